What follows belongs to an exercise in optimizing a design on an open flow for small area; a production flow would make more cautious choices.
Where RTL was checked, it was by simulation tests only, not by an equivalence proof against the original.
Runs are listed by start time; runs that overlapped did not see each other's results, and the first one shown may already differ from the original design.
Not every run is shown, and edits may drop behaviour that the tests do not exercise.
For runs 7 and 8, only the layout was checked, not whether the RTL still works.
Power and IR drop assume default switching activity.

### config.mk
export PLATFORM = sky130hd
export DESIGN_NAME = sd_input
export DESIGN_NICKNAME = sd_input
export VERILOG_FILES = /design/flow/design.v
export SDC_FILE = /design/flow/constraint.sdc
export NUM_CORES = 4
export LEC_CHECK = 0
export CAP_MARGIN = 20
export CORE_MARGIN = 2
export CORE_UTILIZATION = 40
export PLACE_DENSITY = 0.6
export SLEW_MARGIN = 20
### constraint.sdc
create_clock -name core_clock -period 180.0 [get_ports {clk}]
set_input_delay 36.0000 -clock core_clock [delete_from_list [all_inputs] [get_ports {clk}]]
set_output_delay 36.0000 -clock core_clock [all_outputs]
set_load 0.01 [all_outputs]
### design.v
module sinc3_filter #(
    parameter RMAX = 256,               
    parameter RW   = 9                  
) (
    input  wire          clk,
    input  wire          clr,           
    input  wire          edge_in,       
    input  wire          d,
    input  wire [RW-1:0] r,             
    input  wire          calc,          
    output reg  [23:0]   result         
);
    localparam W  = 3 * $clog2(RMAX) + 1;    
    localparam NH = 3 * RMAX;
    reg [NH-1:0] hist;                  
    reg [W-1:0]  i1, i2, i3;
    wire xr  = hist[r - 1];
    wire x2r = hist[2 * r - 1];
    wire x3r = hist[3 * r - 1];
    wire signed [W-1:0] c = $signed({{(W-1){1'b0}}, d})
                          - 3 * $signed({{(W-1){1'b0}}, xr})
                          + 3 * $signed({{(W-1){1'b0}}, x2r})
                          - $signed({{(W-1){1'b0}}, x3r});
    wire [W-1:0] i1_n = i1 + c;
    wire [W-1:0] i2_n = i2 + i1_n;
    wire [W-1:0] i3_n = i3 + i2_n;
    always @(posedge clk) begin
        if (clr) begin
            hist <= {NH{1'b0}};
            i1   <= {W{1'b0}};
            i2   <= {W{1'b0}};
            i3   <= {W{1'b0}};
        end else if (edge_in) begin
            hist <= {hist[NH-2:0], d};
            i1   <= i1_n;
            i2   <= i2_n;
            i3   <= i3_n;
        end
    end
    wire [W-1:0] r3  = r * r * r;
    wire [W:0]   den = {r3, 1'b0};
    wire [24:0]  low = r3;              
    reg [W+1:0] rem;
    reg [24:0]  q;
    integer k;
    always @(*) begin
        rem = {2'b00, i3};
        for (k = 24; k >= 0; k = k - 1) begin
            rem = {rem[W:0], low[k]};
            if (rem >= {1'b0, den}) begin
                rem  = rem - {1'b0, den};
                q[k] = 1'b1;
            end else begin
                q[k] = 1'b0;
            end
        end
    end
    always @(posedge clk) begin
        if (calc) begin
            if (q >= (1 << 24))
                result <= 24'h7FFFFF;
            else
                result <= q[23:0] - 24'h800000;
        end
    end
endmodule
module sd_input (
    input  wire        clk,
    input  wire        rst,
    input  wire        en,
    input  wire        cmp_en,
    input  wire [8:0]  ctl_osr,
    input  wire [5:0]  prot_osr,
    input  wire [7:0]  cmp_cnt,
    input  wire [15:0] thr_hi,
    input  wire [15:0] thr_lo,
    input  wire [14:0] hys,
    input  wire        smp,
    input  wire        d,
    output reg  [23:0] ctl_res,
    output reg  [23:0] prot_res,
    output reg         cmp,
    output reg         stuck,
    output wire        invalid
);
    wire [8:0] ctl_r  = (ctl_osr < 9'd64)   ? 9'd64  :
                        (ctl_osr > 9'd256)  ? 9'd256 : ctl_osr;
    wire [5:0] prot_r = (prot_osr < 6'd16)  ? 6'd16  :
                        (prot_osr > 6'd32)  ? 6'd32  : prot_osr;
    wire [7:0] cnt    = (cmp_cnt == 8'd0) ? 8'd1 : cmp_cnt;
    reg  en_q;
    wire clr   = en & ~en_q;             
    wire edge0 = smp & en & en_q;
    reg        v1, v2;
    reg        d1, d2;
    reg [15:0] hi1, lo1, hi2, lo2;
    reg [14:0] hys1, hys2;
    always @(posedge clk) begin
        if (rst) begin
            en_q <= 1'b0;
            v1   <= 1'b0;
            v2   <= 1'b0;
        end else begin
            en_q <= en;
            v1   <= edge0;
            v2   <= v1;
        end
        d1 <= d;
        d2 <= d1;
        if (edge0) begin                 
            hi1  <= thr_hi;
            lo1  <= thr_lo;
            hys1 <= hys;
        end
        if (v1) begin
            hi2  <= hi1;
            lo2  <= lo1;
            hys2 <= hys1;
        end
    end
    wire [23:0] ctl_q, prot_q;
    sinc3_filter #(.RMAX(256), .RW(9)) u_ctl (
        .clk(clk), .clr(clr), .edge_in(edge0), .d(d), .r(ctl_r),
        .calc(v1), .result(ctl_q)
    );
    sinc3_filter #(.RMAX(32), .RW(6)) u_prot (
        .clk(clk), .clr(clr), .edge_in(edge0), .d(d), .r(prot_r),
        .calc(v1), .result(prot_q)
    );
    wire signed [23:0] p    = prot_q;
    wire signed [24:0] hi_o = {thr_sx(hi2), 8'hFF};
    wire signed [24:0] lo_o = {thr_sx(lo2), 8'h00};
    wire signed [16:0] lo_h = $signed({lo2[15], lo2}) + $signed({2'b00, hys2});
    wire signed [16:0] hi_h = $signed({hi2[15], hi2}) - $signed({2'b00, hys2});
    wire signed [24:0] lo_i = {lo_h, 8'h00};
    wire signed [24:0] hi_i = {hi_h, 8'h00};
    wire signed [24:0] p25  = {p[23], p};
    wire outside = (p25 > hi_o) || (p25 < lo_o);
    wire in_band  = (p25 >= lo_i) && (p25 <= hi_i);
    function [16:0] thr_sx(input [15:0] v);
        thr_sx = {v[15], v};
    endfunction
    reg [7:0] n_out, n_in;
    wire [7:0] n_out_n = outside ? ((n_out == 8'hFF) ? n_out : n_out + 8'd1) : 8'd0;
    wire [7:0] n_in_n  = in_band  ? ((n_in  == 8'hFF) ? n_in  : n_in  + 8'd1) : 8'd0;
    reg        last;
    reg [8:0]  run;
    reg [9:0]  clear_in;
    wire       change = d2 ^ last;
    wire [8:0] run_n  = change ? 9'd0 : ((run == 9'h1FF) ? run : run + 9'd1);
    wire       stuck_m = (clear_in == 10'd1) ? 1'b0 : stuck;
    wire [9:0] clear_m = (clear_in != 10'd0)  ? clear_in - 10'd1 :
                         (change && stuck)    ? 3 * ctl_r - 10'd2 : 10'd0;
    wire       hit     = (run_n == 9'd256);
    wire       stuck_n = hit ? 1'b1 : stuck_m;
    wire [9:0] clear_n = (hit && stuck_m) ? 10'd0 : clear_m;
    always @(posedge clk) begin
        if (rst) begin
            ctl_res  <= 24'd0;
            prot_res <= 24'd0;
            cmp      <= 1'b0;
            stuck    <= 1'b0;
            n_out    <= 8'd0;
            n_in     <= 8'd0;
            last     <= 1'b0;
            run      <= 9'd0;
            clear_in <= 10'd0;
        end else if (clr) begin
            stuck    <= 1'b0;
            n_out    <= 8'd0;
            n_in     <= 8'd0;
            last     <= 1'b0;
            run      <= 9'd0;
            clear_in <= 10'd0;
        end else if (!en) begin
            cmp      <= 1'b0;
            n_out    <= 8'd0;
            n_in     <= 8'd0;
        end else if (v2) begin
            ctl_res  <= ctl_q;
            prot_res <= prot_q;
            if (cmp_en) begin
                n_out <= n_out_n;
                n_in  <= n_in_n;
                if (!cmp && n_out_n >= cnt)
                    cmp <= 1'b1;
                else if (cmp && n_in_n >= cnt)
                    cmp <= 1'b0;
            end
            last     <= d2;
            run      <= run_n;
            stuck    <= stuck_n;
            clear_in <= clear_n;
        end
    end
    assign invalid = ~en | stuck;
endmodule
### run.sh
#!/bin/bash
# synth_recipe.tcl (not shown) runs the flow's synth.tcl, then flattens the netlist and writes it again
# the make line also repeats each setting of config.mk as NAME=value (left out here)
make -C /OpenROAD-flow-scripts/flow DESIGN_CONFIG=/design/flow/config.mk WORK_HOME=/design/flow/orfs CLKGATE_MAP_FILE= SYNTH_SCRIPT=/design/flow/synth_recipe.tcl finish
==> notes.md, run 1 <==
* Most common cell on crit path: o21ai_0
* Ports at 127
* Fin nets at 17,000
* WHS Path Cells at 0
* CTS resizes at 0
* Bufs and invs on worst path at 25
* Final Hold Vio Count at 0
* Worst path arrival time at 166,920 ps
* WL per Instance at 20.6 microns
* Yosys top cell area share at 0.155
* Multi-input gate area at 97,000 sq um
* RSZ-0062 raised after global routing: no
* Setup crit end: u_ctl.result[0]$_SDFFCE_PP1P_
* Setup repair bufs after CTS at 0
* Outcome: complete, no violations
* Final period utilization at 0.925
* Synth warn at 3
* Min-delay src: d1$_DFF_P_
* FP Rows at 206
* Critical path startpoint: ctl_osr[7]
* Final wirelength at 404,000 microns
* Die Height at 566 microns
* EDFF count, synth at 142
* Reg2reg end: u_ctl.result[0]$_SDFFCE_PP1P_
* Post-synthesis async set-or-reset flop share at 0
* Sequential share of the synthesized area at 0.189
* Worst setup margin at 13,560 ps
* Share of cells above drive strength 1 at 0.0842
* Clk buf depth at 4
* Post-synth top cells: nand2_1, ha_1, dfxtp_1, a21oi_1, inv_1
* CP required at 180,480 ps
* Maximum number of pins on one net before global-route repair at 211
* Residual DRC at 0
* GRT Overall Usage at 0.241
* CP endpoint kind: flip-flop
* CTS tree: done
* Mean area per synthesized cell at 8.11 sq um
* Sink Count at 1,124
* Worst Path Max Fanout at 49
* CP max stage delay at 790 ps
* Worst R2R Setup Slack at 60,200 ps
* Hpwl dp at 284,000 microns
* Hold endpoint: d2$_DFF_P_
* Synth unique cells at 130
* Crit Path Class: in2reg
* Top-count cell post-synth: nand2_1
* Vias in the first global route at 110,000
* Reg2reg start: u_ctl.i3[1]$_SDFFE_PP0P_
* Hold Crit Class: reg2reg
* Sequential standard cell area at 23,900 sq um
* Hold buffers post-CTS at 0
* # setup viols final at 0
* Crit path depth at 582
* Pre-Repair DR Iteration Count at 6
* Max cap viols at 0
* Min cycle time layout at 166,440 ps
* Post-Place Worst Slack at 14,930 ps
* Rel. slew slack at 0.267
* Syn Inst Count at 15,600
* Dominant cell type by area after synthesis: dfxtp_1
* Die X at 566 microns
* First-pass GRT wire length at 634,000 microns
* Via/cell ratio at 5.94
* CTS clock-pin slew for the worst setup and hold paths at 60 ps
* Initial DRC Count at 9,799
* H-Tree Level Count at 4
* Overflow after GRT at 0
* CTS Buf Count at 141
* Fillcell total at 31,600
* Clock Skews at 90.2 ps
* Initial antenna violation count at 8
* IO Port Bufs at 126
* Ys flop type: dfxtp_1
* Antenna-violating nets left at 0
* Synth Cell Area at 127,000 sq um
* Startpoint types: input pin
* Routability cong. at 0.968
* Post-route setup TNS at 0 ps
* CTS root buf: clkbuf_16
* Core area at 315,000 sq um
* Max Slew Vio Count at 0
* Worst reg2reg path depth at 547
* Total number of vias at 116,000
* Synth top area cells: dfxtp_1, ha_1, nand2_1
* Clk latency of the worst-skew pair at 840 ps
* Initial Util at 0.402
* Cell family with most CP delay: compound AO/OA/AOI/OAI gates
* Max Freq at 6.01 MHz
* Worst-margin pin slew at 1090 ps
* Full die area at 321,000 sq um
* Area grow syn2layout at 8.05%
* Register bit total from synthesis at 1,124
* Slowest cell on crit path: or4_4
* Finished Core Util at 0.434
[registers in the layout, indices dropped and copies added (netlist names), 24 cells and up]
signal         count
prot_res          24
u_ctl.i2          25
u_ctl.hist       768
u_prot.result     24
ctl_res           24
u_ctl.i3          25
u_ctl.result      24
u_ctl.i1          25
[cells by family after synthesis]
kind of cell               after synthesis  share of synthesized area
adders and majority gates             1658                      0.178
and+or+nand+nor                       4949                      0.179
other                                    2                  0.0000594
buffers and inverters                 1597                     0.0495
AOI/OAI and AO/OA                     4392                      0.244
DFF                                   1124                      0.189
xor gates and xnor gates               995                     0.0691
muxes                                  890                     0.0911
[metal layers]
metal / track usage / routed length, microns
met5: 0 / 27
met4: 0.0764 / 13400
met3: 0.0227 / 22200
met2: 0.394 / 183000
met1: 0.334 / 186000
[per-stage QoR]
step / cells / instance area (sq um) / hold slack (ps)
after floorplan: 15600 / 127000 / 310
after global placement: 19300 / 132000 / 314
after detailed placement: 19300 / 132000 / 312
after CTS: 19600 / 137000 / 326
after global routing: 19600 / 137000 / 333
final: 19600 / 137000 / 327
[final cells by class]
cell class | count | area share
Multi-Input combinational cell | 12900 | 0.709
Sequential cell | 1124 | 0.175
Tap cell | 4160 | 0.0381
Clock buffer | 181 | 0.0286
Inverter | 837 | 0.0231
Timing Repair Buffer | 309 | 0.0204
Clock inverter | 58 | 0.00528
Antenna cell | 11 | 0.000201
[placed cells by master (no fill, tap or decap), types with 30 or more instances in the layout]
cell / instances
clkdlybuf4s50_1: 125
fa_1: 242
ha_1: 1407
edfxtp_1: 142
and2_1: 119
a21oi_1: 942
buf_4: 170
nor2b_1: 158
nor3_1: 141
o221ai_1: 38
xnor2_1: 537
a22o_1: 796
nand2_1: 2278
nor4_1: 42
a21boi_0: 87
o21a_1: 110
or3_1: 30
dfxtp_1: 981
a221oi_1: 54
nand2b_1: 218
o21bai_1: 187
a31oi_1: 108
mux2i_1: 150
clkbuf_16: 144
a21o_1: 713
mux2_2: 542
o21ai_0: 590
o31ai_1: 81
a211oi_1: 73
inv_1: 823
and3_1: 171
nor2_1: 670
mux4_2: 140
nand4_1: 196
o211ai_1: 49
nand3_1: 781
or2_2: 30
xor2_1: 414
o22ai_1: 67
a311oi_1: 203
Power of run 1 is not shown: the default activity estimate is doubtful for this run.
==> inputs of run 2 (changes only) <==
==> design.v (replaced) <==
module sinc3_filter #(
    parameter RW  = 9,                  
    parameter W1  = 11,                 
    parameter W2  = 18,
    parameter W3  = 25,
    parameter DW  = 24,                 
    parameter NS  = 4,                  
    parameter NA  = 7,                  
    parameter PA  = 3,                  
    parameter NE  = 8                   
) (
    input  wire          clk,
    input  wire          clr,           
    input  wire          edge_in,       
    input  wire          d,
    input  wire          xr,            
    input  wire          x2r,
    input  wire          x3r,
    input  wire [DW:0]   r3,            
    input  wire          zero,          
    input  wire          start,         
    input  wire          hold_d,        
    output wire [23:0]   result         
);
    localparam NB = NE / NS;            
    reg  [W1-1:0] i1;
    reg  [W2-1:0] i2;
    reg  [W3-1:0] i3;
    wire dd = edge_in & d;
    wire [W1-1:0] cpart = (x2r ? 3 : 0) - (xr ? 3 : 0) - (x3r ? 1 : 0);
    wire [W1-1:0] u = i1 + cpart + {{(W1-1){1'b0}}, dd};
    wire [W2-1:0] v = i2 + {{(W2-W1){u[W1-1]}}, u};
    wire [W3-1:0] k = i3 + {{(W3-W2){v[W2-1]}}, v};
    always @(posedge clk) begin
        if (clr) begin
            i1 <= {W1{1'b0}};
            i2 <= {W2{1'b0}};
            i3 <= {W3{1'b0}};
        end else if (edge_in) begin
            i1 <= u;
            i2 <= v;
            i3 <= k;
        end
    end
    reg  [3:0]    ph;                   
    reg  [DW-1:0] rem;
    reg  [24:0]   a;
    reg  [NE-1:0] e;
    wire phA0 = (ph == 4'd0);
    wire phA  = (ph < NA);
    wire phB0 = zero | (ph == NA);
    wire phB  = zero | ((ph >= NA) && (ph < NA + NB));
    reg  [DW-1:0] rin;
    reg  [NS-1:0] bin;
    integer m;
    always @(*) begin
        rin = rem;
        bin = {NS{1'b0}};
        if (zero) begin
            rin = {{(DW-1){1'b0}}, 1'b1} << (25 - NE);
        end else if (phA0) begin
            rin = k[DW-1:0] >> PA;
            for (m = 0; m < PA; m = m + 1)
                bin[NS-PA+m] = k[m];
        end else if (phB0) begin
            rin = (rem >> NE) | ({{(DW-1){1'b0}}, 1'b1} << (25 - NE));
            bin = rem[NE-1:NE-NS];
        end else if (phB) begin
            bin = e[NE-1:NE-NS];
        end
    end
    reg  [DW-1:0] rs [0:NS];
    reg  [NS-1:0] qs;
    reg  [DW:0]   t;
    reg  [DW+1:0] df;
    integer j;
    always @(*) begin
        rs[0] = rin;
        for (j = 0; j < NS; j = j + 1) begin
            t  = {rs[j], bin[NS-1-j]};
            df = {1'b0, t} - {1'b0, r3};
            qs[NS-1-j] = ~df[DW+1];
            rs[j+1] = df[DW+1] ? t[DW-1:0] : df[DW-1:0];
        end
    end
    always @(posedge clk) begin
        rem <= rs[NS];
        if (zero)
            ph <= NA + 1;
        else if (start)
            ph <= 4'd0;
        else if (ph < NA + NB)
            ph <= ph + 4'd1;
        if (zero)
            a <= 25'd0;
        else if (phA)
            a <= {a[24-NS:0], qs};
        if (phB0)
            e <= {(zero ? {(NE-NS){1'b0}} : rem[NE-NS-1:0]), qs};
        else if (phB)
            e <= {e[NE-NS-1:0], qs};
    end
    wire [25:0] ae = {1'b0, a} + (hold_d ? {{(26-NE){1'b0}}, e} : 26'd0) + 26'd1;
    wire [24:0] q  = ae[25:1];
    assign result = q[24] ? 24'h7FFFFF : {~q[23], q[22:0]};
endmodule
module sd_input (
    input  wire        clk,
    input  wire        rst,
    input  wire        en,
    input  wire        cmp_en,
    input  wire [8:0]  ctl_osr,
    input  wire [5:0]  prot_osr,
    input  wire [7:0]  cmp_cnt,
    input  wire [15:0] thr_hi,
    input  wire [15:0] thr_lo,
    input  wire [14:0] hys,
    input  wire        smp,
    input  wire        d,
    output reg  [23:0] ctl_res,
    output reg  [23:0] prot_res,
    output reg         cmp,
    output reg         stuck,
    output wire        invalid
);
    wire [8:0] ctl_r  = (ctl_osr < 9'd64)   ? 9'd64  :
                        (ctl_osr > 9'd256)  ? 9'd256 : ctl_osr;
    wire [5:0] prot_r = (prot_osr < 6'd16)  ? 6'd16  :
                        (prot_osr > 6'd32)  ? 6'd32  : prot_osr;
    wire [7:0] cnt    = (cmp_cnt == 8'd0) ? 8'd1 : cmp_cnt;
    reg  en_q;
    wire clr   = en & ~en_q;             
    wire edge0 = smp & en & en_q;
    reg        v1, v2;
    reg [15:0] hi1, lo1;
    reg [14:0] hys1;
    always @(posedge clk) begin
        if (rst) begin
            en_q <= 1'b0;
            v1   <= 1'b0;
            v2   <= 1'b0;
        end else begin
            en_q <= en;
            v1   <= edge0;
            v2   <= v1;
        end
        if (edge0) begin                 
            hi1  <= thr_hi;
            lo1  <= thr_lo;
            hys1 <= hys;
        end
    end
    reg [767:0] hist;                    
    reg [9:0]   nedge;                   
    always @(posedge clk) begin
        if (edge0)
            hist <= {hist[766:0], d};
        if (clr)
            nedge <= 10'd0;
        else if (edge0 && !(nedge[9] && nedge[8]))
            nedge <= nedge + 10'd1;
    end
    wire [192:0] tc1, tc2, tc3;
    wire [16:0]  tp1, tp2, tp3;
    genvar g;
    generate
        for (g = 0; g < 193; g = g + 1) begin : g_tc
            assign tc1[g] = hist[g + 63];
            assign tc2[g] = hist[2 * g + 127];
            assign tc3[g] = hist[3 * g + 191];
        end
        for (g = 0; g < 17; g = g + 1) begin : g_tp
            assign tp1[g] = hist[g + 15];
            assign tp2[g] = hist[2 * g + 31];
            assign tp3[g] = hist[3 * g + 47];
        end
    endgenerate
    wire [7:0] ci = ctl_r - 9'd64;
    wire [4:0] pi = prot_r - 6'd16;
    wire [9:0] ctl_2r = {ctl_r, 1'b0};
    wire [9:0] ctl_3r = {ctl_r, 1'b0} + {1'b0, ctl_r};
    wire [9:0] prot_2r = {3'b000, prot_r, 1'b0};
    wire [9:0] prot_3r = {3'b000, prot_r, 1'b0} + {4'b0000, prot_r};
    wire c_x1 = tc1[ci] & (nedge >= {1'b0, ctl_r});
    wire c_x2 = tc2[ci] & (nedge >= ctl_2r);
    wire c_x3 = tc3[ci] & (nedge >= ctl_3r);
    wire p_x1 = tp1[pi] & (nedge >= {4'b0000, prot_r});
    wire p_x2 = tp2[pi] & (nedge >= prot_2r);
    wire p_x3 = tp3[pi] & (nedge >= prot_3r);
    wire [24:0] ctl_r3 = ctl_r * ctl_r * ctl_r;
    reg  [15:0] prot_r3;
    always @(*) begin
        case (prot_r)
            6'd16: prot_r3 = 16'd4096;
            6'd17: prot_r3 = 16'd4913;
            6'd18: prot_r3 = 16'd5832;
            6'd19: prot_r3 = 16'd6859;
            6'd20: prot_r3 = 16'd8000;
            6'd21: prot_r3 = 16'd9261;
            6'd22: prot_r3 = 16'd10648;
            6'd23: prot_r3 = 16'd12167;
            6'd24: prot_r3 = 16'd13824;
            6'd25: prot_r3 = 16'd15625;
            6'd26: prot_r3 = 16'd17576;
            6'd27: prot_r3 = 16'd19683;
            6'd28: prot_r3 = 16'd21952;
            6'd29: prot_r3 = 16'd24389;
            6'd30: prot_r3 = 16'd27000;
            6'd31: prot_r3 = 16'd29791;
            default: prot_r3 = 16'd32768;
        endcase
    end
    wire [23:0] ctl_q, prot_q;
    wire        zero = clr;
    sinc3_filter #(.RW(9), .W1(11), .W2(18), .W3(25), .DW(24),
                   .NS(4), .NA(7), .PA(3), .NE(8)) u_ctl (
        .clk(clk), .clr(clr), .edge_in(edge0), .d(d),
        .xr(c_x1), .x2r(c_x2), .x3r(c_x3), .r3(ctl_r3),
        .zero(zero), .start(v2), .hold_d(hist[0]), .result(ctl_q)
    );
    sinc3_filter #(.RW(6), .W1(8), .W2(12), .W3(16), .DW(15),
                   .NS(5), .NA(5), .PA(0), .NE(15)) u_prot (
        .clk(clk), .clr(clr), .edge_in(edge0), .d(d),
        .xr(p_x1), .x2r(p_x2), .x3r(p_x3), .r3(prot_r3),
        .zero(zero), .start(v2), .hold_d(hist[0]), .result(prot_q)
    );
    wire signed [23:0] p    = prot_q;
    wire signed [24:0] hi_o = {thr_sx(hi1), 8'hFF};
    wire signed [24:0] lo_o = {thr_sx(lo1), 8'h00};
    wire signed [16:0] lo_h = $signed({lo1[15], lo1}) + $signed({2'b00, hys1});
    wire signed [16:0] hi_h = $signed({hi1[15], hi1}) - $signed({2'b00, hys1});
    wire signed [24:0] lo_i = {lo_h, 8'h00};
    wire signed [24:0] hi_i = {hi_h, 8'h00};
    wire signed [24:0] p25  = {p[23], p};
    wire outside = (p25 > hi_o) || (p25 < lo_o);
    wire in_band  = (p25 >= lo_i) && (p25 <= hi_i);
    function [16:0] thr_sx(input [15:0] v);
        thr_sx = {v[15], v};
    endfunction
    reg [7:0] n_out, n_in;
    wire [7:0] n_out_n = outside ? ((n_out == 8'hFF) ? n_out : n_out + 8'd1) : 8'd0;
    wire [7:0] n_in_n  = in_band  ? ((n_in  == 8'hFF) ? n_in  : n_in  + 8'd1) : 8'd0;
    reg  [8:0] run;
    reg  [9:0] clear_in;
    wire       last   = hist[1] & (nedge > 10'd1);
    wire       change = hist[0] ^ last;
    wire [8:0] run_n  = change ? 9'd0 : ((run == 9'h1FF) ? run : run + 9'd1);
    wire       stuck_m = (clear_in == 10'd1) ? 1'b0 : stuck;
    wire [9:0] clear_m = (clear_in != 10'd0)  ? clear_in - 10'd1 :
                         (change && stuck)    ? 3 * ctl_r - 10'd2 : 10'd0;
    wire       hit     = (run_n == 9'd256);
    wire       stuck_n = hit ? 1'b1 : stuck_m;
    wire [9:0] clear_n = (hit && stuck_m) ? 10'd0 : clear_m;
    always @(posedge clk) begin
        if (rst) begin
            ctl_res  <= 24'd0;
            prot_res <= 24'd0;
            cmp      <= 1'b0;
            stuck    <= 1'b0;
            n_out    <= 8'd0;
            n_in     <= 8'd0;
            run      <= 9'd0;
            clear_in <= 10'd0;
        end else if (clr) begin
            stuck    <= 1'b0;
            n_out    <= 8'd0;
            n_in     <= 8'd0;
            run      <= 9'd0;
            clear_in <= 10'd0;
        end else if (!en) begin
            cmp      <= 1'b0;
            n_out    <= 8'd0;
            n_in     <= 8'd0;
        end else if (v2) begin
            ctl_res  <= ctl_q;
            prot_res <= prot_q;
            if (cmp_en) begin
                n_out <= n_out_n;
                n_in  <= n_in_n;
                if (!cmp && n_out_n >= cnt)
                    cmp <= 1'b1;
                else if (cmp && n_in_n >= cnt)
                    cmp <= 1'b0;
            end
            run      <= run_n;
            stuck    <= stuck_n;
            clear_in <= clear_n;
        end
    end
    assign invalid = ~en | stuck;
endmodule
==> run 2 against run 1 <==
- sequential cell count fell by 3
- die area shrank 45%
- critical path depth down 578
- count of clock-buffer cells in the layout down 41
- via count decreased by 56%
- area after synthesis shrank 45%
- largest cell class unchanged
- worst hold slack better by 70 ps
- still clean on timing, DRC and antenna
- first-iteration DRC count fell by 56%
- wire length fell by 55%
- worst setup slack better by 93000 ps
==> notes.md, run 2 <==
* Min cycle time layout at 73,540 ps (-92,910 ps)
* Top Registers: hist x768, u_ctl.a x25, u_prot.a x25
* Post-route setup TNS at 0 ps (unchanged)
* Reg with most FFs: hist
* CTS Buf Count at 118 (-16%)
* Yosys top cell area share at 0.362 (+0.207)
* Register bit total from synthesis at 1,121 (-0.27%)
* CTS tree: done
* Sequential share of the synthesized area at 0.444 (+0.255)
* CTS clock-pin slew for the worst setup and hold paths at 60 ps (about the same)
* WL per Instance at 19.5 microns (-5.5%)
* Outcome: complete, no violations
* Via/cell ratio at 5.55 (-6.5%)
* Sink Count at 1,121 (-0.27%)
* Routability cong. at 0.888 (-8.3%)
* Total number of vias at 51,400 (-56%)
* EDFF count, synth at 838 (+490%)
* RSZ-0062 raised after global routing: no
* Hpwl dp at 126,000 microns (-56%)
* Die X at 421 microns (-26%)
* H-Tree Level Count at 3 (-1)
* Worst hold slack at 397 ps (+70.1 ps)
* Max cap viols at 0 (unchanged)
* Hold Crit Class: reg2reg
* Top-count cell post-synth: nand2_1
* Synth Cell Area at 69,500 sq um (-45%)
* Initial antenna violation count at 1 (-7)
* Worst-margin pin slew at 1180 ps (+93.0 ps)
* Ports at 127 (unchanged)
* Syn Inst Count at 6,769 (-57%)
* Initial Util at 0.404 (+0.00195)
* CTS root buf: clkbuf_16
* Clk latency of the worst-skew pair at 800 ps (-40 ps)
* Synth top area cells: edfxtp_1, ha_1, dfxtp_1
* Post-synthesis async set-or-reset flop share at 0 (unchanged)
* Clk buf depth at 3 (-1)
* Finished Core Util at 0.449 (+0.0148)
* Post-synth top cells: nand2_1, edfxtp_1, ha_1, a21oi_1, inv_1
* Pre-Repair DR Iteration Count at 6 (unchanged)
* Ys flop type: edfxtp_1
* First-pass GRT wire length at 281,000 microns (-56%)
* Vias in the first global route at 49,700 (-55%)
* # setup viols final at 0 (unchanged)
* Residual DRC at 0 (unchanged)
* Startpoint types: input pin
* Synth warn at 5 (+2)
* IO Port Bufs at 126 (unchanged)
* Setup repair bufs after CTS at 0 (unchanged)
* Overflow after GRT at 0 (unchanged)
* Most common cell after layout, fill and taps aside: nand2_1
* Synth unique cells at 117 (-10%)
* Worst path arrival time at 37,540 ps (-129,380 ps)
* Max Slew Vio Count at 0 (unchanged)
* Design area at 77,300 sq um (-43%)
* Antenna-violating nets left at 0 (unchanged)
* Clock Skews at 101 ps (+10.3 ps)
* FP Rows at 152 (-26%)
* Core area at 172,000 sq um (-45%)
* Fin nets at 7,645 (-55%)
* CP required at 144,000 ps (-36,480 ps)
* Worst Path Max Fanout at 8 (-84%)
* Final Hold Vio Count at 0 (unchanged)
* Full die area at 177,000 sq um (-45%)
* CP endpoint kind: output port
* Commonest non-fill, non-tap cells in the layout: nand2_1, edfxtp_1, ha_1
* Initial DRC Count at 4,327 (-56%)
* Crit Path Class: in2out
* Final wirelength at 180,000 microns (-55%)
* Ant diodes at 0 (-11)
* Dominant cell type by area after synthesis: edfxtp_1
* Max Freq at 13.6 MHz (+130%)
* Rel. slew slack at 0.190 (-0.0775)
* Final period utilization at 0.409 (-0.516)
* GRT Overall Usage at 0.200 (-0.0417)
* Die Height at 421 microns (-26%)
* CTS resizes at 0 (unchanged)
* Placed Area at 73,200 sq um (-45%)
* Hold buffers post-CTS at 0 (unchanged)
* Max reg flops at 768 (unchanged)
* Area grow syn2layout at 11.2%
* Maximum number of pins on one net before global-route repair at 179 (-15%)
* Mean area per synthesized cell at 10.3 sq um (+27%)
* Share of cells above drive strength 1 at 0.0681 (-0.0161)
-- run 2: changes by cell type in the layout (fill, tap and decap cells not counted), moves of 591 or more --
| cell | delta |
|---|---|
| a21o_1 | -591 |
| a22o_1 | -786 |
| dfxtp_1 | -698 |
| edfxtp_1 | +696 |
| ha_1 | -842 |
| nand2_1 | -1398 |
-- run 2: area by class of cell --
class                           count  area [sq um]
Multi-Input combinational cell   4948         36000
Timing Repair Buffer              199          1820
Fill cell                       16100         94800
Sequential cell                  1121         30800
Clock buffer                      140          3120
Clock inverter                     81           910
Tap cell                         2310          2890
Inverter                          446          1690
-- run 2: worst max-delay path: stages --
cell	delay, ps
clkdlybuf4s50_1	460
buf_4	240
nand2b_1	260
clkdlybuf4s50_1	550
-- run 2: worst paths after layout --
| kind | depth (start not counted) | slack, ps | start | to |
|---|---|---|---|---|
| setup / recovery | 4 | 106470 | en | invalid |
| setup reg to reg | 87 | 156850 | nedge[0]$_SDFFE_PP0P_ | u_prot.rem[8]$_DFF_P_ |
| hold / removal | 0 | 400 | hist[418]$_DFFE_PP_ | hist[419]$_DFFE_PP_ |
| hold reg to reg | 0 | 400 | hist[418]$_DFFE_PP_ | hist[419]$_DFFE_PP_ |
-- run 2: kinds of logic (layout without fill, tap and decap cells) --
kind of cell,after synthesis,after routing,share of synthesized area
and+or+nand+nor,2138,2138,0.142
AOI/OAI and AO/OA,1505,1505,0.144
DFF,1121,1121,0.444
adders and majority gates,735,735,0.151
buffers and inverters,711,866,0.0399
xor gates and xnor gates,343,343,0.0437
muxes,214,214,0.0361
other,2,13,0.000108
-- run 2: metrics by stage --
step	instances	setup slack [ps]
floorplan	6780	107700
CTS	9245	106430
global route	9245	106450
detailed placement	9024	106440
global placement	9024	106440
finish	9245	106470
-- run 2: per-layer routing --
layer	routed length [microns]	global-route usage
met3	10000	0.0287
met5	0	0
met2	83000	0.325
met4	4730	0.0576
met1	82500	0.276
Power of run 2 is left out: the tool's default activity adds up to more than one toggle a clock period on the data nets, which glitch-free logic cannot reach.
==> inputs of run 3 (changes only) <==
==> design.v (replaced) <==
module sinc3_filter #(
    parameter RW  = 9,                  
    parameter W1  = 11,                 
    parameter W2  = 18,
    parameter W3  = 25,
    parameter DW  = 24,                 
    parameter NS  = 4,                  
    parameter NA  = 7,                  
    parameter PA  = 3,                  
    parameter NE  = 8,                  
    parameter EZ  = 0                   
) (
    input  wire          clk,
    input  wire          clr,           
    input  wire          edge_in,       
    input  wire          d,
    input  wire          xr,            
    input  wire          x2r,
    input  wire          x3r,
    input  wire [DW:0]   r3,            
    input  wire          zero,          
    input  wire [NE-1:0] e_init,        
    input  wire          start,         
    input  wire          hold_d,        
    output wire [23:0]   result         
);
    localparam NB = NE / NS;            
    reg  [W1-1:0] i1;
    reg  [W2-1:0] i2;
    reg  [W3-1:0] i3;
    wire dd = edge_in & d;
    wire [W1-1:0] cpart = (x2r ? 3 : 0) - (xr ? 3 : 0) - (x3r ? 1 : 0);
    wire [W1-1:0] u;
    wire [W2-1:0] v;
    wire [W3-1:0] k;
    wire          u_co, v_co, k_co;
    rca #(W1) u_add (.a(i1), .b(cpart), .ci(dd), .s(u), .co(u_co));
    rca #(W2) v_add (.a(i2), .b({{(W2-W1){u[W1-1]}}, u}), .ci(1'b0), .s(v), .co(v_co));
    rca #(W3) k_add (.a(i3), .b({{(W3-W2){v[W2-1]}}, v}), .ci(1'b0), .s(k), .co(k_co));
    always @(posedge clk) begin
        if (clr) begin
            i1 <= {W1{1'b0}};
            i2 <= {W2{1'b0}};
            i3 <= {W3{1'b0}};
        end else if (edge_in) begin
            i1 <= u;
            i2 <= v;
            i3 <= k;
        end
    end
    reg  [3:0]    ph;                   
    reg  [DW-1:0] rem;
    reg  [24:0]   a;
    reg  [NE-1:0] e;
    wire phA0 = (ph == 4'd0);
    wire phA  = (ph < NA);
    wire zb   = zero & (EZ == 0);       
    wire phB0 = zb | (ph == NA);
    wire phB  = zb | ((ph >= NA) && (ph < NA + NB));
    reg  [DW-1:0] rin;
    reg  [NS-1:0] bin;
    integer m;
    always @(*) begin
        rin = rem;
        bin = {NS{1'b0}};
        if (zb) begin
            rin = {{(DW-1){1'b0}}, 1'b1} << (25 - NE);
        end else if (phA0) begin
            rin = k[DW-1:0] >> PA;
            for (m = 0; m < PA; m = m + 1)
                bin[NS-PA+m] = k[m];
        end else if (phB0) begin
            rin = (rem >> NE) | ({{(DW-1){1'b0}}, 1'b1} << (25 - NE));
            bin = rem[NE-1:NE-NS];
        end else if (phB) begin
            bin = e[NE-1:NE-NS];
        end
    end
    wire [DW-1:0] rs [0:NS];
    wire [NS-1:0] qs;
    assign rs[0] = rin;
    genvar gs, gb;
    generate
        for (gs = 0; gs < NS; gs = gs + 1) begin : g_st
            wire [DW:0]   t = {rs[gs], bin[NS-1-gs]};
            wire [DW+1:0] bw;           
            wire [DW:0]   df;
            assign bw[0] = 1'b0;
            for (gb = 0; gb <= DW; gb = gb + 1) begin : g_b
                assign df[gb]   = t[gb] ^ r3[gb] ^ bw[gb];
                assign bw[gb+1] = (~t[gb] & r3[gb]) | (~(t[gb] ^ r3[gb]) & bw[gb]);
            end
            assign qs[NS-1-gs] = ~bw[DW+1];
            assign rs[gs+1] = bw[DW+1] ? t[DW-1:0] : df[DW-1:0];
        end
    endgenerate
    always @(posedge clk) begin
        rem <= rs[NS];
        if (zero)
            ph <= (EZ != 0) ? NA + NB : NA + 1;
        else if (start)
            ph <= 4'd0;
        else if (ph < NA + NB)
            ph <= ph + 4'd1;
        if (zero)
            a <= 25'd0;
        else if (phA)
            a <= {a[24-NS:0], qs};
        if (zero && EZ != 0)
            e <= e_init;
        else if (phB0)
            e <= {(zb ? {(NE-NS){1'b0}} : rem[NE-NS-1:0]), qs};
        else if (phB)
            e <= {e[NE-NS-1:0], qs};
    end
    wire [24:0] ae;
    wire        ae_co;
    rca #(25) o_add (.a(a), .b(hold_d ? {{(25-NE){1'b0}}, e} : 25'd0), .ci(1'b1),
                     .s(ae), .co(ae_co));
    wire [24:0] q = {ae_co, ae[24:1]};
    assign result = q[24] ? 24'h7FFFFF : {~q[23], q[22:0]};
endmodule
module rca #(
    parameter N = 8
) (
    input  wire [N-1:0] a,
    input  wire [N-1:0] b,
    input  wire         ci,
    output wire [N-1:0] s,
    output wire         co
);
    wire [N:0] c;
    assign c[0] = ci;
    genvar i;
    generate
        for (i = 0; i < N; i = i + 1) begin : g_bit
            assign s[i]   = a[i] ^ b[i] ^ c[i];
            assign c[i+1] = (a[i] & b[i]) | (c[i] & (a[i] ^ b[i]));
        end
    endgenerate
    assign co = c[N];
endmodule
module sd_input (
    input  wire        clk,
    input  wire        rst,
    input  wire        en,
    input  wire        cmp_en,
    input  wire [8:0]  ctl_osr,
    input  wire [5:0]  prot_osr,
    input  wire [7:0]  cmp_cnt,
    input  wire [15:0] thr_hi,
    input  wire [15:0] thr_lo,
    input  wire [14:0] hys,
    input  wire        smp,
    input  wire        d,
    output reg  [23:0] ctl_res,
    output reg  [23:0] prot_res,
    output reg         cmp,
    output reg         stuck,
    output wire        invalid
);
    wire [8:0] ctl_r  = (ctl_osr < 9'd64)   ? 9'd64  :
                        (ctl_osr > 9'd256)  ? 9'd256 : ctl_osr;
    wire [5:0] prot_r = (prot_osr < 6'd16)  ? 6'd16  :
                        (prot_osr > 6'd32)  ? 6'd32  : prot_osr;
    wire [7:0] cnt    = (cmp_cnt == 8'd0) ? 8'd1 : cmp_cnt;
    reg  en_q;
    wire clr   = en & ~en_q;             
    wire edge0 = smp & en & en_q;
    reg        v1, v2;
    always @(posedge clk) begin
        if (rst) begin
            en_q <= 1'b0;
            v1   <= 1'b0;
            v2   <= 1'b0;
        end else begin
            en_q <= en;
            v1   <= edge0;
            v2   <= v1;
        end
    end
    reg [767:0] hist;                    
    reg [9:0]   nedge;                   
    wire [9:0]  nedge_p1;
    wire        ne_co;
    rca #(10) ne_inc (.a(nedge), .b(10'd0), .ci(1'b1), .s(nedge_p1), .co(ne_co));
    always @(posedge clk) begin
        if (edge0)
            hist <= {hist[766:0], d};
        if (clr)
            nedge <= 10'd0;
        else if (edge0 && !(nedge[9] && nedge[8]))
            nedge <= nedge_p1;
    end
    wire [7:0]   ci = ctl_r - 9'd64;
    wire [4:0]   pi = prot_r - 6'd16;
    wire [15:0]  ci_lo = 16'd1 << ci[3:0];
    wire [12:0]  ci_hi = 13'd1 << ci[7:4];
    wire [207:0] tc1, tc2, tc3;
    wire [12:0]  gc1, gc2, gc3;
    wire [16:0]  tp1, tp2, tp3;
    genvar g;
    generate
        for (g = 0; g < 208; g = g + 1) begin : g_tc
            if (g < 193) begin : g_in
                assign tc1[g] = hist[g + 63] & ci_lo[g % 16];
                assign tc2[g] = hist[2 * g + 127] & ci_lo[g % 16];
                assign tc3[g] = hist[3 * g + 191] & ci_lo[g % 16];
            end else begin : g_out
                assign tc1[g] = 1'b0;
                assign tc2[g] = 1'b0;
                assign tc3[g] = 1'b0;
            end
        end
        for (g = 0; g < 13; g = g + 1) begin : g_gc
            assign gc1[g] = (|tc1[16 * g +: 16]) & ci_hi[g];
            assign gc2[g] = (|tc2[16 * g +: 16]) & ci_hi[g];
            assign gc3[g] = (|tc3[16 * g +: 16]) & ci_hi[g];
        end
        for (g = 0; g < 17; g = g + 1) begin : g_tp
            assign tp1[g] = hist[g + 15];
            assign tp2[g] = hist[2 * g + 31];
            assign tp3[g] = hist[3 * g + 47];
        end
    endgenerate
    wire [9:0] ctl_2r = {ctl_r, 1'b0};
    wire [9:0] ctl_3r;
    wire [6:0] prot_2r = {prot_r, 1'b0};
    wire [6:0] prot_3r;
    wire       c3_co, p3_co;
    rca #(10) c3_add (.a(ctl_2r), .b({1'b0, ctl_r}), .ci(1'b0), .s(ctl_3r), .co(c3_co));
    rca #(7)  p3_add (.a(prot_2r), .b({1'b0, prot_r}), .ci(1'b0), .s(prot_3r), .co(p3_co));
    wire c_m1, c_m2, c_m3, p_m1, p_m2, p_m3;
    uge #(10) c_ge1 (.a(nedge), .b({1'b0, ctl_r}), .ge(c_m1));
    uge #(10) c_ge2 (.a(nedge), .b(ctl_2r), .ge(c_m2));
    uge #(10) c_ge3 (.a(nedge), .b(ctl_3r), .ge(c_m3));
    uge #(10) p_ge1 (.a(nedge), .b({4'b0000, prot_r}), .ge(p_m1));
    uge #(10) p_ge2 (.a(nedge), .b({3'b000, prot_2r}), .ge(p_m2));
    uge #(10) p_ge3 (.a(nedge), .b({3'b000, prot_3r}), .ge(p_m3));
    wire c_x1 = (|gc1) & c_m1;
    wire c_x2 = (|gc2) & c_m2;
    wire c_x3 = (|gc3) & c_m3;
    wire p_x1 = tp1[pi] & p_m1;
    wire p_x2 = tp2[pi] & p_m2;
    wire p_x3 = tp3[pi] & p_m3;
    reg  [24:0] ctl_r3;
    always @(*) begin
        case (ctl_r)
            9'd64: ctl_r3 = 25'd262144;
            9'd65: ctl_r3 = 25'd274625;
            9'd66: ctl_r3 = 25'd287496;
            9'd67: ctl_r3 = 25'd300763;
            9'd68: ctl_r3 = 25'd314432;
            9'd69: ctl_r3 = 25'd328509;
            9'd70: ctl_r3 = 25'd343000;
            9'd71: ctl_r3 = 25'd357911;
            9'd72: ctl_r3 = 25'd373248;
            9'd73: ctl_r3 = 25'd389017;
            9'd74: ctl_r3 = 25'd405224;
            9'd75: ctl_r3 = 25'd421875;
            9'd76: ctl_r3 = 25'd438976;
            9'd77: ctl_r3 = 25'd456533;
            9'd78: ctl_r3 = 25'd474552;
            9'd79: ctl_r3 = 25'd493039;
            9'd80: ctl_r3 = 25'd512000;
            9'd81: ctl_r3 = 25'd531441;
            9'd82: ctl_r3 = 25'd551368;
            9'd83: ctl_r3 = 25'd571787;
            9'd84: ctl_r3 = 25'd592704;
            9'd85: ctl_r3 = 25'd614125;
            9'd86: ctl_r3 = 25'd636056;
            9'd87: ctl_r3 = 25'd658503;
            9'd88: ctl_r3 = 25'd681472;
            9'd89: ctl_r3 = 25'd704969;
            9'd90: ctl_r3 = 25'd729000;
            9'd91: ctl_r3 = 25'd753571;
            9'd92: ctl_r3 = 25'd778688;
            9'd93: ctl_r3 = 25'd804357;
            9'd94: ctl_r3 = 25'd830584;
            9'd95: ctl_r3 = 25'd857375;
            9'd96: ctl_r3 = 25'd884736;
            9'd97: ctl_r3 = 25'd912673;
            9'd98: ctl_r3 = 25'd941192;
            9'd99: ctl_r3 = 25'd970299;
            9'd100: ctl_r3 = 25'd1000000;
            9'd101: ctl_r3 = 25'd1030301;
            9'd102: ctl_r3 = 25'd1061208;
            9'd103: ctl_r3 = 25'd1092727;
            9'd104: ctl_r3 = 25'd1124864;
            9'd105: ctl_r3 = 25'd1157625;
            9'd106: ctl_r3 = 25'd1191016;
            9'd107: ctl_r3 = 25'd1225043;
            9'd108: ctl_r3 = 25'd1259712;
            9'd109: ctl_r3 = 25'd1295029;
            9'd110: ctl_r3 = 25'd1331000;
            9'd111: ctl_r3 = 25'd1367631;
            9'd112: ctl_r3 = 25'd1404928;
            9'd113: ctl_r3 = 25'd1442897;
            9'd114: ctl_r3 = 25'd1481544;
            9'd115: ctl_r3 = 25'd1520875;
            9'd116: ctl_r3 = 25'd1560896;
            9'd117: ctl_r3 = 25'd1601613;
            9'd118: ctl_r3 = 25'd1643032;
            9'd119: ctl_r3 = 25'd1685159;
            9'd120: ctl_r3 = 25'd1728000;
            9'd121: ctl_r3 = 25'd1771561;
            9'd122: ctl_r3 = 25'd1815848;
            9'd123: ctl_r3 = 25'd1860867;
            9'd124: ctl_r3 = 25'd1906624;
            9'd125: ctl_r3 = 25'd1953125;
            9'd126: ctl_r3 = 25'd2000376;
            9'd127: ctl_r3 = 25'd2048383;
            9'd128: ctl_r3 = 25'd2097152;
            9'd129: ctl_r3 = 25'd2146689;
            9'd130: ctl_r3 = 25'd2197000;
            9'd131: ctl_r3 = 25'd2248091;
            9'd132: ctl_r3 = 25'd2299968;
            9'd133: ctl_r3 = 25'd2352637;
            9'd134: ctl_r3 = 25'd2406104;
            9'd135: ctl_r3 = 25'd2460375;
            9'd136: ctl_r3 = 25'd2515456;
            9'd137: ctl_r3 = 25'd2571353;
            9'd138: ctl_r3 = 25'd2628072;
            9'd139: ctl_r3 = 25'd2685619;
            9'd140: ctl_r3 = 25'd2744000;
            9'd141: ctl_r3 = 25'd2803221;
            9'd142: ctl_r3 = 25'd2863288;
            9'd143: ctl_r3 = 25'd2924207;
            9'd144: ctl_r3 = 25'd2985984;
            9'd145: ctl_r3 = 25'd3048625;
            9'd146: ctl_r3 = 25'd3112136;
            9'd147: ctl_r3 = 25'd3176523;
            9'd148: ctl_r3 = 25'd3241792;
            9'd149: ctl_r3 = 25'd3307949;
            9'd150: ctl_r3 = 25'd3375000;
            9'd151: ctl_r3 = 25'd3442951;
            9'd152: ctl_r3 = 25'd3511808;
            9'd153: ctl_r3 = 25'd3581577;
            9'd154: ctl_r3 = 25'd3652264;
            9'd155: ctl_r3 = 25'd3723875;
            9'd156: ctl_r3 = 25'd3796416;
            9'd157: ctl_r3 = 25'd3869893;
            9'd158: ctl_r3 = 25'd3944312;
            9'd159: ctl_r3 = 25'd4019679;
            9'd160: ctl_r3 = 25'd4096000;
            9'd161: ctl_r3 = 25'd4173281;
            9'd162: ctl_r3 = 25'd4251528;
            9'd163: ctl_r3 = 25'd4330747;
            9'd164: ctl_r3 = 25'd4410944;
            9'd165: ctl_r3 = 25'd4492125;
            9'd166: ctl_r3 = 25'd4574296;
            9'd167: ctl_r3 = 25'd4657463;
            9'd168: ctl_r3 = 25'd4741632;
            9'd169: ctl_r3 = 25'd4826809;
            9'd170: ctl_r3 = 25'd4913000;
            9'd171: ctl_r3 = 25'd5000211;
            9'd172: ctl_r3 = 25'd5088448;
            9'd173: ctl_r3 = 25'd5177717;
            9'd174: ctl_r3 = 25'd5268024;
            9'd175: ctl_r3 = 25'd5359375;
            9'd176: ctl_r3 = 25'd5451776;
            9'd177: ctl_r3 = 25'd5545233;
            9'd178: ctl_r3 = 25'd5639752;
            9'd179: ctl_r3 = 25'd5735339;
            9'd180: ctl_r3 = 25'd5832000;
            9'd181: ctl_r3 = 25'd5929741;
            9'd182: ctl_r3 = 25'd6028568;
            9'd183: ctl_r3 = 25'd6128487;
            9'd184: ctl_r3 = 25'd6229504;
            9'd185: ctl_r3 = 25'd6331625;
            9'd186: ctl_r3 = 25'd6434856;
            9'd187: ctl_r3 = 25'd6539203;
            9'd188: ctl_r3 = 25'd6644672;
            9'd189: ctl_r3 = 25'd6751269;
            9'd190: ctl_r3 = 25'd6859000;
            9'd191: ctl_r3 = 25'd6967871;
            9'd192: ctl_r3 = 25'd7077888;
            9'd193: ctl_r3 = 25'd7189057;
            9'd194: ctl_r3 = 25'd7301384;
            9'd195: ctl_r3 = 25'd7414875;
            9'd196: ctl_r3 = 25'd7529536;
            9'd197: ctl_r3 = 25'd7645373;
            9'd198: ctl_r3 = 25'd7762392;
            9'd199: ctl_r3 = 25'd7880599;
            9'd200: ctl_r3 = 25'd8000000;
            9'd201: ctl_r3 = 25'd8120601;
            9'd202: ctl_r3 = 25'd8242408;
            9'd203: ctl_r3 = 25'd8365427;
            9'd204: ctl_r3 = 25'd8489664;
            9'd205: ctl_r3 = 25'd8615125;
            9'd206: ctl_r3 = 25'd8741816;
            9'd207: ctl_r3 = 25'd8869743;
            9'd208: ctl_r3 = 25'd8998912;
            9'd209: ctl_r3 = 25'd9129329;
            9'd210: ctl_r3 = 25'd9261000;
            9'd211: ctl_r3 = 25'd9393931;
            9'd212: ctl_r3 = 25'd9528128;
            9'd213: ctl_r3 = 25'd9663597;
            9'd214: ctl_r3 = 25'd9800344;
            9'd215: ctl_r3 = 25'd9938375;
            9'd216: ctl_r3 = 25'd10077696;
            9'd217: ctl_r3 = 25'd10218313;
            9'd218: ctl_r3 = 25'd10360232;
            9'd219: ctl_r3 = 25'd10503459;
            9'd220: ctl_r3 = 25'd10648000;
            9'd221: ctl_r3 = 25'd10793861;
            9'd222: ctl_r3 = 25'd10941048;
            9'd223: ctl_r3 = 25'd11089567;
            9'd224: ctl_r3 = 25'd11239424;
            9'd225: ctl_r3 = 25'd11390625;
            9'd226: ctl_r3 = 25'd11543176;
            9'd227: ctl_r3 = 25'd11697083;
            9'd228: ctl_r3 = 25'd11852352;
            9'd229: ctl_r3 = 25'd12008989;
            9'd230: ctl_r3 = 25'd12167000;
            9'd231: ctl_r3 = 25'd12326391;
            9'd232: ctl_r3 = 25'd12487168;
            9'd233: ctl_r3 = 25'd12649337;
            9'd234: ctl_r3 = 25'd12812904;
            9'd235: ctl_r3 = 25'd12977875;
            9'd236: ctl_r3 = 25'd13144256;
            9'd237: ctl_r3 = 25'd13312053;
            9'd238: ctl_r3 = 25'd13481272;
            9'd239: ctl_r3 = 25'd13651919;
            9'd240: ctl_r3 = 25'd13824000;
            9'd241: ctl_r3 = 25'd13997521;
            9'd242: ctl_r3 = 25'd14172488;
            9'd243: ctl_r3 = 25'd14348907;
            9'd244: ctl_r3 = 25'd14526784;
            9'd245: ctl_r3 = 25'd14706125;
            9'd246: ctl_r3 = 25'd14886936;
            9'd247: ctl_r3 = 25'd15069223;
            9'd248: ctl_r3 = 25'd15252992;
            9'd249: ctl_r3 = 25'd15438249;
            9'd250: ctl_r3 = 25'd15625000;
            9'd251: ctl_r3 = 25'd15813251;
            9'd252: ctl_r3 = 25'd16003008;
            9'd253: ctl_r3 = 25'd16194277;
            9'd254: ctl_r3 = 25'd16387064;
            9'd255: ctl_r3 = 25'd16581375;
            default: ctl_r3 = 25'd16777216;
        endcase
    end
    reg  [15:0] prot_r3;
    always @(*) begin
        case (prot_r)
            6'd16: prot_r3 = 16'd4096;
            6'd17: prot_r3 = 16'd4913;
            6'd18: prot_r3 = 16'd5832;
            6'd19: prot_r3 = 16'd6859;
            6'd20: prot_r3 = 16'd8000;
            6'd21: prot_r3 = 16'd9261;
            6'd22: prot_r3 = 16'd10648;
            6'd23: prot_r3 = 16'd12167;
            6'd24: prot_r3 = 16'd13824;
            6'd25: prot_r3 = 16'd15625;
            6'd26: prot_r3 = 16'd17576;
            6'd27: prot_r3 = 16'd19683;
            6'd28: prot_r3 = 16'd21952;
            6'd29: prot_r3 = 16'd24389;
            6'd30: prot_r3 = 16'd27000;
            6'd31: prot_r3 = 16'd29791;
            default: prot_r3 = 16'd32768;
        endcase
    end
    reg  [14:0] prot_e0;
    always @(*) begin
        case (prot_r)
            6'd16: prot_e0 = 15'd8192;
            6'd17: prot_e0 = 15'd6829;
            6'd18: prot_e0 = 15'd5753;
            6'd19: prot_e0 = 15'd4892;
            6'd20: prot_e0 = 15'd4194;
            6'd21: prot_e0 = 15'd3623;
            6'd22: prot_e0 = 15'd3151;
            6'd23: prot_e0 = 15'd2757;
            6'd24: prot_e0 = 15'd2427;
            6'd25: prot_e0 = 15'd2147;
            6'd26: prot_e0 = 15'd1909;
            6'd27: prot_e0 = 15'd1704;
            6'd28: prot_e0 = 15'd1528;
            6'd29: prot_e0 = 15'd1375;
            6'd30: prot_e0 = 15'd1242;
            6'd31: prot_e0 = 15'd1126;
            default: prot_e0 = 15'd1024;
        endcase
    end
    wire [23:0] ctl_q, prot_q;
    wire        zero = clr;
    sinc3_filter #(.RW(9), .W1(11), .W2(18), .W3(25), .DW(24),
                   .NS(4), .NA(7), .PA(3), .NE(8)) u_ctl (
        .clk(clk), .clr(clr), .edge_in(edge0), .d(d),
        .xr(c_x1), .x2r(c_x2), .x3r(c_x3), .r3(ctl_r3),
        .zero(zero), .e_init(8'd0), .start(v1), .hold_d(hist[0]),
        .result(ctl_q)
    );
    sinc3_filter #(.RW(6), .W1(8), .W2(12), .W3(16), .DW(15),
                   .NS(5), .NA(5), .PA(0), .NE(15), .EZ(1)) u_prot (
        .clk(clk), .clr(clr), .edge_in(edge0), .d(d),
        .xr(p_x1), .x2r(p_x2), .x3r(p_x3), .r3(prot_r3),
        .zero(zero), .e_init(prot_e0), .start(v1),
        .hold_d(edge0 ? d : hist[0]), .result(prot_q)
    );
    wire [15:0] pp = prot_q[23:8];
    wire        nz = |prot_q[7:0];
    wire [16:0] d1, d2;
    wire [17:0] d1h, d2h;
    wire        d1_co, d2_co, d1h_co, d2h_co;
    rca #(17) d1_sub (.a({pp[15], pp}), .b(~{thr_lo[15], thr_lo}), .ci(1'b1), .s(d1), .co(d1_co));
    rca #(17) d2_sub (.a({thr_hi[15], thr_hi}), .b(~{pp[15], pp}), .ci(1'b1), .s(d2), .co(d2_co));
    rca #(18) d1h_sub (.a({d1[16], d1}), .b(~{3'b000, hys}), .ci(1'b1), .s(d1h), .co(d1h_co));
    rca #(18) d2h_sub (.a({d2[16], d2}), .b(~{3'b000, hys}), .ci(~nz), .s(d2h), .co(d2h_co));
    reg  out_b, in_b;                    
    always @(posedge clk)
        if (edge0) begin
            out_b <= d1[16] | d2[16];
            in_b  <= ~d1h[17] & ~d2h[17];
        end
    wire outside = out_b;
    wire in_band = in_b;
    reg [7:0] n_out, n_in;
    wire [7:0] n_out_p1, n_in_p1;
    wire       no_co, ni_co;
    rca #(8) no_inc (.a(n_out), .b(8'd0), .ci(1'b1), .s(n_out_p1), .co(no_co));
    rca #(8) ni_inc (.a(n_in), .b(8'd0), .ci(1'b1), .s(n_in_p1), .co(ni_co));
    wire [7:0] n_out_n = outside ? ((n_out == 8'hFF) ? n_out : n_out_p1) : 8'd0;
    wire [7:0] n_in_n  = in_band ? ((n_in  == 8'hFF) ? n_in  : n_in_p1)  : 8'd0;
    wire       out_hit, in_hit;
    uge #(8) c_oh (.a(n_out_n), .b(cnt), .ge(out_hit));
    uge #(8) c_ih (.a(n_in_n), .b(cnt), .ge(in_hit));
    reg  [8:0] run;
    reg  [9:0] clear_in;
    wire       last   = hist[1] & (nedge > 10'd1);
    wire       change = hist[0] ^ last;
    wire [8:0] run_p1;
    wire [9:0] clear_d1, ctl_3r2;
    wire       ru_co, cd_co, c32_co;
    rca #(9)  ru_inc (.a(run), .b(9'd0), .ci(1'b1), .s(run_p1), .co(ru_co));
    rca #(10) cd_dec (.a(clear_in), .b(10'h3FF), .ci(1'b0), .s(clear_d1), .co(cd_co));
    rca #(10) c32_sub (.a(ctl_3r), .b(10'h3FE), .ci(1'b0), .s(ctl_3r2), .co(c32_co));
    wire [8:0] run_n  = change ? 9'd0 : ((run == 9'h1FF) ? run : run_p1);
    wire       stuck_m = (clear_in == 10'd1) ? 1'b0 : stuck;
    wire [9:0] clear_m = (clear_in != 10'd0)  ? clear_d1 :
                         (change && stuck)    ? ctl_3r2 : 10'd0;
    wire       hit     = (run_n == 9'd256);
    wire       stuck_n = hit ? 1'b1 : stuck_m;
    wire [9:0] clear_n = (hit && stuck_m) ? 10'd0 : clear_m;
    always @(posedge clk) begin
        if (rst) begin
            ctl_res  <= 24'd0;
            prot_res <= 24'd0;
            cmp      <= 1'b0;
            stuck    <= 1'b0;
            n_out    <= 8'd0;
            n_in     <= 8'd0;
            run      <= 9'd0;
            clear_in <= 10'd0;
        end else if (clr) begin
            stuck    <= 1'b0;
            n_out    <= 8'd0;
            n_in     <= 8'd0;
            run      <= 9'd0;
            clear_in <= 10'd0;
        end else if (!en) begin
            cmp      <= 1'b0;
            n_out    <= 8'd0;
            n_in     <= 8'd0;
        end else if (v2) begin
            ctl_res  <= ctl_q;
            prot_res <= prot_q;
            if (cmp_en) begin
                n_out <= n_out_n;
                n_in  <= n_in_n;
                if (!cmp && out_hit)
                    cmp <= 1'b1;
                else if (cmp && in_hit)
                    cmp <= 1'b0;
            end
            run      <= run_n;
            stuck    <= stuck_n;
            clear_in <= clear_n;
        end
    end
    assign invalid = ~en | stuck;
endmodule
module uge #(
    parameter N = 8
) (
    input  wire [N-1:0] a,
    input  wire [N-1:0] b,
    output wire         ge
);
    wire [N-1:0] s;
    rca #(N) u_sub (.a(a), .b(~b), .ci(1'b1), .s(s), .co(ge));
endmodule
module sge #(
    parameter N = 8
) (
    input  wire [N-1:0] a,
    input  wire [N-1:0] b,
    output wire         ge
);
    uge #(N) u_ge (.a({~a[N-1], a[N-2:0]}), .b({~b[N-1], b[N-2:0]}), .ge(ge));
endmodule
--- a/config.mk
+++ b/config.mk
@@ -5,8 +5,11 @@
 export SDC_FILE = /design/flow/constraint.sdc
 export NUM_CORES = 4
 export LEC_CHECK = 0
+export ABC_AREA = 1
 export CAP_MARGIN = 20
 export CORE_MARGIN = 2
-export CORE_UTILIZATION = 40
-export PLACE_DENSITY = 0.6
+export CORE_UTILIZATION = 50
+export CTS_BUF_LIST = sky130_fd_sc_hd__clkbuf_4 sky130_fd_sc_hd__clkbuf_8
+export PLACE_DENSITY = 0.65
 export SLEW_MARGIN = 20
+export SYNTH_MEMORY_MAX_BITS = 100000
==> run 3 against run 2 <==
- largest cell class is now sequential cells
- worst setup slack got worse by 12000 ps
- global-route usage rose by 7.9 points
- highest routed layer unchanged
- still clean
- cell count fell by 25%
==> notes.md, run 3 <==
* Outcome: complete, no violations
* Fillcell total at 9,517 (-41%)
* Ys flop type: edfxtp_1
* Most common cell after layout, fill and taps aside: nand2_1
* Sw power at 0.519 mW
* Max reg flops at 768 (unchanged)
* Routability cong. at 1.05 (+19%)
* Full die area at 114,000 sq um (-36%)
* Top Registers: hist x768, u_ctl.a x25, u_prot.a x25
* Clk buf depth at 3 (unchanged)
* Dominant cell type by area after synthesis: edfxtp_1
* Hold Crit Class: reg2reg
* Total power at 1.16 mW
* CTS root buf: clkbuf_8
* Final Hold Vio Count at 0 (unchanged)
* Initial DRC Count at 5,175 (+20%)
* Pre-Repair DR Iteration Count at 7 (+1)
* IO Port Bufs at 126 (unchanged)
* Overflow after GRT at 0 (unchanged)
* Sink Count at 1,076 (-4.0%)
* Max Freq at 11.7 MHz (-14%)
* Ports at 127 (unchanged)
* M2 GR Usage at 0.412 (+0.0867)
* GRT Overall Usage at 0.278 (+0.0788)
* Via/cell ratio at 5.82 (+4.8%)
* Maximum number of pins on one net before global-route repair at 204 (+14%)
* Peak supply drop at 0.0555 mV
* Clock Skews at 66.6 ps (-33.9 ps)
* Fin nets at 5,899 (-23%)
* Post-synthesis async set-or-reset flop share at 0 (unchanged)
* Final wirelength at 158,000 microns (-12%)
* Antenna-violating nets left at 0 (unchanged)
* Synth Cell Area at 55,700 sq um (-20%)
* Worst R2R Setup Slack at 133,550 ps (-23,300 ps)
* Sequential share of power at 0.258
* Post-synth top cells: nand2_1, edfxtp_1, inv_1, o21ai_0, nor2_1
* Internal cell power at 0.637 mW
* Slowest cell on crit path: inv_1
* WL per Instance at 22.9 microns (+17%)
* Residual DRC at 0 (unchanged)
* Synth warn at 3 (-2)
* Combinational Power Share at 0.553
* FP Rows at 122 (-20%)
* Reg with most FFs: hist
* RSZ-0062 raised after global routing: no
* Worst Path Max Fanout at 25 (+17)
* First-pass GRT wire length at 240,000 microns (-15%)
* Die X at 338 microns (-20%)
* Max Slew Vio Count at 0 (unchanged)
* Final period utilization at 0.475 (+0.0665)
* Crit Path Class: in2reg
* Rel. slew slack at 0.172 (-0.0179)
* Setup repair bufs after CTS at 0 (unchanged)
* Hold buffers post-CTS at 0 (unchanged)
* Sequential share of the synthesized area at 0.529 (+0.0855)
* # setup viols final at 0 (unchanged)
* Startpoint types: input pin
* Initial antenna violation count at 3 (+2)
* Syn Inst Count at 5,142 (-24%)
* CP endpoint kind: flip-flop
* Grt met3 use at 0.0536 (+0.0249)
* CP max stage delay at 740 ps (+190 ps)
* Die Height at 338 microns (-20%)
* Share of cells above drive strength 1 at 0.0814 (+0.0134)
* Clk latency of the worst-skew pair at 890 ps (+90 ps)
* Vias in the first global route at 39,300 (-21%)
* Worst path arrival time at 86,240 ps (+48,700 ps)
* Mean area per synthesized cell at 10.8 sq um (+5.5%)
* Area grow syn2layout at 11.5%
* Core area at 111,000 sq um (-36%)
* Register bit total from synthesis at 1,076 (-4.0%)
* Commonest non-fill, non-tap cells in the layout: nand2_1, edfxtp_1, inv_1
* Worst-margin pin slew at 1230 ps (+48.1 ps)
* LEAKAGE at 23.0 nW
* Sw Share at 0.449
* CP required at 180,740 ps (+36,740 ps)
* Initial Util at 0.504 (+0.100)
* Clock share of power at 0.189
* Met1 layer usage reported by global route at 0.406 (+0.130)
* Post-route setup TNS at 0 ps (unchanged)
* CTS clock-pin slew for the worst setup and hold paths at 60 ps (about the same)
* CTS Buf Count at 174 (+47%)
* Max cap viols at 0 (unchanged)
* H-Tree Level Count at 4 (+1)
* Worst hold slack at 395 ps (-1.96 ps)
* Post-Place Worst Slack at 93,760 ps (-12,680 ps)
* Min cycle time layout at 85,500 ps (+11,970 ps)
* Non-Filler Instances at 6,920 (-25%)
* Hpwl dp at 107,000 microns (-15%)
* Yosys top cell area share at 0.428 (+0.0653)
* Top-count cell post-synth: nand2_1
* Placed Instances at 6,604 (-27%)
* CTS tree: done
* Synth top area cells: edfxtp_1, fa_1, dfxtp_1
* GR peak layer: met2
* CTS resizes at 0 (unchanged)
* EDFF count, synth at 793 (-5.4%)
* Power Density at 18.6 nW/um^2
* Worst setup margin at 94,500 ps (-11,970 ps)
* Total number of vias at 40,300 (-22%)
* Most common cell on crit path: fa_1
* Synth unique cells at 70 (-40%)
==> run 3: logic make-up after synthesis <==
logic type / count (synthesis) / share of synthesized area
buffers and inverters: 808 / 0.0572
multiplexers: 80 / 0.0144
flip-flops: 1076 / 0.529
adder cells (fa/ha/maj): 531 / 0.161
AO/OA/AOI/OAI: 1100 / 0.122
XOR/XNOR: 20 / 0.00314
AND/OR/NAND/NOR: 1527 / 0.113
==> run 3: area by class of cell <==
class,count,area (sq um),share of cell area
clock inverters,59,488,0.00786
well taps,1488,1860,0.0300
inverters,588,2220,0.0358
diodes,3,7.51,0.000121
flip-flops and latches,1076,29500,0.475
multi-input cells,3258,23100,0.373
clock buffers,254,3090,0.0498
repair buffers,194,1810,0.0292
==> run 3: final timing paths <==
| kind | startpoint | to | cells past startpoint |
|---|---|---|---|
| setup reg to reg | nedge[2]$_SDFFE_PP0P_ | u_ctl.rem[1]$_DFF_P_ | 140 |
| hold / removal | hist[628]$_DFFE_PP_ | hist[629]$_DFFE_PP_ | 0 |
| setup / recovery | ctl_osr[8] | u_ctl.rem[1]$_DFF_P_ | 154 |
| hold reg to reg | hist[628]$_DFFE_PP_ | hist[629]$_DFFE_PP_ | 0 |
==> run 3: per-layer routing <==
layer,part of all wire,up-vias,wire length (microns)
li1,-,18200,-
met2,0.44,2047,69200
met1,0.43,19700,68400
met4,0.039,0,6170
met5,0,-,0
met3,0.092,350,14600
==> run 3: worst max-delay path, delay by kind of cell <==
kind | cells | cell delay [ps]
adder cells (fa/ha/maj) | 105 | 40580
buffers and inverters | 28 | 5530
AND/OR/NAND/NOR | 10 | 1870
XOR/XNOR | 3 | 1200
AO/OA/AOI/OAI | 8 | 970
==> run 3: through the flow <==
step | utilization | instance area (sq um)
after global routing | 0.562 | 62100
after global placement | 0.529 | 58500
after detailed placement | 0.529 | 58500
after CTS | 0.562 | 62100
final | 0.562 | 62100
after floorplan | - | 55700
==> run 3: power by group through the flow <==
stage / Sequential (mW) / Combinational, mW / Clock, mW
finish: 0.298 / 0.640 / 0.218
global route: 0.299 / 0.730 / 0.234
CTS: 0.298 / 0.637 / 0.223
detailed placement: 0.303 / 0.632 / 0
global placement: 0.303 / 0.610 / 0
floorplan: 0.303 / 0.461 / 0
==> inputs of run 4 (changes only) <==
--- a/config.mk
+++ b/config.mk
@@ -9,7 +9,6 @@
 export CAP_MARGIN = 20
 export CORE_MARGIN = 2
 export CORE_UTILIZATION = 50
-export CTS_BUF_LIST = sky130_fd_sc_hd__clkbuf_4 sky130_fd_sc_hd__clkbuf_8
 export PLACE_DENSITY = 0.65
 export SLEW_MARGIN = 20
 export SYNTH_MEMORY_MAX_BITS = 100000
==> run 4 against run 3 <==
- still clean on timing, DRC and antenna
- sequential share of layout area is essentially flat
- fmax shrank 0.23%
- clock skew decreased by 6.7 ps
- critical path depth unchanged
- worst hold slack better by 5.7 ps
- cell count decreased by 1.6%
- worst setup slack got worse by 190 ps
- wire length fell by 0.56%
- count of clock-buffer cells in the layout shrank 119
- synthesized cell count stayed put
- non-clock buffer count did not move
- register-to-register slack gained 30 ps
- largest cell class unchanged
- largest power group unchanged
- highest routed layer unchanged
==> notes.md, run 4 <==
* CTS Buf Count at 109 (-37%)
* # setup viols final at 0 (unchanged)
* Design area at 62,100 sq um (about the same)
* CTS resizes at 0 (unchanged)
* Finished Core Util at 0.561 (about the same)
* Crit Path Class: in2reg
* Combinational Power Share at 0.550 (-0.003)
* Power Density at 18.7 nW/um^2 (+0.64%)
* CTS root buf: clkbuf_16
* Die X at 338 microns (unchanged)
* Commonest non-fill, non-tap cells in the layout: nand2_1, edfxtp_1, inv_1
* RSZ-0062 raised after global routing: no
* First-pass GRT wire length at 238,000 microns (-0.66%)
* Sink Count at 1,076 (unchanged)
* Clk buf depth at 3 (unchanged)
* Most common cell on crit path: fa_1
* Overflow after GRT at 0 (unchanged)
* Full die area at 114,000 sq um (unchanged)
* CTS clock-pin slew for the worst setup and hold paths at 70 ps (about the same)
* Dominant cell type by area after synthesis: edfxtp_1
* CP endpoint kind: flip-flop
* Max cap viols at 0 (unchanged)
* Antenna-violating nets left at 0 (unchanged)
* Sw power at 0.517 mW (-0.41%)
* Register bit total from synthesis at 1,076 (unchanged)
* Pre-Repair DR Iteration Count at 6 (-1)
* Slowest cell on crit path: inv_1
* Ys flop type: edfxtp_1
* Maximum number of pins on one net before global-route repair at 204 (unchanged)
* Worst Path Max Fanout at 25 (unchanged)
* Worst setup margin at 94,310 ps (-194 ps)
* Initial DRC Count at 5,141 (-0.66%)
* IO Port Bufs at 126 (unchanged)
* Synth warn at 3 (unchanged)
* Via/cell ratio at 5.84 (+0.39%)
* Most common cell after layout, fill and taps aside: nand2_1
* Hpwl dp at 107,000 microns (unchanged)
* Core area at 111,000 sq um (unchanged)
* Hold buffers post-CTS at 0 (unchanged)
* Worst path arrival time at 86,280 ps (+40 ps)
* Yosys top cell area share at 0.428 (unchanged)
* Reg with most FFs: hist
* Rel. slew slack at 0.179 (+0.00768)
* Post-route setup TNS at 0 ps (unchanged)
* Residual DRC at 0 (unchanged)
* Min cycle time layout at 85,690 ps (+194 ps)
* Initial antenna violation count at 1 (-2)
* EDFF count, synth at 793 (unchanged)
* Syn Inst Count at 5,142 (unchanged)
* Post-Place Worst Slack at 93,760 ps (unchanged)
* Total power at 1.16 mW (+0.59%)
* Synth Cell Area at 55,700 sq um (unchanged)
* H-Tree Level Count at 3 (-1)
* Ports at 127 (unchanged)
* Share of cells above drive strength 1 at 0.0615 (-0.0199)
* Fin nets at 5,834 (-1.1%)
* Sequential share of power at 0.257 (about the same)
* Ant diodes at 0 (-3)
* Die Height at 338 microns (unchanged)
* Clock Skews at 59.9 ps (-6.74 ps)
* Post-synth top cells: nand2_1, edfxtp_1, inv_1, o21ai_0, nor2_1
* Post-synthesis async set-or-reset flop share at 0 (unchanged)
* Placed Instances at 6,604 (unchanged)
* Worst-margin pin slew at 1220 ps (-11.4 ps)
* Mean area per synthesized cell at 10.8 sq um (unchanged)
* Internal cell power at 0.646 mW (+1.4%)
* Sw Share at 0.444 (-0.00444)
* Vias in the first global route at 38,800 (-1.2%)
* CTS tree: done
* Initial Util at 0.504 (unchanged)
* Area grow syn2layout at 11.4% (about the same)
* Sequential share of the synthesized area at 0.529 (unchanged)
* Non-Filler Instances at 6,807 (-1.6%)
* Total number of vias at 39,800 (-1.2%)
* Placed Area at 58,500 sq um (unchanged)
* Synth unique cells at 70 (unchanged)
* Max Freq at 11.7 MHz (-0.23%)
* Routability cong. at 1.05 (unchanged)
* Top-count cell post-synth: nand2_1
* FP Rows at 122 (unchanged)
* Final Hold Vio Count at 0 (unchanged)
* Final wirelength at 157,000 microns (-0.56%)
* LEAKAGE at 22.8 nW (-0.71%)
* Clock share of power at 0.193 (+0.004)
* Hold Crit Class: reg2reg
* Final period utilization at 0.476 (+0.00108)
* GRT Overall Usage at 0.276 (-0.00234)
* Worst hold slack at 400 ps (+5.70 ps)
* CP max stage delay at 740 ps (about the same)
* Clk latency of the worst-skew pair at 720 ps (-170 ps)
* Outcome: complete, no violations
* Max reg flops at 768 (unchanged)
* Synth top area cells: edfxtp_1, fa_1, dfxtp_1
* Top Registers: hist x768, u_ctl.a x25, u_prot.a x25
* CP required at 180,580 ps (-160 ps)
* Peak supply drop at 0.0544 mV (-2.0%)
* Startpoint types: input pin
* Setup repair bufs after CTS at 0 (unchanged)
* WL per Instance at 23.1 microns (+1.1%)
* Max Slew Vio Count at 0 (unchanged)
-- run 4: cell counts after synthesis --
No cell type changed its count.
-- run 4: cells by family (layout without fill, tap and decap cells) --
| family | after synthesis | count (layout) | share of synthesized area |
|---|---|---|---|
| flip-flops | 1076 | 1076 | 0.529 |
| adder cells (fa/ha/maj) | 531 | 531 | 0.161 |
| AND/OR/NAND/NOR | 1527 | 1527 | 0.113 |
| multiplexers | 80 | 80 | 0.0144 |
| AO/OA/AOI/OAI | 1100 | 1100 | 0.122 |
| XOR/XNOR | 20 | 20 | 0.00314 |
| buffers and inverters | 808 | 985 | 0.0572 |
-- run 4: critical path, delay by kind of cell --
kind | cells | cell delay [ps]
compound gates | 8 | 970
xor+xnor | 3 | 1170
fa+ha+maj | 105 | 40630
buf+inv | 28 | 5510
simple gates | 10 | 1900
-- run 4: power groups by stage --
stage | Sequential (mW) | Combinational, mW | Clock, mW
after floorplan | 0.303 | 0.461 | 0
after global placement | 0.303 | 0.610 | 0
after detailed placement | 0.303 | 0.632 | 0
after CTS | 0.298 | 0.637 | 0.229
after global routing | 0.299 | 0.730 | 0.239
final | 0.298 | 0.640 | 0.225
-- run 4: worst paths after layout --
kind                         start              endpoint  slack (ps)  cells after the start
min             hist[75]$_DFFE_PP_    hist[76]$_DFFE_PP_         400                      0
min reg2reg     hist[75]$_DFFE_PP_    hist[76]$_DFFE_PP_         400                      0
max reg2reg  nedge[2]$_SDFFE_PP0P_  u_ctl.rem[1]$_DFF_P_      133580                    140
max                     ctl_osr[8]  u_ctl.rem[1]$_DFF_P_       94310                    154
-- run 4: routing by layer --
metal  track usage  up-vias  share of wire
met1         0.401    19500           0.43
met5             0        -              0
met2         0.413     1922           0.44
li1              -    18100              -
met3        0.0512      331          0.092
met4         0.104        0          0.038
-- run 4: final cells by class --
class	instances	area [sq um]
multi-input combinational	3258	23100
sequential	1076	29500
timing repair buffer	194	1810
inverter	588	2220
clock inverter	68	609
tap	1488	1860
clock buffer	135	2940
fill	9494	48500
==> inputs of run 5 (changes only) <==
--- a/config.mk
+++ b/config.mk
@@ -9,6 +9,8 @@
 export CAP_MARGIN = 20
 export CORE_MARGIN = 2
 export CORE_UTILIZATION = 50
+export CTS_CLUSTER_DIAMETER = 150
+export CTS_CLUSTER_SIZE = 24
 export PLACE_DENSITY = 0.65
 export SLEW_MARGIN = 20
 export SYNTH_MEMORY_MAX_BITS = 100000
==> run 5 against run 4 <==
- core utilization down 1.9 points
- design area down 3.4%
- clock skew down 21 ps
- clock power down 41%
- power down 8.2%
- first-iteration DRC count up 2.0%
- non-clock buffer count unchanged
==> notes.md, run 5 <==
* Outcome: complete, no violations
* Die X at 338 microns (unchanged)
* Slowest cell on crit path: inv_1
* CTS resizes at 0 (unchanged)
* Fillcell total at 9,692 (+2.1%)
* LEAKAGE at 21.8 nW (-4.6%)
* Met1 layer usage reported by global route at 0.403 (+0.00150)
* Grt met3 use at 0.0402 (-0.0110)
* Power Density at 17.8 nW/um^2 (-5.0%)
* Commonest non-fill, non-tap cells in the layout: nand2_1, edfxtp_1, inv_1
* Clk latency of the worst-skew pair at 680 ps (-40 ps)
* Synth unique cells at 70 (unchanged)
* Syn Inst Count at 5,142 (unchanged)
* GR peak layer: met2
* Share of cells above drive strength 1 at 0.0406 (-0.0209)
* Rel. slew slack at 0.215 (+0.0361)
* Max Freq at 11.7 MHz (+0.12%)
* Worst Path Max Fanout at 25 (unchanged)
* CP endpoint kind: flip-flop
* M2 GR Usage at 0.406 (-0.00680)
* Sequential standard cell area at 29,500 sq um (unchanged)
* CP max stage delay at 730 ps (about the same)
* CP required at 180,570 ps (about the same)
* Most common cell after layout, fill and taps aside: nand2_1
* Via/cell ratio at 5.88 (+0.71%)
* Clock Skews at 39.1 ps (-20.8 ps)
* RSZ-0062 raised after global routing: no
* Sequential share of the synthesized area at 0.529 (unchanged)
* Combinational Power Share at 0.598 (+0.048)
* First-pass GRT wire length at 235,000 microns (-1.4%)
* Hpwl dp at 107,000 microns (unchanged)
* Max Slew Vio Count at 0 (unchanged)
* GRT Overall Usage at 0.271 (-0.00459)
* Sink Count at 1,076 (unchanged)
* Pre-Repair DR Iteration Count at 7 (+1)
* Multi-input gate area at 23,100 sq um (unchanged)
* Worst-margin pin slew at 1170 ps (-53.8 ps)
* IO Port Bufs at 126 (unchanged)
* Reg with most FFs: hist
* Crit Path Class: in2reg
* CTS Buf Count at 50 (-54%)
* H-Tree Level Count at 2 (-1)
* Sequential share of power at 0.279 (+0.022)
* Clock share of power at 0.123 (-0.070)
* Total number of vias at 39,300 (-1.1%)
* Hold Crit Class: reg2reg
* Ys flop type: edfxtp_1
* Peak supply drop at 0.0519 mV (-4.6%)
* Yosys top cell area share at 0.428 (unchanged)
* Most common cell on crit path: fa_1
* CTS tree: done
* Worst path arrival time at 86,170 ps (-110 ps)
* Vias in the first global route at 38,000 (-2.2%)
* Synth Cell Area at 55,700 sq um (unchanged)
* Startpoint types: input pin
* Top-count cell post-synth: nand2_1
* Internal cell power at 0.574 mW (-11%)
* Dominant cell type by area after synthesis: edfxtp_1
* Reg2reg start: nedge[2]$_SDFFE_PP0P_
* Full die area at 114,000 sq um (unchanged)
* Total power at 1.07 mW (-8.2%)
* Core area at 111,000 sq um (unchanged)
* FP Rows at 122 (unchanged)
* Sw power at 0.493 mW (-4.6%)
* Area grow syn2layout at 7.61%
* Final wirelength at 156,000 microns (-1.2%)
* Final period utilization at 0.476 (-0.000552)
* WL per Instance at 23.3 microns (+0.62%)
* Mean area per synthesized cell at 10.8 sq um (unchanged)
* Routability cong. at 1.05 (unchanged)
* Clk buf depth at 3 (unchanged)
* Design area at 59,900 sq um (-3.4%)
* Sw Share at 0.462 (+0.0176)
* Initial Util at 0.504 (unchanged)
* Ports at 127 (unchanged)
* CTS root buf: clkbuf_16
* Antenna-violating nets left at 0 (unchanged)
* # setup viols final at 0 (unchanged)
* Top Registers: hist x768, u_ctl.a x25, u_prot.a x25
* Residual DRC at 0 (unchanged)
* Finished Core Util at 0.542 (-0.0191)
* Hold buffers post-CTS at 0 (unchanged)
* Min cycle time layout at 85,590 ps (-99.3 ps)
* Post-synthesis async set-or-reset flop share at 0 (unchanged)
* Post-route setup TNS at 0 ps (unchanged)
* Synth top area cells: edfxtp_1, fa_1, dfxtp_1
* Placed Area at 58,500 sq um (unchanged)
* Min-delay src: hist[372]$_DFFE_PP_
* Initial antenna violation count at 2 (+1)
* Initial DRC Count at 5,246 (+2.0%)
* CTS clock-pin slew for the worst setup and hold paths at 100 ps (+30 ps)
* EDFF count, synth at 793 (unchanged)
* Post-synth top cells: nand2_1, edfxtp_1, inv_1, o21ai_0, nor2_1
* Critical path startpoint: ctl_osr[8]
* Maximum number of pins on one net before global-route repair at 204 (unchanged)
* Synth warn at 3 (unchanged)
* Register bit total from synthesis at 1,076 (unchanged)
* Max reg flops at 768 (unchanged)
* Die Height at 338 microns (unchanged)
* Overflow after GRT at 0 (unchanged)
* Setup repair bufs after CTS at 0 (unchanged)
* Final Hold Vio Count at 0 (unchanged)
* Max cap viols at 0 (unchanged)
* Fin nets at 5,775 (-1.0%)
## run 5: cell counts after synthesis
No cell type changed its count.
## run 5: final timing paths
kind | end | slack, ps | cells past startpoint
max | u_ctl.rem[1]$_DFF_P_ | 94410 | 154
min | hist[373]$_DFFE_PP_ | 420 | 0
max reg2reg | u_ctl.rem[1]$_DFF_P_ | 133670 | 140
min reg2reg | hist[373]$_DFFE_PP_ | 420 | 0
## run 5: cell families (layout without fill, tap and decap cells)
| family | count (synthesis) | count (layout) | synth area share |
|---|---|---|---|
| XOR/XNOR | 20 | 20 | 0.00314 |
| AND/OR/NAND/NOR | 1527 | 1527 | 0.113 |
| other | 0 | 1 | 0 |
| buffers and inverters | 808 | 860 | 0.0572 |
| flip-flops | 1076 | 1076 | 0.529 |
| AO/OA/AOI/OAI | 1100 | 1100 | 0.122 |
| multiplexers | 80 | 80 | 0.0144 |
| adder cells (fa/ha/maj) | 531 | 531 | 0.161 |
## run 5: metal layers
metal | part of all wire | wire [microns] | vias to the layer above
met4 | 0.040 | 6230 | 2
met3 | 0.086 | 13300 | 315
met5 | 0.000084 | 13 | -
met1 | 0.44 | 68200 | 19300
met2 | 0.44 | 67800 | 1852
li1 | - | - | 17900
## run 5: metrics by stage
stage          std cells  hold slack, ps  setup slack [ps]
6_report            6683             416             94410
5_1_grt             6682             423             92220
4_1_cts             6682             417             94460
3_5_place_dp        6604             405             93760
3_3_place_gp        6603             400             94560
2_1_floorplan       5142             400             97650
## run 5: worst max-delay path, delay by kind of cell
kind / cells / cell delay, ps
AOI/OAI and AO/OA: 8 / 980
xor gates and xnor gates: 3 / 1170
adders and majority gates: 105 / 40530
buffers and inverters: 28 / 5490
and+or+nand+nor: 10 / 1870
## run 5: cell type report
type,instances,area share
Multi-Input combinational cell,3258,0.386
Tap cell,1488,0.0311
Antenna cell,1,0.0000417
Sequential cell,1076,0.492
Timing Repair Buffer,194,0.0302
Inverter,588,0.0370
Clock buffer,75,0.0224
Clock inverter,3,0.00150
## run 5: power groups by stage
stage / clock, mW / sequential, mW / combinational (mW)
after CTS: 0.135 / 0.298 / 0.636
after global placement: 0 / 0.303 / 0.610
final: 0.132 / 0.298 / 0.638
after floorplan: 0 / 0.303 / 0.461
after global routing: 0.143 / 0.299 / 0.730
after detailed placement: 0 / 0.303 / 0.632
==> inputs of run 6 (changes only) <==
--- a/config.mk
+++ b/config.mk
@@ -9,8 +9,8 @@
 export CAP_MARGIN = 20
 export CORE_MARGIN = 2
 export CORE_UTILIZATION = 50
-export CTS_CLUSTER_DIAMETER = 150
-export CTS_CLUSTER_SIZE = 24
+export CTS_CLUSTER_DIAMETER = 100
+export CTS_CLUSTER_SIZE = 30
 export PLACE_DENSITY = 0.65
 export SLEW_MARGIN = 20
 export SYNTH_MEMORY_MAX_BITS = 100000
==> run 6 against run 5 <==
- count of clock-buffer cells in the layout shrank 13
- sequential cell count is the same
- area after synthesis is the same
- cell count is essentially flat
- still clean
- synthesized cell count is the same
- non-clock buffer count grew 1
==> notes.md, run 6 <==
* Clk buf depth at 3 (unchanged)
* Max cap viols at 0 (unchanged)
* Fillcell total at 9,675 (-0.18%)
* # setup viols final at 0 (unchanged)
* Hold Crit Class: reg2reg
* Reg with most FFs: hist
* Top-count cell post-synth: nand2_1
* Top Registers: hist x768, u_ctl.a x25, u_prot.a x25
* Final wirelength at 156,000 microns (about the same)
* Area grow syn2layout at 7.75%
* Worst R2R Setup Slack at 133,590 ps (-80 ps)
* EDFF count, synth at 793 (unchanged)
* First-pass GRT wire length at 235,000 microns (about the same)
* CTS tree: done
* Vias in the first global route at 37,900 (-0.047%)
* Pre-Repair DR Iteration Count at 6 (-1)
* Fin nets at 5,772 (-0.052%)
* Via/cell ratio at 5.88 (-0.13%)
* CP max stage delay at 730 ps (about the same)
* Post-route setup TNS at 0 ps (unchanged)
* Worst-margin pin slew at 1230 ps (+59.1 ps)
* Synth top area cells: edfxtp_1, fa_1, dfxtp_1
* Min-delay src: hist[408]$_DFFE_PP_
* Mean area per synthesized cell at 10.8 sq um (unchanged)
* Ys flop type: edfxtp_1
* CTS clock-pin slew for the worst setup and hold paths at 120 ps (+20 ps)
* CTS Buf Count at 46 (-8.0%)
* Hold endpoint: hist[409]$_DFFE_PP_
* Worst Path Max Fanout at 25 (unchanged)
* Setup repair bufs after CTS at 0 (unchanged)
* Worst setup margin at 94,400 ps (-4.30 ps)
* Die Height at 338 microns (unchanged)
* Routability cong. at 1.05 (unchanged)
* Crit Path Class: in2reg
* Max reg flops at 768 (unchanged)
* CTS resizes at 0 (unchanged)
* Syn Inst Count at 5,142 (unchanged)
* Hpwl dp at 107,000 microns (unchanged)
* Final Hold Vio Count at 0 (unchanged)
* Startpoint types: input pin
* Post-synth top cells: nand2_1, edfxtp_1, inv_1, o21ai_0, nor2_1
* Post-synthesis async set-or-reset flop share at 0 (unchanged)
* Antenna-violating nets left at 0 (unchanged)
* Synth warn at 3 (unchanged)
* Initial antenna violation count at 1 (-1)
* Ant diodes at 0 (-1)
* Rel. slew slack at 0.176 (-0.0397)
* Register bit total from synthesis at 1,076 (unchanged)
* Sink Count at 1,076 (unchanged)
* Total number of vias at 39,300 (-0.16%)
* IO Port Bufs at 126 (unchanged)
* Worst path arrival time at 86,180 ps (about the same)
* Worst reg2reg path depth at 140 (unchanged)
* Outcome: complete, no violations
* Max Slew Vio Count at 0 (unchanged)
* Overflow after GRT at 0 (unchanged)
* Most common cell after layout, fill and taps aside: nand2_1
* Yosys top cell area share at 0.428 (unchanged)
* Sequential share of the synthesized area at 0.529 (unchanged)
* Dominant cell type by area after synthesis: edfxtp_1
* Reg2reg end: u_ctl.rem[1]$_DFF_P_
* FP Rows at 122 (unchanged)
* Share of cells above drive strength 1 at 0.0424 (+0.00174)
* H-Tree Level Count at 2 (unchanged)
* Core area at 111,000 sq um (unchanged)
* Final period utilization at 0.476 (about the same)
* WHS Path Cells at 0 (unchanged)
* Initial DRC Count at 5,202 (-0.84%)
* CTS root buf: clkbuf_16
* CP endpoint kind: flip-flop
* Most common cell on crit path: fa_1
* RSZ-0062 raised after global routing: no
* Synth unique cells at 70 (unchanged)
* Initial Util at 0.504 (unchanged)
* Min cycle time layout at 85,600 ps (+4.30 ps)
* Clk latency of the worst-skew pair at 690 ps (about the same)
* Residual DRC at 0 (unchanged)
* Slowest cell on crit path: inv_1
* Commonest non-fill, non-tap cells in the layout: nand2_1, edfxtp_1, inv_1
* Post-Place Worst Slack at 93,760 ps (unchanged)
* Reg2reg start: nedge[2]$_SDFFE_PP0P_
* Hold buffers post-CTS at 0 (unchanged)
* Maximum number of pins on one net before global-route repair at 204 (unchanged)
* WL per Instance at 23.3 microns (about the same)
* Full die area at 114,000 sq um (unchanged)
* Die X at 338 microns (unchanged)
* CP required at 180,590 ps (+20 ps)
* GRT Overall Usage at 0.271 (-0.000352)
* Synth Cell Area at 55,700 sq um (unchanged)
* Max Freq at 11.7 MHz (about the same)
* Ports at 127 (unchanged)
* Clock Skews at 56.3 ps (+17.2 ps)
==> run 6: critical path, delay by kind of cell <==
kind                     cells  cell delay (ps)
AO/OA/AOI/OAI                8              950
XOR/XNOR                     3             1170
adder cells (fa/ha/maj)    105            40600
buffers and inverters       28             5480
AND/OR/NAND/NOR             10             1880
==> run 6: worst max-delay path by stage <==
stage / endpoint / from / cells after the start
6_report: u_ctl.rem[1]$_DFF_P_ / ctl_osr[8] / 154
5_1_grt: u_ctl.rem[1]$_DFF_P_ / ctl_osr[8] / 154
4_1_cts: u_ctl.rem[1]$_DFF_P_ / ctl_osr[8] / 154
3_5_place_dp: u_ctl.rem[1]$_DFF_P_ / ctl_osr[8] / 154
3_3_place_gp: u_ctl.rem[1]$_DFF_P_ / ctl_osr[8] / 155
2_1_floorplan: u_ctl.a[0]$_SDFFE_PP0N_ / ctl_osr[5] / 154
==> run 6: per-stage QoR <==
stage / instance area (sq um) / utilization / hold slack, ps / instances
after CTS: 60000 / 0.543 / 413 / 6680
after detailed placement: 58500 / 0.529 / 405 / 6604
after global routing: 60000 / 0.543 / 425 / 6681
after global placement: 58500 / 0.529 / 400 / 6603
after floorplan: 55700 / - / 400 / 5142
final: 60000 / 0.543 / 418 / 6681
==> run 6: logic make-up (layout without fill, tap and decap cells) <==
family                     count (synthesis)  after routing  synth area share
muxes                                     80             80            0.0144
and+or+nand+nor                         1527           1527             0.113
DFF                                     1076           1076             0.529
xor gates and xnor gates                  20             20           0.00314
adders and majority gates                531            531             0.161
buffers and inverters                    808            859            0.0572
AOI/OAI and AO/OA                       1100           1100             0.122
==> run 6: layout make-up <==
cell class,count,area (sq um),share of cell area
well taps,1488,1860,0.0310
multi-input cells,3258,23100,0.385
clock buffers,62,1230,0.0205
inverters,588,2220,0.0370
flip-flops and latches,1076,29500,0.491
clock inverters,14,253,0.00421
repair buffers,195,1840,0.0306
==> run 6: per-layer routing <==
layer  vias to the layer above  global-route usage  part of all wire
met1                     19400               0.403              0.44
met3                       293              0.0380             0.082
met2                      1758               0.407              0.44
met4                         2              0.0969             0.039
li1                      17800                   -                 -
met5                         -                   0          0.000084
Power of run 6 is not shown: the default activity estimate is doubtful for this run.
==> inputs of run 7 (changes only) <==
--- a/design.v
+++ b/design.v
@@ -510,24 +510,19 @@
     rca #(17) d2_sub (.a({thr_hi[15], thr_hi}), .b(~{pp[15], pp}), .ci(1'b1), .s(d2), .co(d2_co));
     rca #(18) d1h_sub (.a({d1[16], d1}), .b(~{3'b000, hys}), .ci(1'b1), .s(d1h), .co(d1h_co));
     rca #(18) d2h_sub (.a({d2[16], d2}), .b(~{3'b000, hys}), .ci(~nz), .s(d2h), .co(d2h_co));
-    reg  out_b, in_b;                    
+    wire outside = d1[16] | d2[16];
+    wire in_band = ~d1h[17] & ~d2h[17];
+    reg        cls_b;                    
     always @(posedge clk)
-        if (edge0) begin
-            out_b <= d1[16] | d2[16];
-            in_b  <= ~d1h[17] & ~d2h[17];
-        end
-    wire outside = out_b;
-    wire in_band = in_b;
-    reg [7:0] n_out, n_in;
-    wire [7:0] n_out_p1, n_in_p1;
-    wire       no_co, ni_co;
-    rca #(8) no_inc (.a(n_out), .b(8'd0), .ci(1'b1), .s(n_out_p1), .co(no_co));
-    rca #(8) ni_inc (.a(n_in), .b(8'd0), .ci(1'b1), .s(n_in_p1), .co(ni_co));
-    wire [7:0] n_out_n = outside ? ((n_out == 8'hFF) ? n_out : n_out_p1) : 8'd0;
-    wire [7:0] n_in_n  = in_band ? ((n_in  == 8'hFF) ? n_in  : n_in_p1)  : 8'd0;
-    wire       out_hit, in_hit;
-    uge #(8) c_oh (.a(n_out_n), .b(cnt), .ge(out_hit));
-    uge #(8) c_ih (.a(n_in_n), .b(cnt), .ge(in_hit));
+        if (edge0)
+            cls_b <= cmp ? in_band : outside;
+    reg  [7:0] n_cls;
+    wire [7:0] n_cls_p1;
+    wire       nc_co;
+    rca #(8) nc_inc (.a(n_cls), .b(8'd0), .ci(1'b1), .s(n_cls_p1), .co(nc_co));
+    wire [7:0] n_cls_n = cls_b ? ((n_cls == 8'hFF) ? n_cls : n_cls_p1) : 8'd0;
+    wire       cls_hit;
+    uge #(8) c_hit (.a(n_cls_n), .b(cnt), .ge(cls_hit));
     reg  [8:0] run;
     reg  [9:0] clear_in;
     wire       last   = hist[1] & (nedge > 10'd1);
@@ -551,30 +546,27 @@
             prot_res <= 24'd0;
             cmp      <= 1'b0;
             stuck    <= 1'b0;
-            n_out    <= 8'd0;
-            n_in     <= 8'd0;
+            n_cls    <= 8'd0;
             run      <= 9'd0;
             clear_in <= 10'd0;
         end else if (clr) begin
             stuck    <= 1'b0;
-            n_out    <= 8'd0;
-            n_in     <= 8'd0;
+            n_cls    <= 8'd0;
             run      <= 9'd0;
             clear_in <= 10'd0;
         end else if (!en) begin
             cmp      <= 1'b0;
-            n_out    <= 8'd0;
-            n_in     <= 8'd0;
+            n_cls    <= 8'd0;
         end else if (v2) begin
             ctl_res  <= ctl_q;
             prot_res <= prot_q;
             if (cmp_en) begin
-                n_out <= n_out_n;
-                n_in  <= n_in_n;
-                if (!cmp && out_hit)
-                    cmp <= 1'b1;
-                else if (cmp && in_hit)
-                    cmp <= 1'b0;
+                if (cls_hit) begin
+                    cmp   <= ~cmp;
+                    n_cls <= 8'd0;
+                end else begin
+                    n_cls <= n_cls_n;
+                end
             end
             run      <= run_n;
             stuck    <= stuck_n;
--- a/config.mk
+++ b/config.mk
@@ -9,8 +9,8 @@
 export CAP_MARGIN = 20
 export CORE_MARGIN = 2
 export CORE_UTILIZATION = 50
-export CTS_CLUSTER_DIAMETER = 100
-export CTS_CLUSTER_SIZE = 30
+export CTS_CLUSTER_DIAMETER = 120
+export CTS_CLUSTER_SIZE = 20
 export PLACE_DENSITY = 0.65
 export SLEW_MARGIN = 20
 export SYNTH_MEMORY_MAX_BITS = 100000
==> run 7 against run 6 <==
- via count down 1.3%
- non-clock buffer count down 2
- critical path depth down 6
- largest cell class unchanged
- core utilization up 0.25 points
- critical endpoint unchanged
- first-iteration DRC count down 11%
- highest routed layer is now met4
==> notes.md, run 7 <==
* Syn Inst Count at 5,085 (-1.1%)
* CTS Buf Count at 59 (+28%)
* RSZ-0062 raised after global routing: no
* Crit Path Class: in2reg
* Ys flop type: edfxtp_1
* Total number of vias at 38,800 (-1.3%)
* Most common cell on crit path: fa_1
* Maximum number of pins on one net before global-route repair at 209 (+2.5%)
* Max Freq at 11.7 MHz (+0.15%)
* Clk buf depth at 3 (unchanged)
* Initial antenna violation count at 2 (+1)
* Hold endpoint: hist[688]$_DFFE_PP_
* Post-synthesis compound-gate area fraction at 0.114 (-0.00807)
* Hold Crit Class: reg2reg
* Reg2reg end: u_ctl.rem[1]$_DFF_P_
* CTS tree: done
* WL per Instance at 23.5 microns (+0.90%)
* Min cycle time layout at 85,470 ps (-129 ps)
* CTS root buf: clkbuf_16
* Clock share of power at 0.134
* Power Density at 17.4 nW/um^2
* Post-route setup TNS at 0 ps (unchanged)
* Top Registers: hist x768, u_ctl.a x25, u_prot.a x25
* Sw power at 0.462 mW
* Register bit total from synthesis at 1,067 (-0.84%)
* Peak supply drop at 0.0482 mV
* Initial DRC Count at 4,635 (-11%)
* Mean area per synthesized cell at 10.8 sq um (about the same)
* Final Hold Vio Count at 0 (unchanged)
* Fin nets at 5,717 (-0.95%)
* CP max stage delay at 800 ps (+70 ps)
* CP endpoint kind: flip-flop
* Slowest cell on crit path: clkdlybuf4s50_1
* Final period utilization at 0.475 (-0.000716)
* Max cap viols at 0 (unchanged)
* Post-synth top cells: nand2_1, edfxtp_1, inv_1, o21ai_0, nor2_1
* Synth unique cells at 69 (-1.4%)
* Largest family of logic cells by synthesized area: adder cells
* Sequential share of power at 0.287
* Clk latency of the worst-skew pair at 710 ps (+20 ps)
* Synth Cell Area at 55,100 sq um (-1.2%)
* Worst reg2reg path depth at 140 (unchanged)
* FP Rows at 121 (-0.82%)
* Clock Skews at 55.5 ps (-0.805 ps)
* Max reg flops at 768 (unchanged)
* Internal cell power at 0.571 mW
* Routability cong. at 1.03 (-2.3%)
* Post-synthesis async set-or-reset flop share at 0 (unchanged)
* Worst-margin pin slew at 1100 ps (-131 ps)
* Sink Count at 1,067 (-0.84%)
* Yosys top cell area share at 0.432 (+0.00448)
* Initial Util at 0.505 (+0.00105)
* CTS clock-pin slew for the worst setup and hold paths at 80 ps (-40 ps)
* Ports at 127 (unchanged)
* Top-count cell post-synth: nand2_1
* # setup viols final at 0 (unchanged)
* Dominant cell type by area after synthesis: edfxtp_1
* Post-synthesis adder-cell area fraction at 0.159 (-0.00165)
* Reg with most FFs: hist
* Mux contribution to synthesized area at 0.0145 (+0.000169)
* Synth top area cells: edfxtp_1, fa_1, dfxtp_1
* Overflow after GRT at 0 (unchanged)
* Share of cells above drive strength 1 at 0.0420 (-0.000366)
* EDFF count, synth at 792 (-0.13%)
* Most common cell after layout, fill and taps aside: nand2_1
* First-pass GRT wire length at 234,000 microns (-0.13%)
* Rel. slew slack at 0.264 (+0.0879)
* Core area at 109,000 sq um (-1.4%)
* Area share of and/or/nand/nor cells after synthesis at 0.122 (+0.00817)
* CP required at 180,580 ps (about the same)
* Pre-Repair DR Iteration Count at 7 (+1)
* Final wirelength at 154,000 microns (-0.91%)
* H-Tree Level Count at 2 (unchanged)
* Xor and xnor area share after synthesis at 0.00302 (-0.000122)
* Commonest non-fill, non-tap cells in the layout: nand2_1, edfxtp_1, inv_1
* Worst Path Max Fanout at 29 (+16%)
* Hold buffers post-CTS at 0 (unchanged)
* Startpoint types: input pin
* Worst path arrival time at 86,050 ps (-130 ps)
* Fillcell total at 9,424 (-2.6%)
* Setup repair bufs after CTS at 0 (unchanged)
* Sequential share of the synthesized area at 0.532 (+0.00276)
* Min-delay src: hist[687]$_DFFE_PP_
* WHS Path Cells at 0 (unchanged)
* Via/cell ratio at 5.91 (+0.56%)
* Sw Share at 0.447
* Worst R2R Setup Slack at 133,540 ps (-50 ps)
* CTS resizes at 0 (unchanged)
* Reg2reg start: nedge[2]$_SDFFE_PP0P_
* Total power at 1.03 mW
* Residual DRC at 0 (unchanged)
* Die X at 336 microns (-0.58%)
* LEAKAGE at 21.7 nW
* IO Port Bufs at 126 (unchanged)
* Outcome: complete, no violations
* Combinational Power Share at 0.579
* Full die area at 113,000 sq um (-1.1%)
* GRT Overall Usage at 0.273 (+0.00197)
* Vias in the first global route at 37,500 (-1.3%)
* Synth warn at 3 (unchanged)
* Hpwl dp at 108,000 microns (+0.12%)
* Max Slew Vio Count at 0 (unchanged)
* Die Height at 336 microns (-0.58%)
* Area grow syn2layout at 8.02%
* Antenna-violating nets left at 0 (unchanged)
-- run 7: metrics by stage --
stage	utilization	setup slack (ps)	instances	cell area (sq um)	hold WS (ps)
after CTS	0.545	94570	6556	59400	419
after global routing	0.545	92680	6559	59500	419
after floorplan	-	97740	5085	55100	400
final	0.546	94530	6561	59500	415
after global placement	0.530	94400	6477	57800	400
after detailed placement	0.530	93970	6477	57800	405
-- run 7: area by class of cell --
type                       count  area (sq um)  area share
antenna                        4          10.0    0.000168
clock buffer                  74          1530      0.0258
clock inverter                 5          95.1     0.00160
inverter                     573          2170      0.0364
multi-input combinational   3231         22800       0.383
sequential                  1067         29300       0.493
tap                         1414          1770      0.0298
timing repair buffer         193          1810      0.0304
-- run 7: worst max path at each step --
| stage | startpoint | endpoint | slack, ps | cells past startpoint |
|---|---|---|---|---|
| after floorplan | ctl_osr[5] | u_ctl.a[0]$_SDFFE_PP0N_ | 97740 | 155 |
| after global placement | ctl_osr[8] | u_ctl.rem[1]$_DFF_P_ | 94400 | 151 |
| after detailed placement | ctl_osr[8] | u_ctl.rem[1]$_DFF_P_ | 93970 | 151 |
| after CTS | ctl_osr[8] | u_ctl.rem[1]$_DFF_P_ | 94570 | 151 |
| after global routing | ctl_osr[8] | u_ctl.rem[1]$_DFF_P_ | 92680 | 148 |
| final | ctl_osr[8] | u_ctl.rem[1]$_DFF_P_ | 94530 | 148 |
-- run 7: logic make-up (layout without fill, tap and decap cells) --
kind of cell | after synthesis | after routing
other | 0 | 4
DFF | 1067 | 1067
AOI/OAI and AO/OA | 1009 | 1009
xor gates and xnor gates | 19 | 19
and+or+nand+nor | 1607 | 1607
adders and majority gates | 516 | 516
muxes | 80 | 80
buffers and inverters | 787 | 845
-- run 7: power groups by stage --
| stage | logic, mW | clock network, mW | registers, mW |
|---|---|---|---|
| 2_1_floorplan | 0.453 | 0 | 0.302 |
| 3_3_place_gp | 0.581 | 0 | 0.302 |
| 3_5_place_dp | 0.598 | 0 | 0.302 |
| 4_1_cts | 0.600 | 0.142 | 0.296 |
| 5_1_grt | 0.696 | 0.151 | 0.298 |
| 6_report | 0.598 | 0.139 | 0.297 |
-- run 7: critical path: cells and delay by family --
kind,cells,cell delay [ps]
AO/OA/AOI/OAI,9,2310
buffers and inverters,23,5780
AND/OR/NAND/NOR,17,2430
XOR/XNOR,2,560
adder cells (fa/ha/maj),97,38830
-- run 7: metal layers --
metal / track usage / vias up / part of all wire
li1: - / 17700 / -
met1: 0.400 / 19000 / 0.43
met2: 0.413 / 1772 / 0.44
met3: 0.0449 / 329 / 0.088
met4: 0.0982 / 0 / 0.040
met5: 0 / - / 0
==> inputs of run 8 (changes only) <==
--- a/config.mk
+++ b/config.mk
@@ -9,8 +9,9 @@
 export CAP_MARGIN = 20
 export CORE_MARGIN = 2
 export CORE_UTILIZATION = 50
+export CTS_BUF_LIST = sky130_fd_sc_hd__clkbuf_8
 export CTS_CLUSTER_DIAMETER = 120
-export CTS_CLUSTER_SIZE = 20
+export CTS_CLUSTER_SIZE = 16
 export PLACE_DENSITY = 0.65
 export SLEW_MARGIN = 20
 export SYNTH_MEMORY_MAX_BITS = 100000
==> run 8 against run 7 <==
- non-clock buffer count did not move
- global-route usage grew 0.15 points
- clock power is 12% lower
- register-to-register slack better by 40 ps
- design area is 0.51% lower
- critical path depth shrank 3
- worst hold slack worse by 5.7 ps
- area after synthesis is the same
- synthesized cell count unchanged
- via count is 0.45% higher
==> notes.md, run 8 <==
* FP Rows at 121 (unchanged)
* CTS resizes at 0 (unchanged)
* Worst hold slack at 409 ps (-5.72 ps)
* Clock Skews at 61.7 ps (+6.22 ps)
* Placed Instances at 6,477 (unchanged)
* LEAKAGE at 21.7 nW (-0.15%)
* Post-route setup TNS at 0 ps (unchanged)
* Finished Core Util at 0.543 (-0.00277)
* GRT Overall Usage at 0.275 (+0.00151)
* Sink Count at 1,067 (unchanged)
* CP required at 180,620 ps (+40 ps)
* Most common cell after layout, fill and taps aside: nand2_1
* Rel. slew slack at 0.235 (-0.0282)
* CTS root buf: clkbuf_8
* Overflow after GRT at 0 (unchanged)
* Reg2reg end: u_ctl.a[0]$_SDFFE_PP0N_
* Synth Cell Area at 55,100 sq um (unchanged)
* RSZ-0062 raised after global routing: no
* CTS clock-pin slew for the worst setup and hold paths at 110 ps (+30 ps)
* Top-count cell post-synth: nand2_1
* Via/cell ratio at 5.90 (-0.10%)
* Total number of vias at 38,900 (+0.45%)
* Setup repair bufs after CTS at 0 (unchanged)
* Mean area per synthesized cell at 10.8 sq um (unchanged)
* Commonest non-fill, non-tap cells in the layout: nand2_1, edfxtp_1, inv_1
* Worst Path Max Fanout at 34 (+17%)
* Core area at 109,000 sq um (unchanged)
* Total power at 1.02 mW (-1.5%)
* Sequential standard cell area at 29,300 sq um (unchanged)
* Die Height at 336 microns (unchanged)
* Register bit total from synthesis at 1,067 (unchanged)
* Top Registers: hist x768, u_ctl.a x25, u_prot.a x25
* Worst reg2reg path depth at 139 (-0.71%)
* Outcome: complete, no violations
* Antenna-violating nets left at 0 (unchanged)
* IO Port Bufs at 126 (unchanged)
* Synth unique cells at 69 (unchanged)
* Bufs and invs on worst path at 21 (-8.7%)
* Worst-margin pin slew at 1140 ps (+42.0 ps)
* Vias in the first global route at 37,700 (+0.60%)
* Initial antenna violation count at 4 (+2)
* Reg2reg start: nedge[2]$_SDFFE_PP0P_
* WL per Instance at 23.5 microns (about the same)
* Cell family with most CP delay: adder cells
* Synth top area cells: edfxtp_1, fa_1, dfxtp_1
* Slowest cell on crit path: clkdlybuf4s50_1
* EDFF count, synth at 792 (unchanged)
* Power Density at 17.2 nW/um^2 (-1.0%)
* Synth warn at 3 (unchanged)
* Hpwl dp at 108,000 microns (unchanged)
* Clk buf depth at 3 (unchanged)
* Final period utilization at 0.474 (-0.000862)
* Die X at 336 microns (unchanged)
* CTS tree: done
* Peak supply drop at 0.0494 mV (+2.4%)
* Share of cells above drive strength 1 at 0.0467 (+0.00475)
* WHS Path Cells at 0 (unchanged)
* Worst path arrival time at 85,930 ps (-120 ps)
* Initial Util at 0.505 (unchanged)
* Min cycle time layout at 85,310 ps (-155 ps)
* Maximum number of pins on one net before global-route repair at 209 (unchanged)
* Dominant cell type by area after synthesis: edfxtp_1
* Post-synthesis async set-or-reset flop share at 0 (unchanged)
* Syn Inst Count at 5,085 (unchanged)
* Residual DRC at 0 (unchanged)
* CP endpoint kind: flip-flop
* Non-Filler Instances at 6,597 (+0.55%)
* Hold endpoint: hist[277]$_DFFE_PP_
* Clk latency of the worst-skew pair at 810 ps (+100 ps)
* Fillcell total at 9,506 (+0.87%)
* Most common cell on crit path: fa_1
* Sequential share of the synthesized area at 0.532 (unchanged)
* Final Hold Vio Count at 0 (unchanged)
* First-pass GRT wire length at 235,000 microns (+0.25%)
* Min-delay src: hist[276]$_DFFE_PP_
* Yosys top cell area share at 0.432 (unchanged)
* H-Tree Level Count at 3 (+1)
* CP max stage delay at 800 ps (about the same)
* Max Freq at 11.7 MHz (+0.18%)
* Max Slew Vio Count at 0 (unchanged)
* Startpoint types: input pin
* Worst R2R Setup Slack at 133,580 ps (+40 ps)
* Crit Path Class: in2reg
* Max reg flops at 768 (unchanged)
* Reg with most FFs: hist
* Initial DRC Count at 4,595 (-0.86%)
* Fin nets at 5,736 (+0.33%)
* Max cap viols at 0 (unchanged)
* Hold Crit Class: reg2reg
* Ports at 127 (unchanged)
* Routability cong. at 1.03 (unchanged)
* Area grow syn2layout at 7.47%
* Final wirelength at 155,000 microns (+0.53%)
* Full die area at 113,000 sq um (unchanged)
* Post-synth top cells: nand2_1, edfxtp_1, inv_1, o21ai_0, nor2_1
* Ys flop type: edfxtp_1
* # setup viols final at 0 (unchanged)
* Pre-Repair DR Iteration Count at 6 (-1)
* Hold buffers post-CTS at 0 (unchanged)
* Multi-input gate area at 22,800 sq um (unchanged)
* CTS Buf Count at 78 (+32%)
## run 8: cell counts after synthesis
No cell type changed its count.
## run 8: metrics by stage
| stage | setup WS [ps] | instance area (sq um) |
|---|---|---|
| 2_1_floorplan | 97740 | 55100 |
| 3_3_place_gp | 94400 | 57800 |
| 3_5_place_dp | 93970 | 57800 |
| 4_1_cts | 94720 | 59100 |
| 5_1_grt | 92870 | 59200 |
| 6_report | 94690 | 59200 |
## run 8: cells by family (layout without fill, tap and decap cells)
group                      after synthesis  in the layout  synth area share
DFF                                   1067           1067             0.532
other                                    0              6                 0
buffers and inverters                  787            879            0.0559
AOI/OAI and AO/OA                     1009           1009             0.114
adders and majority gates              516            516             0.159
muxes                                   80             80            0.0145
xor gates and xnor gates                19             19           0.00302
and+or+nand+nor                       1607           1607             0.122
## run 8: layout make-up
class                           count  share of cell area
Antenna cell                        6            0.000254
Timing Repair Buffer              193              0.0306
Multi-Input combinational cell   3231               0.385
Sequential cell                  1067               0.495
Tap cell                         1414              0.0299
Clock inverter                     34             0.00395
Inverter                          573              0.0366
Clock buffer                       79              0.0184
## run 8: worst max-delay path by stage
| stage | from | to | slack, ps | cells after the start |
|---|---|---|---|---|
| 2_1_floorplan | ctl_osr[5] | u_ctl.a[0]$_SDFFE_PP0N_ | 97740 | 155 |
| 3_3_place_gp | ctl_osr[8] | u_ctl.rem[1]$_DFF_P_ | 94400 | 151 |
| 3_5_place_dp | ctl_osr[8] | u_ctl.rem[1]$_DFF_P_ | 93970 | 151 |
| 4_1_cts | ctl_osr[8] | u_ctl.a[0]$_SDFFE_PP0N_ | 94720 | 150 |
| 5_1_grt | ctl_osr[8] | u_ctl.rem[1]$_DFF_P_ | 92870 | 151 |
| 6_report | ctl_osr[8] | u_ctl.a[0]$_SDFFE_PP0N_ | 94690 | 145 |
## run 8: routing by layer
metal	wire length, microns	up-vias	share of wire	global-route usage
met1	67000	19000	0.43	0.397
met5	0	-	0	0
met2	68400	1847	0.44	0.415
met4	5700	0	0.037	0.0941
met3	13900	345	0.089	0.0537
li1	-	17700	-	-
## run 8: where the power goes
group,total [mW],switching (mW),internal [mW],leakage [nW]
clock,0.122,0.0791,0.0431,0.753
sequential,0.297,0.0101,0.286,7.04
combinational,0.598,0.374,0.224,13.9
total,1.02,0.463,0.554,21.7
==> inputs of run 9 (changes only) <==
--- a/design.v
+++ b/design.v
@@ -20,7 +20,7 @@
     input  wire [DW:0]   r3,            
     input  wire          zero,          
     input  wire [NE-1:0] e_init,        
-    input  wire          start,         
+    input  wire [3:0]    ph,            
     input  wire          hold_d,        
     output wire [23:0]   result         
 );
@@ -48,7 +48,6 @@
             i3 <= k;
         end
     end
-    reg  [3:0]    ph;                   
     reg  [DW-1:0] rem;
     reg  [24:0]   a;
     reg  [NE-1:0] e;
@@ -97,12 +96,6 @@
     always @(posedge clk) begin
         rem <= rs[NS];
         if (zero)
-            ph <= (EZ != 0) ? NA + NB : NA + 1;
-        else if (start)
-            ph <= 4'd0;
-        else if (ph < NA + NB)
-            ph <= ph + 4'd1;
-        if (zero)
             a <= 25'd0;
         else if (phA)
             a <= {a[24-NS:0], qs};
@@ -487,18 +480,27 @@
     end
     wire [23:0] ctl_q, prot_q;
     wire        zero = clr;
+    reg  [3:0]  ph;
+    always @(posedge clk) begin
+        if (clr)
+            ph <= 4'd8;
+        else if (v1)
+            ph <= 4'd0;
+        else if (ph < 4'd9)
+            ph <= ph + 4'd1;
+    end
     sinc3_filter #(.RW(9), .W1(11), .W2(18), .W3(25), .DW(24),
                    .NS(4), .NA(7), .PA(3), .NE(8)) u_ctl (
         .clk(clk), .clr(clr), .edge_in(edge0), .d(d),
         .xr(c_x1), .x2r(c_x2), .x3r(c_x3), .r3(ctl_r3),
-        .zero(zero), .e_init(8'd0), .start(v1), .hold_d(hist[0]),
+        .zero(zero), .e_init(8'd0), .ph(ph), .hold_d(hist[0]),
         .result(ctl_q)
     );
     sinc3_filter #(.RW(6), .W1(8), .W2(12), .W3(16), .DW(15),
                    .NS(5), .NA(5), .PA(0), .NE(15), .EZ(1)) u_prot (
         .clk(clk), .clr(clr), .edge_in(edge0), .d(d),
         .xr(p_x1), .x2r(p_x2), .x3r(p_x3), .r3(prot_r3),
-        .zero(zero), .e_init(prot_e0), .start(v1),
+        .zero(zero), .e_init(prot_e0), .ph(ph),
         .hold_d(edge0 ? d : hist[0]), .result(prot_q)
     );
     wire [15:0] pp = prot_q[23:8];
--- a/config.mk
+++ b/config.mk
@@ -9,9 +9,8 @@
 export CAP_MARGIN = 20
 export CORE_MARGIN = 2
 export CORE_UTILIZATION = 50
-export CTS_BUF_LIST = sky130_fd_sc_hd__clkbuf_8
 export CTS_CLUSTER_DIAMETER = 120
-export CTS_CLUSTER_SIZE = 16
+export CTS_CLUSTER_SIZE = 20
 export PLACE_DENSITY = 0.65
 export SLEW_MARGIN = 20
 export SYNTH_MEMORY_MAX_BITS = 100000
==> run 9 against run 8 <==
- count of clock-buffer cells in the layout decreased by 2
- cell count decreased by 0.27%
- via count decreased by 0.57%
==> notes.md, run 9 <==
* Ports at 127 (unchanged)
* Register bit total from synthesis at 1,063 (-0.37%)
* Setup repair bufs after CTS at 0 (unchanged)
* Total power at 0.889 mW (-13%)
* Pre-Repair DR Iteration Count at 6 (unchanged)
* Vias in the first global route at 37,900 (+0.65%)
* Core area at 109,000 sq um (-0.14%)
* Final period utilization at 0.476 (+0.00160)
* Via/cell ratio at 5.89 (-0.30%)
* RSZ-0062 raised after global routing: no
* Ys flop type: edfxtp_1
* Top Registers: hist x768, u_ctl.a x25, u_prot.a x25
* Most common cell on crit path: fa_1
* # setup viols final at 0 (unchanged)
* Crit Path Class: in2reg
* Ant diodes at 0 (-6)
* Outcome: complete, no violations
* Synth top area cells: edfxtp_1, fa_1, dfxtp_1
* Maximum number of pins on one net before global-route repair at 121 (-42%)
* Initial antenna violation count at 1 (-3)
* Final wirelength at 153,000 microns (-1.3%)
* Die X at 335 microns (-0.18%)
* Reg with most FFs: hist
* Synth Cell Area at 54,900 sq um (-0.36%)
* Top-count cell post-synth: nand2_1
* Peak supply drop at 0.0244 mV (-51%)
* Hold buffers post-CTS at 0 (unchanged)
* Initial Util at 0.504 (-0.00113)
* Synth warn at 3 (unchanged)
* Power Density at 15.0 nW/um^2 (-13%)
* First-pass GRT wire length at 234,000 microns (-0.58%)
* Hpwl dp at 106,000 microns (-1.0%)
* Rel. slew slack at 0.240 (+0.00474)
* Worst-margin pin slew at 1140 ps (+1.65 ps)
* Yosys top cell area share at 0.434 (+0.00157)
* FP Rows at 121 (unchanged)
* CTS Buf Count at 59 (-24%)
* Clk latency of the worst-skew pair at 690 ps (-120 ps)
* Residual DRC at 0 (unchanged)
* Area grow syn2layout at 8.19%
* Post-route setup TNS at 0 ps (unchanged)
* Clock Skews at 18.7 ps (-43.0 ps)
* Max Slew Vio Count at 0 (unchanged)
* Clk buf depth at 3 (unchanged)
* H-Tree Level Count at 2 (-1)
* Total number of vias at 38,700 (-0.57%)
* CTS root buf: clkbuf_16
* Dominant cell type by area after synthesis: edfxtp_1
* Synth unique cells at 64 (-7.2%)
* Most common cell after layout, fill and taps aside: nand2_1
* CTS tree: done
* Initial DRC Count at 4,667 (+1.6%)
* Startpoint types: input pin
* Finished Core Util at 0.545 (+0.00242)
* CP required at 180,600 ps (-20 ps)
* Share of cells above drive strength 1 at 0.0410 (-0.00570)
* Commonest non-fill, non-tap cells in the layout: nand2_1, edfxtp_1, inv_1
* Mean area per synthesized cell at 10.8 sq um (-0.60%)
* Post-synthesis async set-or-reset flop share at 0 (unchanged)
* Hold Crit Class: reg2reg
* Max cap viols at 0 (unchanged)
* Worst path arrival time at 86,210 ps (+280 ps)
* CP endpoint kind: flip-flop
* Max Freq at 11.7 MHz (-0.34%)
* IO Port Bufs at 126 (unchanged)
* Slowest cell on crit path: inv_1
* Sink Count at 1,063 (-0.37%)
* Antenna-violating nets left at 0 (unchanged)
* EDFF count, synth at 792 (unchanged)
* Overflow after GRT at 0 (unchanged)
* WL per Instance at 23.3 microns (-1.0%)
* CTS clock-pin slew for the worst setup and hold paths at 90 ps (-20 ps)
* LEAKAGE at 21.6 nW (-0.45%)
* Fin nets at 5,732 (-0.070%)
* Die Height at 335 microns (-0.18%)
* Syn Inst Count at 5,097 (+0.24%)
* Min cycle time layout at 85,600 ps (+288 ps)
* CP max stage delay at 740 ps (-60 ps)
* Final Hold Vio Count at 0 (unchanged)
* Full die area at 112,000 sq um (-0.36%)
* Post-synth top cells: nand2_1, edfxtp_1, inv_1, o21ai_0, nor2_1
* CTS resizes at 0 (unchanged)
* Max reg flops at 768 (unchanged)
* Worst Path Max Fanout at 25 (-26%)
* Routability cong. at 1.01 (-2.1%)
* GRT Overall Usage at 0.272 (-0.00222)
* Sequential share of the synthesized area at 0.532 (about the same)
-- run 9: changes by cell type in the layout (fill, tap and decap cells not counted), sizes merged, moves of 8 or more --
cell / before / now
o21ai: 410 / 385
o22ai: 41 / 26
nand3: 186 / 219
inv: 594 / 540
o211ai: 20 / 56
buf: 67 / 75
a21oi: 203 / 215
a221oi: 78 / 61
a41oi: 3 / 17
nand4: 54 / 37
nor2: 379 / 333
nand2: 900 / 989
-- run 9: through the flow --
stage	setup WS, ps	area [sq um]	cells	hold WS (ps)
2_1_floorplan	97590	54900	5097	400
3_3_place_gp	94690	57700	6496	400
3_5_place_dp	93820	57700	6496	405
4_1_cts	94470	59300	6579	395
5_1_grt	92170	59300	6579	409
6_report	94400	59300	6579	407
-- run 9: metal layers --
| layer | part of all wire | global-route usage |
|---|---|---|
| met2 | 0.44 | 0.409 |
| met5 | 0 | 0 |
| met4 | 0.040 | 0.101 |
| met1 | 0.44 | 0.404 |
| met3 | 0.080 | 0.0375 |
-- run 9: path summary, 6_finish.rpt --
| kind | end | slack [ps] | cells past startpoint | startpoint |
|---|---|---|---|---|
| max | u_ctl.rem[1]$_DFF_P_ | 94400 | 149 | ctl_osr[8] |
| min | hist[707]$_DFFE_PP_ | 410 | 0 | hist[706]$_DFFE_PP_ |
| max reg2reg | u_ctl.rem[1]$_DFF_P_ | 132880 | 141 | nedge[2]$_SDFFE_PP0P_ |
| min reg2reg | hist[707]$_DFFE_PP_ | 410 | 0 | hist[706]$_DFFE_PP_ |
-- run 9: final cells by class --
cell class | count | area, sq um
fillers | 9451 | 49500
flip-flops and latches | 1063 | 29200
multi-input cells | 3269 | 22800
inverters | 549 | 2070
repair buffers | 201 | 1820
well taps | 1414 | 1770
clock buffers | 77 | 1550
clock inverters | 6 | 113
-- run 9: logic make-up (layout without fill, tap and decap cells) --
family                     count (synthesis)  in the layout  synth area share
muxes                                     84             84            0.0153
DFF                                     1063           1063             0.532
adders and majority gates                513            513             0.159
AOI/OAI and AO/OA                        994            994             0.111
buffers and inverters                    765            833            0.0536
and+or+nand+nor                         1659           1659             0.125
xor gates and xnor gates                  19             19           0.00303
-- run 9: power by group --
part / leakage (nW) / internal, mW / switching, mW
sequential: 7.00 / 0.279 / 0.00692
combinational: 13.8 / 0.172 / 0.289
clock: 0.804 / 0.0622 / 0.0791
-- run 9: worst max-delay path: cells and delay by family --
kind / cells / cell delay (ps)
AOI/OAI and AO/OA: 6 / 1420
xor gates and xnor gates: 2 / 670
adders and majority gates: 98 / 39120
and+or+nand+nor: 21 / 3740
buffers and inverters: 22 / 5160
==> inputs of run 10 (changes only) <==
==> flow/run.sh (new file) <==
#!/bin/bash
# The standard layout (standard.sh), with two changes to what it places:
# the port buffers are the smallest buffer cell, and clock tree synthesis
# adds no dummy loads. Each tool's output goes to standard.log and the
# ORFS logs under orfs/logs.
set -euo pipefail
export BUFFER_PORTS_ARGS="-buffer_cell sky130_fd_sc_hd__buf_1"
export CTS_ARGS="-sink_clustering_enable -repair_clock_nets -sink_clustering_size 20 -sink_clustering_max_diameter 120 -dont_use_dummy_load"
bash standard.sh > standard.log 2>&1
==> standard.sh (new file) <==
#!/bin/bash
# synth_recipe.tcl (not shown) runs the flow's synth.tcl, then flattens the netlist and writes it again
# the make line also repeats each setting of config.mk as NAME=value (left out here)
make -C /OpenROAD-flow-scripts/flow DESIGN_CONFIG=/design/flow/config.mk WORK_HOME=/design/flow/orfs CLKGATE_MAP_FILE= SYNTH_SCRIPT=/design/flow/synth_recipe.tcl "${@:-finish}"
removed: run.sh
==> run 10 against run 9 <==
- area after synthesis stayed put
- sequential cell count stayed put
- still clean
- synthesized cell count unchanged
- critical path type unchanged
- sequential share of layout area grew 0.80 points
- fmax grew 0.43%
- critical path depth down 2
- critical endpoint unchanged
- power down 1.3%
- largest cell class unchanged
==> notes.md, run 10 <==
* H-Tree Level Count at 2 (unchanged)
* Hpwl dp at 104,000 microns (-2.3%)
* Via/cell ratio at 5.90 (+0.20%)
* Synth warn at 3 (unchanged)
* Residual DRC at 0 (unchanged)
* Hold Crit Class: reg2reg
* CP required at 180,550 ps (-50 ps)
* Area grow syn2layout at 6.46%
* Die Height at 335 microns (unchanged)
* Reg with most FFs: hist
* CTS tree: done
* Synth Cell Area at 54,900 sq um (unchanged)
* LEAKAGE at 21.2 nW (-1.8%)
* Post-synth top cells: nand2_1, edfxtp_1, inv_1, o21ai_0, nor2_1
* Synth top area cells: edfxtp_1, fa_1, dfxtp_1
* Combinational Power Share at 0.522 (+0.003)
* Min cycle time layout at 85,240 ps (-367 ps)
* Most common cell after layout, fill and taps aside: nand2_1
* RSZ-0062 raised after global routing: no
* Max Slew Vio Count at 0 (unchanged)
* # setup viols final at 0 (unchanged)
* Power Density at 15.0 nW/um^2 (+0.36%)
* Worst-margin pin slew at 1140 ps (-3.12 ps)
* Clk buf depth at 3 (unchanged)
* Overflow after GRT at 0 (unchanged)
* Internal cell power at 0.508 mW (-1.2%)
* Ant diodes at 0 (unchanged)
* Routability cong. at 1.06 (+4.9%)
* Share of cells above drive strength 1 at 0.0395 (-0.00155)
* Sequential share of power at 0.326 (+0.004)
* Most common cell on crit path: fa_1
* Syn Inst Count at 5,097 (unchanged)
* Full die area at 112,000 sq um (unchanged)
* Pre-Repair DR Iteration Count at 9 (+3)
* Clk latency of the worst-skew pair at 700 ps (about the same)
* Yosys top cell area share at 0.434 (unchanged)
* CTS root buf: clkbuf_16
* Outcome: complete, no violations
* Peak supply drop at 0.0248 mV (+1.4%)
* Final wirelength at 150,000 microns (-1.8%)
* IO Port Bufs at 126 (unchanged)
* CTS clock-pin slew for the worst setup and hold paths at 90 ps (about the same)
* Die X at 335 microns (unchanged)
* Total number of vias at 38,700 (-0.18%)
* Fin nets at 5,731 (-0.017%)
* CTS Buf Count at 59 (unchanged)
* Maximum number of pins on one net before global-route repair at 212 (+75%)
* Top Registers: hist x768, u_ctl.a x25, u_prot.a x25
* CTS resizes at 0 (unchanged)
* Core area at 109,000 sq um (unchanged)
* Register bit total from synthesis at 1,063 (unchanged)
* CP endpoint kind: flip-flop
* Ports at 127 (unchanged)
* Startpoint types: input pin
* Antenna-violating nets left at 0 (unchanged)
* Crit Path Class: in2reg
* Commonest non-fill, non-tap cells in the layout: nand2_1, edfxtp_1, inv_1
* Post-route setup TNS at 0 ps (unchanged)
* Setup repair bufs after CTS at 0 (unchanged)
* Max Freq at 11.7 MHz (+0.43%)
* First-pass GRT wire length at 229,000 microns (-1.7%)
* Hold buffers post-CTS at 0 (unchanged)
* Rel. slew slack at 0.223 (-0.0175)
* Final Hold Vio Count at 0 (unchanged)
* Vias in the first global route at 37,800 (-0.42%)
* Worst R2R Setup Slack at 132,980 ps (+100 ps)
* Dominant cell type by area after synthesis: edfxtp_1
* Finished Core Util at 0.536 (-0.00874)
* Clock share of power at 0.152 (-0.007)
* Slowest cell on crit path: inv_1
* Mean area per synthesized cell at 10.8 sq um (unchanged)
* Top-count cell post-synth: nand2_1
* Post-synthesis async set-or-reset flop share at 0 (unchanged)
* Max reg flops at 768 (unchanged)
* Initial Util at 0.504 (unchanged)
* Initial antenna violation count at 3 (+2)
* EDFF count, synth at 792 (unchanged)
* Worst path arrival time at 85,780 ps (-430 ps)
* Final period utilization at 0.474 (-0.00204)
* Synth unique cells at 64 (unchanged)
* Initial DRC Count at 4,733 (+1.4%)
* Fillcell total at 9,502 (+0.54%)
* Sequential share of the synthesized area at 0.532 (unchanged)
* FP Rows at 121 (unchanged)
* Sw power at 0.370 mW (-1.4%)
* GRT Overall Usage at 0.266 (-0.00605)
* WL per Instance at 22.9 microns (-1.4%)
* Sink Count at 1,063 (unchanged)
* Sw Share at 0.421 (-0.000465)
* Max cap viols at 0 (unchanged)
* Ys flop type: edfxtp_1
* Clock Skews at 83.2 ps (+64.5 ps)
* CP max stage delay at 710 ps (-30 ps)
* Worst Path Max Fanout at 25 (unchanged)
[run 10: path summary, 6_finish.rpt]
path                          endpoint  cells past startpoint                   from
setup / recovery  u_ctl.rem[1]$_DFF_P_                    147             ctl_osr[6]
hold / removal     hist[221]$_DFFE_PP_                      0    hist[220]$_DFFE_PP_
setup reg to reg  u_ctl.rem[1]$_DFF_P_                    138  nedge[2]$_SDFFE_PP0P_
hold reg to reg    hist[221]$_DFFE_PP_                      0    hist[220]$_DFFE_PP_
[run 10: kinds of logic (layout without fill, tap and decap cells)]
group	count (synthesis)	count (layout)	share of synthesized area
buffers and inverters	765	808	0.0536
xor gates and xnor gates	19	19	0.00303
adders and majority gates	513	513	0.159
muxes	84	84	0.0153
DFF	1063	1063	0.532
AOI/OAI and AO/OA	994	994	0.111
and+or+nand+nor	1659	1659	0.125
[run 10: area by class of cell]
type | count | area [sq um] | share of cell area
clock buffers | 59 | 1480 | 0.0253
inverters | 549 | 2070 | 0.0355
multi-input cells | 3269 | 22800 | 0.391
flip-flops and latches | 1063 | 29200 | 0.500
well taps | 1414 | 1770 | 0.0303
repair buffers | 200 | 1060 | 0.0182
[run 10: metal layers]
metal / vias to the layer above / global-route usage / wire length (microns)
met1: 18900 / 0.395 / 65500
met3: 320 / 0.0430 / 13100
met5: - / 0 / 17
li1: 17700 / - / -
met2: 1729 / 0.398 / 65700
met4: 2 / 0.0936 / 5930
[run 10: stage by stage]
| step | hold slack [ps] | cells | total power, mW | instance area (sq um) | worst slack, ps |
|---|---|---|---|---|---|
| floorplan | 400 | 5097 | 0.638 | 54900 | 97590 |
| global placement | 400 | 6494 | 0.734 | 56900 | 94950 |
| detailed placement | 405 | 6494 | 0.747 | 56900 | 94100 |
| CTS | 394 | 6553 | 0.881 | 58400 | 94770 |
| global route | 398 | 6554 | 0.966 | 58400 | 92500 |
| finish | 384 | 6554 | 0.878 | 58400 | 94760 |
[run 10: power by group through the flow]
| stage | Combinational [mW] | Clock (mW) | Sequential (mW) |
|---|---|---|---|
| CTS | 0.458 | 0.138 | 0.286 |
| finish | 0.458 | 0.134 | 0.286 |
| floorplan | 0.345 | 0 | 0.293 |
| global route | 0.533 | 0.145 | 0.287 |
| detailed placement | 0.455 | 0 | 0.292 |
| global placement | 0.442 | 0 | 0.292 |
[run 10: critical path: cells and delay by family]
| kind | cells | cell delay (ps) |
|---|---|---|
| compound gates | 10 | 2480 |
| fa+ha+maj | 97 | 38860 |
| buf+inv | 21 | 4660 |
| xor+xnor | 2 | 670 |
| simple gates | 17 | 3020 |
==> inputs of run 11 (changes only) <==
--- a/design.v
+++ b/design.v
@@ -8,7 +8,8 @@
     parameter NA  = 7,                  
     parameter PA  = 3,                  
     parameter NE  = 8,                  
-    parameter EZ  = 0                   
+    parameter EZ  = 0,                  
+    parameter EB  = 1                   
 ) (
     input  wire          clk,
     input  wire          clr,           
@@ -20,11 +21,13 @@
     input  wire [DW:0]   r3,            
     input  wire          zero,          
     input  wire [NE-1:0] e_init,        
+    input  wire [NE-1:0] e1_init,       
+    input  wire [DW:0]   g0,            
     input  wire [3:0]    ph,            
     input  wire          hold_d,        
     output wire [23:0]   result         
 );
-    localparam NB = NE / NS;            
+    localparam NB = (EB != 0) ? NE / NS : 0;    
     reg  [W1-1:0] i1;
     reg  [W2-1:0] i2;
     reg  [W3-1:0] i3;
@@ -53,7 +56,7 @@
     reg  [NE-1:0] e;
     wire phA0 = (ph == 4'd0);
     wire phA  = (ph < NA);
-    wire zb   = zero & (EZ == 0);       
+    wire zb   = zero & (EZ == 0) & (EB != 0);   
     wire phB0 = zb | (ph == NA);
     wire phB  = zb | ((ph >= NA) && (ph < NA + NB));
     reg  [DW-1:0] rin;
@@ -106,9 +109,20 @@
         else if (phB)
             e <= {e[NE-NS-1:0], qs};
     end
+    reg  cbit;
+    wire [DW:0] rem_x = rem;
+    wire [DW:0] g_d;
+    wire        g_ge;
+    rca #(DW + 1) g_sub (.a(rem_x), .b(~g0), .ci(1'b1), .s(g_d), .co(g_ge));
+    always @(posedge clk)
+        if (zero)
+            cbit <= 1'b0;
+        else if (ph == NA)
+            cbit <= g_ge;
+    wire [NE-1:0] e_out = (EB != 0) ? e : (cbit ? e1_init : e_init);
     wire [24:0] ae;
     wire        ae_co;
-    rca #(25) o_add (.a(a), .b(hold_d ? {{(25-NE){1'b0}}, e} : 25'd0), .ci(1'b1),
+    rca #(25) o_add (.a(a), .b(hold_d ? {{(25-NE){1'b0}}, e_out} : 25'd0), .ci(1'b1),
                      .s(ae), .co(ae_co));
     wire [24:0] q = {ae_co, ae[24:1]};
     assign result = q[24] ? 24'h7FFFFF : {~q[23], q[22:0]};
@@ -478,6 +492,29 @@
             default: prot_e0 = 15'd1024;
         endcase
     end
+    reg  [14:0] prot_e1;
+    reg  [15:0] prot_g0;
+    always @(*) begin
+        case (prot_r)
+            6'd16: begin prot_e1 = 15'd8193; prot_g0 = 16'd4096; end
+            6'd17: begin prot_e1 = 15'd6830; prot_g0 = 16'd1358; end
+            6'd18: begin prot_e1 = 15'd5754; prot_g0 = 16'd2896; end
+            6'd19: begin prot_e1 = 15'd4893; prot_g0 = 16'd6655; end
+            6'd20: begin prot_e1 = 15'd4195; prot_g0 = 16'd5568; end
+            6'd21: begin prot_e1 = 15'd3624; prot_g0 = 16'd7432; end
+            6'd22: begin prot_e1 = 15'd3152; prot_g0 = 16'd8064; end
+            6'd23: begin prot_e1 = 15'd2758; prot_g0 = 16'd2154; end
+            6'd24: begin prot_e1 = 15'd2428; prot_g0 = 16'd10240; end
+            6'd25: begin prot_e1 = 15'd2148; prot_g0 = 16'd8068; end
+            6'd26: begin prot_e1 = 15'd1910; prot_g0 = 16'd15728; end
+            6'd27: begin prot_e1 = 15'd1705; prot_g0 = 16'd5083; end
+            6'd28: begin prot_e1 = 15'd1529; prot_g0 = 16'd10176; end
+            6'd29: begin prot_e1 = 15'd1376; prot_g0 = 16'd4832; end
+            6'd30: begin prot_e1 = 15'd1243; prot_g0 = 16'd6568; end
+            6'd31: begin prot_e1 = 15'd1127; prot_g0 = 16'd20025; end
+            default: begin prot_e1 = 15'd1025; prot_g0 = 16'd32768; end
+        endcase
+    end
     wire [23:0] ctl_q, prot_q;
     wire        zero = clr;
     reg  [3:0]  ph;
@@ -493,14 +530,15 @@
                    .NS(4), .NA(7), .PA(3), .NE(8)) u_ctl (
         .clk(clk), .clr(clr), .edge_in(edge0), .d(d),
         .xr(c_x1), .x2r(c_x2), .x3r(c_x3), .r3(ctl_r3),
-        .zero(zero), .e_init(8'd0), .ph(ph), .hold_d(hist[0]),
+        .zero(zero), .e_init(8'd0), .e1_init(8'd0), .g0(25'd0), .ph(ph),
+        .hold_d(hist[0]),
         .result(ctl_q)
     );
     sinc3_filter #(.RW(6), .W1(8), .W2(12), .W3(16), .DW(15),
-                   .NS(5), .NA(5), .PA(0), .NE(15), .EZ(1)) u_prot (
+                   .NS(4), .NA(7), .PA(3), .NE(15), .EZ(1), .EB(0)) u_prot (
         .clk(clk), .clr(clr), .edge_in(edge0), .d(d),
         .xr(p_x1), .x2r(p_x2), .x3r(p_x3), .r3(prot_r3),
-        .zero(zero), .e_init(prot_e0), .ph(ph),
+        .zero(zero), .e_init(prot_e0), .e1_init(prot_e1), .g0(prot_g0), .ph(ph),
         .hold_d(edge0 ? d : hist[0]), .result(prot_q)
     );
     wire [15:0] pp = prot_q[23:8];
==> run 11 against run 10 <==
- sequential power decreased by 2%
- critical endpoint unchanged
- clock power about the same
- sequential cell count decreased by 14
- highest routed layer is now met4
==> notes.md, run 11 <==
* Outcome: complete, no violations
* Sw power at 0.287 mW (-23%)
* Area share of and/or/nand/nor cells after synthesis at 0.130 (+0.00492)
* Rel. slew slack at 0.198 (-0.0252)
* Peak supply drop at 0.0152 mV (-39%)
* Clock Skews at 98.2 ps (+15.0 ps)
* Max reg flops at 768 (unchanged)
* FP Rows at 120 (-0.83%)
* Fin nets at 5,727 (-0.070%)
* Final Hold Vio Count at 0 (unchanged)
* Min cycle time layout at 84,580 ps (-654 ps)
* Design area at 57,900 sq um (-0.85%)
* Total number of vias at 38,700 (+0.12%)
* Antenna-violating nets left at 0 (unchanged)
* EDFF count, synth at 777 (-1.9%)
* CP endpoint kind: flip-flop
* Sink Count at 1,049 (-1.3%)
* Power Density at 12.7 nW/um^2 (-15%)
* Syn Inst Count at 5,079 (-0.35%)
* Fillcell total at 9,365 (-1.4%)
* Setup crit end: u_ctl.rem[1]$_DFF_P_
* Maximum number of pins on one net before global-route repair at 210 (-0.94%)
* Met1 layer usage reported by global route at 0.395 (+0.000466)
* Register bit total from synthesis at 1,049 (-1.3%)
* Commonest non-fill, non-tap cells in the layout: nand2_1, edfxtp_1, inv_1
* Combinational Power Share at 0.443 (-0.079)
* Pre-Repair DR Iteration Count at 8 (-1)
* Mux contribution to synthesized area at 0.0135 (-0.00187)
* WL per Instance at 23.7 microns (+3.4%)
* Residual DRC at 0 (unchanged)
* Final period utilization at 0.470 (-0.00363)
* Top-count cell post-synth: nand2_1
* Largest family of logic cells by synthesized area: adder cells
* Max Slew Vio Count at 0 (unchanged)
* GR peak layer: met2
* Hold buffers post-CTS at 0 (unchanged)
* Post-synth top cells: nand2_1, edfxtp_1, inv_1, nor2_1, o21ai_0
* LEAKAGE at 21.1 nW (-0.47%)
* # setup viols final at 0 (unchanged)
* Max cap viols at 0 (unchanged)
* CTS clock-pin slew for the worst setup and hold paths at 100 ps (about the same)
* Bufs and invs on worst path at 24 (+14%)
* First-pass GRT wire length at 234,000 microns (+2.1%)
* Synth warn at 3 (unchanged)
* Synth Cell Area at 54,300 sq um (-1.0%)
* Critical path startpoint: ctl_osr[7]
* Ys flop type: edfxtp_1
* M2 GR Usage at 0.422 (+0.0242)
* Dominant cell type by area after synthesis: edfxtp_1
* Worst Path Max Fanout at 25 (unchanged)
* Post-synthesis async set-or-reset flop share at 0 (unchanged)
* Sequential share of the synthesized area at 0.530 (-0.00249)
* Area grow syn2layout at 6.63%
* Die X at 334 microns (-0.50%)
* Synth top area cells: edfxtp_1, fa_1, dfxtp_1
* Post-route setup TNS at 0 ps (unchanged)
* Initial DRC Count at 4,598 (-2.9%)
* Hold Crit Class: reg2reg
* CTS root buf: clkbuf_16
* Worst reg2reg path depth at 143 (+3.6%)
* Core area at 107,000 sq um (-1.4%)
* Yosys top cell area share at 0.430 (-0.00387)
* Full die area at 111,000 sq um (-1.0%)
* Routability cong. at 1.04 (-1.8%)
* Internal cell power at 0.451 mW (-11%)
* Final wirelength at 155,000 microns (+3.2%)
* Most common cell on crit path: fa_1
* Most common cell after layout, fill and taps aside: nand2_1
* CTS tree: done
* Reg2reg start: nedge[1]$_SDFFE_PP0P_
* Startpoint types: input pin
* Crit Path Class: in2reg
* CP max stage delay at 640 ps (-70 ps)
* CP required at 180,560 ps (about the same)
* Grt met3 use at 0.0439 (+0.000932)
* Overflow after GRT at 0 (unchanged)
* Share of cells above drive strength 1 at 0.0456 (+0.00607)
* Post-Place Worst Slack at 94,760 ps (+657 ps)
* Vias in the first global route at 37,600 (-0.48%)
* CTS resizes at 0 (unchanged)
* Top Registers: hist x768, u_ctl.a x25, u_prot.a x25
* RSZ-0062 raised after global routing: no
* GRT Overall Usage at 0.277 (+0.0105)
* H-Tree Level Count at 2 (unchanged)
* Post-synthesis adder-cell area fraction at 0.159 (-0.000311)
* Initial antenna violation count at 1 (-2)
* Worst setup margin at 95,420 ps (+654 ps)
* Mean area per synthesized cell at 10.7 sq um (-0.66%)
* Initial Util at 0.506 (+0.00188)
* Clk latency of the worst-skew pair at 720 ps (+20 ps)
* Worst path arrival time at 85,150 ps (-630 ps)
* Crit path depth at 154 (+4.8%)
* Reg2reg end: u_ctl.rem[1]$_DFF_P_
* Worst R2R Setup Slack at 133,780 ps (+800 ps)
* Clk buf depth at 3 (unchanged)
* Via/cell ratio at 5.92 (+0.33%)
* Xor and xnor area share after synthesis at 0.00306 (+0.0000310)
* Max Freq at 11.8 MHz (+0.77%)
* Reg with most FFs: hist
* Cell family with most CP delay: adder cells
* Sw Share at 0.389 (-0.0326)
* Hpwl dp at 107,000 microns (+2.6%)
* Slowest cell on crit path: inv_1
* Synth unique cells at 67 (+4.7%)
* Clock share of power at 0.178 (+0.026)
* Die Height at 334 microns (-0.50%)
* CTS Buf Count at 58 (-1.7%)
* Sequential share of power at 0.379 (+0.053)
* Setup repair bufs after CTS at 0 (unchanged)
* Ports at 127 (unchanged)
* Placed Area at 56,400 sq um (-0.84%)
* Worst-margin pin slew at 1190 ps (+58.0 ps)
* Post-synthesis compound-gate area fraction at 0.107 (-0.00446)
* IO Port Bufs at 126 (unchanged)
## run 11: power groups by stage
| stage | clock [mW] | combinational [mW] | sequential (mW) |
|---|---|---|---|
| after floorplan | 0 | 0.245 | 0.286 |
| after global placement | 0 | 0.314 | 0.285 |
| after detailed placement | 0 | 0.324 | 0.285 |
| after CTS | 0.135 | 0.326 | 0.279 |
| after global routing | 0.142 | 0.377 | 0.280 |
| final | 0.131 | 0.326 | 0.279 |
## run 11: cells by family after synthesis
kind of cell | Yosys count
AOI/OAI and AO/OA | 936
xor gates and xnor gates | 19
adders and majority gates | 513
buffers and inverters | 809
DFF | 1049
muxes | 73
and+or+nand+nor | 1680
## run 11: cell type report
| cell class | count | area, sq um | share of cell area |
|---|---|---|---|
| flip-flops and latches | 1049 | 28800 | 0.497 |
| multi-input cells | 3221 | 22500 | 0.389 |
| inverters | 604 | 2280 | 0.0393 |
| well taps | 1403 | 1760 | 0.0303 |
| clock buffers | 58 | 1450 | 0.0251 |
| repair buffers | 204 | 1120 | 0.0193 |
| diodes | 1 | 2.50 | 0.0000432 |
## run 11: worst min-delay path by stage
stage / startpoint / to / slack (ps) / depth (start not counted)
after floorplan: hist[9]$_DFFE_PP_ / hist[10]$_DFFE_PP_ / 400 / 0
after global placement: hist[502]$_DFFE_PP_ / hist[503]$_DFFE_PP_ / 400 / 0
after detailed placement: hist[300]$_DFFE_PP_ / hist[301]$_DFFE_PP_ / 400 / 0
after CTS: hist[274]$_DFFE_PP_ / hist[275]$_DFFE_PP_ / 370 / 0
after global routing: hist[274]$_DFFE_PP_ / hist[275]$_DFFE_PP_ / 370 / 0
final: hist[274]$_DFFE_PP_ / hist[275]$_DFFE_PP_ / 360 / 0
## run 11: stage by stage
| step | std cells | total power [mW] | util | hold WS, ps |
|---|---|---|---|---|
| floorplan | 5079 | 0.531 | - | 400 |
| global placement | 6480 | 0.599 | 0.525 | 400 |
| detailed placement | 6480 | 0.609 | 0.525 | 405 |
| CTS | 6538 | 0.740 | 0.539 | 371 |
| global route | 6539 | 0.799 | 0.539 | 370 |
| finish | 6540 | 0.737 | 0.539 | 363 |
## run 11: routing by layer
layer	part of all wire	wire, microns
met4	0.048	7430
met3	0.086	13300
met5	0	0
met2	0.44	68700
met1	0.42	65600
==> inputs of run 12 (changes only) <==
==> run.sh (new file) <==
#!/bin/bash
# synth_recipe.tcl (not shown) runs the flow's synth.tcl, then flattens the netlist and writes it again
# the make line also repeats each setting of config.mk as NAME=value (left out here)
make -C /OpenROAD-flow-scripts/flow DESIGN_CONFIG=/design/flow/config.mk WORK_HOME=/design/flow/orfs CLKGATE_MAP_FILE= SYNTH_SCRIPT=/design/flow/synth_recipe.tcl finish
removed: flow/run.sh
removed: standard.sh
==> run 12 against run 11 <==
- die area is the same
- global-route usage about the same
- worst hold slack improved by 52 ps
- sequential power about the same
- register-to-register slack worse by 100 ps
- design area rose by 1.6%
- critical path depth is 1 lower
- clock skew is 27 ps lower
- fmax shrank 0.83%
- sequential share of layout area down 0.79 points
- count of clock-buffer cells in the layout grew 26
- largest cell class unchanged
- highest routed layer unchanged
==> notes.md, run 12 <==
* EDFF count, synth at 777 (unchanged)
* Die X at 334 microns (unchanged)
* Initial antenna violation count at 2 (+1)
* Initial DRC Count at 4,313 (-6.2%)
* Max Slew Vio Count at 0 (unchanged)
* Outcome: complete, no violations
* Min cycle time layout at 85,290 ps (+709 ps)
* Slowest cell on crit path: clkdlybuf4s50_1
* Yosys top cell area share at 0.430 (unchanged)
* Final period utilization at 0.474 (+0.00394)
* Fin nets at 5,728 (+0.017%)
* Full die area at 111,000 sq um (unchanged)
* WL per Instance at 23.5 microns (-0.75%)
* Top Registers: hist x768, u_ctl.a x25, u_prot.a x25
* Clk buf depth at 3 (unchanged)
* Die Height at 334 microns (unchanged)
* Synth Cell Area at 54,300 sq um (unchanged)
* Clock Skews at 71.1 ps (-27.1 ps)
* Hpwl dp at 108,000 microns (+1.4%)
* Mean area per synthesized cell at 10.7 sq um (unchanged)
* Max reg flops at 768 (unchanged)
* Syn Inst Count at 5,079 (unchanged)
* RSZ-0062 raised after global routing: no
* H-Tree Level Count at 2 (unchanged)
* CTS Buf Count at 58 (unchanged)
* Share of cells above drive strength 1 at 0.0468 (+0.00127)
* Peak supply drop at 0.0181 mV (+19%)
* Reg2reg start: nedge[1]$_SDFFE_PP0P_
* Startpoint types: input pin
* Reg with most FFs: hist
* Area grow syn2layout at 8.36%
* Worst Path Max Fanout at 25 (unchanged)
* CP endpoint kind: flip-flop
* FP Rows at 120 (unchanged)
* Commonest non-fill, non-tap cells in the layout: nand2_1, edfxtp_1, inv_1
* CTS tree: done
* IO Port Bufs at 126 (unchanged)
* Rel. slew slack at 0.280 (+0.0828)
* Power Density at 12.7 nW/um^2 (-0.44%)
* CTS root buf: clkbuf_16
* # setup viols final at 0 (unchanged)
* Synth top area cells: edfxtp_1, fa_1, dfxtp_1
* Post-synthesis async set-or-reset flop share at 0 (unchanged)
* Critical path startpoint: ctl_osr[8]
* Worst setup margin at 94,710 ps (-709 ps)
* Routability cong. at 1.01 (-2.7%)
* Post-synth top cells: nand2_1, edfxtp_1, inv_1, nor2_1, o21ai_0
* Post-Place Worst Slack at 94,050 ps (-706 ps)
* Antenna-violating nets left at 0 (unchanged)
* Worst-margin pin slew at 1070 ps (-123 ps)
* Crit Path Class: in2reg
* Core area at 107,000 sq um (unchanged)
* GRT Overall Usage at 0.277 (about the same)
* Hold Crit Class: reg2reg
* Register bit total from synthesis at 1,049 (unchanged)
* Max cap viols at 0 (unchanged)
* Vias in the first global route at 37,900 (+0.81%)
* Final Hold Vio Count at 0 (unchanged)
* Hold buffers post-CTS at 0 (unchanged)
* Initial Util at 0.506 (unchanged)
* Overflow after GRT at 0 (unchanged)
* Final wirelength at 155,000 microns (-0.26%)
* Sequential share of the synthesized area at 0.530 (unchanged)
* Ys flop type: edfxtp_1
* Residual DRC at 0 (unchanged)
* Most common cell after layout, fill and taps aside: nand2_1
* Top-count cell post-synth: nand2_1
* Most common cell on crit path: fa_1
* Ports at 127 (unchanged)
* Post-route setup TNS at 0 ps (unchanged)
* Maximum number of pins on one net before global-route repair at 186 (-11%)
* Pre-Repair DR Iteration Count at 6 (-2)
* Setup repair bufs after CTS at 0 (unchanged)
* CP required at 180,640 ps (+80 ps)
* Max Freq at 11.7 MHz (-0.83%)
* First-pass GRT wire length at 235,000 microns (+0.19%)
* Synth unique cells at 67 (unchanged)
* Synth warn at 3 (unchanged)
* Dominant cell type by area after synthesis: edfxtp_1
* Worst path arrival time at 85,930 ps (+780 ps)
* CTS clock-pin slew for the worst setup and hold paths at 90 ps (about the same)
* Clk latency of the worst-skew pair at 720 ps (about the same)
* Min-delay src: hist[616]$_DFFE_PP_
* Via/cell ratio at 5.90 (-0.37%)
* CP max stage delay at 840 ps (+200 ps)
* LEAKAGE at 21.5 nW (+1.8%)
* CTS resizes at 0 (unchanged)
* Sink Count at 1,049 (unchanged)
* Total number of vias at 38,700 (+0.12%)
run 12: cell counts after synthesis:
No cell type changed its count.
run 12: critical path, delay by kind of cell:
family          cells  cell delay [ps]
xor+xnor            2              770
simple gates       12             1480
buf+inv            25             5090
compound gates      9             1340
fa+ha+maj         105            41190
run 12: power by group:
group	leakage, nW	internal, mW	switching [mW]
Combinational	13.8	0.123	0.205
Sequential	6.86	0.272	0.00758
Clock	0.781	0.0601	0.0774
Total	21.5	0.455	0.290
run 12: routing by layer:
metal / global-route usage / vias to the layer above / share of wire
met5: 0 / - / 0
met1: 0.389 / 19100 / 0.43
met4: 0.133 / 0 / 0.054
met2: 0.423 / 1684 / 0.44
met3: 0.0400 / 370 / 0.073
li1: - / 17600 / -
run 12: cell families after synthesis:
group | count (synthesis) | share of synthesized area
AOI/OAI and AO/OA | 936 | 0.107
buffers and inverters | 809 | 0.0578
muxes | 73 | 0.0135
xor gates and xnor gates | 19 | 0.00306
DFF | 1049 | 0.530
adders and majority gates | 513 | 0.159
and+or+nand+nor | 1680 | 0.130
run 12: layout make-up:
type / instances / area, sq um
fill: 9410 / 48500
sequential: 1049 / 28800
multi-input combinational: 3221 / 22500
inverter: 604 / 2280
timing repair buffer: 205 / 1880
tap: 1403 / 1760
clock buffer: 84 / 1550
clock inverter: 5 / 82.6
antenna: 1 / 2.50
run 12: path summary, 6_finish.rpt:
| check | end | slack [ps] | cells after the start |
|---|---|---|---|
| worst max-delay path | u_ctl.rem[1]$_DFF_P_ | 94710 | 153 |
| worst max register to register | u_ctl.rem[1]$_DFF_P_ | 133680 | 142 |
| worst min-delay path | hist[617]$_DFFE_PP_ | 420 | 0 |
| worst min register to register | hist[617]$_DFFE_PP_ | 420 | 0 |
run 12: stage by stage:
stage	cells	total power, mW	hold WS [ps]	util	instance area, sq um
5_1_grt	6572	0.811	421	0.548	58800
4_1_cts	6571	0.748	410	0.548	58800
3_3_place_gp	6482	0.602	400	0.533	57200
3_5_place_dp	6482	0.611	405	0.533	57200
2_1_floorplan	5079	0.531	400	-	54300
6_report	6572	0.746	415	0.548	58800
==> inputs of run 13 (changes only) <==
==> flow/run.sh (new file) <==
#!/bin/bash
# The standard layout (standard.sh), with two changes to what it places:
# the port buffers are the smallest buffer cell, and clock tree synthesis
# adds no dummy loads. Each tool's output goes to standard.log and the
# ORFS logs under orfs/logs.
set -euo pipefail
export BUFFER_PORTS_ARGS="-buffer_cell sky130_fd_sc_hd__buf_1"
export CTS_ARGS="-sink_clustering_enable -repair_clock_nets -sink_clustering_size 12 -sink_clustering_max_diameter 100 -buf_list sky130_fd_sc_hd__clkbuf_8 -dont_use_dummy_load"
bash standard.sh > standard.log 2>&1
==> standard.sh (new file) <==
#!/bin/bash
# synth_recipe.tcl (not shown) runs the flow's synth.tcl, then flattens the netlist and writes it again
# the make line also repeats each setting of config.mk as NAME=value (left out here)
make -C /OpenROAD-flow-scripts/flow DESIGN_CONFIG=/design/flow/config.mk WORK_HOME=/design/flow/orfs CLKGATE_MAP_FILE= SYNTH_SCRIPT=/design/flow/synth_recipe.tcl "${@:-finish}"
removed: run.sh
==> run 13 against run 12 <==
- register-to-register slack better by 90 ps
- still clean
- synthesized cell count is the same
- fmax up 0.94%
- sequential share of layout area rose by 0.90 points
- die area unchanged
- clock power is 9% lower
- sequential power hardly changed
- via count up 0.29%
- sequential cell count stayed put
==> notes.md, run 13 <==
* Outcome: complete, no violations
* Commonest non-fill, non-tap cells in the layout: nand2_1, edfxtp_1, inv_1
* Grt met3 use at 0.0458 (+0.00576)
* Total number of vias at 38,900 (+0.29%)
* Routability cong. at 1.04 (+2.8%)
* FP Rows at 120 (unchanged)
* Worst-margin pin slew at 1200 ps (+128 ps)
* Worst Path Max Fanout at 25 (unchanged)
* First-pass GRT wire length at 236,000 microns (+0.38%)
* Rel. slew slack at 0.195 (-0.0857)
* Min cycle time layout at 84,500 ps (-793 ps)
* Hold buffers post-CTS at 0 (unchanged)
* Worst hold slack at 350 ps (-65.5 ps)
* Final Hold Vio Count at 0 (unchanged)
* Residual DRC at 0 (unchanged)
* Core area at 107,000 sq um (unchanged)
* Cell family with most CP delay: adder cells
* Post-route setup TNS at 0 ps (unchanged)
* Crit Path Class: in2reg
* Area grow syn2layout at 6.41%
* Worst reg2reg path depth at 143 (+0.70%)
* # setup viols final at 0 (unchanged)
* H-Tree Level Count at 3 (+1)
* Synth Cell Area at 54,300 sq um (unchanged)
* Top-count cell post-synth: nand2_1
* Full die area at 111,000 sq um (unchanged)
* LEAKAGE at 21.1 nW (-1.9%)
* Worst path arrival time at 85,160 ps (-770 ps)
* Synth unique cells at 67 (unchanged)
* Vias in the first global route at 38,000 (+0.28%)
* Fin nets at 5,766 (+0.66%)
* Initial antenna violation count at 1 (-1)
* Maximum number of pins on one net before global-route repair at 210 (+13%)
* Bufs and invs on worst path at 24 (-4.0%)
* IO Port Bufs at 126 (unchanged)
* Synth warn at 3 (unchanged)
* Post-synthesis async set-or-reset flop share at 0 (unchanged)
* Die Height at 334 microns (unchanged)
* Reg with most FFs: hist
* Ys flop type: edfxtp_1
* Peak supply drop at 0.0150 mV (-17%)
* Non-Filler Instances at 6,580 (+0.12%)
* Clk buf depth at 3 (unchanged)
* Dominant cell type by area after synthesis: edfxtp_1
* Max Slew Vio Count at 0 (unchanged)
* WHS Path Cells at 0 (unchanged)
* RSZ-0062 raised after global routing: no
* Ports at 127 (unchanged)
* Register bit total from synthesis at 1,049 (unchanged)
* Sink Count at 1,049 (unchanged)
* CTS clock-pin slew for the worst setup and hold paths at 90 ps (about the same)
* Max Freq at 11.8 MHz (+0.94%)
* EDFF count, synth at 777 (unchanged)
* Syn Inst Count at 5,079 (unchanged)
* Reg2reg end: u_ctl.rem[1]$_DFF_P_
* CTS Buf Count at 97 (+67%)
* Met1 layer usage reported by global route at 0.396 (+0.00670)
* Hpwl dp at 107,000 microns (-1.4%)
* Antenna-violating nets left at 0 (unchanged)
* Synth top area cells: edfxtp_1, fa_1, dfxtp_1
* Startpoint types: input pin
* Overflow after GRT at 0 (unchanged)
* Initial Util at 0.506 (unchanged)
* Most common cell on crit path: fa_1
* Mean area per synthesized cell at 10.7 sq um (unchanged)
* GRT Overall Usage at 0.279 (+0.00190)
* Clock Skews at 106 ps (+35.1 ps)
* Min-delay src: hist[264]$_DFFE_PP_
* Hold Crit Class: reg2reg
* GR peak layer: met2
* WL per Instance at 23.6 microns (+0.51%)
* Die X at 334 microns (unchanged)
* Yosys top cell area share at 0.430 (unchanged)
* Power Density at 12.6 nW/um^2 (-0.27%)
* Pre-Repair DR Iteration Count at 6 (unchanged)
* Initial DRC Count at 4,514 (+4.7%)
* CTS root buf: clkbuf_8
* Slowest cell on crit path: inv_1
* Share of cells above drive strength 1 at 0.0526 (+0.00573)
* Final wirelength at 156,000 microns (+0.63%)
* Post-synth top cells: nand2_1, edfxtp_1, inv_1, nor2_1, o21ai_0
* Placed Instances at 6,480 (-0.031%)
* Final period utilization at 0.469 (-0.00440)
* Max reg flops at 768 (unchanged)
* Setup repair bufs after CTS at 0 (unchanged)
* Design area at 57,800 sq um (-1.8%)
* Via/cell ratio at 5.91 (+0.17%)
* CTS tree: done
* CP max stage delay at 650 ps (-190 ps)
* Worst R2R Setup Slack at 133,770 ps (+90 ps)
* Clk latency of the worst-skew pair at 780 ps (+60 ps)
* Reg2reg start: nedge[1]$_SDFFE_PP0P_
* CTS resizes at 0 (unchanged)
* Top Registers: hist x768, u_ctl.a x25, u_prot.a x25
* M2 GR Usage at 0.423 (-0.000709)
* Placed Area at 56,400 sq um (-1.4%)
* Most common cell after layout, fill and taps aside: nand2_1
* Hold endpoint: hist[265]$_DFFE_PP_
* Sequential share of the synthesized area at 0.530 (unchanged)
* CP required at 180,660 ps (+20 ps)
* CP endpoint kind: flip-flop
* Total power at 0.730 mW (-2.1%)
* Max cap viols at 0 (unchanged)
[run 13: cell counts after synthesis]
Identical to the previous run, type by type.
[run 13: cell families (layout without fill, tap and decap cells)]
kind of cell	Yosys count	after routing	synth area share
other	0	2	0
buffers and inverters	809	905	0.0578
adders and majority gates	513	513	0.159
muxes	73	73	0.0135
xor gates and xnor gates	19	19	0.00306
AOI/OAI and AO/OA	936	936	0.107
DFF	1049	1049	0.530
and+or+nand+nor	1680	1680	0.130
[run 13: through the flow]
| step | setup WS, ps | utilization |
|---|---|---|
| 2_1_floorplan | 97770 | - |
| 3_3_place_gp | 95370 | 0.525 |
| 3_5_place_dp | 94760 | 0.525 |
| 4_1_cts | 95500 | 0.538 |
| 5_1_grt | 93490 | 0.538 |
| 6_report | 95500 | 0.538 |
[run 13: metal layers]
metal  wire, microns  share of wire  vias up
met5               0              0        -
met4            7530          0.048        0
met3           13100          0.084      395
met2           68800           0.44     1878
met1           66200           0.43    19000
li1                -              -    17600
[run 13: layout make-up]
class / count / area (sq um)
tap: 1403 / 1760
antenna: 2 / 5.00
timing repair buffer: 204 / 1120
sequential: 1049 / 28800
fill: 9406 / 49600
multi-input combinational: 3221 / 22500
clock buffer: 97 / 1340
inverter: 604 / 2280
[run 13: worst reg2reg max path: cells and delay by family (launching register included)]
family / cells / cell delay [ps]
AO/OA/AOI/OAI: 14 / 1810
AND/OR/NAND/NOR: 12 / 1220
flip-flops: 1 / 570
adder cells (fa/ha/maj): 97 / 38450
XOR/XNOR: 2 / 740
buffers and inverters: 18 / 3340
[run 13: worst max-delay path by stage]
stage	startpoint	end	slack (ps)	cells after the start
4_1_cts	ctl_osr[7]	u_ctl.rem[1]$_DFF_P_	95500	154
5_1_grt	ctl_osr[7]	u_ctl.rem[1]$_DFF_P_	93490	154
3_5_place_dp	ctl_osr[7]	u_ctl.rem[1]$_DFF_P_	94760	154
3_3_place_gp	ctl_osr[7]	u_ctl.rem[1]$_DFF_P_	95370	154
6_report	ctl_osr[7]	u_ctl.rem[1]$_DFF_P_	95500	154
2_1_floorplan	ctl_osr[6]	u_ctl.a[0]$_SDFFE_PP0N_	97770	156
[run 13: where the power goes]
part	internal [mW]	switching [mW]	total, mW
Combinational	0.122	0.205	0.326
Clock	0.0479	0.0765	0.124
Sequential	0.272	0.00742	0.280
==> inputs of run 14 (changes only) <==
--- a/design.v
+++ b/design.v
@@ -186,44 +186,34 @@
             v2   <= v1;
         end
     end
-    reg [767:0] hist;                    
+    wire [7:0]  ci = ctl_r - 9'd64;
+    wire [6:0]  cw;
+    wire        cw_co;
+    rca #(7) cw_add (.a(ci[6:0]), .b({1'b0, {6{ci[7]}}}), .ci(1'b0), .s(cw), .co(cw_co));
+    wire [63:0] hf;                      
+    wire        t1, t2, t3;
+    rdelay u_d1 (.clk(clk), .sh(edge0), .din(d),  .w(cw), .s65(ci[7]), .fixed(hf), .dout(t1));
+    rdelay u_d2 (.clk(clk), .sh(edge0), .din(t1), .w(cw), .s65(ci[7]), .fixed(),   .dout(t2));
+    rdelay u_d3 (.clk(clk), .sh(edge0), .din(t2), .w(cw), .s65(ci[7]), .fixed(),   .dout(t3));
+    reg  [31:0] hx;                      
+    always @(posedge clk)
+        if (edge0)
+            hx <= {hx[30:0], hf[63]};
+    wire [95:0] hist = {hx, hf};
     reg [9:0]   nedge;                   
     wire [9:0]  nedge_p1;
     wire        ne_co;
     rca #(10) ne_inc (.a(nedge), .b(10'd0), .ci(1'b1), .s(nedge_p1), .co(ne_co));
     always @(posedge clk) begin
-        if (edge0)
-            hist <= {hist[766:0], d};
         if (clr)
             nedge <= 10'd0;
         else if (edge0 && !(nedge[9] && nedge[8]))
             nedge <= nedge_p1;
     end
-    wire [7:0]   ci = ctl_r - 9'd64;
     wire [4:0]   pi = prot_r - 6'd16;
-    wire [15:0]  ci_lo = 16'd1 << ci[3:0];
-    wire [12:0]  ci_hi = 13'd1 << ci[7:4];
-    wire [207:0] tc1, tc2, tc3;
-    wire [12:0]  gc1, gc2, gc3;
     wire [16:0]  tp1, tp2, tp3;
     genvar g;
     generate
-        for (g = 0; g < 208; g = g + 1) begin : g_tc
-            if (g < 193) begin : g_in
-                assign tc1[g] = hist[g + 63] & ci_lo[g % 16];
-                assign tc2[g] = hist[2 * g + 127] & ci_lo[g % 16];
-                assign tc3[g] = hist[3 * g + 191] & ci_lo[g % 16];
-            end else begin : g_out
-                assign tc1[g] = 1'b0;
-                assign tc2[g] = 1'b0;
-                assign tc3[g] = 1'b0;
-            end
-        end
-        for (g = 0; g < 13; g = g + 1) begin : g_gc
-            assign gc1[g] = (|tc1[16 * g +: 16]) & ci_hi[g];
-            assign gc2[g] = (|tc2[16 * g +: 16]) & ci_hi[g];
-            assign gc3[g] = (|tc3[16 * g +: 16]) & ci_hi[g];
-        end
         for (g = 0; g < 17; g = g + 1) begin : g_tp
             assign tp1[g] = hist[g + 15];
             assign tp2[g] = hist[2 * g + 31];
@@ -244,9 +234,9 @@
     uge #(10) p_ge1 (.a(nedge), .b({4'b0000, prot_r}), .ge(p_m1));
     uge #(10) p_ge2 (.a(nedge), .b({3'b000, prot_2r}), .ge(p_m2));
     uge #(10) p_ge3 (.a(nedge), .b({3'b000, prot_3r}), .ge(p_m3));
-    wire c_x1 = (|gc1) & c_m1;
-    wire c_x2 = (|gc2) & c_m2;
-    wire c_x3 = (|gc3) & c_m3;
+    wire c_x1 = t1 & c_m1;
+    wire c_x2 = t2 & c_m2;
+    wire c_x3 = t3 & c_m3;
     wire p_x1 = tp1[pi] & p_m1;
     wire p_x2 = tp2[pi] & p_m2;
     wire p_x3 = tp3[pi] & p_m3;
@@ -634,3 +624,39 @@
 );
     uge #(N) u_ge (.a({~a[N-1], a[N-2:0]}), .b({~b[N-1], b[N-2:0]}), .ge(ge));
 endmodule
+module rdelay (
+    input  wire        clk,
+    input  wire        sh,               
+    input  wire        din,
+    input  wire [6:0]  w,                
+    input  wire        s65,              
+    output wire [63:0] fixed,            
+    output wire        dout              
+);
+    reg  [63:0] f;
+    always @(posedge clk)
+        if (sh)
+            f <= {f[62:0], din};
+    assign fixed = f;
+    wire [8:0] c;                        
+    assign c[0] = f[63];
+    genvar i;
+    generate
+        for (i = 0; i < 8; i = i + 1) begin : g_seg
+            localparam L = (i == 7) ? 65 : (1 << i);
+            reg  [L-1:0] s;
+            if (L == 1) begin : g_one
+                always @(posedge clk)
+                    if (sh)
+                        s <= c[i];
+            end else begin : g_more
+                always @(posedge clk)
+                    if (sh)
+                        s <= {s[L-2:0], c[i]};
+            end
+            wire on = (i == 7) ? s65 : w[i];
+            assign c[i+1] = on ? s[L-1] : c[i];
+        end
+    endgenerate
+    assign dout = c[8];
+endmodule
==> flow/run.sh (replaced) <==
#!/bin/bash
# The standard layout (standard.sh), with two changes to what it places:
# the port buffers are the smallest buffer cell, and clock tree synthesis
# adds no dummy loads. Each tool's output goes to standard.log and the
# ORFS logs under orfs/logs.
set -euo pipefail
export BUFFER_PORTS_ARGS="-buffer_cell sky130_fd_sc_hd__buf_1"
export CTS_ARGS="-sink_clustering_enable -repair_clock_nets -sink_clustering_size 20 -sink_clustering_max_diameter 120 -dont_use_dummy_load"
bash standard.sh > standard.log 2>&1
==> run 14 against run 13 <==
- worst setup slack worse by 150 ps
- synthesized cell count is 12% lower
- core utilization fell by 0.18 points
- critical endpoint unchanged
==> notes.md, run 14 <==
* EDFF count, synth at 808 (+4.0%)
* Most common cell after layout, fill and taps aside: edfxtp_1
* Total number of vias at 32,700 (-16%)
* Synth warn at 4 (+1)
* Synth top area cells: edfxtp_1, fa_1, dfxtp_1
* Sink Count at 1,080 (+3.0%)
* Placed Instances at 5,850 (-9.7%)
* Worst-margin pin slew at 1100 ps (-96.7 ps)
* Commonest non-fill, non-tap cells in the layout: edfxtp_1, nand2_1, inv_1
* Crit Path Class: in2reg
* Hpwl dp at 91,400 microns (-14%)
* Register bit total from synthesis at 1,080 (+3.0%)
* Initial antenna violation count at 4 (+3)
* Outcome: complete, no violations
* # setup viols final at 0 (unchanged)
* Rel. slew slack at 0.265 (+0.0706)
* Finished Core Util at 0.536 (-0.00177)
* Hold Crit Class: reg2reg
* CP max stage delay at 670 ps (+20 ps)
* CTS clock-pin slew for the worst setup and hold paths at 80 ps (about the same)
* Post-route setup TNS at 0 ps (unchanged)
* Dominant cell type by area after synthesis: edfxtp_1
* Via/cell ratio at 5.53 (-6.3%)
* Post-Place Worst Slack at 94,750 ps (-12.3 ps)
* RSZ-0062 raised after global routing: no
* Worst reg2reg path depth at 138 (-3.5%)
* Top Registers: u_d2.g_seg.s x192, u_d3.g_seg.s x192, u_d1.g_seg.s x191
* Clk buf depth at 3 (unchanged)
* Worst setup margin at 95,350 ps (-151 ps)
* First-pass GRT wire length at 194,000 microns (-18%)
* Syn Inst Count at 4,449 (-12%)
* Pre-Repair DR Iteration Count at 8 (+2)
* FP Rows at 118 (-1.7%)
* Mean area per synthesized cell at 11.6 sq um (+9.0%)
* WL per Instance at 21.5 microns (-8.9%)
* Multi-input gate area at 19,500 sq um (-13%)
* Most common cell on crit path: fa_1
* Max cap viols at 0 (unchanged)
* GRT Overall Usage at 0.239 (-0.0394)
* Min-delay src: u_d1.g_seg[5].s[29]$_DFFE_PP_
* Slowest cell on crit path: inv_1
* Sequential share of the synthesized area at 0.573 (+0.0433)
* Post-synthesis async set-or-reset flop share at 0 (unchanged)
* CTS tree: done
* Internal cell power at 0.460 mW (+4.2%)
* Overflow after GRT at 0 (unchanged)
* Fillcell total at 8,902 (-5.4%)
* LEAKAGE at 21.0 nW (-0.31%)
* Peak supply drop at 0.0160 mV (+6.6%)
* Worst path arrival time at 85,230 ps (+70 ps)
* Routability cong. at 1.01 (-2.7%)
* Vias in the first global route at 31,800 (-16%)
* Sw power at 0.284 mW (-1.6%)
* Maximum number of pins on one net before global-route repair at 175 (-17%)
* Initial DRC Count at 3,383 (-25%)
* CP endpoint kind: flip-flop
* Core area at 103,000 sq um (-3.9%)
* Die Height at 326 microns (-2.3%)
* CP required at 180,580 ps (-80 ps)
* Worst Path Max Fanout at 31 (+24%)
* Residual DRC at 0 (unchanged)
* Cell family with most CP delay: adder cells
* Critical path startpoint: ctl_osr[8]
* Max Slew Vio Count at 0 (unchanged)
* Crit path depth at 152 (-1.3%)
* Hold buffers post-CTS at 0 (unchanged)
* Final wirelength at 127,000 microns (-18%)
* Clock Skews at 86.9 ps (-19.4 ps)
* Fin nets at 5,118 (-11%)
* CTS Buf Count at 60 (-38%)
* Clk latency of the worst-skew pair at 690 ps (-90 ps)
* Die X at 326 microns (-2.3%)
* CTS root buf: clkbuf_16
* Max Freq at 11.8 MHz (-0.18%)
* Synth Cell Area at 51,800 sq um (-4.6%)
* Full die area at 106,000 sq um (-4.5%)
* Final period utilization at 0.470 (+0.000838)
* Sw Share at 0.382 (-0.0136)
* Bufs and invs on worst path at 21 (-13%)
* Ports at 127 (unchanged)
* Yosys top cell area share at 0.468 (+0.0385)
* Top-count cell post-synth: edfxtp_1
* Share of cells above drive strength 1 at 0.0486 (-0.00401)
* Setup repair bufs after CTS at 0 (unchanged)
* Initial Util at 0.502 (-0.00366)
* H-Tree Level Count at 2 (-1)
* Post-synth top cells: edfxtp_1, nand2_1, inv_1, nor2_1, o21ai_0
* Power Density at 13.4 nW/um^2 (+6.3%)
* Synth unique cells at 65 (-3.0%)
* Non-Filler Instances at 5,913 (-10%)
* Clock share of power at 0.178 (+0.008)
* Antenna-violating nets left at 0 (unchanged)
* Ys flop type: edfxtp_1
* Combinational Power Share at 0.432 (-0.015)
* Sequential standard cell area at 29,700 sq um (+3.2%)
* Min cycle time layout at 84,650 ps (+151 ps)
* Reg2reg start: nedge[2]$_SDFFE_PP0P_
* WHS Path Cells at 0 (unchanged)
* CTS resizes at 0 (unchanged)
* Area grow syn2layout at 6.83%
* Sequential share of power at 0.389 (+0.006)
* IO Port Bufs at 126 (unchanged)
* Startpoint types: input pin
* Final Hold Vio Count at 0 (unchanged)
==> run 14: cell types whose count changed in the layout (fill, tap and decap cells not counted), moves of 30 or more <==
| cell | delta |
|---|---|
| nand2_1 | -228 |
| nand3_1 | -129 |
| clkbuf_8 | -97 |
| a22oi_1 | -92 |
| inv_1 | -72 |
| nand4_1 | -62 |
| a21oi_1 | +61 |
| clkbuf_16 | +60 |
| edfxtp_1 | +31 |
| a221oi_1 | -30 |
==> run 14: stage by stage <==
stage / hold WS [ps] / power (mW) / instance area [sq um]
after floorplan: 400 / 0.537 / 51800
after global placement: 400 / 0.606 / 53800
after detailed placement: 405 / 0.615 / 53800
after CTS: 339 / 0.749 / 55300
after global routing: 348 / 0.810 / 55400
final: 348 / 0.744 / 55400
==> run 14: power by group through the flow <==
stage	clock network [mW]	registers, mW	logic [mW]
finish	0.133	0.290	0.322
global route	0.146	0.291	0.374
CTS	0.139	0.289	0.321
detailed placement	0	0.295	0.320
global placement	0	0.295	0.311
floorplan	0	0.295	0.241
==> run 14: area by class of cell <==
class,count,share of cell area
multi-input combinational,2678,0.352
sequential,1080,0.537
timing repair buffer,183,0.0171
inverter,530,0.0361
tap,1380,0.0312
clock buffer,60,0.0271
antenna,2,0.0000904
==> run 14: final timing paths <==
check,slack [ps],endpoint
worst min register to register,350,u_d1.g_seg[5].s[30]$_DFFE_PP_
worst min-delay path,350,u_d1.g_seg[5].s[30]$_DFFE_PP_
worst max-delay path,95350,u_ctl.rem[1]$_DFF_P_
worst max register to register,134270,u_ctl.rem[1]$_DFF_P_
==> run 14: routing by layer <==
metal / global-route usage / part of all wire / vias up
li1: - / - / 15300
met2: 0.360 / 0.44 / 1045
met3: 0.0346 / 0.062 / 226
met5: 0 / 0.000071 / -
met4: 0.0873 / 0.040 / 2
met1: 0.355 / 0.46 / 16200
==> run 14: cells by family after synthesis <==
group                      Yosys count  share of synthesized area
xor gates and xnor gates            21                    0.00355
adders and majority gates          509                      0.166
and+or+nand+nor                   1247                     0.0993
buffers and inverters              691                     0.0517
DFF                               1080                      0.573
muxes                               84                     0.0165
AOI/OAI and AO/OA                  817                     0.0899
==> inputs of run 15 (changes only) <==
==> run.sh (new file) <==
#!/bin/bash
# synth_recipe.tcl (not shown) runs the flow's synth.tcl, then flattens the netlist and writes it again
# the make line also repeats each setting of config.mk as NAME=value (left out here)
make -C /OpenROAD-flow-scripts/flow DESIGN_CONFIG=/design/flow/config.mk WORK_HOME=/design/flow/orfs CLKGATE_MAP_FILE= SYNTH_SCRIPT=/design/flow/synth_recipe.tcl finish
removed: flow/run.sh
removed: standard.sh
==> run 15 against run 14 <==
- sequential share of layout area down 1.1 points
- largest power group unchanged
- combinational power about the same
- still clean
- count of clock-buffer cells in the layout up 48
- area after synthesis unchanged
- fmax down 0.74%
- register-to-register slack worse by 240 ps
- highest routed layer is now met4
- clock skew down 30 ps
- cell count up 0.93%
==> notes.md, run 15 <==
* Outcome: complete, no violations
* Pre-Repair DR Iteration Count at 6 (-2)
* Final wirelength at 127,000 microns (about the same)
* Vias in the first global route at 32,100 (+0.93%)
* Peak supply drop at 0.0144 mV (-10%)
* CTS root buf: clkbuf_16
* Hold Crit Class: reg2reg
* Post-Place Worst Slack at 94,080 ps (-665 ps)
* First-pass GRT wire length at 196,000 microns (+1.1%)
* Die Height at 326 microns (unchanged)
* Fillcell total at 8,690 (-2.4%)
* Power Density at 13.4 nW/um^2 (-0.52%)
* # setup viols final at 0 (unchanged)
* Syn Inst Count at 4,449 (unchanged)
* Antenna-violating nets left at 0 (unchanged)
* Post-synthesis adder-cell area fraction at 0.166 (unchanged)
* M2 GR Usage at 0.361 (+0.00125)
* Sink Count at 1,080 (unchanged)
* Worst Path Max Fanout at 31 (unchanged)
* Overflow after GRT at 0 (unchanged)
* Most common cell after layout, fill and taps aside: edfxtp_1
* Synth Cell Area at 51,800 sq um (unchanged)
* Multi-input gate area at 19,500 sq um (about the same)
* CTS Buf Count at 60 (unchanged)
* Worst reg2reg path depth at 140 (+1.4%)
* CTS clock-pin slew for the worst setup and hold paths at 80 ps (about the same)
* Post-synthesis async set-or-reset flop share at 0 (unchanged)
* Clk latency of the worst-skew pair at 720 ps (+30 ps)
* Initial antenna violation count at 3 (-1)
* Top-count cell post-synth: edfxtp_1
* Synth top area cells: edfxtp_1, fa_1, dfxtp_1
* Hold buffers post-CTS at 0 (unchanged)
* CP required at 180,630 ps (+50 ps)
* EDFF count, synth at 808 (unchanged)
* Hpwl dp at 91,200 microns (-0.19%)
* Dominant cell type by area after synthesis: edfxtp_1
* Initial DRC Count at 3,491 (+3.2%)
* Area share of and/or/nand/nor cells after synthesis at 0.0993 (unchanged)
* Met1 layer usage reported by global route at 0.358 (+0.00337)
* Rel. slew slack at 0.226 (-0.0396)
* Crit Path Class: in2reg
* IO Port Bufs at 126 (unchanged)
* Final period utilization at 0.474 (+0.00351)
* Total number of vias at 32,800 (+0.17%)
* Share of cells above drive strength 1 at 0.0493 (+0.000748)
* Ports at 127 (unchanged)
* LEAKAGE at 21.5 nW (+2.1%)
* Slowest cell on crit path: clkdlybuf4s50_1
* WL per Instance at 21.4 microns (-0.87%)
* Max Slew Vio Count at 0 (unchanged)
* Worst setup margin at 94,720 ps (-631 ps)
* Register bit total from synthesis at 1,080 (unchanged)
* H-Tree Level Count at 2 (unchanged)
* Max Freq at 11.7 MHz (-0.74%)
* Total power at 0.755 mW (+1.5%)
* Top Registers: u_d2.g_seg.s x192, u_d3.g_seg.s x192, u_d1.g_seg.s x191
* Mux contribution to synthesized area at 0.0165 (unchanged)
* GR peak layer: met2
* Clk buf depth at 3 (unchanged)
* Synth warn at 4 (unchanged)
* Die X at 326 microns (unchanged)
* Setup repair bufs after CTS at 0 (unchanged)
* Fin nets at 5,118 (unchanged)
* Maximum number of pins on one net before global-route repair at 174 (-0.57%)
* Post-synth top cells: edfxtp_1, nand2_1, inv_1, nor2_1, o21ai_0
* CP max stage delay at 880 ps (+210 ps)
* Placed Instances at 5,851 (+0.017%)
* Core area at 103,000 sq um (unchanged)
* RSZ-0062 raised after global routing: no
* Yosys top cell area share at 0.468 (unchanged)
* CTS resizes at 0 (unchanged)
* Worst path arrival time at 85,910 ps (+680 ps)
* Non-Filler Instances at 5,968 (+0.93%)
* WHS Path Cells at 0 (unchanged)
* Grt met3 use at 0.0315 (-0.00311)
* Commonest non-fill, non-tap cells in the layout: edfxtp_1, nand2_1, inv_1
* Max cap viols at 0 (unchanged)
* CTS tree: done
* Xor and xnor area share after synthesis at 0.00355 (unchanged)
* Startpoint types: input pin
* Sequential standard cell area at 29,700 sq um (unchanged)
* CP endpoint kind: flip-flop
* Clock Skews at 56.6 ps (-30.3 ps)
* Residual DRC at 0 (unchanged)
* Via/cell ratio at 5.49 (-0.75%)
* Synth unique cells at 65 (unchanged)
* Post-route setup TNS at 0 ps (unchanged)
* GRT Overall Usage at 0.241 (+0.00177)
* Most common cell on crit path: fa_1
* Routability cong. at 1.01 (+0.19%)
* Initial Util at 0.502 (unchanged)
* Mean area per synthesized cell at 11.6 sq um (unchanged)
* Final Hold Vio Count at 0 (unchanged)
* Full die area at 106,000 sq um (unchanged)
* Ys flop type: edfxtp_1
* Area grow syn2layout at 8.97%
* Min cycle time layout at 85,280 ps (+631 ps)
* Sequential share of the synthesized area at 0.573 (unchanged)
* Post-synthesis compound-gate area fraction at 0.0899 (unchanged)
* Worst-margin pin slew at 1150 ps (+50.6 ps)
* Largest family of logic cells by synthesized area: adder cells
* FP Rows at 118 (unchanged)
-- run 15: cell type report --
cell class / count / share of cell area
repair buffers: 183 / 0.0302
diodes: 4 / 0.000177
clock inverters: 5 / 0.00242
flip-flops and latches: 1080 / 0.526
clock buffers: 108 / 0.0302
well taps: 1380 / 0.0306
inverters: 530 / 0.0354
multi-input cells: 2678 / 0.345
-- run 15: final timing paths --
| path | startpoint | end | slack [ps] |
|---|---|---|---|
| hold / removal | u_d3.g_seg[6].s[40]$_DFFE_PP_ | u_d3.g_seg[6].s[41]$_DFFE_PP_ | 390 |
| hold reg to reg | u_d3.g_seg[6].s[40]$_DFFE_PP_ | u_d3.g_seg[6].s[41]$_DFFE_PP_ | 390 |
| setup / recovery | ctl_osr[8] | u_ctl.rem[1]$_DFF_P_ | 94720 |
| setup reg to reg | nedge[1]$_SDFFE_PP0P_ | u_ctl.rem[1]$_DFF_P_ | 134030 |
-- run 15: worst max-delay path, delay by kind of cell --
family	cells	cell delay, ps
AND/OR/NAND/NOR	17	2710
AO/OA/AOI/OAI	7	1030
buffers and inverters	22	4570
XOR/XNOR	2	650
adder cells (fa/ha/maj)	105	40840
-- run 15: kinds of logic after synthesis --
group / after synthesis
multiplexers: 84
AND/OR/NAND/NOR: 1247
buffers and inverters: 691
AO/OA/AOI/OAI: 817
flip-flops: 1080
adder cells (fa/ha/maj): 509
XOR/XNOR: 21
-- run 15: through the flow --
stage | hold WS (ps) | instance area [sq um] | utilization
finish | 386 | 56500 | 0.547
global route | 375 | 56500 | 0.547
CTS | 372 | 56400 | 0.547
detailed placement | 405 | 54600 | 0.529
global placement | 400 | 54600 | 0.529
floorplan | 400 | 51800 | -
-- run 15: metal layers --
layer | wire length [microns] | vias up | share of wire
met5 | 0 | - | 0
met4 | 5310 | 0 | 0.042
met3 | 8310 | 226 | 0.065
met2 | 56100 | 1118 | 0.44
met1 | 57700 | 16100 | 0.45
li1 | - | 15300 | -
-- run 15: power by group --
part | leakage, nW | internal, mW | total [mW] | switching [mW]
combinational | 11.6 | 0.121 | 0.321 | 0.200
sequential | 8.95 | 0.282 | 0.290 | 0.00824
clock | 0.863 | 0.0664 | 0.145 | 0.0782
total | 21.5 | 0.469 | 0.755 | 0.286
==> inputs of run 16 (changes only) <==
--- a/design.v
+++ b/design.v
@@ -9,7 +9,8 @@
     parameter PA  = 3,                  
     parameter NE  = 8,                  
     parameter EZ  = 0,                  
-    parameter EB  = 1                   
+    parameter EB  = 1,                  
+    parameter LS  = 0                   
 ) (
     input  wire          clk,
     input  wire          clr,           
@@ -57,7 +58,7 @@
     wire phA0 = (ph == 4'd0);
     wire phA  = (ph < NA);
     wire zb   = zero & (EZ == 0) & (EB != 0);   
-    wire phB0 = zb | (ph == NA);
+    wire phB0 = zb | ((ph == NA) && (EB != 0));
     wire phB  = zb | ((ph >= NA) && (ph < NA + NB));
     reg  [DW-1:0] rin;
     reg  [NS-1:0] bin;
@@ -97,7 +98,10 @@
         end
     endgenerate
     always @(posedge clk) begin
-        rem <= rs[NS];
+        if (LS != 0 && zero)
+            rem <= {DW{1'b0}};
+        else if (LS == 0 || ph < NA)
+            rem <= rs[NS];
         if (zero)
             a <= 25'd0;
         else if (phA)
@@ -109,20 +113,27 @@
         else if (phB)
             e <= {e[NE-NS-1:0], qs};
     end
-    reg  cbit;
-    wire [DW:0] rem_x = rem;
-    wire [DW:0] g_d;
-    wire        g_ge;
-    rca #(DW + 1) g_sub (.a(rem_x), .b(~g0), .ci(1'b1), .s(g_d), .co(g_ge));
+    wire [DW-1:0] rk   = (LS != 0) ? rs[1] : rem;
+    wire          alsb = qs[NS-1];
+    reg           cbit, lsb_r;
+    wire [DW:0]   rk_x = rk;
+    wire [DW:0]   g_d;
+    wire          g_ge;
+    rca #(DW + 1) g_sub (.a(rk_x), .b(~g0), .ci(1'b1), .s(g_d), .co(g_ge));
     always @(posedge clk)
-        if (zero)
-            cbit <= 1'b0;
-        else if (ph == NA)
-            cbit <= g_ge;
-    wire [NE-1:0] e_out = (EB != 0) ? e : (cbit ? e1_init : e_init);
+        if (zero) begin
+            cbit  <= 1'b0;
+            lsb_r <= 1'b0;
+        end else if ((LS == 0) ? (ph == NA) : edge_in) begin
+            cbit  <= g_ge;
+            lsb_r <= alsb;
+        end
+    wire          cb_u  = (LS != 0 && edge_in) ? g_ge : cbit;
+    wire [NE-1:0] e_out = (EB != 0) ? e : (cb_u ? e1_init : e_init);
+    wire [24:0]   a_u   = (LS == 0) ? a : {a[23:0], (edge_in ? alsb : lsb_r)};
     wire [24:0] ae;
     wire        ae_co;
-    rca #(25) o_add (.a(a), .b(hold_d ? {{(25-NE){1'b0}}, e_out} : 25'd0), .ci(1'b1),
+    rca #(25) o_add (.a(a_u), .b(hold_d ? {{(25-NE){1'b0}}, e_out} : 25'd0), .ci(1'b1),
                      .s(ae), .co(ae_co));
     wire [24:0] q = {ae_co, ae[24:1]};
     assign result = q[24] ? 24'h7FFFFF : {~q[23], q[22:0]};
@@ -525,7 +536,7 @@
         .result(ctl_q)
     );
     sinc3_filter #(.RW(6), .W1(8), .W2(12), .W3(16), .DW(15),
-                   .NS(4), .NA(7), .PA(3), .NE(15), .EZ(1), .EB(0)) u_prot (
+                   .NS(3), .NA(8), .PA(0), .NE(15), .EZ(1), .EB(0), .LS(1)) u_prot (
         .clk(clk), .clr(clr), .edge_in(edge0), .d(d),
         .xr(p_x1), .x2r(p_x2), .x3r(p_x3), .r3(prot_r3),
         .zero(zero), .e_init(prot_e0), .e1_init(prot_e1), .g0(prot_g0), .ph(ph),
==> flow/run.sh (new file) <==
#!/bin/bash
# The standard layout (standard.sh), with two changes to what it places:
# the port buffers are the smallest buffer cell, and clock tree synthesis
# adds no dummy loads. Each tool's output goes to standard.log and the
# ORFS logs under orfs/logs.
set -euo pipefail
export BUFFER_PORTS_ARGS="-buffer_cell sky130_fd_sc_hd__buf_1"
export CTS_ARGS="-sink_clustering_enable -repair_clock_nets -sink_clustering_size 20 -sink_clustering_max_diameter 120 -dont_use_dummy_load"
bash standard.sh > standard.log 2>&1
==> standard.sh (new file) <==
#!/bin/bash
# synth_recipe.tcl (not shown) runs the flow's synth.tcl, then flattens the netlist and writes it again
# the make line also repeats each setting of config.mk as NAME=value (left out here)
make -C /OpenROAD-flow-scripts/flow DESIGN_CONFIG=/design/flow/config.mk WORK_HOME=/design/flow/orfs CLKGATE_MAP_FILE= SYNTH_SCRIPT=/design/flow/synth_recipe.tcl "${@:-finish}"
removed: run.sh
==> run 16 against run 15 <==
- still clean
- clock power down 8%
- cell count down 1.5%
- fmax up 0.41%
- largest power group is now registers
- highest routed layer is now met5
==> notes.md, run 16 <==
* Final wirelength at 123,000 microns (-3.7%)
* Antenna-violating nets left at 0 (unchanged)
* Fillcell total at 8,712 (+0.25%)
* Vias in the first global route at 31,700 (-1.3%)
* Sequential share of the synthesized area at 0.579 (+0.00580)
* Design area at 54,900 sq um (-2.8%)
* CTS resizes at 0 (unchanged)
* Residual DRC at 0 (unchanged)
* Fin nets at 5,080 (-0.74%)
* Full die area at 105,000 sq um (-0.99%)
* CP required at 180,550 ps (-80 ps)
* WL per Instance at 20.9 microns (-2.3%)
* Most common cell after layout, fill and taps aside: edfxtp_1
* EDFF count, synth at 808 (unchanged)
* FP Rows at 117 (-0.85%)
* Placed Area at 53,300 sq um (-2.3%)
* Slowest cell on crit path: buf_1
* Worst Path Max Fanout at 30 (-3.2%)
* Core area at 102,000 sq um (-1.4%)
* Most common cell on crit path: fa_1
* Dominant cell type by area after synthesis: edfxtp_1
* Finished Core Util at 0.540 (-0.00753)
* Hold buffers post-CTS at 0 (unchanged)
* Sink Count at 1,080 (unchanged)
* Worst hold slack at 393 ps (+6.90 ps)
* Startpoint types: input pin
* Ports at 127 (unchanged)
* Top Registers: u_d2.g_seg.s x192, u_d3.g_seg.s x192, u_d1.g_seg.s x191
* LEAKAGE at 20.6 nW (-3.8%)
* Sequential share of power at 0.431 (+0.047)
* Initial Util at 0.504 (+0.00210)
* Combinational Power Share at 0.367 (-0.058)
* GRT Overall Usage at 0.231 (-0.00951)
* Register bit total from synthesis at 1,080 (unchanged)
* Mean area per synthesized cell at 11.6 sq um (-0.53%)
* Final period utilization at 0.472 (-0.00193)
* Commonest non-fill, non-tap cells in the layout: edfxtp_1, nand2_1, inv_1
* H-Tree Level Count at 2 (unchanged)
* Worst path arrival time at 85,480 ps (-430 ps)
* Non-Filler Instances at 5,878 (-1.5%)
* Worst setup margin at 95,070 ps (+347 ps)
* Clock Skews at 81.7 ps (+25.1 ps)
* Sequential standard cell area at 29,700 sq um (unchanged)
* Sw power at 0.229 mW (-20%)
* Multi-input gate area at 19,000 sq um (-2.5%)
* Syn Inst Count at 4,428 (-0.47%)
* # setup viols final at 0 (unchanged)
* WHS Path Cells at 0 (unchanged)
* Placed Instances at 5,815 (-0.62%)
* CTS tree: done
* CTS root buf: clkbuf_16
* Initial antenna violation count at 2 (-1)
* Max cap viols at 0 (unchanged)
* Final Hold Vio Count at 0 (unchanged)
* Overflow after GRT at 0 (unchanged)
* Min cycle time layout at 84,930 ps (-347 ps)
* Outcome: complete, no violations
* Rel. slew slack at 0.343 (+0.117)
* Worst reg2reg path depth at 138 (-1.4%)
* Clock share of power at 0.202 (+0.010)
* Die Height at 324 microns (-0.50%)
* Top-count cell post-synth: edfxtp_1
* Initial DRC Count at 3,322 (-4.8%)
* Power Density at 12.0 nW/um^2 (-10%)
* CTS clock-pin slew for the worst setup and hold paths at 90 ps (about the same)
* Post-route setup TNS at 0 ps (unchanged)
* Peak supply drop at 0.0211 mV (+47%)
* Synth warn at 4 (unchanged)
* Internal cell power at 0.429 mW (-8.4%)
* RSZ-0062 raised after global routing: no
* M2 GR Usage at 0.352 (-0.00984)
* Pre-Repair DR Iteration Count at 6 (unchanged)
* Synth top area cells: edfxtp_1, fa_1, dfxtp_1
* Synth Cell Area at 51,300 sq um (-1.0%)
* Share of cells above drive strength 1 at 0.0488 (-0.000511)
* CTS Buf Count at 61 (+1.7%)
* Crit Path Class: in2reg
* CP max stage delay at 610 ps (-270 ps)
* Post-Place Worst Slack at 94,570 ps (+489 ps)
* IO Port Bufs at 126 (unchanged)
* Synth unique cells at 60 (-7.7%)
* Clk latency of the worst-skew pair at 680 ps (-40 ps)
* CP endpoint kind: flip-flop
* Sw Share at 0.348 (-0.0309)
* GR peak layer: met2
* Grt met3 use at 0.0344 (+0.00290)
* Total number of vias at 32,600 (-0.56%)
* Hold Crit Class: reg2reg
* Maximum number of pins on one net before global-route repair at 116 (-33%)
* Max Freq at 11.8 MHz (+0.41%)
* Via/cell ratio at 5.54 (+0.96%)
* Total power at 0.658 mW (-13%)
* Die X at 324 microns (-0.50%)
* Clk buf depth at 3 (unchanged)
* First-pass GRT wire length at 190,000 microns (-3.2%)
* Post-synth top cells: edfxtp_1, nand2_1, inv_1, a21oi_1, nor2_1
* Setup repair bufs after CTS at 0 (unchanged)
* Ys flop type: edfxtp_1
* Yosys top cell area share at 0.473 (+0.00474)
* Hpwl dp at 85,300 microns (-6.5%)
* Met1 layer usage reported by global route at 0.337 (-0.0214)
* Routability cong. at 0.986 (-2.6%)
* Post-synthesis async set-or-reset flop share at 0 (unchanged)
* Area grow syn2layout at 7.02%
* Worst-margin pin slew at 986 ps (-167 ps)
* Max Slew Vio Count at 0 (unchanged)
-- run 16: path summary, 6_finish.rpt --
check | from | end | slack, ps
min reg2reg | u_d3.g_seg[6].s[57]$_DFFE_PP_ | u_d3.g_seg[6].s[58]$_DFFE_PP_ | 390
min | u_d3.g_seg[6].s[57]$_DFFE_PP_ | u_d3.g_seg[6].s[58]$_DFFE_PP_ | 390
max reg2reg | u_d1.f[63]$_DFFE_PP_ | u_ctl.rem[1]$_DFF_P_ | 134350
max | ctl_osr[8] | u_ctl.rem[1]$_DFF_P_ | 95070
-- run 16: worst max-delay path, delay by kind of cell --
family,cells,cell delay [ps]
fa+ha+maj,106,41190
simple gates,16,2030
xor+xnor,2,620
compound gates,8,1220
buf+inv,22,4300
-- run 16: power by group through the flow --
| stage | combinational, mW | clock [mW] | sequential, mW |
|---|---|---|---|
| 2_1_floorplan | 0.178 | 0 | 0.291 |
| 3_3_place_gp | 0.236 | 0 | 0.289 |
| 3_5_place_dp | 0.240 | 0 | 0.289 |
| 4_1_cts | 0.240 | 0.138 | 0.284 |
| 5_1_grt | 0.278 | 0.146 | 0.284 |
| 6_report | 0.242 | 0.133 | 0.284 |
-- run 16: final cells by class --
type / instances / area share
flip-flops and latches: 1080 / 0.541
multi-input cells: 2650 / 0.346
inverters: 529 / 0.0363
well taps: 1368 / 0.0312
clock buffers: 61 / 0.0278
repair buffers: 189 / 0.0178
diodes: 1 / 0.0000456
-- run 16: cell families after synthesis --
logic type	Yosys count	synth area share
adder cells (fa/ha/maj)	493	0.161
AO/OA/AOI/OAI	848	0.0949
flip-flops	1080	0.579
XOR/XNOR	20	0.00341
buffers and inverters	700	0.0520
multiplexers	70	0.0138
other	1	0.0000731
AND/OR/NAND/NOR	1216	0.0953
-- run 16: routing by layer --
metal / routed length, microns / share of wire / vias to the layer above
li1: - / - / 15200
met1: 55600 / 0.45 / 16000
met2: 54000 / 0.44 / 1112
met3: 7660 / 0.062 / 273
met4: 5400 / 0.044 / 4
met5: 23 / 0.00019 / -
==> inputs of run 17 (changes only) <==
--- a/config.mk
+++ b/config.mk
@@ -8,9 +8,9 @@
 export ABC_AREA = 1
 export CAP_MARGIN = 20
 export CORE_MARGIN = 2
-export CORE_UTILIZATION = 50
+export CORE_UTILIZATION = 65
 export CTS_CLUSTER_DIAMETER = 120
 export CTS_CLUSTER_SIZE = 20
-export PLACE_DENSITY = 0.65
+export PLACE_DENSITY = 0.8
 export SLEW_MARGIN = 20
 export SYNTH_MEMORY_MAX_BITS = 100000
==> run 17 against run 16 <==
- still clean
- worst hold slack lost 6.4 ps
- design area shrank 0.85%
- count of clock-buffer cells in the layout is the same
- clock power hardly changed
- synthesized cell count stayed put
- first-iteration DRC count rose by 15%
- non-clock buffer count down 6
- area after synthesis stayed put
- critical path depth down 2
- die area fell by 23%
- worst setup slack got worse by 1500 ps
- highest routed layer unchanged
==> notes.md, run 17 <==
* Residual DRC at 0 (unchanged)
* CP max stage delay at 660 ps (+50 ps)
* Worst R2R Setup Slack at 132,100 ps (-2250 ps)
* Routability cong. at 1.06 (+7.4%)
* Full die area at 81,200 sq um (-23%)
* WHS Path Cells at 0 (unchanged)
* Final period utilization at 0.480 (+0.00855)
* Ports at 127 (unchanged)
* Clk buf depth at 3 (unchanged)
* Mux contribution to synthesized area at 0.0138 (unchanged)
* Placed Instances at 5,492 (-5.6%)
* # setup viols final at 0 (unchanged)
* Slowest cell on crit path: nor2_2
* Peak supply drop at 0.0171 mV (-19%)
* CP endpoint kind: flip-flop
* Min cycle time layout at 86,470 ps (+1540 ps)
* Syn Inst Count at 4,428 (unchanged)
* CTS clock-pin slew for the worst setup and hold paths at 90 ps (about the same)
* Vias in the first global route at 34,200 (+8.1%)
* Hold buffers post-CTS at 0 (unchanged)
* Most common cell on crit path: fa_1
* Most common cell after layout, fill and taps aside: edfxtp_1
* CTS Buf Count at 61 (unchanged)
* Fin nets at 5,074 (-0.12%)
* Initial Util at 0.653 (+0.148)
* First-pass GRT wire length at 206,000 microns (+8.4%)
* Register bit total from synthesis at 1,080 (unchanged)
* Startpoint types: input pin
* Setup crit end: u_ctl.rem[1]$_DFF_P_
* RSZ-0062 raised after global routing: no
* Sink Count at 1,080 (unchanged)
* Post-synth top cells: edfxtp_1, nand2_1, inv_1, a21oi_1, nor2_1
* Hold Crit Class: reg2reg
* Synth top area cells: edfxtp_1, fa_1, dfxtp_1
* Crit Path Class: in2reg
* CTS resizes at 0 (unchanged)
* Reg2reg end: u_ctl.rem[1]$_DFF_P_
* CP required at 180,540 ps (about the same)
* Antenna-violating nets left at 0 (unchanged)
* Synth warn at 4 (unchanged)
* EDFF count, synth at 808 (unchanged)
* Total power at 0.669 mW (+1.7%)
* Post-synthesis compound-gate area fraction at 0.0949 (unchanged)
* Critical path startpoint: ctl_osr[8]
* Top-count cell post-synth: edfxtp_1
* Top Registers: u_d2.g_seg.s x192, u_d3.g_seg.s x192, u_d1.g_seg.s x191
* Final wirelength at 136,000 microns (+11%)
* Overflow after GRT at 0 (unchanged)
* Clk latency of the worst-skew pair at 680 ps (about the same)
* Synth Cell Area at 51,300 sq um (unchanged)
* Die X at 285 microns (-12%)
* Largest family of logic cells by synthesized area: adder cells
* Share of cells above drive strength 1 at 0.0473 (-0.00149)
* Ys flop type: edfxtp_1
* Xor and xnor area share after synthesis at 0.00341 (unchanged)
* Post-synthesis async set-or-reset flop share at 0 (unchanged)
* Hpwl dp at 90,400 microns (+5.9%)
* Outcome: complete, no violations
* Rel. slew slack at 0.236 (-0.107)
* Worst path arrival time at 87,010 ps (+1530 ps)
* Die Height at 285 microns (-12%)
* Max Freq at 11.6 MHz (-1.8%)
* Pre-Repair DR Iteration Count at 9 (+3)
* FP Rows at 103 (-12%)
* Synth unique cells at 60 (unchanged)
* H-Tree Level Count at 2 (unchanged)
* Min-delay src: u_d1.g_seg[5].s[11]$_DFFE_PP_
* Area grow syn2layout at 6.11%
* Sequential share of the synthesized area at 0.579 (unchanged)
* Initial antenna violation count at 2 (unchanged)
* Post-route setup TNS at 0 ps (unchanged)
* Yosys top cell area share at 0.473 (unchanged)
* Post-synthesis adder-cell area fraction at 0.161 (unchanged)
* CTS tree: done
* Non-Filler Instances at 5,554 (-5.5%)
* Worst-margin pin slew at 1120 ps (+131 ps)
* Via/cell ratio at 6.18 (+11%)
* Worst reg2reg path depth at 139 (+0.72%)
* Dominant cell type by area after synthesis: edfxtp_1
* Max Slew Vio Count at 0 (unchanged)
* Setup repair bufs after CTS at 0 (unchanged)
* Initial DRC Count at 3,807 (+15%)
* IO Port Bufs at 126 (unchanged)
* Worst Path Max Fanout at 26 (-13%)
* Area share of and/or/nand/nor cells after synthesis at 0.0953 (unchanged)
* Core area at 78,600 sq um (-23%)
* Final Hold Vio Count at 0 (unchanged)
* Power Density at 12.3 nW/um^2 (+2.5%)
* Max cap viols at 0 (unchanged)
* CTS root buf: clkbuf_16
* Maximum number of pins on one net before global-route repair at 205 (+77%)
* Clock Skews at 116 ps (+34.3 ps)
* Fillcell total at 5,526 (-37%)
* WL per Instance at 24.4 microns (+17%)
* LEAKAGE at 20.6 nW (-0.17%)
* Mean area per synthesized cell at 11.6 sq um (unchanged)
* Reg2reg start: u_d1.f[63]$_DFFE_PP_
* Total number of vias at 34,300 (+5.3%)
* GRT Overall Usage at 0.334 (+0.103)
* Commonest non-fill, non-tap cells in the layout: edfxtp_1, nand2_1, inv_1
==> run 17: per-stage QoR <==
step,util,cell area (sq um),hold WS [ps],setup WS [ps]
final,0.692,54400,386,93530
after global routing,0.692,54400,386,91890
after CTS,0.692,54400,387,93870
after detailed placement,0.673,52900,405,93780
after global placement,0.673,52900,401,95270
after floorplan,-,51300,400,97420
==> run 17: cell type report <==
class	count	area, sq um	area share
diodes	1	2.50	0.0000460
clock buffers	61	1530	0.0280
repair buffers	183	915	0.0168
flip-flops and latches	1080	29700	0.546
inverters	529	1990	0.0366
multi-input cells	2650	19000	0.349
well taps	1050	1310	0.0241
==> run 17: worst max-delay path: cells and delay by family <==
family,cells,cell delay [ps]
AND/OR/NAND/NOR,13,1940
adder cells (fa/ha/maj),103,41490
AO/OA/AOI/OAI,10,1830
multiplexers,1,240
buffers and inverters,23,4480
XOR/XNOR,2,850
==> run 17: cell families after synthesis <==
logic type                 count (synthesis)
buffers and inverters                    700
other                                      1
adders and majority gates                493
AOI/OAI and AO/OA                        848
and+or+nand+nor                         1216
DFF                                     1080
muxes                                     70
xor gates and xnor gates                  20
==> run 17: how the worst min path moves through the flow <==
stage,end,slack (ps)
floorplan,hx[10]$_DFFE_PP_,400
global placement,u_d2.g_seg[6].s[27]$_DFFE_PP_,400
detailed placement,u_d1.g_seg[2].s[3]$_DFFE_PP_,400
CTS,u_d1.g_seg[5].s[12]$_DFFE_PP_,390
global route,u_d1.g_seg[5].s[12]$_DFFE_PP_,390
finish,u_d1.g_seg[5].s[12]$_DFFE_PP_,390
==> run 17: metal layers <==
metal | vias to the layer above | share of wire | track usage
li1 | 15200 | - | -
met4 | 2 | 0.056 | 0.157
met5 | - | 0.000096 | 0
met1 | 16800 | 0.39 | 0.449
met3 | 441 | 0.084 | 0.0595
met2 | 1817 | 0.47 | 0.537
==> run 17: power breakdown <==
group | switching (mW) | leakage [nW] | total [mW] | internal, mW
logic | 0.157 | 10.9 | 0.250 | 0.0924
registers | 0.00588 | 8.95 | 0.284 | 0.278
clock network | 0.0758 | 0.752 | 0.136 | 0.0599
==> inputs of run 18 (changes only) <==
--- a/design.v
+++ b/design.v
@@ -153,7 +153,7 @@
     generate
         for (i = 0; i < N; i = i + 1) begin : g_bit
             assign s[i]   = a[i] ^ b[i] ^ c[i];
-            assign c[i+1] = (a[i] & b[i]) | (c[i] & (a[i] ^ b[i]));
+            assign c[i+1] = (a[i] & b[i]) | (a[i] & c[i]) | (b[i] & c[i]);
         end
     endgenerate
     assign co = c[N];
--- a/config.mk
+++ b/config.mk
@@ -8,9 +8,9 @@
 export ABC_AREA = 1
 export CAP_MARGIN = 20
 export CORE_MARGIN = 2
-export CORE_UTILIZATION = 65
+export CORE_UTILIZATION = 50
 export CTS_CLUSTER_DIAMETER = 120
 export CTS_CLUSTER_SIZE = 20
-export PLACE_DENSITY = 0.8
+export PLACE_DENSITY = 0.65
 export SLEW_MARGIN = 20
 export SYNTH_MEMORY_MAX_BITS = 100000
==> run 18 against run 17 <==
- cell count up 5.7%
- via count decreased by 4.6%
- worst setup slack better by 2700 ps
- die area up 29%
- clock skew shrank 29 ps
- power down 1.7%
- clock power is 3% lower
- count of clock-buffer cells in the layout decreased by 1
- critical path type unchanged
==> notes.md, run 18 <==
* Combinational Power Share at 0.368 (-0.005)
* Synth Cell Area at 50,900 sq um (-0.78%)
* Startpoint types: input pin
* Worst Path Max Fanout at 30 (+15%)
* Ports at 127 (unchanged)
* Ys flop type: edfxtp_1
* H-Tree Level Count at 2 (unchanged)
* Routability cong. at 1.05 (-1.0%)
* Clock share of power at 0.200 (-0.003)
* CTS tree: done
* CP max stage delay at 620 ps (-40 ps)
* Initial antenna violation count at 6 (+4)
* Share of cells above drive strength 1 at 0.0498 (+0.00246)
* Min-delay src: u_d1.g_seg[1].s[0]$_DFFE_PP_
* Clk latency of the worst-skew pair at 670 ps (about the same)
* Total power at 0.658 mW (-1.7%)
* Die Height at 323 microns (+13%)
* Rel. slew slack at 0.109 (-0.127)
* Worst R2R Setup Slack at 134,120 ps (+2020 ps)
* Hold endpoint: u_d1.g_seg[1].s[1]$_DFFE_PP_
* Sink Count at 1,080 (unchanged)
* Fillcell total at 8,903 (+61%)
* Internal cell power at 0.427 mW (-0.72%)
* Non-Filler Instances at 5,872 (+5.7%)
* EDFF count, synth at 808 (unchanged)
* Area grow syn2layout at 6.72%
* Fin nets at 4,983 (-1.8%)
* Final Hold Vio Count at 0 (unchanged)
* Via/cell ratio at 5.57 (-9.7%)
* Hpwl dp at 88,300 microns (-2.3%)
* IO Port Bufs at 126 (unchanged)
* Vias in the first global route at 32,000 (-6.4%)
* # setup viols final at 0 (unchanged)
* Post-synthesis async set-or-reset flop share at 0 (unchanged)
* CP required at 180,540 ps (about the same)
* Hold buffers post-CTS at 0 (unchanged)
* Reg2reg start: u_d3.f[63]$_DFFE_PP_
* Post-synth top cells: edfxtp_1, nand2_1, inv_1, a21oi_1, o21ai_0
* WL per Instance at 21.3 microns (-13%)
* Die X at 323 microns (+13%)
* Clk buf depth at 3 (unchanged)
* Most common cell after layout, fill and taps aside: edfxtp_1
* Dominant cell type by area after synthesis: edfxtp_1
* Max cap viols at 0 (unchanged)
* Pre-Repair DR Iteration Count at 6 (-3)
* Crit Path Class: in2reg
* Placed Instances at 5,809 (+5.8%)
* Min cycle time layout at 83,760 ps (-2710 ps)
* CTS Buf Count at 60 (-1.6%)
* Worst reg2reg path depth at 146 (+5.0%)
* Multi-input gate area at 18,600 sq um (-2.0%)
* Post-route setup TNS at 0 ps (unchanged)
* Sequential standard cell area at 29,700 sq um (unchanged)
* Peak supply drop at 0.0142 mV (-17%)
* Mean area per synthesized cell at 11.5 sq um (-0.96%)
* GRT Overall Usage at 0.240 (-0.0945)
* Residual DRC at 0 (unchanged)
* Antenna-violating nets left at 0 (unchanged)
* Worst-margin pin slew at 1300 ps (+185 ps)
* Synth warn at 4 (unchanged)
* CTS resizes at 0 (unchanged)
* Max Slew Vio Count at 0 (unchanged)
* Sequential share of the synthesized area at 0.584 (+0.00454)
* First-pass GRT wire length at 191,000 microns (-6.9%)
* Core area at 101,000 sq um (+29%)
* Commonest non-fill, non-tap cells in the layout: edfxtp_1, nand2_1, inv_1
* Max Freq at 11.9 MHz (+3.2%)
* Maximum number of pins on one net before global-route repair at 206 (+0.49%)
* Initial DRC Count at 3,159 (-17%)
* Top Registers: u_d2.g_seg.s x192, u_d3.g_seg.s x192, u_d1.g_seg.s x191
* Top-count cell post-synth: edfxtp_1
* CTS root buf: clkbuf_16
* Total number of vias at 32,700 (-4.6%)
* Setup repair bufs after CTS at 0 (unchanged)
* Overflow after GRT at 0 (unchanged)
* Finished Core Util at 0.536 (-0.156)
* WHS Path Cells at 0 (unchanged)
* CP endpoint kind: flip-flop
* Synth unique cells at 80 (+33%)
* Hold Crit Class: reg2reg
* Yosys top cell area share at 0.477 (+0.00371)
* Most common cell on crit path: fa_1
* CTS clock-pin slew for the worst setup and hold paths at 80 ps (about the same)
* Slowest cell on crit path: inv_1
* Initial Util at 0.502 (-0.150)
* Worst path arrival time at 84,300 ps (-2710 ps)
* RSZ-0062 raised after global routing: no
* Worst hold slack at 387 ps (+0.830 ps)
* Clock Skews at 86.8 ps (-29.3 ps)
* Register bit total from synthesis at 1,080 (unchanged)
* Sw Share at 0.351 (-0.00616)
* Reg2reg end: u_ctl.rem[1]$_DFF_P_
* Power Density at 12.1 nW/um^2 (-1.5%)
* Sw power at 0.231 mW (-3.4%)
* Final period utilization at 0.465 (-0.0151)
* Final wirelength at 125,000 microns (-7.6%)
* FP Rows at 117 (+14%)
* Syn Inst Count at 4,436 (+0.18%)
* Synth top area cells: edfxtp_1, fa_1, dfxtp_1
* Sequential share of power at 0.432 (+0.008)
* LEAKAGE at 20.2 nW (-2.1%)
* Full die area at 104,000 sq um (+29%)
* Outcome: complete, no violations
run 18: cell types whose count changed after synthesis, moves of 14 or more:
cell,previous run,this run
ha_1,212,125
nand3_1,94,113
inv_2,50,19
o21ai_0,253,313
nor4_1,19,4
nand2_1,723,751
o21a_1,28,6
o22ai_1,17,37
o21ai_1,39,24
a22oi_1,9,23
run 18: worst max path at each step:
stage | start | endpoint | slack (ps)
floorplan | ctl_osr[7] | u_ctl.a[0]$_SDFFE_PP0N_ | 98250
global placement | ctl_osr[8] | u_ctl.rem[1]$_DFF_P_ | 96300
detailed placement | ctl_osr[8] | u_ctl.rem[1]$_DFF_P_ | 95710
CTS | ctl_osr[8] | u_ctl.rem[1]$_DFF_P_ | 96270
global route | ctl_osr[8] | u_ctl.rem[1]$_DFF_P_ | 93900
finish | ctl_osr[8] | u_ctl.rem[1]$_DFF_P_ | 96240
run 18: cell families after synthesis:
family / share of synthesized area
simple gates: 0.104
flops: 0.584
compound gates: 0.101
buf+inv: 0.0520
fa+ha+maj: 0.141
mux: 0.0138
xor+xnor: 0.00430
other cells: 0.0000737
run 18: area by class of cell:
type / count / area share
antenna: 3 / 0.000138
clock buffer: 60 / 0.0276
inverter: 496 / 0.0345
multi-input combinational: 2683 / 0.342
sequential: 1080 / 0.547
tap: 1368 / 0.0315
timing repair buffer: 182 / 0.0170
run 18: layer usage:
layer	vias to the layer above	global-route usage	routed length [microns]
met2	986	0.382	57800
met4	2	0.0944	5340
met5	-	0	13
met3	255	0.0327	6930
met1	16200	0.336	55300
li1	15200	-	-
run 18: metrics by stage:
stage / cell area (sq um) / worst slack [ps]
floorplan: 50900 / 98250
global placement: 52800 / 96300
detailed placement: 52800 / 95710
CTS: 54300 / 96270
global route: 54300 / 93900
finish: 54300 / 96240
run 18: power by group through the flow:
stage | clock network (mW) | registers [mW] | logic [mW]
CTS | 0.137 | 0.284 | 0.243
detailed placement | 0 | 0.290 | 0.242
floorplan | 0 | 0.291 | 0.181
global route | 0.145 | 0.285 | 0.282
finish | 0.132 | 0.284 | 0.242
global placement | 0 | 0.290 | 0.238
run 18: worst max-delay path: cells and delay by family:
kind / cells / cell delay [ps]
AO/OA/AOI/OAI: 7 / 980
XOR/XNOR: 6 / 1520
adder cells (fa/ha/maj): 100 / 38900
buffers and inverters: 31 / 4810
AND/OR/NAND/NOR: 17 / 1950
==> inputs of run 19 (changes only) <==
--- a/design.v
+++ b/design.v
@@ -91,7 +91,7 @@
             assign bw[0] = 1'b0;
             for (gb = 0; gb <= DW; gb = gb + 1) begin : g_b
                 assign df[gb]   = t[gb] ^ r3[gb] ^ bw[gb];
-                assign bw[gb+1] = (~t[gb] & r3[gb]) | (~(t[gb] ^ r3[gb]) & bw[gb]);
+                assign bw[gb+1] = (~t[gb] & r3[gb]) | (~t[gb] & bw[gb]) | (r3[gb] & bw[gb]);
             end
             assign qs[NS-1-gs] = ~bw[DW+1];
             assign rs[gs+1] = bw[DW+1] ? t[DW-1:0] : df[DW-1:0];
--- a/flow/run.sh
+++ b/flow/run.sh
@@ -5,5 +5,5 @@
 # ORFS logs under orfs/logs.
 set -euo pipefail
 export BUFFER_PORTS_ARGS="-buffer_cell sky130_fd_sc_hd__buf_1"
-export CTS_ARGS="-sink_clustering_enable -repair_clock_nets -sink_clustering_size 20 -sink_clustering_max_diameter 120 -dont_use_dummy_load"
+export CTS_ARGS="-sink_clustering_enable -repair_clock_nets -sink_clustering_size 12 -sink_clustering_max_diameter 100 -buf_list sky130_fd_sc_hd__clkbuf_8 -dont_use_dummy_load"
 bash standard.sh > standard.log 2>&1
==> run 19 against run 18 <==
- still clean on timing, DRC and antenna
- via count grew 1.4%
- worst setup slack lost 550 ps
- synthesized cell count grew 1.3%
- critical path depth shrank 9
- cell count grew 1.7%
- design area shrank 0.21%
- sequential power is essentially flat
- count of clock-buffer cells in the layout grew 41
- largest cell class unchanged
- largest power group unchanged
- highest routed layer unchanged
==> notes.md, run 19 <==
* Most common cell on crit path: fa_1
* Worst reg2reg path depth at 137 (-6.2%)
* Worst R2R Setup Slack at 134,270 ps (+150 ps)
* Mean area per synthesized cell at 11.3 sq um (-1.4%)
* Syn Inst Count at 4,495 (+1.3%)
* Sw power at 0.225 mW (-2.7%)
* Initial antenna violation count at 3 (-3)
* Final period utilization at 0.468 (+0.00304)
* First-pass GRT wire length at 193,000 microns (+0.76%)
* CTS Buf Count at 101 (+68%)
* Ports at 127 (unchanged)
* Peak supply drop at 0.0144 mV (+1.3%)
* Worst hold slack at 364 ps (-22.5 ps)
* Post-synthesis compound-gate area fraction at 0.102 (+0.000685)
* Post-route setup TNS at 0 ps (unchanged)
* WHS Path Cells at 0 (unchanged)
* Post-synth top cells: edfxtp_1, nand2_1, inv_1, o21ai_0, nor2_1
* Final wirelength at 126,000 microns (+0.67%)
* Reg2reg start: nedge[2]$_SDFFE_PP0P_
* GRT Overall Usage at 0.244 (+0.00365)
* Vias in the first global route at 32,900 (+2.8%)
* Hold endpoint: u_d2.g_seg[3].s[5]$_DFFE_PP_
* IO Port Bufs at 126 (unchanged)
* Clk latency of the worst-skew pair at 760 ps (+90 ps)
* Combinational Power Share at 0.355 (-0.013)
* Hpwl dp at 89,000 microns (+0.73%)
* Sequential share of the synthesized area at 0.584 (about the same)
* Worst-margin pin slew at 1070 ps (-228 ps)
* Die Height at 323 microns (about the same)
* Worst path arrival time at 84,960 ps (+660 ps)
* Core area at 100,000 sq um (-0.85%)
* Non-Filler Instances at 5,972 (+1.7%)
* Overflow after GRT at 0 (unchanged)
* Mux contribution to synthesized area at 0.00726 (-0.00651)
* H-Tree Level Count at 3 (+1)
* Routability cong. at 1.00 (-4.6%)
* Fillcell total at 8,793 (-1.2%)
* Sw Share at 0.355 (+0.00482)
* Power Density at 11.7 nW/um^2 (-3.8%)
* Share of cells above drive strength 1 at 0.0570 (+0.00723)
* LEAKAGE at 19.5 nW (-3.5%)
* Largest family of logic cells by synthesized area: adder cells
* Full die area at 104,000 sq um (about the same)
* Slowest cell on crit path: buf_1
* RSZ-0062 raised after global routing: no
* Total number of vias at 33,200 (+1.4%)
* CTS tree: done
* Commonest non-fill, non-tap cells in the layout: nand2_1, edfxtp_1, inv_1
* Startpoint types: input pin
* Synth top area cells: edfxtp_1, fa_1, dfxtp_1
* Dominant cell type by area after synthesis: edfxtp_1
* Yosys top cell area share at 0.477 (about the same)
* Pre-Repair DR Iteration Count at 7 (+1)
* Max Freq at 11.9 MHz (-0.65%)
* Via/cell ratio at 5.56 (-0.31%)
* Fin nets at 5,090 (+2.1%)
* Clock share of power at 0.199 (about the same)
* Sink Count at 1,080 (unchanged)
* Worst Path Max Fanout at 48 (+60%)
* EDFF count, synth at 808 (unchanged)
* Rel. slew slack at 0.283 (+0.174)
* Hold buffers post-CTS at 0 (unchanged)
* # setup viols final at 0 (unchanged)
* Die X at 323 microns (about the same)
* CP required at 180,650 ps (+110 ps)
* Reg2reg end: u_ctl.rem[1]$_DFF_P_
* CTS clock-pin slew for the worst setup and hold paths at 100 ps (+20 ps)
* WL per Instance at 21.1 microns (-1.0%)
* Antenna-violating nets left at 0 (unchanged)
* Sequential share of power at 0.446 (+0.014)
* Crit Path Class: in2reg
* Area share of and/or/nand/nor cells after synthesis at 0.110 (+0.00588)
* Synth unique cells at 76 (-5.0%)
* Placed Instances at 5,870 (+1.1%)
* Max cap viols at 0 (unchanged)
* Final Hold Vio Count at 0 (unchanged)
* Synth Cell Area at 50,900 sq um (about the same)
* Ys flop type: edfxtp_1
* CP endpoint kind: flip-flop
* Min cycle time layout at 84,310 ps (+548 ps)
* Maximum number of pins on one net before global-route repair at 116 (-44%)
* Max Slew Vio Count at 0 (unchanged)
* Post-synthesis async set-or-reset flop share at 0 (unchanged)
* Setup repair bufs after CTS at 0 (unchanged)
* Initial DRC Count at 3,239 (+2.5%)
* Initial Util at 0.506 (+0.00386)
* Hold Crit Class: reg2reg
* Xor and xnor area share after synthesis at 0.00344 (-0.000857)
* Outcome: complete, no violations
* Post-synthesis adder-cell area fraction at 0.139 (-0.00139)
* Min-delay src: u_d2.g_seg[3].s[4]$_DFFE_PP_
* CTS resizes at 0 (unchanged)
* Synth warn at 4 (unchanged)
* Top Registers: u_d2.g_seg.s x192, u_d3.g_seg.s x192, u_d1.g_seg.s x191
* Internal cell power at 0.407 mW (-4.7%)
* CTS root buf: clkbuf_8
* Clk buf depth at 3 (unchanged)
* Register bit total from synthesis at 1,080 (unchanged)
* Clock Skews at 103 ps (+16.3 ps)
* Area grow syn2layout at 6.60%
* CP max stage delay at 620 ps (about the same)
* Residual DRC at 0 (unchanged)
* FP Rows at 116 (-0.85%)
[run 19: cell types whose count changed after synthesis, moves of 15 or more]
cell / previous run / this run
nand2_1: 751 / 808
a21oi_1: 334 / 292
mux2i_1: 61 / 20
o21ai_0: 313 / 345
nor3_1: 28 / 55
nor2_1: 298 / 319
a22oi_1: 23 / 8
[run 19: how the worst max path moves through the flow]
stage | slack, ps | depth (start not counted) | start | endpoint
after floorplan | 98800 | 150 | ctl_osr[7] | u_ctl.e[0]$_DFFE_PP_
after global placement | 96230 | 152 | ctl_osr[8] | u_ctl.rem[1]$_DFF_P_
after detailed placement | 95010 | 152 | ctl_osr[8] | u_ctl.rem[1]$_DFF_P_
after CTS | 95800 | 152 | ctl_osr[8] | u_ctl.rem[1]$_DFF_P_
after global routing | 93390 | 152 | ctl_osr[8] | u_ctl.rem[1]$_DFF_P_
final | 95690 | 152 | ctl_osr[8] | u_ctl.rem[1]$_DFF_P_
[run 19: critical path, delay by kind of cell]
| kind | cells | cell delay [ps] |
|---|---|---|
| compound gates | 11 | 1680 |
| fa+ha+maj | 104 | 40590 |
| buf+inv | 23 | 3820 |
| mux | 1 | 380 |
| simple gates | 13 | 2420 |
[run 19: power groups by stage]
stage	sequential, mW	combinational (mW)	clock, mW
finish	0.282	0.225	0.126
global route	0.282	0.264	0.140
CTS	0.282	0.226	0.132
detailed placement	0.287	0.225	0
global placement	0.287	0.220	0
floorplan	0.288	0.178	0
[run 19: area by class of cell]
type                       count  area [sq um]  share of cell area
tap                         1357          1700              0.0313
inverter                     509          1930              0.0356
clock buffer                 101          1390              0.0256
timing repair buffer         200          1030              0.0190
antenna                        1          2.50           0.0000462
sequential                  1080         29700               0.548
multi-input combinational   2724         18500               0.340
[run 19: cells by family (layout without fill, tap and decap cells)]
logic type | count (synthesis) | in the layout
fa+ha+maj | 398 | 398
mux | 35 | 35
other cells | 1 | 4
buf+inv | 693 | 810
flops | 1080 | 1080
compound gates | 900 | 900
simple gates | 1368 | 1368
xor+xnor | 20 | 20
[run 19: per-layer routing]
metal	track usage	part of all wire	vias to the layer above
met5	0	0.00010	-
met3	0.0430	0.067	336
li1	-	-	15500
met1	0.337	0.44	16200
met4	0.107	0.046	2
met2	0.380	0.45	1164
[run 19: per-stage QoR]
stage / worst slack, ps / power, mW / cell area [sq um] / utilization
6_report: 95690 / 0.632 / 54200 / 0.540
5_1_grt: 93390 / 0.685 / 54200 / 0.540
4_1_cts: 95800 / 0.640 / 54200 / 0.540
3_5_place_dp: 95010 / 0.513 / 52800 / 0.526
3_3_place_gp: 96230 / 0.507 / 52800 / 0.526
2_1_floorplan: 98800 / 0.466 / 50900 / -
==> inputs of run 20 (changes only) <==
--- a/design.v
+++ b/design.v
@@ -561,7 +561,7 @@
     wire [7:0] n_cls_p1;
     wire       nc_co;
     rca #(8) nc_inc (.a(n_cls), .b(8'd0), .ci(1'b1), .s(n_cls_p1), .co(nc_co));
-    wire [7:0] n_cls_n = cls_b ? ((n_cls == 8'hFF) ? n_cls : n_cls_p1) : 8'd0;
+    wire [7:0] n_cls_n = cls_b ? n_cls_p1 : 8'd0;
     wire       cls_hit;
     uge #(8) c_hit (.a(n_cls_n), .b(cnt), .ge(cls_hit));
     reg  [8:0] run;
==> flow/run.sh (replaced) <==
#!/bin/bash
# The standard layout (standard.sh), with changes to what it places: the
# port buffers are the smallest buffer cell, and clock tree synthesis uses
# clkbuf_8 buffers, clusters of at most 12 sinks within 100 um, and no dummy
# loads. Each tool's output goes to standard.log and the ORFS logs under
# orfs/logs.
set -euo pipefail
export BUFFER_PORTS_ARGS="-buffer_cell sky130_fd_sc_hd__buf_1"
export CTS_ARGS="-sink_clustering_enable -repair_clock_nets -sink_clustering_size 12 -sink_clustering_max_diameter 100 -buf_list sky130_fd_sc_hd__clkbuf_8 -dont_use_dummy_load"
bash standard.sh > standard.log 2>&1
==> run 20 against run 19 <==
- still clean
- combinational power about the same
- global-route usage rose by 0.10 points
- register-to-register slack better by 220 ps
- critical path depth is 2 lower
- sequential share of layout area is 0.063 points higher
- critical endpoint unchanged
- largest cell class unchanged
- largest power group unchanged
==> notes.md, run 20 <==
* Final period utilization at 0.462 (-0.00633)
* WL per Instance at 21.4 microns (+1.1%)
* Sw Share at 0.354 (-0.00187)
* Antenna-violating nets left at 0 (unchanged)
* Syn Inst Count at 4,438 (-1.3%)
* Hpwl dp at 87,900 microns (-1.2%)
* Die X at 323 microns (about the same)
* IO Port Bufs at 126 (unchanged)
* CTS root buf: clkbuf_8
* Most common cell on crit path: fa_1
* Clock share of power at 0.199 (about the same)
* Synth Cell Area at 50,800 sq um (about the same)
* # setup viols final at 0 (unchanged)
* Register bit total from synthesis at 1,080 (unchanged)
* Vias in the first global route at 32,500 (-1.4%)
* Largest family of logic cells by synthesized area: adder cells
* Finished Core Util at 0.539 (-0.000623)
* Fin nets at 5,023 (-1.3%)
* Sw power at 0.223 mW (-0.90%)
* CTS tree: done
* CP endpoint kind: flip-flop
* Area grow syn2layout at 6.56% (about the same)
* H-Tree Level Count at 3 (unchanged)
* Area share of and/or/nand/nor cells after synthesis at 0.112 (+0.00158)
* Hold buffers post-CTS at 0 (unchanged)
* EDFF count, synth at 808 (unchanged)
* Max Freq at 12.0 MHz (+1.4%)
* Mean area per synthesized cell at 11.5 sq um (+1.2%)
* Mux contribution to synthesized area at 0.0110 (+0.00375)
* Xor and xnor area share after synthesis at 0.00359 (+0.000150)
* Overflow after GRT at 0 (unchanged)
* Post-synthesis compound-gate area fraction at 0.0997 (-0.00227)
* Core area at 100,000 sq um (unchanged)
* Worst Path Max Fanout at 26 (-46%)
* Commonest non-fill, non-tap cells in the layout: nand2_1, edfxtp_1, inv_1
* Initial antenna violation count at 4 (+1)
* CP required at 180,650 ps (about the same)
* Clk latency of the worst-skew pair at 790 ps (+30 ps)
* Max cap viols at 0 (unchanged)
* Post-synth top cells: nand2_1, edfxtp_1, inv_1, a21oi_1, nor2_1
* Ports at 127 (unchanged)
* Pre-Repair DR Iteration Count at 6 (-1)
* Sink Count at 1,080 (unchanged)
* Outcome: complete, no violations
* Final Hold Vio Count at 0 (unchanged)
* Full die area at 104,000 sq um (about the same)
* Initial Util at 0.506 (about the same)
* Top Registers: u_d2.g_seg.s x192, u_d3.g_seg.s x192, u_d1.g_seg.s x191
* Peak supply drop at 0.0111 mV (-23%)
* Internal cell power at 0.407 mW (about the same)
* Residual DRC at 0 (unchanged)
* Setup repair bufs after CTS at 0 (unchanged)
* Sequential share of power at 0.448 (+0.002)
* Post-synthesis adder-cell area fraction at 0.139 (about the same)
* Maximum number of pins on one net before global-route repair at 215 (+85%)
* Startpoint types: input pin
* Synth top area cells: edfxtp_1, fa_1, dfxtp_1
* Post-synthesis async set-or-reset flop share at 0 (unchanged)
* Ys flop type: edfxtp_1
* Crit Path Class: in2reg
* RSZ-0062 raised after global routing: no
* Worst path arrival time at 83,820 ps (-1140 ps)
* Via/cell ratio at 5.59 (+0.50%)
* Rel. slew slack at 0.251 (-0.0324)
* Routability cong. at 1.03 (+3.0%)
* First-pass GRT wire length at 194,000 microns (+0.50%)
* Post-route setup TNS at 0 ps (unchanged)
* CTS Buf Count at 100 (-0.99%)
* Sequential share of the synthesized area at 0.585 (about the same)
* CP max stage delay at 530 ps (-90 ps)
* LEAKAGE at 19.7 nW (+1.1%)
* Share of cells above drive strength 1 at 0.0607 (+0.00370)
* GRT Overall Usage at 0.245 (+0.00102)
* CTS clock-pin slew for the worst setup and hold paths at 100 ps (about the same)
* Synth unique cells at 75 (-1.3%)
* Min cycle time layout at 83,170 ps (-1140 ps)
* Initial DRC Count at 3,281 (+1.3%)
* Combinational Power Share at 0.353 (-0.002)
* Slowest cell on crit path: fa_1
* Clock Skews at 122 ps (+18.6 ps)
* Dominant cell type by area after synthesis: edfxtp_1
* Max Slew Vio Count at 0 (unchanged)
* Hold Crit Class: reg2reg
* Worst-margin pin slew at 1120 ps (+50.0 ps)
* Worst hold slack at 345 ps (-19.8 ps)
* Clk buf depth at 3 (unchanged)
* Total number of vias at 33,000 (-0.58%)
* Synth warn at 4 (unchanged)
* Yosys top cell area share at 0.477 (about the same)
* Power Density at 11.6 nW/um^2 (-0.27%)
* Final wirelength at 126,000 microns (about the same)
* Die Height at 323 microns (about the same)
* CTS resizes at 0 (unchanged)
* FP Rows at 116 (unchanged)
* Top-count cell post-synth: nand2_1
* Most common cell after layout, fill and taps aside: nand2_1
[run 20: cell types whose count changed after synthesis, sizes merged, moves of 17 or more]
cell    before  now
o21ai      368  266
mux2i       20   39
nand2      821  850
inv        502  462
a21oi      293  310
nor3        55   32
o21bai       8   32
nand3      120  142
[run 20: area by class of cell]
cell class              count  area [sq um]
multi-input cells        2707         18600
well taps                1357          1700
repair buffers            189           967
clock buffers             100          1380
flip-flops and latches   1080         29700
inverters                 471          1790
diodes                      4          10.0
fillers                  8764         46300
[run 20: per-stage QoR]
stage | instances | instance area [sq um] | setup slack (ps) | total power, mW
final | 5908 | 54200 | 96830 | 0.630
after detailed placement | 5803 | 52700 | 96080 | 0.508
after global routing | 5907 | 54100 | 94600 | 0.678
after global placement | 5803 | 52700 | 96960 | 0.502
after CTS | 5903 | 54100 | 96830 | 0.635
after floorplan | 4440 | 50800 | 98970 | 0.461
[run 20: worst max-delay path: cells and delay by family]
kind	cells	cell delay [ps]
AO/OA/AOI/OAI	6	1360
adder cells (fa/ha/maj)	105	40660
buffers and inverters	21	2840
multiplexers	1	330
AND/OR/NAND/NOR	17	2470
[run 20: kinds of logic (layout without fill, tap and decap cells)]
kind of cell	Yosys count	after routing
fa+ha+maj	398	398
flops	1080	1080
buf+inv	653	760
simple gates	1376	1376
compound gates	856	856
mux	54	54
other cells	1	7
xor+xnor	20	20
[run 20: final timing paths]
kind | to | startpoint | slack, ps | depth (start not counted)
setup / recovery | u_ctl.rem[1]$_DFF_P_ | ctl_osr[8] | 96830 | 150
hold / removal | u_d3.g_seg[7].s[19]$_DFFE_PP_ | u_d3.g_seg[7].s[18]$_DFFE_PP_ | 340 | 0
setup reg to reg | u_ctl.rem[1]$_DFF_P_ | u_d2.f[63]$_DFFE_PP_ | 134490 | 139
hold reg to reg | u_d3.g_seg[7].s[19]$_DFFE_PP_ | u_d3.g_seg[7].s[18]$_DFFE_PP_ | 340 | 0
[run 20: per-layer routing]
layer	GRT usage	part of all wire
met2	0.367	0.44
met5	0	0
met3	0.0410	0.062
met4	0.103	0.044
met1	0.354	0.46
[run 20: power by group through the flow]
| stage | Clock [mW] | Combinational (mW) | Sequential, mW |
|---|---|---|---|
| global route | 0.139 | 0.257 | 0.283 |
| global placement | 0 | 0.214 | 0.288 |
| floorplan | 0 | 0.172 | 0.289 |
| detailed placement | 0 | 0.221 | 0.287 |
| CTS | 0.131 | 0.222 | 0.282 |
| finish | 0.125 | 0.222 | 0.282 |

==> afterwards: timing with drivers on the ports <==
In the flow no input, the clock included, has a driving cell. The finished layouts below were timed again as built, in two steps.
Step 1, drivers: a clkbuf_16 drives clk and a buf_2 each remaining input, both assumed.
Step 2 also shifts input and output timing later by t, the mid clock arrival at the registers, as if the neighbouring blocks saw the same clock.
a / b / c = no drivers / after step 1 / after step 2; a / b = the first two.
| run | t (ns) | setup WS [ns] | cell pins on the clock port's net |
|---|---|---|---|
| run 1 | 0.879 | 13.556 / 13.584 / 12.704 | 1 |
| run 2 | 0.830 | 106.465 / 106.436 / 106.436 | 1 |
| run 3 | 0.928 | 94.500 / 94.550 / 93.622 | 1 |
| run 4 | 0.767 | 94.306 / 94.356 / 93.589 | 1 |
| run 5 | 0.734 | 94.406 / 94.454 / 93.720 | 1 |
| run 6 | 0.736 | 94.401 / 94.451 / 93.714 | 1 |
| run 7 | 0.754 | 94.530 / 94.576 / 93.823 | 1 |
| run 8 | 0.838 | 94.685 / 94.725 / 93.888 | 1 |
| run 9 | 0.750 | 94.397 / 94.444 / 93.693 | 1 |
| run 10 | 0.729 | 94.764 / 94.816 / 94.087 | 1 |
| run 11 | 0.740 | 95.418 / 95.428 / 94.688 | 1 |
| run 12 | 0.758 | 94.709 / 94.754 / 93.996 | 1 |
| run 13 | 0.793 | 95.501 / 95.501 / 94.707 | 1 |
| run 14 | 0.721 | 95.351 / 95.391 / 94.671 | 1 |
| run 15 | 0.757 | 94.719 / 94.755 / 93.998 | 1 |
| run 16 | 0.707 | 95.066 / 95.064 / 94.357 | 1 |
| run 17 | 0.696 | 93.528 / 93.521 / 92.825 | 1 |
| run 18 | 0.695 | 96.239 / 96.281 / 95.586 | 1 |
| run 19 | 0.777 | 95.691 / 95.732 / 94.955 | 1 |
| run 20 | 0.800 | 96.830 / 96.876 / 96.076 | 1 |
After both steps every run listed still meets setup and hold. For run 3, which loses most, drivers alone change the setup slack by +0.050 ns; drivers and shift together by -0.878 ns.
